This is an optimization exercise on Yosys and OpenROAD, whose aim is small area, a short achievable clock period and few clock cycles per item, not a production implementation. Where RTL was checked, it was by simulation tests only, not by an equivalence proof against the original. Order is by start time. A run may have started before the one above it ended, and the first run may already hold edits. The series may have gaps, and a smaller design here may also do less where the tests do not look. Only the layout flow was run in runs 2 to 10; the RTL was not checked for function there.

--- design/flow/design.v ---
module bic_draw (
    input  wire [31:0] state,
    output wire [31:0] next_state,
    output wire [31:0] value
);
    function automatic [31:0] advance32(input [31:0] s);
        integer i;
        reg [31:0] x;
        begin
            x = s;
            for (i = 0; i < 32; i = i + 1)
                x = (x >> 1) ^ (x[0] ? 32'h8020_0003 : 32'h0);
            advance32 = x;
        end
    endfunction
    wire [31:0] w0 = next_state ^ (next_state >> 16);
    wire [31:0] w1 = w0 * 32'h2C1B_3C6D;
    assign next_state = advance32(state);
    assign value      = w1 ^ (w1 >> 15);
endmodule
module bic_elem (
    input  wire        sign,
    input  wire [3:0]  sig,
    input  wire [4:0]  shift,      
    input  wire [1:0]  rmode,      
    input  wire [31:0] draw,
    output wire [7:0]  q
);
    wire [39:0] wide = {sig, 36'b0} >> shift;
    wire [7:0]  ip   = wide[39:32];
    wire [31:0] frac = wide[31:0];
    wire [32:0] sr_sum = {1'b0, frac} + {1'b0, draw};
    wire        up_rne = frac[31] & ((|frac[30:0]) | ip[0]);
    wire        up_sr  = sr_sum[32];
    wire        up     = (rmode == 2'd0) ? up_rne :
                         (rmode == 2'd2) ? up_sr  : 1'b0;
    wire [7:0]  mag = ip + {7'b0, up};
    assign q = sign ? (8'd0 - mag) : mag;
endmodule
module fp8_block_int8 (
    input  wire        clk,
    input  wire        rst,
    input  wire        in_valid,
    output wire        in_ready,
    input  wire        in_wr,       
    input  wire [5:0]  in_idx,      
    input  wire [63:0] in_data,     
    input  wire        in_fmt,      
    input  wire [1:0]  in_rmode,    
    input  wire [7:0]  in_scale,    
    input  wire        in_first,    
    output wire        out_valid,
    input  wire        out_ready,
    output wire [63:0] out_data,    
    output wire [7:0]  out_scale,   
    output wire [3:0]  out_fault    
);
    localparam [2047:0] SEED_STATES = {
        32'h5aeeaacc, 32'h17a82c54, 32'h494b81db, 32'hf0251d56, 32'h1ea59256, 32'h3f6d0e8a, 32'h4dff1cc0, 32'hedb80d84,
        32'h1f567ccf, 32'hc9110276, 32'h2018b822, 32'hf4ae9604, 32'h6977b988, 32'h44c786da, 32'h6dfc012a, 32'hc6e7e736,
        32'h1d347a3f, 32'h48ba951c, 32'he6877b54, 32'h9eed372e, 32'h62d9fc9e, 32'h37feeba3, 32'h82ce0558, 32'h2379d67e,
        32'h6b2ced5a, 32'ha5fca182, 32'h880f0202, 32'hc0a45ae2, 32'hfab207b6, 32'h8bc9b2e8, 32'h1442e81e, 32'h451e52b6,
        32'h9f9937fb, 32'h839a17a1, 32'he11f2508, 32'h16acfebd, 32'h3d334ba5, 32'hfb9b1dbc, 32'h4812cd8a, 32'h283c73bd,
        32'h2f9b099a, 32'he03fdeb3, 32'hb1267b9f, 32'hcb0afefc, 32'h825e0887, 32'hb7f7a6c4, 32'he8b06896, 32'h087b9009,
        32'h13a6bf3c, 32'hb582420f, 32'h1625dc7a, 32'h669a7b44, 32'hc788f816, 32'h59cfd1d4, 32'hc534f82a, 32'h7f2cf253,
        32'h0c92b806, 32'h33c7a85f, 32'h27b53de6, 32'h4a91fdf1, 32'h8ac73944, 32'h86cd1857, 32'hcfc1fb9e, 32'h993d6596
    };
    localparam [1:0] S_LOAD = 2'd0, S_CALC = 2'd1, S_OUT = 2'd2;
    reg  [1:0]   st;
    reg  [1:0]   in_beat;
    reg  [1:0]   out_beat;
    reg  [255:0] blk;           
    reg          blk_fmt;
    reg  [1:0]   blk_rmode;
    reg  [7:0]   blk_scale;
    reg          blk_par;       
    reg          last_par;
    reg  [5:0]   emax_r;        
    reg  [7:0]   oscale_r;
    reg  [3:0]   fault_r;
    reg  [2047:0] gen;          
    assign in_ready = (st == S_LOAD);
    wire   in_fire  = in_valid & in_ready;
    reg  [5:0]  eb  [0:31];
    reg  [3:0]  sig [0:31];
    reg  [31:0] nz;
    reg  [31:0] bad;
    integer e;
    always @(*) begin
        for (e = 0; e < 32; e = e + 1) begin
            if (!blk_fmt) begin
                eb[e]  = ((blk[8*e+3 +: 4] == 4'd0) ? 6'd1 : {2'b0, blk[8*e+3 +: 4]}) + 6'd9;
                sig[e] = {blk[8*e+3 +: 4] != 4'd0, blk[8*e +: 3]};
                bad[e] = (blk[8*e +: 7] == 7'h7F);
            end else begin
                eb[e]  = ((blk[8*e+2 +: 5] == 5'd0) ? 6'd1 : {1'b0, blk[8*e+2 +: 5]}) + 6'd1;
                sig[e] = {1'b0, blk[8*e+2 +: 5] != 5'd0, blk[8*e +: 2]};
                bad[e] = (blk[8*e+2 +: 5] == 5'd31);
            end
            nz[e] = (blk[8*e +: 7] != 7'd0);
        end
    end
    reg [191:0] mx;
    reg [5:0]   emax;
    integer w;
    always @(*) begin
        for (e = 0; e < 32; e = e + 1)
            mx[6*e +: 6] = nz[e] ? eb[e] : 6'd0;
        for (w = 16; w >= 1; w = w / 2)
            for (e = 0; e < w; e = e + 1)
                mx[6*e +: 6] = (mx[12*e +: 6] > mx[12*e+6 +: 6]) ? mx[12*e +: 6] : mx[12*e+6 +: 6];
        emax = mx[5:0];
    end
    wire signed [9:0] oscale_full = $signed({2'b0, blk_scale}) + $signed({4'b0, emax}) - 10'sd22;
    reg [3:0] fault_c;
    reg [7:0] oscale_c;
    always @(*) begin
        fault_c  = 4'd0;
        oscale_c = blk_scale;
        if (blk_scale == 8'hFF)
            fault_c = 4'd2;
        else if (|bad)
            fault_c = 4'd3;
        else if (|nz) begin
            if (oscale_full < 0 || oscale_full > 10'sd254)
                fault_c = 4'd4;
            else
                oscale_c = oscale_full[7:0];
        end
        if (fault_c != 4'd0)
            oscale_c = 8'd0;
    end
    wire [2:0]   grp = {blk_par, out_beat};
    wire [255:0] gstate = gen[{grp, 8'b0} +: 256];
    wire [255:0] gnext;
    wire [255:0] gdraw;
    wire [63:0]  qbeat;
    genvar l;
    generate
        for (l = 0; l < 8; l = l + 1) begin : lane
            wire [4:0] ei = {out_beat, l[2:0]};
            wire [7:0] code = blk[8*ei +: 8];
            wire [5:0] k = emax_r - eb[ei];
            wire [5:0] sh = k + 6'd1 - {5'b0, blk_fmt};
            bic_draw u_draw (
                .state      (gstate[32*l +: 32]),
                .next_state (gnext[32*l +: 32]),
                .value      (gdraw[32*l +: 32])
            );
            bic_elem u_elem (
                .sign  (code[7]),
                .sig   (sig[ei]),
                .shift (sh[4:0]),
                .rmode (blk_rmode),
                .draw  (gdraw[32*l +: 32]),
                .q     (qbeat[8*l +: 8])
            );
        end
    endgenerate
    assign out_valid = (st == S_OUT);
    assign out_data  = (fault_r != 4'd0 || emax_r == 6'd0) ? 64'd0 : qbeat;
    assign out_scale = oscale_r;
    assign out_fault = fault_r;
    wire   out_fire  = out_valid & out_ready;
    always @(posedge clk) begin
        if (rst) begin
            st       <= S_LOAD;
            in_beat  <= 2'd0;
            out_beat <= 2'd0;
            last_par <= 1'b1;
            blk_par  <= 1'b0;
            gen      <= SEED_STATES;
        end else begin
            case (st)
                S_LOAD: if (in_fire) begin
                    if (in_wr) begin
                        if (in_data[31:0] != 32'd0)
                            gen[{in_idx, 5'b0} +: 32] <= in_data[31:0];
                    end else begin
                        if (in_beat == 2'd0) begin
                            blk_par  <= in_first ? 1'b0 : ~last_par;
                            last_par <= in_first ? 1'b0 : ~last_par;
                        end
                        in_beat <= in_beat + 2'd1;
                        if (in_beat == 2'd3)
                            st <= S_CALC;
                    end
                end
                S_CALC: st <= S_OUT;
                S_OUT: if (out_fire) begin
                    if (blk_rmode == 2'd2 && fault_r == 4'd0)
                        gen[{grp, 8'b0} +: 256] <= gnext;
                    out_beat <= out_beat + 2'd1;
                    if (out_beat == 2'd3)
                        st <= S_LOAD;
                end
                default: st <= S_LOAD;
            endcase
        end
    end
    always @(posedge clk) begin
        if (in_fire && !in_wr) begin
            blk[64*in_beat +: 64] <= in_data;
            if (in_beat == 2'd0) begin
                blk_fmt   <= in_fmt;
                blk_rmode <= in_rmode;
                blk_scale <= in_scale;
            end
        end
        if (st == S_CALC) begin
            emax_r   <= (|nz) ? emax : 6'd0;
            oscale_r <= oscale_c;
            fault_r  <= fault_c;
        end
    end
endmodule
--- design/flow/run.sh ---
#!/bin/bash
# synth_recipe.tcl (not shown) runs the flow's synth.tcl, then flattens the netlist and writes it again
# the make line also repeats each setting of config.mk as NAME=value (left out here)
make -C /OpenROAD-flow-scripts/flow DESIGN_CONFIG=/design/flow/config.mk WORK_HOME=/design/flow/orfs CLKGATE_MAP_FILE= SYNTH_SCRIPT=/design/flow/synth_recipe.tcl finish
--- design/flow/config.mk ---
export PLATFORM = sky130hd
export DESIGN_NAME = fp8_block_int8
export DESIGN_NICKNAME = fp8_block_int8
export VERILOG_FILES = /design/flow/design.v
export SDC_FILE = /design/flow/constraint.sdc
export NUM_CORES = 8
export LEC_CHECK = 0
export CAP_MARGIN = 20
export CORE_MARGIN = 2
export CORE_UTILIZATION = 40
export PLACE_DENSITY = 0.6
export SLEW_MARGIN = 20
--- design/flow/constraint.sdc ---
create_clock -name core_clock -period 40.0 [get_ports {clk}]
set_input_delay 8.0000 -clock core_clock [delete_from_list [all_inputs] [get_ports {clk}]]
set_output_delay 8.0000 -clock core_clock [all_outputs]
set_load 0.01 [all_outputs]
==> run summary, run 1 <==
- arrival time of data at the critical path endpoint: 21.85 ns
- type of element launching the critical path: register
- floorplan die area: 607000 um^2
- count of endpoints failing setup in the final report: 0
- portion of the post-synthesis area used by sequential elements: 20.7%
- total grt overflow: 0
- Reg-to-Reg End: oscale_r[4]$_SDFFCE_PP0N_
- insertion delay to the later sink of the worst-skew pair: 1.07 ns
- post-synthesis area per instance: 8.78 um^2
- setup clock skew after layout: 0.129 ns
- Final Routed Wirelength: 1120000 um
- ranking of synthesized cells by area: dfxtp_1 (17%), fa_1 (13%), ha_1 (11%), o21ai_0 (6.4%), a221oi_1 (5.1%)
- H-tree level count: 5
- count of unresolved DRC violations after routing: 0
- longest individual stage delay on the worst path: 0.94 ns
- path class of the lowest-slack min-delay path: register to register
- critical path capture point type: output pin
- proportion of register bits with asynchronous set or reset after synthesis: 0%
- final worst path period share: 74.6%
- area taken by multi-input logic gates: 171000 um^2
- count of flip-flops with a built-in enable after synthesis: 284
- fraction of layout instances using a drive strength above 1: 9.18%
- slowest library cell on the worst path: dfxtp_4
- required time of the critical path: 32.00 ns
- beginning of the worst register-to-register path: blk_fmt$_DFFE_PP_
- number of violations of the max-capacitance limit: 0
- clock transition at the registers of the reported paths: 0.06 ns
- Rel. slew slack: 3.39%
- most common cell in the synthesized netlist: o21ai_0
- Port-buffer cells: 163
- final hold vios: 0
- Worst Hold Launch: gen[1070]$_SDFFE_PP1P_
- vertical die dimension: 779 um
- unrepaired setup endpoints after global routing: false
- Tmin final: 29.85 ns
- buffer cell driving the clock tree root: clkbuf_16
- largest fanout of any net on the critical path: 40
- Layout Area Growth over Synthesis: 8.04%
- number of nets with antenna violations after routing: 0
- initial drt markers: 37900
- post-detail-place hpwl: 748000 um
- final slew viol count: 0
- Reg area: 49700 um^2
- transition time at the pin with the least slew margin: 1.44 ns
- commonest register cell after synthesis: dfxtp_1
- worst hold endpoint: gen[1070]$_SDFFE_PP1P_
- Post-Route Setup TNS: 0 ns
- Core Box Area: 598000 um^2
- first drt pass iteration count: 12
- Initial Utilization: 40.2%
- CTS hold repair buffers: 0
- Wirelength per Cell: 32.4 um
- number of buffers inserted during clock tree synthesis: 290
- library cell appearing most often on the critical path: fa_1
- maximum number of pins on one net before global-route repair: 221
- vias: 233000
- number of standard-cell rows in the floorplan: 284
- cell area after technology mapping: 240000 um^2
- clock tree from TritonCTS: done
- CTS Sinks: 2340
- fill cell total of the finished layout: 58100
- leading area contributor after synthesis: dfxtp_1
- Worst R2R Path Depth: 67
- number of cells traversed by the worst hold path: 2
- worst setup path category: register to output pin
- portion of synthesized cell area occupied by the leading cell type: 17.1%
- global placement routability congestion: 0.978
- cell count after synthesis: 27300
- detail-routed via count per cell: 6.72
- most used standard cells in the synthesized netlist: o21ai_0 (3065), inv_1 (3061), dfxtp_1 (2056)
- first-pass GRT wire length: 1590000 um
- via count of the first global-routing pass: 220000
- Global Route Usage Sum: 35.3%
- CTS resizes: 0
- number of storage elements in the synthesis netlist: 2340
- post-synthesis cell type count: 107
- maximum achievable frequency: 0.0335 GHz
- Die Span X: 779 um
- number of antenna violations at the first check in global routing: 107
- net count of the mapped netlist: 31000
- outcome: finished clean
- CTS max path bufs: 4
- slack of the worst reg-to-reg path: 23.83 ns
- Layout Nets: 29900
- synth warn: 6
- I/O pin count: 165
- number of setup buffers added after CTS: 0
per-layer routing:
metal | vias up | GRT usage, % | share of wire (%) | wire length (um)
met2 | 18700 | 49.9 | 40 | 450000
met1 | 113000 | 44.2 | 37 | 413000
met5 | - | 0.548 | 0.085 | 958
met3 | 4963 | 13.7 | 15 | 164000
met4 | 66 | 23.9 | 8.4 | 93700
li1 | 95800 | - | - | -
layout make-up:
cell class,count,area share (%)
Tap cell,8008,3.86
Sequential cell,2340,19.2
Multi-Input combinational cell,19700,66.0
Inverter,3064,4.44
Clock buffer,410,3.23
Clock inverter,108,0.482
Timing Repair Buffer,818,2.72
Antenna cell,128,0.123
flip-flops by register name (all words and copies together) (netlist names):
signal     flops
gen         2048
blk          256
blk_scale      8
oscale_r       8
emax_r         6
fault_r        3
blk_rmode      2
in_beat        2
out_beat       2
st             2
blk_fmt        1
blk_par        1
last_par       1
worst max path at each step:
stage | depth (start not counted) | end | slack [ns] | startpoint
detailed placement | 66 | out_data[39] | 11.66 | out_beat[0]$_SDFFE_PP0P_
floorplan | 68 | out_data[39] | 17.59 | out_beat[0]$_SDFFE_PP0P_
finish | 67 | out_data[7] | 10.15 | out_beat[1]$_SDFFE_PP0P_
global placement | 66 | out_data[39] | 11.79 | out_beat[0]$_SDFFE_PP0P_
global route | 65 | out_data[7] | 9.65 | out_beat[1]$_SDFFE_PP0P_
CTS | 66 | out_data[39] | 10.61 | out_beat[0]$_SDFFE_PP0P_
per-stage QoR:
stage	std cells	hold slack (ns)	instance area [um^2]	util [%]	setup WS [ns]
global route	34500	0.493	259000	43.3	9.65
finish	34600	0.469	259000	43.4	10.15
global placement	33900	0.444	249000	41.7	11.79
CTS	34500	0.469	259000	43.3	10.61
floorplan	27300	0.431	240000	-	17.59
detailed placement	33900	0.454	249000	41.7	11.66
cell families after synthesis:
family | Yosys count | synth area share (%)
AOI/OAI and AO/OA | 8440 | 23.4
muxes | 973 | 6.92
DFF | 2340 | 20.7
xor gates and xnor gates | 2140 | 8.46
and+or+nand+nor | 4579 | 8.29
other | 1 | 0.00156
buffers and inverters | 5285 | 8.68
adders and majority gates | 3589 | 23.5
placed cells by master, fill, tap and decap left out, types with 326 or more instances in the layout:
cell type | synthesis | layout
mux2i_1 | 401 | 399
mux4_2 | 446 | 446
nor2_1 | 1578 | 1482
a21oi_1 | 1549 | 1502
a221oi_1 | 1385 | 1385
dfxtp_1 | 2056 | 2053
o21ai_0 | 3065 | 3057
a221o_1 | 528 | 528
ha_1 | 2044 | 2036
nand2_1 | 1774 | 1748
buf_4 | 57 | 636
o221a_2 | 326 | 326
o22ai_1 | 382 | 382
xor2_1 | 716 | 701
xnor2_1 | 1283 | 1253
inv_1 | 3061 | 3058
fa_1 | 1545 | 1545
worst max-delay path, delay by kind of cell, from the launching register on:
family                     cells  cell delay (ns)
AOI/OAI and AO/OA             19             3.56
xor gates and xnor gates      14             5.75
adders and majority gates     12             4.94
buffers and inverters          9             3.63
DFF                            1             0.94
muxes                          1             0.43
and+or+nand+nor               12             1.41
Testbench counts, summed over its fixed seeds: cycles 22,504, blocks 2,494.
Power of run 1 is left out: the tool's default activity adds up to more than one toggle a clock period on the data nets, which glitch-free logic cannot reach.
==> run 2: changes to the inputs <==
==> design/flow/design.v (replaced) <==
module bic_adv (
    input  wire [31:0] s,
    output wire [31:0] n
);
    function automatic [31:0] advance32(input [31:0] v);
        integer i;
        reg [31:0] x;
        begin
            x = v;
            for (i = 0; i < 32; i = i + 1)
                x = (x >> 1) ^ (x[0] ? 32'h8020_0003 : 32'h0);
            advance32 = x;
        end
    endfunction
    assign n = advance32(s);
endmodule
module bic_whiten (
    input  wire [31:0] x,
    output wire [31:7] d
);
    wire [31:0] w0 = x ^ (x >> 16);
    wire [31:0] w1 = w0 - (w0 << 2) - (w0 << 4) + (w0 << 7) - (w0 << 10)
                   + (w0 << 14) - (w0 << 16) - (w0 << 18) + (w0 << 21)
                   - (w0 << 26) - (w0 << 28) + (w0 << 30);
    wire [31:0] v  = w1 ^ (w1 >> 15);
    assign d = v[31:7];
endmodule
module bic_elem (
    input  wire [7:0]  code,
    input  wire        fmt,        
    input  wire [4:0]  emx,
    input  wire [1:0]  rmode,      
    input  wire [31:7] draw,
    input  wire        kill,       
    output wire [7:0]  q
);
    wire [4:0] e   = fmt ? code[6:2] : {1'b0, code[6:3]};
    wire       en  = (e != 5'd0);
    wire [3:0] sig = fmt ? {1'b0, en, code[1:0]} : {en, code[2:0]};
    wire [4:0] sh  = emx - (en ? e : 5'd1);
    wire [39:0] wide = {sig, 36'b0} >> sh;    
    wire [7:0]  ip   = wide[39:32];
    wire [31:7] frac = wide[31:7];
    wire [25:0] sr_sum = {1'b0, frac} + {1'b0, draw};
    wire        up_rne = frac[31] & ((|frac[30:7]) | ip[0]);
    wire        up_sr  = sr_sum[25];
    wire        up     = (rmode == 2'd0) ? up_rne :
                         (rmode == 2'd2) ? up_sr  : 1'b0;
    wire [7:0]  mag = ip + {7'b0, up};
    assign q = kill ? 8'd0 : (code[7] ? (8'd0 - mag) : mag);
endmodule
module fp8_block_int8 (
    input  wire        clk,
    input  wire        rst,
    input  wire        in_valid,
    output wire        in_ready,
    input  wire        in_wr,       
    input  wire [5:0]  in_idx,      
    input  wire [63:0] in_data,     
    input  wire        in_fmt,      
    input  wire [1:0]  in_rmode,    
    input  wire [7:0]  in_scale,    
    input  wire        in_first,    
    output wire        out_valid,
    input  wire        out_ready,
    output wire [63:0] out_data,    
    output wire [7:0]  out_scale,   
    output wire [3:0]  out_fault    
);
    reg  [1:0] ph;
    reg        seeding;
    reg  [5:0] sc;            
    always @(posedge clk) begin
        if (rst) begin
            ph      <= 2'd0;
            seeding <= 1'b1;
            sc      <= 6'd0;
        end else begin
            ph <= ph + 2'd1;
            if (seeding) begin
                sc <= sc + 6'd1;
                if (sc == 6'd63)
                    seeding <= 1'b0;
            end
        end
    end
    reg [31:0] seed_rom;
    always @(*) begin
        case (sc)
            6'd0: seed_rom = 32'h993d6596;
            6'd1: seed_rom = 32'h7f2cf253;
            6'd2: seed_rom = 32'h087b9009;
            6'd3: seed_rom = 32'h283c73bd;
            6'd4: seed_rom = 32'hcfc1fb9e;
            6'd5: seed_rom = 32'hc534f82a;
            6'd6: seed_rom = 32'he8b06896;
            6'd7: seed_rom = 32'h4812cd8a;
            6'd8: seed_rom = 32'h86cd1857;
            6'd9: seed_rom = 32'h59cfd1d4;
            6'd10: seed_rom = 32'hb7f7a6c4;
            6'd11: seed_rom = 32'hfb9b1dbc;
            6'd12: seed_rom = 32'h8ac73944;
            6'd13: seed_rom = 32'hc788f816;
            6'd14: seed_rom = 32'h825e0887;
            6'd15: seed_rom = 32'h3d334ba5;
            6'd16: seed_rom = 32'h4a91fdf1;
            6'd17: seed_rom = 32'h669a7b44;
            6'd18: seed_rom = 32'hcb0afefc;
            6'd19: seed_rom = 32'h16acfebd;
            6'd20: seed_rom = 32'h27b53de6;
            6'd21: seed_rom = 32'h1625dc7a;
            6'd22: seed_rom = 32'hb1267b9f;
            6'd23: seed_rom = 32'he11f2508;
            6'd24: seed_rom = 32'h33c7a85f;
            6'd25: seed_rom = 32'hb582420f;
            6'd26: seed_rom = 32'he03fdeb3;
            6'd27: seed_rom = 32'h839a17a1;
            6'd28: seed_rom = 32'h0c92b806;
            6'd29: seed_rom = 32'h13a6bf3c;
            6'd30: seed_rom = 32'h2f9b099a;
            6'd31: seed_rom = 32'h9f9937fb;
            6'd32: seed_rom = 32'h451e52b6;
            6'd33: seed_rom = 32'h2379d67e;
            6'd34: seed_rom = 32'hc6e7e736;
            6'd35: seed_rom = 32'hedb80d84;
            6'd36: seed_rom = 32'h1442e81e;
            6'd37: seed_rom = 32'h82ce0558;
            6'd38: seed_rom = 32'h6dfc012a;
            6'd39: seed_rom = 32'h4dff1cc0;
            6'd40: seed_rom = 32'h8bc9b2e8;
            6'd41: seed_rom = 32'h37feeba3;
            6'd42: seed_rom = 32'h44c786da;
            6'd43: seed_rom = 32'h3f6d0e8a;
            6'd44: seed_rom = 32'hfab207b6;
            6'd45: seed_rom = 32'h62d9fc9e;
            6'd46: seed_rom = 32'h6977b988;
            6'd47: seed_rom = 32'h1ea59256;
            6'd48: seed_rom = 32'hc0a45ae2;
            6'd49: seed_rom = 32'h9eed372e;
            6'd50: seed_rom = 32'hf4ae9604;
            6'd51: seed_rom = 32'hf0251d56;
            6'd52: seed_rom = 32'h880f0202;
            6'd53: seed_rom = 32'he6877b54;
            6'd54: seed_rom = 32'h2018b822;
            6'd55: seed_rom = 32'h494b81db;
            6'd56: seed_rom = 32'ha5fca182;
            6'd57: seed_rom = 32'h48ba951c;
            6'd58: seed_rom = 32'hc9110276;
            6'd59: seed_rom = 32'h17a82c54;
            6'd60: seed_rom = 32'h6b2ced5a;
            6'd61: seed_rom = 32'h1d347a3f;
            6'd62: seed_rom = 32'h1f567ccf;
            6'd63: seed_rom = 32'h5aeeaacc;
            default: seed_rom = 32'h0;
        endcase
    end
    reg         in_ready_r;
    reg  [1:0]  icnt;           
    reg  [63:0] S0, S1, S2, S3, T;
    wire        fire = in_valid & in_ready_r;
    assign in_ready = in_ready_r;
    always @(posedge clk) begin
        S0 <= in_ready_r ? in_data : S3;
        S1 <= S0;
        S2 <= S1;
        S3 <= S2;
        T  <= S3;
    end
    reg        rin_wr, rin_fmt, rin_par, last_par;
    reg  [1:0] rin_rm;
    reg  [7:0] rin_sc;
    reg  [5:0] rin_idx;
    wire       cap0 = in_ready_r & (icnt == 2'd0);
    always @(posedge clk) begin
        if (cap0) begin
            rin_wr  <= in_wr;
            rin_fmt <= in_fmt;
            rin_rm  <= in_rmode;
            rin_sc  <= in_scale;
            rin_idx <= in_idx;
            rin_par <= in_first ? 1'b0 : ~last_par;
        end
    end
    reg        fire_r;
    reg  [1:0] fbeat_r;
    always @(posedge clk) begin
        fire_r  <= ~rst & fire;
        fbeat_r <= icnt;
        if (rst)
            last_par <= 1'b1;
        else if (fire_r && fbeat_r == 2'd0 && !rin_wr)
            last_par <= rin_par;
    end
    wire [9:0] thr_hi = 10'd276 - {2'b0, rin_sc};
    wire [9:0] thr_lo = 10'd22  - {2'b0, rin_sc};    
    reg  [47:0] mx;
    reg  [5:0]  bmax;
    reg         bnz, bbad, bhi, bge, nze;
    reg  [5:0]  ebv;
    integer e, w;
    always @(*) begin
        bnz  = 1'b0;
        bbad = 1'b0;
        bhi  = 1'b0;
        bge  = 1'b0;
        for (e = 0; e < 8; e = e + 1) begin
            if (!rin_fmt) begin
                ebv  = ((S0[8*e+3 +: 4] == 4'd0) ? 6'd1 : {2'b0, S0[8*e+3 +: 4]}) + 6'd9;
                bbad = bbad | (S0[8*e +: 7] == 7'h7F);
            end else begin
                ebv  = ((S0[8*e+2 +: 5] == 5'd0) ? 6'd1 : {1'b0, S0[8*e+2 +: 5]}) + 6'd1;
                bbad = bbad | (S0[8*e+2 +: 5] == 5'd31);
            end
            nze = (S0[8*e +: 7] != 7'd0);
            mx[6*e +: 6] = nze ? ebv : 6'd0;
            bnz = bnz | nze;
            bhi = bhi | (nze && {4'b0, ebv} > thr_hi);
            bge = bge | (nze && (thr_lo[9] || {4'b0, ebv} >= thr_lo));
        end
        for (w = 4; w >= 1; w = w / 2)
            for (e = 0; e < w; e = e + 1)
                mx[6*e +: 6] = (mx[12*e +: 6] > mx[12*e+6 +: 6]) ? mx[12*e +: 6] : mx[12*e+6 +: 6];
        bmax = mx[5:0];
    end
    reg  [5:0] acc_max;
    reg        acc_nz, acc_bad, acc_hi, acc_ge;
    wire       acc_new = fire_r & (fbeat_r == 2'd0);
    wire [5:0] n_max   = !fire_r ? acc_max : (acc_new || bmax > acc_max) ? bmax : acc_max;
    wire       n_nz    = !fire_r ? acc_nz  : bnz  | (acc_nz  & ~acc_new);
    wire       n_bad   = !fire_r ? acc_bad : bbad | (acc_bad & ~acc_new);
    wire       n_hi    = !fire_r ? acc_hi  : bhi  | (acc_hi  & ~acc_new);
    wire       n_ge    = !fire_r ? acc_ge  : bge  | (acc_ge  & ~acc_new);
    always @(posedge clk) begin
        acc_max <= n_max;
        acc_nz  <= n_nz;
        acc_bad <= n_bad;
        acc_hi  <= n_hi;
        acc_ge  <= n_ge;
    end
    wire       f_nan = (rin_sc == 8'hFF);
    wire       f_rng = n_nz & (n_hi | ~n_ge);
    wire [3:0] f_flt = f_nan ? 4'd2 : n_bad ? 4'd3 : f_rng ? 4'd4 : 4'd0;
    wire [7:0] f_sum = rin_sc + {2'b0, n_max} - 8'd22;
    wire [7:0] f_osc = (f_nan | n_bad | f_rng) ? 8'd0 : n_nz ? f_sum : rin_sc;
    wire       f_den = (rin_rm == 2'd2) & ~(f_nan | n_bad | f_rng);
    wire [5:0] f_emx = n_max - (rin_fmt ? 6'd1 : 6'd8);
    reg        busy, pend;
    reg  [1:0] pcnt;
    reg  [1:0] credits;
    reg        p_wr, p_fmt, p_par, p_den;
    reg  [1:0] p_rm;
    reg  [5:0] p_idx;
    reg  [4:0] p_emx;
    reg  [7:0] p_osc;
    reg  [3:0] p_flt;
    reg  [31:0] wd;
    wire start  = !seeding && ph == 2'd0 && !busy && pend && (rin_wr || credits != 2'd0);
    wire issue  = (start && !rin_wr) ||
                  (busy && !p_wr && ph == pcnt && credits != 2'd0);
    wire c_wr   = start ? rin_wr  : p_wr;
    wire [5:0] widx = start ? rin_idx : p_idx;
    wire wapply = (start || busy) && c_wr && ph == widx[4:3];
    wire den    = start ? f_den   : p_den;
    wire par    = start ? rin_par : p_par;
    reg  par_x;
    always @(posedge clk)
        par_x <= (ph == 2'd3) ? rin_par : par;
    wire dcommit = issue & den;
    wire [31:0] wsrc  = (ph == 2'd0) ? S3[31:0] : wd;
    wire [31:0] wval  = seeding ? seed_rom : wsrc;
    wire        wlive = seeding | (wapply & (wsrc != 32'd0));
    wire [5:0]  wgen  = seeding ? {sc[5], sc[1:0], sc[4:2]} : widx;
    wire pop = out_valid & out_ready;
    always @(posedge clk) begin
        if (rst) begin
            busy    <= 1'b0;
            pend    <= 1'b0;
            pcnt    <= 2'd0;
            credits <= 2'd3;
        end else begin
            pend    <= (fire && (icnt == 2'd3 || (icnt == 2'd0 && in_wr))) || (pend && !start);
            credits <= credits - {1'b0, issue} + {1'b0, pop};
            if (start) begin
                busy <= rin_wr ? (rin_idx[4:3] != 2'd0) : 1'b1;
                pcnt <= 2'd1;
            end else if (busy) begin
                if (p_wr) begin
                    if (ph == p_idx[4:3])
                        busy <= 1'b0;
                end else if (issue) begin
                    pcnt <= pcnt + 2'd1;
                    if (pcnt == 2'd3)
                        busy <= 1'b0;
                end
            end
        end
        if (start) begin
            p_wr  <= rin_wr;
            p_fmt <= rin_fmt;
            p_par <= rin_par;
            p_den <= f_den;
            p_rm  <= rin_rm;
            p_idx <= rin_idx;
            p_emx <= f_emx[4:0];
            p_osc <= f_osc;
            p_flt <= f_flt;
            wd    <= S3[31:0];
        end
    end
    reg  [255:0] G0 [0:3];
    reg  [255:0] G1 [0:3];
    wire [255:0] xr = par_x ? G1[0] : G0[0];
    wire [255:0] tail0, tail1;
    wire [199:0] dnext;      
    reg  [199:0] dreg;
    genvar l;
    generate
        for (l = 0; l < 8; l = l + 1) begin : lane
            wire        xw = wlive && wgen[2:0] == l;
            wire [31:0] xv = xw ? wval : xr[32*l +: 32];
            wire [31:0] nv;
            bic_adv u_adv (.s(xv), .n(nv));
            bic_whiten u_wht (.x(xr[32*l +: 32]), .d(dnext[25*l +: 25]));
            wire t0 = (dcommit && !par) || (xw && !wgen[5]);
            wire t1 = (dcommit &&  par) || (xw &&  wgen[5]);
            assign tail0[32*l +: 32] = t0 ? nv : G0[0][32*l +: 32];
            assign tail1[32*l +: 32] = t1 ? nv : G1[0][32*l +: 32];
        end
    endgenerate
    always @(posedge clk) begin
        G0[0] <= G0[1]; G0[1] <= G0[2]; G0[2] <= G0[3]; G0[3] <= tail0;
        G1[0] <= G1[1]; G1[1] <= G1[2]; G1[2] <= G1[3]; G1[3] <= tail1;
        dreg  <= dnext;
    end
    reg issue_r;
    always @(posedge clk)
        issue_r <= ~rst & issue;
    wire [63:0] qv;
    generate
        for (l = 0; l < 8; l = l + 1) begin : cv
            bic_elem u_elem (
                .code  (T[8*l +: 8]),
                .fmt   (p_fmt),
                .emx   (p_emx),
                .rmode (p_rm),
                .draw  (dreg[25*l +: 25]),
                .kill  (p_flt != 4'd0),
                .q     (qv[8*l +: 8])
            );
        end
    endgenerate
    wire [75:0] res = {p_flt, p_osc, qv};
    reg  [75:0] E0, E1, E2;
    reg  [1:0]  cnt;
    reg         ov_r;
    wire [1:0]  cnt_n = cnt - {1'b0, pop} + {1'b0, issue_r};
    always @(posedge clk) begin
        if (rst) begin
            cnt  <= 2'd0;
            ov_r <= 1'b0;
        end else begin
            cnt  <= cnt_n;
            ov_r <= (cnt_n != 2'd0);
        end
        if (pop) begin
            E0 <= (cnt >= 2'd2) ? E1 : res;
            E1 <= (cnt == 2'd3) ? E2 : res;
            E2 <= res;
        end else begin
            if (cnt == 2'd0) E0 <= res;
            if (cnt == 2'd1) E1 <= res;
            if (cnt == 2'd2) E2 <= res;
        end
    end
    assign out_valid = ov_r;
    assign out_data  = E0[63:0];
    assign out_scale = E0[71:64];
    assign out_fault = E0[75:72];
    wire [1:0] icnt_n   = fire ? ((icnt == 2'd0 && in_wr) ? 2'd0 : icnt + 2'd1) : icnt;
    wire [1:0] ph_n     = ph + 2'd1;
    wire       seed_n   = seeding && sc != 6'd63;
    wire       pend_n   = (fire && (icnt == 2'd3 || (icnt == 2'd0 && in_wr))) || (pend && !start);
    wire       busy_n   = start ? (rin_wr ? (rin_idx[4:3] != 2'd0) : 1'b1) :
                          (busy && !(p_wr ? ph == p_idx[4:3] : (issue && pcnt == 2'd3)));
    wire       pwr_n    = start ? rin_wr : p_wr;
    wire [1:0] pcnt_n   = start ? 2'd1 : (busy && !p_wr && issue) ? pcnt + 2'd1 : pcnt;
    wire [1:0] cred_n   = credits - {1'b0, issue} + {1'b0, pop};
    wire       rwr_n    = cap0 ? in_wr : rin_wr;
    wire       start_n  = !seed_n && ph_n == 2'd0 && !busy_n && pend_n && (rwr_n || cred_n != 2'd0);
    wire       issue_n  = busy_n && !pwr_n && ph_n == pcnt_n && cred_n != 2'd0;
    wire       slot_ok  = (icnt_n == 2'd0) ? (!pend_n || start_n)
                                           : (!busy_n || pwr_n || pcnt_n > icnt_n || issue_n);
    always @(posedge clk) begin
        in_ready_r <= !rst && !seed_n && ph_n == icnt_n && slot_ok;
        icnt       <= rst ? 2'd0 : icnt_n;
    end
endmodule
==> run summary, run 2 <==
- outcome: finished clean
- cell area after technology mapping: 157000 um^2, -35%
- fraction of layout instances using a drive strength above 1: 10.9%, +1.7 points
- post-synthesis area per instance: 11.0 um^2, +25%
- Final Routed Wirelength: 443000 um, -61%
- net count of the mapped netlist: 16700, -46%
- beginning of the worst register-to-register path: S0[3]$_DFF_P_
- worst setup path category: register to register
- clock tree from TritonCTS: done
- mux share of post-synthesis cell area: 8.07%, +1.2 points
- Layout Nets: 17100, -43%
- portion of the post-synthesis area used by sequential elements: 39.5%, +19 points
- Die Span X: 630 um, -19%
- first-pass GRT wire length: 655000 um, -59%
- required time of the critical path: 40.69 ns, +8.69 ns
- most used standard cells in the synthesized netlist: dfxtp_1 (2647), inv_1 (2066), ha_1 (1307)
- portion of synthesized cell area occupied by the leading cell type: 33.8%, +17 points
- launching instance or port of the critical path: S0[3]$_DFF_P_
- final worst path period share: 30.2%, -44 points
- critical path capture point type: register
- total grt overflow: 0, unchanged
- met2 layer usage reported by global route: 34.1%, -16 points
- number of violations of the max-capacitance limit: 0, unchanged
- detail-routed via count per cell: 4.92, -27%
- Rel. slew slack: 8.89%, +5.5 points
- maximum number of pins on one net before global-route repair: 110, -50%
- buffer cell driving the clock tree root: clkbuf_16
- maximum achievable frequency: 0.0828 GHz, +150%
- CTS resizes: 0, unchanged
- share of the synthesized area in compound gates (AO/OA/AOI/OAI): 6.05%, -17 points
- unrepaired setup endpoints after global routing: false
- setup clock skew after layout: 0.115 ns, -0.0136 ns
- most frequent standard cell in the layout excluding fill and tap cells: dfxtp_1
- leading area contributor after synthesis: dfxtp_1
- slowest library cell on the worst path: or4_1
- most used cells in the layout excluding fill and tap cells: dfxtp_1 (2644), inv_1 (2065), ha_1 (1306)
- largest family of logic cells by synthesized area: adder cells
- CTS Sinks: 2941, +26%
- synth warn: 4, -2
- largest registers ranked by flip-flop count: G0 x1024, G1 x1024, dreg x200
- commonest register cell after synthesis: dfxtp_1
- transition time at the pin with the least slew margin: 1.37 ns, -0.0771 ns
- I/O pin count: 165, unchanged
- insertion delay to the later sink of the worst-skew pair: 0.97 ns, -0.10 ns
- vertical die dimension: 630 um, -19%
- number of buffers inserted during clock tree synthesis: 307, +5.9%
- vias: 99000, -57%
- longest individual stage delay on the worst path: 0.64 ns, -0.30 ns
- count of endpoints failing setup in the final report: 0, unchanged
- GR met1 Demand/Resource: 31.0%, -13 points
- via count of the first global-routing pass: 99500, -55%
- CTS max path bufs: 4, unchanged
- Tmin final: 12.07 ns, -17.78 ns
- most common cell in the synthesized netlist: dfxtp_1
- number of setup buffers added after CTS: 0, unchanged
- Port-buffer cells: 163, unchanged
- proportion of register bits with asynchronous set or reset after synthesis: 0%, unchanged
- global-route layer with the greatest usage: met2
- clock transition at the registers of the reported paths: 0.06 ns, about the same
- number of antenna violations at the first check in global routing: 20, -81%
- post-synthesis cell type count: 103, -3.7%
- final slew viol count: 0, unchanged
- Initial Utilization: 40.2%, +0.070 points
- Worst Hold Launch: G0[1][136]$_DFF_P_
- Wirelength per Cell: 22.0 um, -32%
- kind of cell adding the most delay to the critical path: compound AO/OA/AOI/OAI gates
- path class of the lowest-slack min-delay path: register to register
- largest fanout of any net on the critical path: 10, -75%
- count of unresolved DRC violations after routing: 0, unchanged
- number of nets with antenna violations after routing: 0, unchanged
- CTS hold repair buffers: 0, unchanged
- post-detail-place hpwl: 342000 um, -54%
- cell count after synthesis: 14300, -48%
- initial drt markers: 6915, -82%
- Global Route Usage Sum: 22.0%, -13 points
- met3 track demand over resource in global routing: 3.04%, -11 points
- Layout Area Growth over Synthesis: 12.7%
- first drt pass iteration count: 6, -6
- count of flip-flops with a built-in enable after synthesis: 294, +3.5%
- type of element launching the critical path: register
- arrival time of data at the critical path endpoint: 12.76 ns, -9.09 ns
- share of the synthesized netlist area taken by xor and xnor gates: 10.1%, +1.6 points
- number of standard-cell rows in the floorplan: 229, -19%
- adder and majority gate portion of the synthesized area: 24.2%, +0.65 points
- number of storage elements in the synthesis netlist: 2941, +26%
- Post-Route Setup TNS: 0 ns, unchanged
- H-tree level count: 5, unchanged
- simple logic cell fraction of the synthesized area: 6.24%, -2.1 points
- Core Box Area: 389000 um^2, -35%
- global placement routability congestion: 0.951, -2.8%
- ranking of synthesized cells by area: dfxtp_1 (34%), fa_1 (14%), ha_1 (10%), xnor2_1 (5.9%), edfxtp_1 (5.6%)
- final hold vios: 0, unchanged
- floorplan die area: 397000 um^2, -35%
- critical path buffer and inverter count: 1, -8
run 2: cell types whose count changed after synthesis, moves of 995 or more:
cell	delta
o21ai_0	-2616
clkbuf_1	-1635
a221oi_1	-1377
nand2_1	-1096
a21oi_1	-1092
inv_1	-995
run 2: area by class of cell:
cell class                      instances  area, um^2
Sequential cell                      2941       61800
Timing Repair Buffer                  441        3750
Fill cell                           36300      213000
Tap cell                             5197        6500
Multi-Input combinational cell       8906       86200
Clock buffer                          413        8680
Antenna cell                           11        27.5
Inverter                             2073        7790
Clock inverter                        141        1690
run 2: through the flow:
stage / util, % / cell area [um^2] / hold slack, ns / setup slack, ns / instances
global placement: 42.6 / 166000 / 0.309 / 27.95 / 19600
detailed placement: 42.7 / 166000 / 0.312 / 28.03 / 19600
finish: 45.3 / 176000 / 0.263 / 27.93 / 20100
global route: 45.3 / 176000 / 0.269 / 27.10 / 20100
floorplan: - / 157000 / 0.310 / 28.49 / 14300
CTS: 45.3 / 176000 / 0.263 / 27.94 / 20100
run 2: final timing paths:
| path | end | cells after the start | slack, ns |
|---|---|---|---|
| worst max-delay path | p_osc[7]$_SDFFCE_PP0P_ | 49 | 27.93 |
| worst min-delay path | G0[0][136]$_DFF_P_ | 0 | 0.26 |
| worst max register to register | p_osc[7]$_SDFFCE_PP0P_ | 49 | 27.93 |
| worst min register to register | G0[0][136]$_DFF_P_ | 0 | 0.26 |
run 2: logic make-up (layout without fill, tap and decap cells):
kind of cell | count (synthesis) | in the layout
AOI/OAI and AO/OA | 1552 | 1552
xor gates and xnor gates | 1707 | 1707
adders and majority gates | 2384 | 2384
buffers and inverters | 2428 | 3068
DFF | 2941 | 2941
muxes | 1166 | 1166
other | 1 | 12
and+or+nand+nor | 2096 | 2096
run 2: routing by layer:
layer	part of all wire (%)	vias up
li1	-	47400
met1	47	48400
met2	44	2506
met3	5.4	687
met4	4.2	2
met5	0.0018	-
Power of run 2 is left out for the same reason.
==> run 3: changes to the inputs <==
--- a/design/flow/design.v
+++ b/design/flow/design.v
@@ -18,10 +18,336 @@
     input  wire [31:0] x,
     output wire [31:7] d
 );
-    wire [31:0] w0 = x ^ (x >> 16);
-    wire [31:0] w1 = w0 - (w0 << 2) - (w0 << 4) + (w0 << 7) - (w0 << 10)
-                   + (w0 << 14) - (w0 << 16) - (w0 << 18) + (w0 << 21)
-                   - (w0 << 26) - (w0 << 28) + (w0 << 30);
+    wire [31:0] w0  = x ^ (x >> 16);
+    wire t1 = w0[26] ^ w0[19];
+    wire t2 = w0[26] & w0[19];
+    wire t3 = w0[25] ^ w0[23] ^ w0[17];
+    wire t4 = (w0[25] & w0[23]) | (w0[17] & (w0[25] ^ w0[23]));
+    wire t5 = w0[27] ^ w0[20];
+    wire t6 = w0[27] & w0[20];
+    wire t7 = w0[26] ^ w0[24] ^ w0[18];
+    wire t8 = (w0[26] & w0[24]) | (w0[18] & (w0[26] ^ w0[24]));
+    wire t9 = w0[12] ^ w0[10] ^ w0[2];
+    wire t10 = (w0[12] & w0[10]) | (w0[2] & (w0[12] ^ w0[10]));
+    wire t11 = w0[27] ^ w0[25] ^ w0[19];
+    wire t12 = (w0[27] & w0[25]) | (w0[19] & (w0[27] ^ w0[25]));
+    wire t13 = w0[13] ^ w0[11] ^ w0[3];
+    wire t14 = (w0[13] & w0[11]) | (w0[3] & (w0[13] ^ w0[11]));
+    wire t15 = w0[29] ^ w0[22];
+    wire t16 = w0[29] & w0[22];
+    wire t17 = w0[28] ^ w0[26] ^ w0[20];
+    wire t18 = (w0[28] & w0[26]) | (w0[20] & (w0[28] ^ w0[26]));
+    wire t19 = w0[14] ^ w0[12] ^ w0[4];
+    wire t20 = (w0[14] & w0[12]) | (w0[4] & (w0[14] ^ w0[12]));
+    wire t21 = w0[30] ^ w0[23] ^ w0[16];
+    wire t22 = (w0[30] & w0[23]) | (w0[16] & (w0[30] ^ w0[23]));
+    wire t23 = w0[29] ^ w0[27] ^ w0[21];
+    wire t25 = w0[15] ^ w0[13] ^ w0[5];
+    wire t27 = w0[31] ^ w0[24] ^ w0[17];
+    wire t29 = w0[16] ^ w0[9];
+    wire t30 = w0[16] & w0[9];
+    wire t31 = w0[15] ^ w0[13] ^ w0[7];
+    wire t32 = (w0[15] & w0[13]) | (w0[7] & (w0[15] ^ w0[13]));
+    wire t33 = w0[17] ^ w0[10];
+    wire t34 = w0[17] & w0[10];
+    wire t35 = w0[16] ^ w0[14] ^ w0[8];
+    wire t36 = (w0[16] & w0[14]) | (w0[8] & (w0[16] ^ w0[14]));
+    wire t37 = w0[18] ^ w0[11] ^ w0[4];
+    wire t38 = (w0[18] & w0[11]) | (w0[4] & (w0[18] ^ w0[11]));
+    wire t39 = w0[17] ^ w0[15] ^ w0[9];
+    wire t40 = (w0[17] & w0[15]) | (w0[9] & (w0[17] ^ w0[15]));
+    wire t41 = w0[3] ^ w0[0] ^ w0[1];
+    wire t42 = (w0[3] & w0[0]) | (w0[1] & (w0[3] ^ w0[0]));
+    wire t43 = w0[19] ^ w0[12];
+    wire t44 = w0[19] & w0[12];
+    wire t45 = w0[18] ^ w0[16] ^ w0[10];
+    wire t46 = (w0[18] & w0[16]) | (w0[10] & (w0[18] ^ w0[16]));
+    wire t47 = w0[20] ^ w0[13] ^ w0[6];
+    wire t48 = (w0[20] & w0[13]) | (w0[6] & (w0[20] ^ w0[13]));
+    wire t49 = ~w0[4] ^ ~w0[2];
+    wire t50 = ~w0[4] & ~w0[2];
+    wire t51 = w0[19] ^ w0[17] ^ w0[11];
+    wire t52 = (w0[19] & w0[17]) | (w0[11] & (w0[19] ^ w0[17]));
+    wire t53 = w0[21] ^ w0[14] ^ w0[7];
+    wire t54 = (w0[21] & w0[14]) | (w0[7] & (w0[21] ^ w0[14]));
+    wire t55 = ~w0[0] ^ w0[5] ^ w0[3];
+    wire t56 = (~w0[0] & w0[5]) | (w0[3] & (~w0[0] ^ w0[5]));
+    wire t57 = w0[20] ^ w0[18] ^ w0[12];
+    wire t58 = (w0[20] & w0[18]) | (w0[12] & (w0[20] ^ w0[18]));
+    wire t59 = w0[22] ^ w0[15] ^ w0[8];
+    wire t60 = (w0[22] & w0[15]) | (w0[8] & (w0[22] ^ w0[15]));
+    wire t61 = ~w0[1] ^ w0[6] ^ w0[4];
+    wire t62 = (~w0[1] & w0[6]) | (w0[4] & (~w0[1] ^ w0[6]));
+    wire t63 = w0[21] ^ w0[19] ^ w0[13];
+    wire t64 = (w0[21] & w0[19]) | (w0[13] & (w0[21] ^ w0[19]));
+    wire t65 = w0[23] ^ w0[16] ^ w0[9];
+    wire t66 = (w0[23] & w0[16]) | (w0[9] & (w0[23] ^ w0[16]));
+    wire t67 = ~w0[2] ^ w0[7] ^ w0[5];
+    wire t68 = (~w0[2] & w0[7]) | (w0[5] & (~w0[2] ^ w0[7]));
+    wire t69 = w0[22] ^ w0[20] ^ w0[14];
+    wire t70 = (w0[22] & w0[20]) | (w0[14] & (w0[22] ^ w0[20]));
+    wire t71 = w0[24] ^ w0[17] ^ w0[10];
+    wire t72 = (w0[24] & w0[17]) | (w0[10] & (w0[24] ^ w0[17]));
+    wire t73 = ~w0[3] ^ w0[8] ^ w0[6];
+    wire t74 = (~w0[3] & w0[8]) | (w0[6] & (~w0[3] ^ w0[8]));
+    wire t75 = w0[23] ^ w0[21] ^ w0[15];
+    wire t76 = (w0[23] & w0[21]) | (w0[15] & (w0[23] ^ w0[21]));
+    wire t77 = w0[25] ^ w0[18] ^ w0[11];
+    wire t78 = (w0[25] & w0[18]) | (w0[11] & (w0[25] ^ w0[18]));
+    wire t79 = ~w0[4] ^ w0[9] ^ w0[7];
+    wire t80 = (~w0[4] & w0[9]) | (w0[7] & (~w0[4] ^ w0[9]));
+    wire t81 = w0[24] ^ w0[22] ^ w0[16];
+    wire t82 = (w0[24] & w0[22]) | (w0[16] & (w0[24] ^ w0[22]));
+    wire t83 = t1 ^ w0[12] ^ w0[5];
+    wire t84 = (t1 & w0[12]) | (w0[5] & (t1 ^ w0[12]));
+    wire t85 = w0[10] ^ w0[8] ^ ~w0[0];
+    wire t86 = (w0[10] & w0[8]) | (~w0[0] & (w0[10] ^ w0[8]));
+    wire t87 = t3 ^ w0[11] ^ w0[9];
+    wire t88 = (t3 & w0[11]) | (w0[9] & (t3 ^ w0[11]));
+    wire t89 = t5 ^ w0[13] ^ w0[6];
+    wire t90 = (t5 & w0[13]) | (w0[6] & (t5 ^ w0[13]));
+    wire t91 = w0[0] ^ w0[1] ^ ~t2;
+    wire t92 = (w0[0] & w0[1]) | (~t2 & (w0[0] ^ w0[1]));
+    wire t93 = t7 ^ t9 ^ t4;
+    wire t94 = (t7 & t9) | (t4 & (t7 ^ t9));
+    wire t95 = w0[28] ^ w0[21] ^ w0[14];
+    wire t96 = (w0[28] & w0[21]) | (w0[14] & (w0[28] ^ w0[21]));
+    wire t97 = w0[7] ^ w0[0] ^ t6;
+    wire t98 = (w0[7] & w0[0]) | (t6 & (w0[7] ^ w0[0]));
+    wire t99 = t11 ^ t13 ^ w0[0];
+    wire t100 = (t11 & t13) | (w0[0] & (t11 ^ t13));
+    wire t101 = w0[1] ^ t8 ^ t10;
+    wire t102 = (w0[1] & t8) | (t10 & (w0[1] ^ t8));
+    wire t103 = t15 ^ w0[15] ^ w0[8];
+    wire t104 = (t15 & w0[15]) | (w0[8] & (t15 ^ w0[15]));
+    wire t105 = t17 ^ t19 ^ w0[2];
+    wire t106 = (t17 & t19) | (w0[2] & (t17 ^ t19));
+    wire t107 = t21 ^ w0[9] ^ w0[0];
+    wire t108 = (t21 & w0[9]) | (w0[0] & (t21 ^ w0[9]));
+    wire t109 = t12 ^ t14 ^ ~t16;
+    wire t110 = (t12 & t14) | (~t16 & (t12 ^ t14));
+    wire t111 = t23 ^ t25 ^ w0[3];
+    wire t113 = t27 ^ w0[10] ^ w0[1];
+    wire t115 = t18 ^ t20 ^ ~t22;
+    wire t117 = w0[10] ^ w0[3];
+    wire t118 = w0[10] & w0[3];
+    wire t119 = w0[9] ^ w0[7] ^ w0[0];
+    wire t120 = (w0[9] & w0[7]) | (w0[0] & (w0[9] ^ w0[7]));
+    wire t121 = w0[11] ^ w0[4];
+    wire t122 = w0[11] & w0[4];
+    wire t123 = w0[10] ^ w0[8] ^ w0[2];
+    wire t124 = (w0[10] & w0[8]) | (w0[2] & (w0[10] ^ w0[8]));
+    wire t125 = w0[12] ^ w0[5];
+    wire t126 = w0[12] & w0[5];
+    wire t127 = w0[11] ^ w0[9] ^ w0[3];
+    wire t128 = (w0[11] & w0[9]) | (w0[3] & (w0[11] ^ w0[9]));
+    wire t129 = w0[13] ^ w0[6];
+    wire t130 = w0[13] & w0[6];
+    wire t131 = w0[12] ^ w0[10] ^ w0[4];
+    wire t132 = (w0[12] & w0[10]) | (w0[4] & (w0[12] ^ w0[10]));
+    wire t133 = w0[14] ^ w0[7] ^ w0[0];
+    wire t134 = (w0[14] & w0[7]) | (w0[0] & (w0[14] ^ w0[7]));
+    wire t135 = w0[13] ^ w0[11] ^ w0[5];
+    wire t136 = (w0[13] & w0[11]) | (w0[5] & (w0[13] ^ w0[11]));
+    wire t137 = w0[15] ^ w0[8] ^ w0[1];
+    wire t138 = (w0[15] & w0[8]) | (w0[1] & (w0[15] ^ w0[8]));
+    wire t139 = w0[14] ^ w0[12] ^ w0[6];
+    wire t140 = (w0[14] & w0[12]) | (w0[6] & (w0[14] ^ w0[12]));
+    wire t141 = t29 ^ w0[2] ^ w0[0];
+    wire t142 = (t29 & w0[2]) | (w0[0] & (t29 ^ w0[2]));
+    wire t143 = t31 ^ w0[0] ^ w0[1];
+    wire t144 = (t31 & w0[0]) | (w0[1] & (t31 ^ w0[0]));
+    wire t145 = t33 ^ w0[3] ^ t30;
+    wire t146 = (t33 & w0[3]) | (t30 & (t33 ^ w0[3]));
+    wire t147 = t35 ^ w0[2] ^ t32;
+    wire t148 = (t35 & w0[2]) | (t32 & (t35 ^ w0[2]));
+    wire t149 = t37 ^ w0[0] ^ t34;
+    wire t150 = (t37 & w0[0]) | (t34 & (t37 ^ w0[0]));
+    wire t151 = t39 ^ t41 ^ t36;
+    wire t152 = (t39 & t41) | (t36 & (t39 ^ t41));
+    wire t153 = t43 ^ w0[5] ^ t38;
+    wire t154 = (t43 & w0[5]) | (t38 & (t43 ^ w0[5]));
+    wire t155 = t45 ^ t40 ^ t42;
+    wire t156 = (t45 & t40) | (t42 & (t45 ^ t40));
+    wire t157 = t47 ^ t49 ^ t44;
+    wire t158 = (t47 & t49) | (t44 & (t47 ^ t49));
+    wire t159 = t51 ^ t55 ^ t46;
+    wire t160 = (t51 & t55) | (t46 & (t51 ^ t55));
+    wire t161 = t53 ^ t48 ^ t50;
+    wire t162 = (t53 & t48) | (t50 & (t53 ^ t48));
+    wire t163 = t57 ^ t61 ^ t52;
+    wire t164 = (t57 & t61) | (t52 & (t57 ^ t61));
+    wire t165 = t59 ^ t54 ^ ~t56;
+    wire t166 = (t59 & t54) | (~t56 & (t59 ^ t54));
+    wire t167 = t63 ^ t67 ^ t58;
+    wire t168 = (t63 & t67) | (t58 & (t63 ^ t67));
+    wire t169 = t65 ^ t60 ^ ~t62;
+    wire t170 = (t65 & t60) | (~t62 & (t65 ^ t60));
+    wire t171 = t69 ^ t73 ^ t64;
+    wire t172 = (t69 & t73) | (t64 & (t69 ^ t73));
+    wire t173 = t71 ^ t66 ^ ~t68;
+    wire t174 = (t71 & t66) | (~t68 & (t71 ^ t66));
+    wire t175 = t75 ^ t79 ^ t70;
+    wire t176 = (t75 & t79) | (t70 & (t75 ^ t79));
+    wire t177 = t77 ^ t72 ^ ~t74;
+    wire t178 = (t77 & t72) | (~t74 & (t77 ^ t72));
+    wire t179 = t81 ^ t85 ^ t76;
+    wire t180 = (t81 & t85) | (t76 & (t81 ^ t85));
+    wire t181 = t83 ^ t78 ^ ~t80;
+    wire t182 = (t83 & t78) | (~t80 & (t83 ^ t78));
+    wire t183 = t87 ^ t91 ^ t82;
+    wire t184 = (t87 & t91) | (t82 & (t87 ^ t91));
+    wire t185 = t89 ^ t84 ^ ~t86;
+    wire t186 = (t89 & t84) | (~t86 & (t89 ^ t84));
+    wire t187 = t93 ^ t88 ^ t92;
+    wire t188 = (t93 & t88) | (t92 & (t93 ^ t88));
+    wire t189 = t95 ^ t97 ^ t90;
+    wire t190 = (t95 & t97) | (t90 & (t95 ^ t97));
+    wire t191 = t99 ^ t101 ^ t94;
+    wire t192 = (t99 & t101) | (t94 & (t99 ^ t101));
+    wire t193 = t103 ^ t96 ^ t98;
+    wire t194 = (t103 & t96) | (t98 & (t103 ^ t96));
+    wire t195 = t105 ^ t109 ^ t100;
+    wire t196 = (t105 & t109) | (t100 & (t105 ^ t109));
+    wire t197 = t107 ^ ~t102 ^ t104;
+    wire t198 = (t107 & ~t102) | (t104 & (t107 ^ ~t102));
+    wire t199 = t111 ^ t115 ^ t106;
+    wire t201 = t113 ^ t108 ^ ~t110;
+    wire t203 = w0[5] ^ ~w0[3];
+    wire t204 = w0[5] & ~w0[3];
+    wire t205 = w0[6] ^ ~w0[4];
+    wire t206 = w0[6] & ~w0[4];
+    wire t207 = w0[7] ^ w0[0] ^ ~w0[5];
+    wire t208 = (w0[7] & w0[0]) | (~w0[5] & (w0[7] ^ w0[0]));
+    wire t209 = w0[8] ^ w0[1] ^ ~w0[6];
+    wire t210 = (w0[8] & w0[1]) | (~w0[6] & (w0[8] ^ w0[1]));
+    wire t211 = w0[9] ^ w0[2] ^ ~w0[7];
+    wire t212 = (w0[9] & w0[2]) | (~w0[7] & (w0[9] ^ w0[2]));
+    wire t213 = ~t117 ^ w0[8] ^ w0[6];
+    wire t214 = (~t117 & w0[8]) | (w0[6] & (~t117 ^ w0[8]));
+    wire t215 = t119 ^ ~t121 ^ w0[1];
+    wire t216 = (t119 & ~t121) | (w0[1] & (t119 ^ ~t121));
+    wire t217 = t123 ^ ~t125 ^ t120;
+    wire t218 = (t123 & ~t125) | (t120 & (t123 ^ ~t125));
+    wire t219 = t127 ^ ~t129 ^ t124;
+    wire t220 = (t127 & ~t129) | (t124 & (t127 ^ ~t129));
+    wire t221 = t131 ^ ~t133 ^ t128;
+    wire t222 = (t131 & ~t133) | (t128 & (t131 ^ ~t133));
+    wire t223 = t135 ^ ~t137 ^ t132;
+    wire t224 = (t135 & ~t137) | (t132 & (t135 ^ ~t137));
+    wire t225 = t139 ^ ~t141 ^ t136;
+    wire t226 = (t139 & ~t141) | (t136 & (t139 ^ ~t141));
+    wire t227 = t143 ^ ~t145 ^ t140;
+    wire t228 = (t143 & ~t145) | (t140 & (t143 ^ ~t145));
+    wire t229 = t147 ^ ~t149 ^ t144;
+    wire t230 = (t147 & ~t149) | (t144 & (t147 ^ ~t149));
+    wire t231 = t151 ^ ~t153 ^ t148;
+    wire t232 = (t151 & ~t153) | (t148 & (t151 ^ ~t153));
+    wire t233 = t155 ^ ~t157 ^ t152;
+    wire t234 = (t155 & ~t157) | (t152 & (t155 ^ ~t157));
+    wire t235 = t159 ^ ~t161 ^ t156;
+    wire t236 = (t159 & ~t161) | (t156 & (t159 ^ ~t161));
+    wire t237 = t163 ^ ~t165 ^ t160;
+    wire t238 = (t163 & ~t165) | (t160 & (t163 ^ ~t165));
+    wire t239 = t167 ^ ~t169 ^ t164;
+    wire t240 = (t167 & ~t169) | (t164 & (t167 ^ ~t169));
+    wire t241 = t171 ^ ~t173 ^ t168;
+    wire t242 = (t171 & ~t173) | (t168 & (t171 ^ ~t173));
+    wire t243 = t175 ^ ~t177 ^ t172;
+    wire t244 = (t175 & ~t177) | (t172 & (t175 ^ ~t177));
+    wire t245 = t179 ^ ~t181 ^ t176;
+    wire t246 = (t179 & ~t181) | (t176 & (t179 ^ ~t181));
+    wire t247 = t183 ^ ~t185 ^ t180;
+    wire t248 = (t183 & ~t185) | (t180 & (t183 ^ ~t185));
+    wire t249 = t187 ^ ~t189 ^ t184;
+    wire t250 = (t187 & ~t189) | (t184 & (t187 ^ ~t189));
+    wire t251 = t191 ^ ~t193 ^ t188;
+    wire t252 = (t191 & ~t193) | (t188 & (t191 ^ ~t193));
+    wire t253 = t195 ^ ~t197 ^ t192;
+    wire t254 = (t195 & ~t197) | (t192 & (t195 ^ ~t197));
+    wire t255 = t199 ^ ~t201 ^ t196;
+    wire t257 = w0[3] ^ ~w0[0];
+    wire t258 = w0[3] & ~w0[0];
+    wire t259 = w0[4] ^ ~w0[2] ^ w0[0];
+    wire t260 = (w0[4] & ~w0[2]) | (w0[0] & (w0[4] ^ ~w0[2]));
+    wire t261 = ~t203 ^ w0[0] ^ w0[1];
+    wire t262 = (~t203 & w0[0]) | (w0[1] & (~t203 ^ w0[0]));
+    wire t263 = t205 ^ ~w0[2] ^ t204;
+    wire t264 = (t205 & ~w0[2]) | (t204 & (t205 ^ ~w0[2]));
+    wire t265 = t207 ^ ~w0[3] ^ t206;
+    wire t266 = (t207 & ~w0[3]) | (t206 & (t207 ^ ~w0[3]));
+    wire t267 = t209 ^ ~w0[4] ^ t208;
+    wire t268 = (t209 & ~w0[4]) | (t208 & (t209 ^ ~w0[4]));
+    wire t269 = t211 ^ ~w0[5] ^ t210;
+    wire t270 = (t211 & ~w0[5]) | (t210 & (t211 ^ ~w0[5]));
+    wire t271 = ~t213 ^ w0[0] ^ t212;
+    wire t272 = (~t213 & w0[0]) | (t212 & (~t213 ^ w0[0]));
+    wire t273 = t215 ^ ~t118 ^ t214;
+    wire t274 = (t215 & ~t118) | (t214 & (t215 ^ ~t118));
+    wire t275 = t217 ^ ~t122 ^ t216;
+    wire t276 = (t217 & ~t122) | (t216 & (t217 ^ ~t122));
+    wire t277 = t219 ^ ~t126 ^ t218;
+    wire t278 = (t219 & ~t126) | (t218 & (t219 ^ ~t126));
+    wire t279 = t221 ^ ~t130 ^ t220;
+    wire t280 = (t221 & ~t130) | (t220 & (t221 ^ ~t130));
+    wire t281 = t223 ^ ~t134 ^ t222;
+    wire t282 = (t223 & ~t134) | (t222 & (t223 ^ ~t134));
+    wire t283 = t225 ^ ~t138 ^ t224;
+    wire t284 = (t225 & ~t138) | (t224 & (t225 ^ ~t138));
+    wire t285 = t227 ^ ~t142 ^ t226;
+    wire t286 = (t227 & ~t142) | (t226 & (t227 ^ ~t142));
+    wire t287 = t229 ^ ~t146 ^ t228;
+    wire t288 = (t229 & ~t146) | (t228 & (t229 ^ ~t146));
+    wire t289 = t231 ^ ~t150 ^ t230;
+    wire t290 = (t231 & ~t150) | (t230 & (t231 ^ ~t150));
+    wire t291 = t233 ^ ~t154 ^ t232;
+    wire t292 = (t233 & ~t154) | (t232 & (t233 ^ ~t154));
+    wire t293 = t235 ^ ~t158 ^ t234;
+    wire t294 = (t235 & ~t158) | (t234 & (t235 ^ ~t158));
+    wire t295 = t237 ^ ~t162 ^ t236;
+    wire t296 = (t237 & ~t162) | (t236 & (t237 ^ ~t162));
+    wire t297 = t239 ^ ~t166 ^ t238;
+    wire t298 = (t239 & ~t166) | (t238 & (t239 ^ ~t166));
+    wire t299 = t241 ^ ~t170 ^ t240;
+    wire t300 = (t241 & ~t170) | (t240 & (t241 ^ ~t170));
+    wire t301 = t243 ^ ~t174 ^ t242;
+    wire t302 = (t243 & ~t174) | (t242 & (t243 ^ ~t174));
+    wire t303 = t245 ^ ~t178 ^ t244;
+    wire t304 = (t245 & ~t178) | (t244 & (t245 ^ ~t178));
+    wire t305 = t247 ^ ~t182 ^ t246;
+    wire t306 = (t247 & ~t182) | (t246 & (t247 ^ ~t182));
+    wire t307 = t249 ^ ~t186 ^ t248;
+    wire t308 = (t249 & ~t186) | (t248 & (t249 ^ ~t186));
+    wire t309 = t251 ^ ~t190 ^ t250;
+    wire t310 = (t251 & ~t190) | (t250 & (t251 ^ ~t190));
+    wire t311 = t253 ^ ~t194 ^ t252;
+    wire t312 = (t253 & ~t194) | (t252 & (t253 ^ ~t194));
+    wire t313 = t255 ^ ~t198 ^ t254;
+    wire [31:0] ra = {~t313, ~t311, ~t309, ~t307, ~t305, ~t303, ~t301, ~t299, ~t297, ~t295, ~t293, ~t291, ~t289, ~t287, ~t285, ~t283, ~t281, ~t279, ~t277, ~t275, ~t273, t271, t269, t267, t265, t263, ~t261, t259, t257, w0[2], w0[1], w0[0]};
+    wire [31:0] rb = {~t312, ~t310, ~t308, ~t306, ~t304, ~t302, ~t300, ~t298, ~t296, ~t294, ~t292, ~t290, ~t288, ~t286, ~t284, ~t282, ~t280, ~t278, ~t276, ~t274, t272, t270, t268, t266, t264, ~t262, t260, t258, ~w0[1], w0[0], 1'b0, 1'b0};
+    wire [31:0] g0 = ra & rb;
+    wire [31:0] p0 = ra ^ rb;
+    reg  [31:0] G, Pp;
+    reg  [31:0] c;         
+    integer i, s;
+    always @(*) begin
+        G  = g0;
+        Pp = p0;
+        for (s = 1; s < 32; s = s * 2)
+            for (i = 2*s - 1; i < 32; i = i + 2*s) begin
+                G[i]  = G[i] | (Pp[i] & G[i-s]);
+                Pp[i] = Pp[i] & Pp[i-s];
+            end
+        for (s = 8; s >= 1; s = s / 2)
+            for (i = 3*s - 1; i < 32; i = i + 2*s) begin
+                G[i]  = G[i] | (Pp[i] & G[i-s]);
+                Pp[i] = Pp[i] & Pp[i-s];
+            end
+        c[0] = 1'b0;
+        for (i = 1; i < 32; i = i + 1)
+            c[i] = G[i-1];
+    end
+    wire [31:0] w1 = p0 ^ c;
     wire [31:0] v  = w1 ^ (w1 >> 15);
     assign d = v[31:7];
 endmodule
@@ -38,16 +364,36 @@
     wire       en  = (e != 5'd0);
     wire [3:0] sig = fmt ? {1'b0, en, code[1:0]} : {en, code[2:0]};
     wire [4:0] sh  = emx - (en ? e : 5'd1);
-    wire [39:0] wide = {sig, 36'b0} >> sh;    
-    wire [7:0]  ip   = wide[39:32];
+    reg  [38:7] wide;
+    integer b, k;
+    always @(*) begin
+        for (b = 7; b <= 38; b = b + 1) begin
+            wide[b] = 1'b0;
+            for (k = 0; k < 4; k = k + 1)
+                if (36 + k - b >= 0 && 36 + k - b <= 31)
+                    wide[b] = wide[b] | (sig[k] & (sh == 36 + k - b));
+        end
+    end
+    wire [6:0]  ip   = wide[38:32];
     wire [31:7] frac = wide[31:7];
-    wire [25:0] sr_sum = {1'b0, frac} + {1'b0, draw};
-    wire        up_rne = frac[31] & ((|frac[30:7]) | ip[0]);
-    wire        up_sr  = sr_sum[25];
-    wire        up     = (rmode == 2'd0) ? up_rne :
-                         (rmode == 2'd2) ? up_sr  : 1'b0;
-    wire [7:0]  mag = ip + {7'b0, up};
-    assign q = kill ? 8'd0 : (code[7] ? (8'd0 - mag) : mag);
+    reg  [31:0] g, p;
+    integer s, i;
+    always @(*) begin
+        g = {7'b0, frac & draw};
+        p = {7'h7F, frac | draw};
+        for (s = 1; s < 32; s = s * 2)
+            for (i = 0; i < 32; i = i + 2 * s) begin
+                g[i + 2*s - 1] = g[i + 2*s - 1] | (p[i + 2*s - 1] & g[i + s - 1]);
+                p[i + 2*s - 1] = p[i + 2*s - 1] & p[i + s - 1];
+            end
+    end
+    wire up_sr  = g[31];
+    wire up_rne = frac[31] & ((|frac[30:7]) | ip[0]);
+    wire up     = (rmode == 2'd0) ? up_rne :
+                  (rmode == 2'd2) ? up_sr  : 1'b0;
+    wire       sn = code[7];
+    wire [7:0] qq = {sn, ip ^ {7{sn}}} + {7'b0, up ^ sn};
+    assign q = kill ? 8'd0 : qq;
 endmodule
 module fp8_block_int8 (
     input  wire        clk,
@@ -67,11 +413,14 @@
     output wire [7:0]  out_scale,   
     output wire [3:0]  out_fault    
 );
+    reg        rst_r;
+    always @(posedge clk)
+        rst_r <= rst;
     reg  [1:0] ph;
     reg        seeding;
     reg  [5:0] sc;            
     always @(posedge clk) begin
-        if (rst) begin
+        if (rst_r) begin
             ph      <= 2'd0;
             seeding <= 1'b1;
             sc      <= 6'd0;
@@ -184,18 +533,27 @@
     reg        fire_r;
     reg  [1:0] fbeat_r;
     always @(posedge clk) begin
-        fire_r  <= ~rst & fire;
+        fire_r  <= ~rst_r & fire;
         fbeat_r <= icnt;
-        if (rst)
+        if (rst_r)
             last_par <= 1'b1;
         else if (fire_r && fbeat_r == 2'd0 && !rin_wr)
             last_par <= rin_par;
     end
+    function automatic gt5(input [4:0] a, input [4:0] b);
+        gt5 = (a[4] & ~b[4]) | (~(a[4] ^ b[4]) & ((a[3] & ~b[3]) | (~(a[3] ^ b[3]) &
+              ((a[2] & ~b[2]) | (~(a[2] ^ b[2]) & ((a[1] & ~b[1]) | (~(a[1] ^ b[1]) &
+              (a[0] & ~b[0]))))))));
+    endfunction
+    function automatic [4:0] max5(input [4:0] a, input [4:0] b);
+        max5 = gt5(a, b) ? a : b;
+    endfunction
     wire [9:0] thr_hi = 10'd276 - {2'b0, rin_sc};
     wire [9:0] thr_lo = 10'd22  - {2'b0, rin_sc};    
-    reg  [47:0] mx;
-    reg  [5:0]  bmax;
+    reg  [39:0] mx;
+    reg  [4:0]  bmax;
     reg         bnz, bbad, bhi, bge, nze;
+    reg  [4:0]  ef;
     reg  [5:0]  ebv;
     integer e, w;
     always @(*) begin
@@ -205,27 +563,30 @@
         bge  = 1'b0;
         for (e = 0; e < 8; e = e + 1) begin
             if (!rin_fmt) begin
-                ebv  = ((S0[8*e+3 +: 4] == 4'd0) ? 6'd1 : {2'b0, S0[8*e+3 +: 4]}) + 6'd9;
+                ef   = {1'b0, S0[8*e+3 +: 4]};
                 bbad = bbad | (S0[8*e +: 7] == 7'h7F);
             end else begin
-                ebv  = ((S0[8*e+2 +: 5] == 5'd0) ? 6'd1 : {1'b0, S0[8*e+2 +: 5]}) + 6'd1;
+                ef   = S0[8*e+2 +: 5];
                 bbad = bbad | (S0[8*e+2 +: 5] == 5'd31);
             end
+            if (ef == 5'd0)
+                ef = 5'd1;
+            ebv = {1'b0, ef} + (rin_fmt ? 6'd1 : 6'd9);
             nze = (S0[8*e +: 7] != 7'd0);
-            mx[6*e +: 6] = nze ? ebv : 6'd0;
+            mx[5*e +: 5] = nze ? ef : 5'd0;
             bnz = bnz | nze;
             bhi = bhi | (nze && {4'b0, ebv} > thr_hi);
             bge = bge | (nze && (thr_lo[9] || {4'b0, ebv} >= thr_lo));
         end
         for (w = 4; w >= 1; w = w / 2)
             for (e = 0; e < w; e = e + 1)
-                mx[6*e +: 6] = (mx[12*e +: 6] > mx[12*e+6 +: 6]) ? mx[12*e +: 6] : mx[12*e+6 +: 6];
-        bmax = mx[5:0];
+                mx[5*e +: 5] = max5(mx[10*e +: 5], mx[10*e+5 +: 5]);
+        bmax = mx[4:0];
     end
-    reg  [5:0] acc_max;
+    reg  [4:0] acc_max;
     reg        acc_nz, acc_bad, acc_hi, acc_ge;
     wire       acc_new = fire_r & (fbeat_r == 2'd0);
-    wire [5:0] n_max   = !fire_r ? acc_max : (acc_new || bmax > acc_max) ? bmax : acc_max;
+    wire [4:0] n_max   = !fire_r ? acc_max : acc_new ? bmax : max5(bmax, acc_max);
     wire       n_nz    = !fire_r ? acc_nz  : bnz  | (acc_nz  & ~acc_new);
     wire       n_bad   = !fire_r ? acc_bad : bbad | (acc_bad & ~acc_new);
     wire       n_hi    = !fire_r ? acc_hi  : bhi  | (acc_hi  & ~acc_new);
@@ -240,13 +601,12 @@
     wire       f_nan = (rin_sc == 8'hFF);
     wire       f_rng = n_nz & (n_hi | ~n_ge);
     wire [3:0] f_flt = f_nan ? 4'd2 : n_bad ? 4'd3 : f_rng ? 4'd4 : 4'd0;
-    wire [7:0] f_sum = rin_sc + {2'b0, n_max} - 8'd22;
+    wire [7:0] f_sum = rin_sc + {3'b0, n_max} - (rin_fmt ? 8'd21 : 8'd13);
     wire [7:0] f_osc = (f_nan | n_bad | f_rng) ? 8'd0 : n_nz ? f_sum : rin_sc;
     wire       f_den = (rin_rm == 2'd2) & ~(f_nan | n_bad | f_rng);
-    wire [5:0] f_emx = n_max - (rin_fmt ? 6'd1 : 6'd8);
+    wire [4:0] f_emx = n_max + {4'b0, ~rin_fmt};
     reg        busy, pend;
     reg  [1:0] pcnt;
-    reg  [1:0] credits;
     reg        p_wr, p_fmt, p_par, p_den;
     reg  [1:0] p_rm;
     reg  [5:0] p_idx;
@@ -254,9 +614,11 @@
     reg  [7:0] p_osc;
     reg  [3:0] p_flt;
     reg  [31:0] wd;
-    wire start  = !seeding && ph == 2'd0 && !busy && pend && (rin_wr || credits != 2'd0);
+    reg  issue_r;
+    wire room;
+    wire start  = !seeding && ph == 2'd0 && !busy && pend && (rin_wr || room);
     wire issue  = (start && !rin_wr) ||
-                  (busy && !p_wr && ph == pcnt && credits != 2'd0);
+                  (busy && !p_wr && ph == pcnt && room);
     wire c_wr   = start ? rin_wr  : p_wr;
     wire [5:0] widx = start ? rin_idx : p_idx;
     wire wapply = (start || busy) && c_wr && ph == widx[4:3];
@@ -270,16 +632,13 @@
     wire [31:0] wval  = seeding ? seed_rom : wsrc;
     wire        wlive = seeding | (wapply & (wsrc != 32'd0));
     wire [5:0]  wgen  = seeding ? {sc[5], sc[1:0], sc[4:2]} : widx;
-    wire pop = out_valid & out_ready;
     always @(posedge clk) begin
-        if (rst) begin
+        if (rst_r) begin
             busy    <= 1'b0;
             pend    <= 1'b0;
             pcnt    <= 2'd0;
-            credits <= 2'd3;
         end else begin
             pend    <= (fire && (icnt == 2'd3 || (icnt == 2'd0 && in_wr))) || (pend && !start);
-            credits <= credits - {1'b0, issue} + {1'b0, pop};
             if (start) begin
                 busy <= rin_wr ? (rin_idx[4:3] != 2'd0) : 1'b1;
                 pcnt <= 2'd1;
@@ -301,7 +660,7 @@
             p_den <= f_den;
             p_rm  <= rin_rm;
             p_idx <= rin_idx;
-            p_emx <= f_emx[4:0];
+            p_emx <= f_emx;
             p_osc <= f_osc;
             p_flt <= f_flt;
             wd    <= S3[31:0];
@@ -332,9 +691,8 @@
         G1[0] <= G1[1]; G1[1] <= G1[2]; G1[2] <= G1[3]; G1[3] <= tail1;
         dreg  <= dnext;
     end
-    reg issue_r;
     always @(posedge clk)
-        issue_r <= ~rst & issue;
+        issue_r <= ~rst_r & issue;
     wire [63:0] qv;
     generate
         for (l = 0; l < 8; l = l + 1) begin : cv
@@ -350,32 +708,39 @@
         end
     endgenerate
     wire [75:0] res = {p_flt, p_osc, qv};
-    reg  [75:0] E0, E1, E2;
-    reg  [1:0]  cnt;
-    reg         ov_r;
-    wire [1:0]  cnt_n = cnt - {1'b0, pop} + {1'b0, issue_r};
+    assign room = (qn + {2'b0, issue_r}) < 3'd4;
+    reg  [75:0] F [0:3];
+    reg  [75:0] H;
+    reg  [1:0]  wp;            
+    reg  [1:0]  hc;            
+    reg  [2:0]  qn;            
+    reg         ov_r;          
+    wire        pop   = ov_r & out_ready;
+    wire        push  = issue_r;
+    wire [1:0]  nxt   = hc + {1'b0, ov_r};
+    wire [2:0]  qrem  = qn - {2'b0, ov_r};           
+    wire        nxt_ok = (qrem != 3'd0) || push;
+    wire [75:0] nxt_v = (qrem == 3'd0) ? res : F[nxt];
     always @(posedge clk) begin
-        if (rst) begin
-            cnt  <= 2'd0;
+        if (push)
+            F[wp] <= res;
+        H <= nxt_v;
+        if (rst_r) begin
+            wp   <= 2'd0;
+            hc   <= 2'd0;
+            qn   <= 3'd0;
             ov_r <= 1'b0;
         end else begin
-            cnt  <= cnt_n;
-            ov_r <= (cnt_n != 2'd0);
-        end
-        if (pop) begin
-            E0 <= (cnt >= 2'd2) ? E1 : res;
-            E1 <= (cnt == 2'd3) ? E2 : res;
-            E2 <= res;
-        end else begin
-            if (cnt == 2'd0) E0 <= res;
-            if (cnt == 2'd1) E1 <= res;
-            if (cnt == 2'd2) E2 <= res;
+            wp   <= wp + {1'b0, push};
+            hc   <= hc + {1'b0, pop};
+            qn   <= qn + {2'b0, push} - {2'b0, pop};
+            ov_r <= !rst && !rst_r && nxt_ok && (!ov_r || out_ready);
         end
     end
     assign out_valid = ov_r;
-    assign out_data  = E0[63:0];
-    assign out_scale = E0[71:64];
-    assign out_fault = E0[75:72];
+    assign out_data  = H[63:0];
+    assign out_scale = H[71:64];
+    assign out_fault = H[75:72];
     wire [1:0] icnt_n   = fire ? ((icnt == 2'd0 && in_wr) ? 2'd0 : icnt + 2'd1) : icnt;
     wire [1:0] ph_n     = ph + 2'd1;
     wire       seed_n   = seeding && sc != 6'd63;
@@ -384,14 +749,14 @@
                           (busy && !(p_wr ? ph == p_idx[4:3] : (issue && pcnt == 2'd3)));
     wire       pwr_n    = start ? rin_wr : p_wr;
     wire [1:0] pcnt_n   = start ? 2'd1 : (busy && !p_wr && issue) ? pcnt + 2'd1 : pcnt;
-    wire [1:0] cred_n   = credits - {1'b0, issue} + {1'b0, pop};
+    wire       room_n   = (qn + {2'b0, issue_r} + {2'b0, issue}) < 3'd4;
     wire       rwr_n    = cap0 ? in_wr : rin_wr;
-    wire       start_n  = !seed_n && ph_n == 2'd0 && !busy_n && pend_n && (rwr_n || cred_n != 2'd0);
-    wire       issue_n  = busy_n && !pwr_n && ph_n == pcnt_n && cred_n != 2'd0;
+    wire       start_n  = !seed_n && ph_n == 2'd0 && !busy_n && pend_n && (rwr_n || room_n);
+    wire       issue_n  = busy_n && !pwr_n && ph_n == pcnt_n && room_n;
     wire       slot_ok  = (icnt_n == 2'd0) ? (!pend_n || start_n)
                                            : (!busy_n || pwr_n || pcnt_n > icnt_n || issue_n);
     always @(posedge clk) begin
-        in_ready_r <= !rst && !seed_n && ph_n == icnt_n && slot_ok;
-        icnt       <= rst ? 2'd0 : icnt_n;
+        in_ready_r <= !rst && !rst_r && !seed_n && ph_n == icnt_n && slot_ok;
+        icnt       <= rst_r ? 2'd0 : icnt_n;
     end
 endmodule
==> run summary, run 3 <==
- setup clock skew after layout: 0.0848 ns, -0.0302 ns
- most used cells in the layout excluding fill and tap cells: dfxtp_1 (2722), inv_1 (1597), fa_1 (1171)
- Rel. slew slack: 16.7%, +7.8 points
- CTS hold repair buffers: 0, unchanged
- area taken by multi-input logic gates: 79600 um^2, -7.7%
- outcome: finished clean
- final worst path period share: 28.6%, -1.6 points
- final hold vios: 0, unchanged
- number of antenna violations at the first check in global routing: 18, -10%
- unrepaired setup endpoints after global routing: false
- post-detail-place hpwl: 323000 um, -5.5%
- type of element launching the critical path: register
- synth warn: 6, +2
- first-pass GRT wire length: 641000 um, -2.1%
- buffer cell driving the clock tree root: clkbuf_16
- share of the synthesized netlist area taken by xor and xnor gates: 9.76%, -0.31 points
- count of flip-flops with a built-in enable after synthesis: 369, +26%
- Port-buffer cells: 163, unchanged
- most used standard cells in the synthesized netlist: dfxtp_1 (2725), inv_1 (1597), fa_1 (1171)
- first drt pass iteration count: 9, +3
- maximum achievable frequency: 0.0875 GHz, +5.6%
- slowest library cell on the worst path: xor2_1
- largest fanout of any net on the critical path: 103, +93
- CTS max path bufs: 4, unchanged
- global placement routability congestion: 0.957, +0.59%
- proportion of register bits with asynchronous set or reset after synthesis: 0%, unchanged
- longest individual stage delay on the worst path: 0.82 ns, +0.18 ns
- count of placed standard cells in the final layout, fillers left out: 19300, -4.2%
- CTS resizes: 0, unchanged
- Layout Area Growth over Synthesis: 13.3%
- transition time at the pin with the least slew margin: 1.25 ns, -0.121 ns
- number of violations of the max-capacitance limit: 0, unchanged
- count of endpoints failing setup in the final report: 0, unchanged
- simple logic cell fraction of the synthesized area: 6.64%, +0.40 points
- number of buffers inserted during clock tree synthesis: 319, +3.9%
- total grt overflow: 0, unchanged
- Wirelength per Cell: 22.3 um, +1.5%
- Global Route Usage Sum: 22.0%, about the same
- leading area contributor after synthesis: dfxtp_1
- portion of synthesized cell area occupied by the leading cell type: 35.8%, +2.0 points
- cell count after synthesis: 13600, -5.0%
- count of unresolved DRC violations after routing: 0, unchanged
- worst setup path category: register to register
- number of nets with antenna violations after routing: 0, unchanged
- adder and majority gate portion of the synthesized area: 20.5%, -3.7 points
- initial drt markers: 7363, +6.5%
- number of setup buffers added after CTS: 0, unchanged
- Inst Count DP: 18700, -4.4%
- number of standard-cell rows in the floorplan: 226, -1.3%
- clock tree from TritonCTS: done
- Core Box Area: 379000 um^2, -2.7%
- maximum number of pins on one net before global-route repair: 104, -5.5%
- Tmin final: 11.43 ns, -0.642 ns
- final slew viol count: 0, unchanged
- mux share of post-synthesis cell area: 7.65%, -0.42 points
- largest registers ranked by flip-flop count: G0 x1024, G1 x1024, F x300
- I/O pin count: 165, unchanged
- detail-routed via count per cell: 5.05, +2.6%
- post-synthesis area per instance: 11.2 um^2, +2.3%
- pre-CTS worst setup slack: 28.64 ns, +0.615 ns
- Layout Nets: 15800, -7.6%
- arrival time of data at the critical path endpoint: 12.30 ns, -0.46 ns
- insertion delay to the later sink of the worst-skew pair: 0.98 ns, about the same
- Die Span X: 621 um, -1.4%
- via count of the first global-routing pass: 97300, -2.2%
- library cell appearing most often on the critical path: xnor2_1
- cell area after technology mapping: 152000 um^2, -2.8%
- most frequent standard cell in the layout excluding fill and tap cells: dfxtp_1
- net count of the mapped netlist: 15400, -8.0%
- H-tree level count: 5, unchanged
- Reg area: 65600 um^2, +6.2%
- commonest register cell after synthesis: dfxtp_1
- path class of the lowest-slack min-delay path: register to register
- fill cell total of the finished layout: 35100, -3.2%
- vertical die dimension: 621 um, -1.4%
- final worst setup slack: 28.57 ns, +0.642 ns
- required time of the critical path: 40.87 ns, +0.18 ns
- Post-Route Setup TNS: 0 ns, unchanged
- floorplan die area: 386000 um^2, -2.8%
- vias: 97400, -1.7%
- post-synthesis cell type count: 106, +2.9%
- final core occ: 45.5%, +0.22 points
- critical path capture point type: register
- share of the synthesized area in compound gates (AO/OA/AOI/OAI): 7.33%, +1.3 points
- fraction of layout instances using a drive strength above 1: 10.7%, -0.22 points
- clock transition at the registers of the reported paths: 0.08 ns, +0.02 ns
- portion of the post-synthesis area used by sequential elements: 43.1%, +3.6 points
- most common cell in the synthesized netlist: dfxtp_1
- Final Routed Wirelength: 431000 um, -2.7%
- CTS Sinks: 3094, +5.2%
- number of storage elements in the synthesis netlist: 3094, +5.2%
- largest family of logic cells by synthesized area: adder cells
- Initial Utilization: 40.2%, about the same
- ranking of synthesized cells by area: dfxtp_1 (36%), fa_1 (15%), edfxtp_1 (7.3%), xnor2_1 (6.1%), ha_1 (4.8%)
run 3: per-stage QoR:
step                      instance area, um^2  hold slack, ns
final                                  173000           0.290
after global routing                   173000           0.308
after CTS                              172000           0.300
after floorplan                        152000           0.310
after detailed placement               162000           0.312
after global placement                 162000           0.309
run 3: final cells by class:
cell class                      instances  share of cell area [%]
Multi-Input combinational cell       8472                    46.1
Tap cell                             5016                    3.64
Antenna cell                            9                  0.0131
Clock buffer                          435                    5.26
Timing Repair Buffer                  509                    2.46
Clock inverter                        145                   0.962
Sequential cell                      3094                    38.0
Inverter                             1605                    3.49
run 3: logic make-up after synthesis:
kind of cell / count (synthesis)
AOI/OAI and AO/OA: 1775
xor gates and xnor gates: 1646
adders and majority gates: 1798
buffers and inverters: 2000
DFF: 3094
muxes: 1017
other: 1
and+or+nand+nor: 2235
run 3: final timing paths:
check / slack (ns) / to / startpoint / cells past startpoint
min: 0.29 / G0[0][241]$_DFF_P_ / G0[1][241]$_DFF_P_ / 0
max reg2reg: 28.57 / dreg[84]$_DFF_P_ / par_x$_DFF_P_ / 28
max: 28.57 / dreg[84]$_DFF_P_ / par_x$_DFF_P_ / 28
min reg2reg: 0.29 / G0[0][241]$_DFF_P_ / G0[1][241]$_DFF_P_ / 0
run 3: metal layers:
metal	part of all wire, %	global-route usage, %
met1	45	30.4
met5	0.0053	0
met3	6.3	3.67
met4	4.2	8.57
met2	44	34.5
run 3: critical path, delay by kind of cell, from the launching register on:
| family | cells | cell delay [ns] |
|---|---|---|
| flip-flops | 1 | 0.75 |
| AND/OR/NAND/NOR | 4 | 1.06 |
| adder cells (fa/ha/maj) | 6 | 2.83 |
| XOR/XNOR | 7 | 1.81 |
| buffers and inverters | 7 | 3.25 |
| AO/OA/AOI/OAI | 3 | 0.63 |
| multiplexers | 1 | 0.70 |
Power of run 3 is left out for the same reason.
==> run 4: changes to the inputs <==
--- a/design/flow/config.mk
+++ b/design/flow/config.mk
@@ -7,6 +7,6 @@
 export LEC_CHECK = 0
 export CAP_MARGIN = 20
 export CORE_MARGIN = 2
-export CORE_UTILIZATION = 40
-export PLACE_DENSITY = 0.6
+export CORE_UTILIZATION = 65
+export PLACE_DENSITY = 0.75
 export SLEW_MARGIN = 20
==> run summary, run 4 <==
- Worst R2R Path Depth: 28, unchanged
- commonest register cell after synthesis: dfxtp_1
- transition time at the pin with the least slew margin: 1.19 ns, -0.0601 ns
- net count of the mapped netlist: 15400, unchanged
- first drt pass iteration count: 8, -1
- Initial Utilization: 65.4%, +25 points
- Layout Area Growth over Synthesis: 11.4%
- cell area after technology mapping: 152000 um^2, unchanged
- detail-routed via count per cell: 5.87, +16%
- count of unresolved DRC violations after routing: 0, unchanged
- post-synthesis cell type count: 106, unchanged
- required time of the critical path: 40.87 ns, about the same
- worst setup path category: register to register
- Wirelength per Cell: 25.5 um, +14%
- final hold vios: 0, unchanged
- slack of the worst reg-to-reg path: 29.05 ns, +0.48 ns
- most used cells in the layout excluding fill and tap cells: dfxtp_1 (2722), inv_1 (1594), fa_1 (1171)
- number of setup buffers added after CTS: 0, unchanged
- fraction of layout instances using a drive strength above 1: 10.1%, -0.51 points
- CTS hold repair buffers: 0, unchanged
- count of endpoints failing setup in the final report: 0, unchanged
- fill cell total of the finished layout: 15800, -55%
- slowest library cell on the worst path: xor2_1
- ranking of synthesized cells by area: dfxtp_1 (36%), fa_1 (15%), edfxtp_1 (7.3%), xnor2_1 (6.1%), ha_1 (4.8%)
- Post-Route Setup TNS: 0 ns, unchanged
- buffer cell driving the clock tree root: clkbuf_16
- H-tree level count: 5, unchanged
- Rel. slew slack: 20.4%, +3.7 points
- CTS Sinks: 3094, unchanged
- Tmin final: 10.95 ns, -0.480 ns
- number of antenna violations at the first check in global routing: 30, +12
- beginning of the worst register-to-register path: par_x$_DFF_P_
- insertion delay to the later sink of the worst-skew pair: 0.99 ns, about the same
- Layout Nets: 15800, -0.22%
- vias: 102000, +4.6%
- unrepaired setup endpoints after global routing: false
- vertical die dimension: 488 um, -21%
- largest registers ranked by flip-flop count: G0 x1024, G1 x1024, F x300
- Global Route Usage Sum: 37.0%, +15 points
- Final Routed Wirelength: 441000 um, +2.5%
- arrival time of data at the critical path endpoint: 11.82 ns, -0.48 ns
- number of nets with antenna violations after routing: 0, unchanged
- most used standard cells in the synthesized netlist: dfxtp_1 (2725), inv_1 (1597), fa_1 (1171)
- post-synthesis area per instance: 11.2 um^2, unchanged
- via count of the first global-routing pass: 105000, +7.9%
- largest fanout of any net on the critical path: 50, -51%
- Reg-to-Reg End: dreg[184]$_DFF_P_
- number of storage elements in the synthesis netlist: 3094, unchanged
- portion of the post-synthesis area used by sequential elements: 43.1%, unchanged
- Worst Hold Launch: G0[2][155]$_DFF_P_
- count of flip-flops with a built-in enable after synthesis: 369, unchanged
- proportion of register bits with asynchronous set or reset after synthesis: 0%, unchanged
- type of element launching the critical path: register
- library cell appearing most often on the critical path: xnor2_1
- initial drt markers: 9078, +23%
- longest individual stage delay on the worst path: 0.94 ns, +0.12 ns
- global placement routability congestion: 1.00, +4.9%
- CTS resizes: 0, unchanged
- most common cell in the synthesized netlist: dfxtp_1
- leading area contributor after synthesis: dfxtp_1
- most frequent standard cell in the layout excluding fill and tap cells: dfxtp_1
- clock tree from TritonCTS: done
- final slew viol count: 0, unchanged
- Die Span X: 488 um, -21%
- CTS max path bufs: 4, unchanged
- final worst path period share: 27.4%, -1.2 points
- floorplan die area: 238000 um^2, -38%
- setup clock skew after layout: 0.0895 ns, +0.00469 ns
- number of violations of the max-capacitance limit: 0, unchanged
- maximum number of pins on one net before global-route repair: 123, +18%
- outcome: finished clean
- number of standard-cell rows in the floorplan: 177, -22%
- first-pass GRT wire length: 660000 um, +2.9%
- number of buffers inserted during clock tree synthesis: 314, -1.6%
- number of cells traversed by the worst hold path: 0, unchanged
- worst hold endpoint: G0[1][155]$_DFF_P_
- clock transition at the registers of the reported paths: 0.06 ns, -0.02 ns
- I/O pin count: 165, unchanged
- portion of synthesized cell area occupied by the leading cell type: 35.8%, unchanged
- cell count after synthesis: 13600, unchanged
- synth warn: 6, unchanged
- maximum achievable frequency: 0.0913 GHz, +4.4%
- total grt overflow: 0, unchanged
- critical path capture point type: register
- path class of the lowest-slack min-delay path: register to register
- post-detail-place hpwl: 322000 um, -0.59%
- Core Box Area: 233000 um^2, -39%
- Port-buffer cells: 163, unchanged
## run 4: cell counts after synthesis
No cell type changed its count.
## run 4: how the worst max path moves through the flow
stage	depth (start not counted)	slack (ns)	startpoint	to
2_1_floorplan	41	29.84	par_x$_DFF_P_	dreg[9]$_DFF_P_
3_3_place_gp	10	29.21	in_valid	in_ready_r$_DFF_P_
3_5_place_dp	10	29.30	in_valid	in_ready_r$_DFF_P_
4_1_cts	28	29.37	par_x$_DFF_P_	dreg[184]$_DFF_P_
5_1_grt	30	28.59	par_x$_DFF_P_	dreg[134]$_DFF_P_
6_report	28	29.05	par_x$_DFF_P_	dreg[184]$_DFF_P_
## run 4: area by class of cell
type / instances / area [um^2] / area share [%]
multi-input combinational: 8472 / 79500 / 46.9
sequential: 3094 / 65600 / 38.7
clock buffer: 426 / 8960 / 5.28
inverter: 1605 / 6030 / 3.55
timing repair buffer: 479 / 4050 / 2.39
tap: 3132 / 3920 / 2.31
clock inverter: 114 / 1520 / 0.897
antenna: 21 / 52.6 / 0.0310
## run 4: logic make-up after synthesis
kind of cell | count (synthesis) | share of synthesized area [%]
other cells | 1 | 0.00246
xor+xnor | 1646 | 9.76
compound gates | 1775 | 7.33
flops | 3094 | 43.1
fa+ha+maj | 1798 | 20.5
simple gates | 2235 | 6.64
mux | 1017 | 7.65
buf+inv | 2000 | 5.06
## run 4: metrics by stage
step	area, um^2	hold slack [ns]	std cells	setup slack (ns)	utilization, %
after floorplan	152000	0.310	13600	29.84	-
after global placement	159000	0.309	16800	29.21	68.3
after detailed placement	159000	0.312	16800	29.30	68.4
after CTS	170000	0.293	17300	29.37	72.9
after global routing	170000	0.296	17300	28.59	72.9
final	170000	0.288	17300	29.05	72.9
## run 4: critical path, delay by kind of cell (launching register included)
family	cells	cell delay, ns
simple gates	1	0.05
compound gates	7	1.52
flops	1	0.79
xor+xnor	8	2.31
buf+inv	5	2.64
fa+ha+maj	6	2.82
mux	1	0.60
## run 4: metal layers
layer  GRT usage [%]  up-vias  routed length (um)
li1                -    45500                   -
met1            49.3    50900              180000
met2            56.9     4433              196000
met3            8.57      990               40300
met4            18.8       10               24900
met5               0        -                  70
Power of run 4 is left out for the same reason.
==> run 5: changes to the inputs <==
--- a/design/flow/config.mk
+++ b/design/flow/config.mk
@@ -5,8 +5,8 @@
 export SDC_FILE = /design/flow/constraint.sdc
 export NUM_CORES = 8
 export LEC_CHECK = 0
-export CAP_MARGIN = 20
+export CAP_MARGIN = 50
 export CORE_MARGIN = 2
 export CORE_UTILIZATION = 65
 export PLACE_DENSITY = 0.75
-export SLEW_MARGIN = 20
+export SLEW_MARGIN = 80
==> run summary, run 5 <==
- final slew viol count: 0, unchanged
- buffer cell driving the clock tree root: clkbuf_16
- Inst Count DP: 17600, +4.9%
- Initial Utilization: 65.4%, unchanged
- CTS hold repair buffers: 0, unchanged
- detail-routed via count per cell: 6.24, +6.2%
- transition time at the pin with the least slew margin: 0.524 ns, -0.661 ns
- slowest library cell on the worst path: clkdlybuf4s50_1
- outcome: finished clean
- largest registers ranked by flip-flop count: G0 x1024, G1 x1024, F x300
- first drt pass iteration count: 9, +1
- leading area contributor after synthesis: dfxtp_1
- total grt overflow: 0, unchanged
- critical path capture point type: register
- CTS max path bufs: 4, unchanged
- slack of the worst reg-to-reg path: 28.75 ns, -0.30 ns
- critical path buffer and inverter count: 19, +14
- required time of the critical path: 40.89 ns, +0.02 ns
- longest individual stage delay on the worst path: 0.54 ns, -0.40 ns
- initial drt markers: 12700, +40%
- clock transition at the registers of the reported paths: 0.08 ns, +0.02 ns
- worst hold margin: 0.258 ns, -0.0307 ns
- via count of the first global-routing pass: 116000, +10%
- net count of the mapped netlist: 15400, unchanged
- Layout Nets: 16700, +5.9%
- kind of cell adding the most delay to the critical path: buffers and inverters
- number of antenna violations at the first check in global routing: 36, +20%
- most used standard cells in the synthesized netlist: dfxtp_1 (2725), inv_1 (1597), fa_1 (1171)
- portion of synthesized cell area occupied by the leading cell type: 35.8%, unchanged
- floorplan die area: 238000 um^2, unchanged
- maximum achievable frequency: 0.0889 GHz, -2.7%
- count of unresolved DRC violations after routing: 0, unchanged
- synth warn: 6, unchanged
- Port-buffer cells: 163, unchanged
- Die Span X: 488 um, unchanged
- clock tree from TritonCTS: done
- I/O pin count: 165, unchanged
- H-tree level count: 5, unchanged
- count of placed standard cells in the final layout, fillers left out: 18300, +5.4%
- fraction of layout instances using a drive strength above 1: 26.2%, +16 points
- path class of the lowest-slack min-delay path: register to register
- setup clock skew after layout: 0.111 ns, +0.0211 ns
- maximum number of pins on one net before global-route repair: 45, -63%
- arrival time of data at the critical path endpoint: 12.14 ns, +0.32 ns
- number of buffers inserted during clock tree synthesis: 316, +0.64%
- vias: 114000, +12%
- worst setup path category: register to register
- post-synthesis cell type count: 106, unchanged
- Core Box Area: 233000 um^2, unchanged
- final worst path period share: 28.1%, +0.76 points
- number of nets with antenna violations after routing: 0, unchanged
- count of endpoints failing setup in the final report: 0, unchanged
- count of flip-flops with a built-in enable after synthesis: 369, unchanged
- Final Routed Wirelength: 536000 um, +21%
- library cell appearing most often on the critical path: xnor2_1
- fill cell total of the finished layout: 11300, -29%
- Tmin final: 11.25 ns, +0.303 ns
- cell area after technology mapping: 152000 um^2, unchanged
- ranking of synthesized cells by area: dfxtp_1 (36%), fa_1 (15%), edfxtp_1 (7.3%), xnor2_1 (6.1%), ha_1 (4.8%)
- most used cells in the layout excluding fill and tap cells: dfxtp_1 (2586), inv_1 (1494), fa_1 (1162)
- type of element launching the critical path: register
- portion of the post-synthesis area used by sequential elements: 43.1%, unchanged
- Global Route Usage Sum: 41.1%, +4.1 points
- commonest register cell after synthesis: dfxtp_1
- cell count after synthesis: 13600, unchanged
- vertical die dimension: 488 um, unchanged
- Post-Route Setup TNS: 0 ns, unchanged
- final hold vios: 0, unchanged
- unrepaired setup endpoints after global routing: false
- CTS resizes: 0, unchanged
- insertion delay to the later sink of the worst-skew pair: 1.02 ns, +0.03 ns
- proportion of register bits with asynchronous set or reset after synthesis: 0%, unchanged
- first-pass GRT wire length: 730000 um, +11%
- most common cell in the synthesized netlist: dfxtp_1
- number of storage elements in the synthesis netlist: 3094, unchanged
- Rel. slew slack: 64.9%, +45 points
- post-synthesis area per instance: 11.2 um^2, unchanged
- post-detail-place hpwl: 360000 um, +12%
- number of setup buffers added after CTS: 0, unchanged
- Layout Area Growth over Synthesis: 27.2%
- most frequent standard cell in the layout excluding fill and tap cells: dfxtp_1
- global placement routability congestion: 1.00, unchanged
- number of violations of the max-capacitance limit: 0, unchanged
- CTS Sinks: 3094, unchanged
- largest fanout of any net on the critical path: 20, -60%
- Wirelength per Cell: 29.3 um, +15%
- number of standard-cell rows in the floorplan: 177, unchanged
run 5: cell counts after synthesis:
Identical to the previous run, type by type.
run 5: metal layers:
layer  share of wire (%)  track usage, %  vias to the layer above  routed length (um)
li1                    -               -                    47400                   -
met1                  36            52.2                    56400              192000
met2                  45            63.5                     7760              239000
met3                  11            9.75                     2408               59000
met4                 8.5            26.2                       20               45800
met5               0.029               0                        -                 158
run 5: kinds of logic after synthesis:
| family | after synthesis | synth area share, % |
|---|---|---|
| AND/OR/NAND/NOR | 2235 | 6.64 |
| multiplexers | 1017 | 7.65 |
| adder cells (fa/ha/maj) | 1798 | 20.5 |
| other | 1 | 0.00246 |
| XOR/XNOR | 1646 | 9.76 |
| flip-flops | 3094 | 43.1 |
| AO/OA/AOI/OAI | 1775 | 7.33 |
| buffers and inverters | 2000 | 5.06 |
run 5: worst paths after layout:
check | cells after the start | startpoint | to
setup reg to reg | 42 | par_x$_DFF_P_ | dreg[34]$_DFF_P_
setup / recovery | 42 | par_x$_DFF_P_ | dreg[34]$_DFF_P_
hold / removal | 0 | G1[2][144]$_DFF_P_ | G1[1][144]$_DFF_P_
hold reg to reg | 0 | G1[2][144]$_DFF_P_ | G1[1][144]$_DFF_P_
run 5: cell type report:
cell class / count / area, um^2 / share of cell area, %
clock buffer: 422 / 8980 / 4.63
multi-input combinational: 8472 / 95000 / 49.0
sequential: 3094 / 65900 / 34.0
clock inverter: 132 / 1550 / 0.801
tap: 3132 / 3920 / 2.02
antenna: 20 / 50.0 / 0.0258
inverter: 1605 / 6140 / 3.17
timing repair buffer: 1404 / 12300 / 6.36
run 5: through the flow:
step | cell area [um^2] | setup slack, ns | utilization (%)
2_1_floorplan | 152000 | 29.84 | -
3_3_place_gp | 159000 | 29.21 | 68.3
3_5_place_dp | 178000 | 28.52 | 76.4
4_1_cts | 188000 | 28.95 | 80.9
5_1_grt | 194000 | 28.40 | 83.2
6_report | 194000 | 28.75 | 83.3
Power of run 5 is left out for the same reason.
==> run 6: changes to the inputs <==
--- a/design/flow/design.v
+++ b/design/flow/design.v
@@ -624,13 +624,10 @@
     wire wapply = (start || busy) && c_wr && ph == widx[4:3];
     wire den    = start ? f_den   : p_den;
     wire par    = start ? rin_par : p_par;
-    reg  par_x;
-    always @(posedge clk)
-        par_x <= (ph == 2'd3) ? rin_par : par;
     wire dcommit = issue & den;
     wire [31:0] wsrc  = (ph == 2'd0) ? S3[31:0] : wd;
     wire [31:0] wval  = seeding ? seed_rom : wsrc;
-    wire        wlive = seeding | (wapply & (wsrc != 32'd0));
+    wire        wnz   = seeding | (wsrc != 32'd0);    
     wire [5:0]  wgen  = seeding ? {sc[5], sc[1:0], sc[4:2]} : widx;
     always @(posedge clk) begin
         if (rst_r) begin
@@ -668,25 +665,30 @@
     end
     reg  [255:0] G0 [0:3];
     reg  [255:0] G1 [0:3];
-    wire [255:0] xr = par_x ? G1[0] : G0[0];
+    reg  [23:0]  xsel;
+    wire [23:0]  xsel_n;
     wire [255:0] tail0, tail1;
     wire [199:0] dnext;      
     reg  [199:0] dreg;
     genvar l;
     generate
         for (l = 0; l < 8; l = l + 1) begin : lane
-            wire        xw = wlive && wgen[2:0] == l;
-            wire [31:0] xv = xw ? wval : xr[32*l +: 32];
+            wire [2:0]  sl = xsel[3*l +: 3];
+            wire [31:0] xv = ({32{sl[0]}} & G0[0][32*l +: 32]) |
+                             ({32{sl[1]}} & G1[0][32*l +: 32]) |
+                             ({32{sl[2]}} & wval);
             wire [31:0] nv;
             bic_adv u_adv (.s(xv), .n(nv));
-            bic_whiten u_wht (.x(xr[32*l +: 32]), .d(dnext[25*l +: 25]));
-            wire t0 = (dcommit && !par) || (xw && !wgen[5]);
-            wire t1 = (dcommit &&  par) || (xw &&  wgen[5]);
+            bic_whiten u_wht (.x(xv), .d(dnext[25*l +: 25]));
+            wire tw = sl[2] && wnz;
+            wire t0 = (dcommit && !par) || (tw && !wgen[5]);
+            wire t1 = (dcommit &&  par) || (tw &&  wgen[5]);
             assign tail0[32*l +: 32] = t0 ? nv : G0[0][32*l +: 32];
             assign tail1[32*l +: 32] = t1 ? nv : G1[0][32*l +: 32];
         end
     endgenerate
     always @(posedge clk) begin
+        xsel  <= xsel_n;
         G0[0] <= G0[1]; G0[1] <= G0[2]; G0[2] <= G0[3]; G0[3] <= tail0;
         G1[0] <= G1[1]; G1[1] <= G1[2]; G1[2] <= G1[3]; G1[3] <= tail1;
         dreg  <= dnext;
@@ -708,39 +710,34 @@
         end
     endgenerate
     wire [75:0] res = {p_flt, p_osc, qv};
-    assign room = (qn + {2'b0, issue_r}) < 3'd4;
-    reg  [75:0] F [0:3];
-    reg  [75:0] H;
-    reg  [1:0]  wp;            
-    reg  [1:0]  hc;            
-    reg  [2:0]  qn;            
-    reg         ov_r;          
+    assign room = ({1'b0, cnt} + {2'b0, issue_r}) < 3'd3;
+    reg  [75:0] E0, E1, E2;
+    reg  [1:0]  cnt;
+    reg         ov_r;
     wire        pop   = ov_r & out_ready;
-    wire        push  = issue_r;
-    wire [1:0]  nxt   = hc + {1'b0, ov_r};
-    wire [2:0]  qrem  = qn - {2'b0, ov_r};           
-    wire        nxt_ok = (qrem != 3'd0) || push;
-    wire [75:0] nxt_v = (qrem == 3'd0) ? res : F[nxt];
+    wire [1:0]  cnt_n = cnt - {1'b0, pop} + {1'b0, issue_r};
     always @(posedge clk) begin
-        if (push)
-            F[wp] <= res;
-        H <= nxt_v;
         if (rst_r) begin
-            wp   <= 2'd0;
-            hc   <= 2'd0;
-            qn   <= 3'd0;
+            cnt  <= 2'd0;
             ov_r <= 1'b0;
         end else begin
-            wp   <= wp + {1'b0, push};
-            hc   <= hc + {1'b0, pop};
-            qn   <= qn + {2'b0, push} - {2'b0, pop};
-            ov_r <= !rst && !rst_r && nxt_ok && (!ov_r || out_ready);
+            cnt  <= cnt_n;
+            ov_r <= !rst && (cnt_n != 2'd0);
+        end
+        if (pop) begin
+            E0 <= (cnt >= 2'd2) ? E1 : res;
+            E1 <= (cnt == 2'd3) ? E2 : res;
+            E2 <= res;
+        end else begin
+            if (cnt == 2'd0) E0 <= res;
+            if (cnt == 2'd1) E1 <= res;
+            if (cnt == 2'd2) E2 <= res;
         end
     end
     assign out_valid = ov_r;
-    assign out_data  = H[63:0];
-    assign out_scale = H[71:64];
-    assign out_fault = H[75:72];
+    assign out_data  = E0[63:0];
+    assign out_scale = E0[71:64];
+    assign out_fault = E0[75:72];
     wire [1:0] icnt_n   = fire ? ((icnt == 2'd0 && in_wr) ? 2'd0 : icnt + 2'd1) : icnt;
     wire [1:0] ph_n     = ph + 2'd1;
     wire       seed_n   = seeding && sc != 6'd63;
@@ -749,12 +746,28 @@
                           (busy && !(p_wr ? ph == p_idx[4:3] : (issue && pcnt == 2'd3)));
     wire       pwr_n    = start ? rin_wr : p_wr;
     wire [1:0] pcnt_n   = start ? 2'd1 : (busy && !p_wr && issue) ? pcnt + 2'd1 : pcnt;
-    wire       room_n   = (qn + {2'b0, issue_r} + {2'b0, issue}) < 3'd4;
+    wire       room_n   = ({1'b0, cnt_n} + {2'b0, issue}) < 3'd3;
     wire       rwr_n    = cap0 ? in_wr : rin_wr;
     wire       start_n  = !seed_n && ph_n == 2'd0 && !busy_n && pend_n && (rwr_n || room_n);
     wire       issue_n  = busy_n && !pwr_n && ph_n == pcnt_n && room_n;
     wire       slot_ok  = (icnt_n == 2'd0) ? (!pend_n || start_n)
                                            : (!busy_n || pwr_n || pcnt_n > icnt_n || issue_n);
+    wire       seed_nx  = rst_r || (seeding && sc != 6'd63);
+    wire [5:0] sc_nx    = rst_r ? 6'd0 : seeding ? sc + 6'd1 : sc;
+    wire [5:0] pidx_n   = start ? rin_idx : p_idx;
+    wire [5:0] widx_n   = start_n ? rin_idx : pidx_n;
+    wire       cwr_n    = start_n ? rwr_n : pwr_n;
+    wire       wapp_n   = !rst_r && (start_n || busy_n) && cwr_n && ph_n == widx_n[4:3];
+    wire [2:0] wlane_n  = seed_nx ? sc_nx[4:2] : widx_n[2:0];
+    wire       wsel_n   = seed_nx || wapp_n;
+    wire       par_n    = (ph == 2'd3) ? rin_par : par;
+    genvar m;
+    generate
+        for (m = 0; m < 8; m = m + 1) begin : nsel
+            wire w = wsel_n && wlane_n == m;
+            assign xsel_n[3*m +: 3] = {w, !w && par_n, !w && !par_n};
+        end
+    endgenerate
     always @(posedge clk) begin
         in_ready_r <= !rst && !rst_r && !seed_n && ph_n == icnt_n && slot_ok;
         icnt       <= rst_r ? 2'd0 : icnt_n;
--- a/design/flow/config.mk
+++ b/design/flow/config.mk
@@ -5,8 +5,8 @@
 export SDC_FILE = /design/flow/constraint.sdc
 export NUM_CORES = 8
 export LEC_CHECK = 0
-export CAP_MARGIN = 50
+export CAP_MARGIN = 20
 export CORE_MARGIN = 2
 export CORE_UTILIZATION = 65
 export PLACE_DENSITY = 0.75
-export SLEW_MARGIN = 80
+export SLEW_MARGIN = 20
==> run summary, run 6 <==
- number of violations of the max-capacitance limit: 0, unchanged
- Die Span X: 477 um, -2.3%
- floorplan die area: 227000 um^2, -4.6%
- total grt overflow: 0, unchanged
- type of element launching the critical path: register
- post-place instance area: 152000 um^2, -15%
- largest registers ranked by flip-flop count: G0 x1024, G1 x1024, dreg x200
- leading area contributor after synthesis: dfxtp_1
- Global Route Usage Sum: 36.9%, -4.1 points
- outcome: finished clean
- number of nets with antenna violations after routing: 0, unchanged
- final slew viol count: 0, unchanged
- via count of the first global-routing pass: 102000, -12%
- CTS hold repair buffers: 0, unchanged
- Port-buffer cells: 163, unchanged
- final worst path period share: 29.2%, +1.1 points
- maximum number of pins on one net before global-route repair: 91, +100%
- largest family of logic cells by synthesized area: adder cells
- critical path buffer and inverter count: 8, -11
- most used cells in the layout excluding fill and tap cells: dfxtp_1 (2629), inv_1 (1768), fa_1 (1179)
- count of endpoints failing setup in the final report: 0, unchanged
- Rel. slew slack: 21.9%, -43 points
- Core Box Area: 222000 um^2, -4.6%
- insertion delay to the later sink of the worst-skew pair: 0.99 ns, -0.03 ns
- final hold vios: 0, unchanged
- Layout Area Growth over Synthesis: 11.3%
- longest individual stage delay on the worst path: 0.74 ns, +0.20 ns
- setup clock skew after layout: 0.0830 ns, -0.0276 ns
- library cell appearing most often on the critical path: xnor2_1
- transition time at the pin with the least slew margin: 1.17 ns, +0.648 ns
- vias: 98300, -14%
- clock transition at the registers of the reported paths: 0.06 ns, -0.02 ns
- number of setup buffers added after CTS: 0, unchanged
- ranking of synthesized cells by area: dfxtp_1 (36%), fa_1 (16%), edfxtp_1 (6.1%), xnor2_1 (5.8%), ha_1 (5.0%)
- count of unresolved DRC violations after routing: 0, unchanged
- required time of the critical path: 40.88 ns, about the same
- vertical die dimension: 477 um, -2.3%
- count of flip-flops with a built-in enable after synthesis: 294, -20%
- Layout Nets: 15200, -8.9%
- number of storage elements in the synthesis netlist: 2930, -5.3%
- most common cell in the synthesized netlist: dfxtp_1
- Post-Route Setup TNS: 0 ns, unchanged
- mux share of post-synthesis cell area: 5.03%, -2.6 points
- CTS max path bufs: 4, unchanged
- Wirelength per Cell: 25.4 um, -13%
- proportion of register bits with asynchronous set or reset after synthesis: 0%, unchanged
- initial drt markers: 9589, -25%
- Final Cell Area: 162000 um^2, -17%
- worst setup path category: register to register
- most frequent standard cell in the layout excluding fill and tap cells: dfxtp_1
- path class of the lowest-slack min-delay path: register to register
- share of the synthesized netlist area taken by xor and xnor gates: 9.27%, -0.49 points
- Final Routed Wirelength: 422000 um, -21%
- kind of cell adding the most delay to the critical path: compound AO/OA/AOI/OAI gates
- critical path capture point type: register
- share of the synthesized area in compound gates (AO/OA/AOI/OAI): 9.10%, +1.8 points
- CTS resizes: 0, unchanged
- clock tree from TritonCTS: done
- CTS Sinks: 2930, -5.3%
- adder and majority gate portion of the synthesized area: 21.8%, +1.3 points
- commonest register cell after synthesis: dfxtp_1
- largest fanout of any net on the critical path: 34, +70%
- number of standard-cell rows in the floorplan: 173, -2.3%
- Initial Utilization: 65.4%, about the same
- number of antenna violations at the first check in global routing: 34, -5.6%
- first-pass GRT wire length: 635000 um, -13%
- first drt pass iteration count: 9, unchanged
- arrival time of data at the critical path endpoint: 12.56 ns, +0.42 ns
- unrepaired setup endpoints after global routing: false
- number of buffers inserted during clock tree synthesis: 300, -5.1%
- I/O pin count: 165, unchanged
- portion of synthesized cell area occupied by the leading cell type: 36.3%, +0.52 points
- most used standard cells in the synthesized netlist: dfxtp_1 (2636), inv_1 (1770), fa_1 (1179)
- count of placed standard cells in the final layout, fillers left out: 16600, -9.1%
- global placement routability congestion: 1.02, +1.2%
- buffer cell driving the clock tree root: clkbuf_16
- H-tree level count: 5, unchanged
- simple logic cell fraction of the synthesized area: 6.45%, -0.19 points
- post-synthesis cell type count: 120, +13%
- portion of the post-synthesis area used by sequential elements: 42.4%, -0.68 points
- slowest library cell on the worst path: xor2_1
- maximum achievable frequency: 0.0856 GHz, -3.7%
- fraction of layout instances using a drive strength above 1: 11.5%, -15 points
- cell area after technology mapping: 145000 um^2, -4.6%
- post-synthesis area per instance: 11.1 um^2, -0.69%
- net count of the mapped netlist: 14900, -3.4%
- synth warn: 6, unchanged
- detail-routed via count per cell: 5.92, -5.1%
- Tmin final: 11.68 ns, +0.434 ns
- cell count after synthesis: 13000, -4.0%
- Inst Count DP: 16100, -8.7%
- post-detail-place hpwl: 305000 um, -15%
[run 6: worst paths after layout]
kind	to	startpoint	slack (ns)	depth (start not counted)
max	dreg[159]$_DFF_P_	sc[1]$_SDFFE_PP0P_	28.32	42
min	G1[2][84]$_DFF_P_	G1[3][84]$_DFF_P_	0.27	0
max reg2reg	dreg[159]$_DFF_P_	sc[1]$_SDFFE_PP0P_	28.32	42
min reg2reg	G1[2][84]$_DFF_P_	G1[3][84]$_DFF_P_	0.27	0
[run 6: cell families after synthesis]
kind of cell | count (synthesis)
multiplexers | 656
adder cells (fa/ha/maj) | 1833
other | 1
flip-flops | 2930
AO/OA/AOI/OAI | 1933
AND/OR/NAND/NOR | 2033
XOR/XNOR | 1422
buffers and inverters | 2217
[run 6: final cells by class]
| cell class | count | area [um^2] |
|---|---|---|
| Antenna cell | 28 | 70.1 |
| Inverter | 1780 | 6680 |
| Tap cell | 2975 | 3720 |
| Fill cell | 15300 | 60500 |
| Sequential cell | 2930 | 61600 |
| Multi-Input combinational cell | 7878 | 75500 |
| Clock buffer | 405 | 8530 |
| Timing Repair Buffer | 498 | 4160 |
| Clock inverter | 121 | 1370 |
[run 6: metrics by stage]
step           setup WS, ns  util, %  hold slack [ns]
3_5_place_dp          27.59     68.3            0.312
4_1_cts               28.42     72.7            0.272
5_1_grt               27.92     72.8            0.278
6_report              28.32     72.8            0.266
3_3_place_gp          27.52     68.3            0.309
2_1_floorplan         28.36        -            0.310
[run 6: metal layers]
| metal | vias to the layer above | track usage, % | wire length, um |
|---|---|---|---|
| met5 | - | 0 | 80 |
| met4 | 12 | 19.4 | 23700 |
| met3 | 1029 | 7.92 | 35300 |
| met2 | 4464 | 57.5 | 191000 |
| met1 | 49100 | 48.7 | 172000 |
| li1 | 43700 | - | - |
Power of run 6 is left out for the same reason.
==> run 7: changes to the inputs <==
--- a/design/flow/design.v
+++ b/design/flow/design.v
@@ -12,13 +12,14 @@
             advance32 = x;
         end
     endfunction
-    assign n = advance32(s);
+    wire [31:0] u = s ^ (s >> 16);
+    wire [31:0] a = advance32(u);
+    assign n = a ^ (a >> 16);
 endmodule
 module bic_whiten (
-    input  wire [31:0] x,
-    output wire [31:7] d
+    input  wire [31:0] w0,
+    output wire [31:7] w1h
 );
-    wire [31:0] w0  = x ^ (x >> 16);
     wire t1 = w0[26] ^ w0[19];
     wire t2 = w0[26] & w0[19];
     wire t3 = w0[25] ^ w0[23] ^ w0[17];
@@ -348,22 +349,23 @@
             c[i] = G[i-1];
     end
     wire [31:0] w1 = p0 ^ c;
-    wire [31:0] v  = w1 ^ (w1 >> 15);
-    assign d = v[31:7];
+    assign w1h = w1[31:7];
 endmodule
 module bic_elem (
     input  wire [7:0]  code,
     input  wire        fmt,        
     input  wire [4:0]  emx,
     input  wire [1:0]  rmode,      
-    input  wire [31:7] draw,
+    input  wire [31:7] w1,         
     input  wire        kill,       
     output wire [7:0]  q
 );
+    wire [31:7] draw = w1 ^ {15'b0, w1[31:22]};
     wire [4:0] e   = fmt ? code[6:2] : {1'b0, code[6:3]};
     wire       en  = (e != 5'd0);
     wire [3:0] sig = fmt ? {1'b0, en, code[1:0]} : {en, code[2:0]};
-    wire [4:0] sh  = emx - (en ? e : 5'd1);
+    wire [4:0] ebx = (en ? e : 5'd1) - {4'b0, ~fmt};
+    wire [4:0] sh  = emx - ebx;
     reg  [38:7] wide;
     integer b, k;
     always @(*) begin
@@ -433,83 +435,85 @@
             end
         end
     end
+    wire [5:0] si;
     reg [31:0] seed_rom;
     always @(*) begin
-        case (sc)
-            6'd0: seed_rom = 32'h993d6596;
-            6'd1: seed_rom = 32'h7f2cf253;
-            6'd2: seed_rom = 32'h087b9009;
-            6'd3: seed_rom = 32'h283c73bd;
-            6'd4: seed_rom = 32'hcfc1fb9e;
-            6'd5: seed_rom = 32'hc534f82a;
-            6'd6: seed_rom = 32'he8b06896;
-            6'd7: seed_rom = 32'h4812cd8a;
-            6'd8: seed_rom = 32'h86cd1857;
-            6'd9: seed_rom = 32'h59cfd1d4;
-            6'd10: seed_rom = 32'hb7f7a6c4;
-            6'd11: seed_rom = 32'hfb9b1dbc;
-            6'd12: seed_rom = 32'h8ac73944;
-            6'd13: seed_rom = 32'hc788f816;
-            6'd14: seed_rom = 32'h825e0887;
-            6'd15: seed_rom = 32'h3d334ba5;
-            6'd16: seed_rom = 32'h4a91fdf1;
-            6'd17: seed_rom = 32'h669a7b44;
-            6'd18: seed_rom = 32'hcb0afefc;
-            6'd19: seed_rom = 32'h16acfebd;
-            6'd20: seed_rom = 32'h27b53de6;
-            6'd21: seed_rom = 32'h1625dc7a;
-            6'd22: seed_rom = 32'hb1267b9f;
-            6'd23: seed_rom = 32'he11f2508;
-            6'd24: seed_rom = 32'h33c7a85f;
-            6'd25: seed_rom = 32'hb582420f;
-            6'd26: seed_rom = 32'he03fdeb3;
-            6'd27: seed_rom = 32'h839a17a1;
-            6'd28: seed_rom = 32'h0c92b806;
-            6'd29: seed_rom = 32'h13a6bf3c;
-            6'd30: seed_rom = 32'h2f9b099a;
-            6'd31: seed_rom = 32'h9f9937fb;
-            6'd32: seed_rom = 32'h451e52b6;
-            6'd33: seed_rom = 32'h2379d67e;
-            6'd34: seed_rom = 32'hc6e7e736;
-            6'd35: seed_rom = 32'hedb80d84;
-            6'd36: seed_rom = 32'h1442e81e;
-            6'd37: seed_rom = 32'h82ce0558;
-            6'd38: seed_rom = 32'h6dfc012a;
-            6'd39: seed_rom = 32'h4dff1cc0;
-            6'd40: seed_rom = 32'h8bc9b2e8;
-            6'd41: seed_rom = 32'h37feeba3;
-            6'd42: seed_rom = 32'h44c786da;
-            6'd43: seed_rom = 32'h3f6d0e8a;
-            6'd44: seed_rom = 32'hfab207b6;
-            6'd45: seed_rom = 32'h62d9fc9e;
-            6'd46: seed_rom = 32'h6977b988;
-            6'd47: seed_rom = 32'h1ea59256;
-            6'd48: seed_rom = 32'hc0a45ae2;
-            6'd49: seed_rom = 32'h9eed372e;
-            6'd50: seed_rom = 32'hf4ae9604;
-            6'd51: seed_rom = 32'hf0251d56;
-            6'd52: seed_rom = 32'h880f0202;
-            6'd53: seed_rom = 32'he6877b54;
-            6'd54: seed_rom = 32'h2018b822;
-            6'd55: seed_rom = 32'h494b81db;
-            6'd56: seed_rom = 32'ha5fca182;
-            6'd57: seed_rom = 32'h48ba951c;
-            6'd58: seed_rom = 32'hc9110276;
-            6'd59: seed_rom = 32'h17a82c54;
-            6'd60: seed_rom = 32'h6b2ced5a;
-            6'd61: seed_rom = 32'h1d347a3f;
-            6'd62: seed_rom = 32'h1f567ccf;
-            6'd63: seed_rom = 32'h5aeeaacc;
+        case (si)
+            6'd0: seed_rom = 32'h993dfcab;
+            6'd1: seed_rom = 32'h7f2c8d7f;
+            6'd2: seed_rom = 32'h087b9872;
+            6'd3: seed_rom = 32'h283c5b81;
+            6'd4: seed_rom = 32'hcfc1345f;
+            6'd5: seed_rom = 32'hc5343d1e;
+            6'd6: seed_rom = 32'he8b08026;
+            6'd7: seed_rom = 32'h48128598;
+            6'd8: seed_rom = 32'h86cd9e9a;
+            6'd9: seed_rom = 32'h59cf881b;
+            6'd10: seed_rom = 32'hb7f71133;
+            6'd11: seed_rom = 32'hfb9be627;
+            6'd12: seed_rom = 32'h8ac7b383;
+            6'd13: seed_rom = 32'hc7883f9e;
+            6'd14: seed_rom = 32'h825e8ad9;
+            6'd15: seed_rom = 32'h3d337696;
+            6'd16: seed_rom = 32'h4a91b760;
+            6'd17: seed_rom = 32'h669a1dde;
+            6'd18: seed_rom = 32'hcb0a35f6;
+            6'd19: seed_rom = 32'h16ace811;
+            6'd20: seed_rom = 32'h27b51a53;
+            6'd21: seed_rom = 32'h1625ca5f;
+            6'd22: seed_rom = 32'hb126cab9;
+            6'd23: seed_rom = 32'he11fc417;
+            6'd24: seed_rom = 32'h33c79b98;
+            6'd25: seed_rom = 32'hb582f78d;
+            6'd26: seed_rom = 32'he03f3e8c;
+            6'd27: seed_rom = 32'h839a943b;
+            6'd28: seed_rom = 32'h0c92b494;
+            6'd29: seed_rom = 32'h13a6ac9a;
+            6'd30: seed_rom = 32'h2f9b2601;
+            6'd31: seed_rom = 32'h9f99a862;
+            6'd32: seed_rom = 32'h451e17a8;
+            6'd33: seed_rom = 32'h2379f507;
+            6'd34: seed_rom = 32'hc6e721d1;
+            6'd35: seed_rom = 32'hedb8e03c;
+            6'd36: seed_rom = 32'h1442fc5c;
+            6'd37: seed_rom = 32'h82ce8796;
+            6'd38: seed_rom = 32'h6dfc6cd6;
+            6'd39: seed_rom = 32'h4dff513f;
+            6'd40: seed_rom = 32'h8bc93921;
+            6'd41: seed_rom = 32'h37fedc5d;
+            6'd42: seed_rom = 32'h44c7c21d;
+            6'd43: seed_rom = 32'h3f6d31e7;
+            6'd44: seed_rom = 32'hfab2fd04;
+            6'd45: seed_rom = 32'h62d99e47;
+            6'd46: seed_rom = 32'h6977d0ff;
+            6'd47: seed_rom = 32'h1ea58cf3;
+            6'd48: seed_rom = 32'hc0a49a46;
+            6'd49: seed_rom = 32'h9eeda9c3;
+            6'd50: seed_rom = 32'hf4ae62aa;
+            6'd51: seed_rom = 32'hf025ed73;
+            6'd52: seed_rom = 32'h880f8a0d;
+            6'd53: seed_rom = 32'he6879dd3;
+            6'd54: seed_rom = 32'h2018983a;
+            6'd55: seed_rom = 32'h494bc890;
+            6'd56: seed_rom = 32'ha5fc047e;
+            6'd57: seed_rom = 32'h48badda6;
+            6'd58: seed_rom = 32'hc911cb67;
+            6'd59: seed_rom = 32'h17a83bfc;
+            6'd60: seed_rom = 32'h6b2c8676;
+            6'd61: seed_rom = 32'h1d34670b;
+            6'd62: seed_rom = 32'h1f566399;
+            6'd63: seed_rom = 32'h5aeef022;
             default: seed_rom = 32'h0;
         endcase
     end
     reg         in_ready_r;
+    reg         ins_r;          
     reg  [1:0]  icnt;           
     reg  [63:0] S0, S1, S2, S3, T;
     wire        fire = in_valid & in_ready_r;
     assign in_ready = in_ready_r;
     always @(posedge clk) begin
-        S0 <= in_ready_r ? in_data : S3;
+        S0 <= ins_r ? in_data : S3;
         S1 <= S0;
         S2 <= S1;
         S3 <= S2;
@@ -519,7 +523,7 @@
     reg  [1:0] rin_rm;
     reg  [7:0] rin_sc;
     reg  [5:0] rin_idx;
-    wire       cap0 = in_ready_r & (icnt == 2'd0);
+    wire       cap0 = ins_r & (icnt == 2'd0);
     always @(posedge clk) begin
         if (cap0) begin
             rin_wr  <= in_wr;
@@ -604,7 +608,6 @@
     wire [7:0] f_sum = rin_sc + {3'b0, n_max} - (rin_fmt ? 8'd21 : 8'd13);
     wire [7:0] f_osc = (f_nan | n_bad | f_rng) ? 8'd0 : n_nz ? f_sum : rin_sc;
     wire       f_den = (rin_rm == 2'd2) & ~(f_nan | n_bad | f_rng);
-    wire [4:0] f_emx = n_max + {4'b0, ~rin_fmt};
     reg        busy, pend;
     reg  [1:0] pcnt;
     reg        p_wr, p_fmt, p_par, p_den;
@@ -625,9 +628,7 @@
     wire den    = start ? f_den   : p_den;
     wire par    = start ? rin_par : p_par;
     wire dcommit = issue & den;
-    wire [31:0] wsrc  = (ph == 2'd0) ? S3[31:0] : wd;
-    wire [31:0] wval  = seeding ? seed_rom : wsrc;
-    wire        wnz   = seeding | (wsrc != 32'd0);    
+    wire        wnz   = seeding | (wd != 32'd0);      
     wire [5:0]  wgen  = seeding ? {sc[5], sc[1:0], sc[4:2]} : widx;
     always @(posedge clk) begin
         if (rst_r) begin
@@ -657,10 +658,9 @@
             p_den <= f_den;
             p_rm  <= rin_rm;
             p_idx <= rin_idx;
-            p_emx <= f_emx;
+            p_emx <= n_max;
             p_osc <= f_osc;
             p_flt <= f_flt;
-            wd    <= S3[31:0];
         end
     end
     reg  [255:0] G0 [0:3];
@@ -676,10 +676,10 @@
             wire [2:0]  sl = xsel[3*l +: 3];
             wire [31:0] xv = ({32{sl[0]}} & G0[0][32*l +: 32]) |
                              ({32{sl[1]}} & G1[0][32*l +: 32]) |
-                             ({32{sl[2]}} & wval);
+                             ({32{sl[2]}} & wd);
             wire [31:0] nv;
             bic_adv u_adv (.s(xv), .n(nv));
-            bic_whiten u_wht (.x(xv), .d(dnext[25*l +: 25]));
+            bic_whiten u_wht (.w0(xv), .w1h(dnext[25*l +: 25]));
             wire tw = sl[2] && wnz;
             wire t0 = (dcommit && !par) || (tw && !wgen[5]);
             wire t1 = (dcommit &&  par) || (tw &&  wgen[5]);
@@ -703,62 +703,84 @@
                 .fmt   (p_fmt),
                 .emx   (p_emx),
                 .rmode (p_rm),
-                .draw  (dreg[25*l +: 25]),
+                .w1    (dreg[25*l +: 25]),
                 .kill  (p_flt != 4'd0),
                 .q     (qv[8*l +: 8])
             );
         end
     endgenerate
     wire [75:0] res = {p_flt, p_osc, qv};
-    assign room = ({1'b0, cnt} + {2'b0, issue_r}) < 3'd3;
-    reg  [75:0] E0, E1, E2;
-    reg  [1:0]  cnt;
-    reg         ov_r;
-    wire        pop   = ov_r & out_ready;
-    wire [1:0]  cnt_n = cnt - {1'b0, pop} + {1'b0, issue_r};
+    reg  [75:0] F [0:2];
+    reg  [75:0] H;
+    reg  [1:0]  wp;            
+    reg  [1:0]  hc;            
+    reg  [1:0]  qn;            
+    reg         ov_r;          
+    wire        pop  = ov_r & out_ready;
+    wire        push = issue_r;
+    function automatic [1:0] inc3(input [1:0] x);
+        inc3 = (x == 2'd2) ? 2'd0 : x + 2'd1;
+    endfunction
+    wire [1:0]  nxt    = ov_r ? inc3(hc) : hc;
+    wire [1:0]  qrem   = qn - {1'b0, ov_r};         
+    wire        nxt_ok = (qrem != 2'd0) || push;
+    wire [75:0] nxt_v  = (qrem == 2'd0) ? res : F[nxt];
+    assign room = ({1'b0, qn} + {2'b0, issue_r}) < 3'd3;
     always @(posedge clk) begin
+        if (push)
+            F[wp] <= res;
+        H <= nxt_v;
         if (rst_r) begin
-            cnt  <= 2'd0;
+            wp   <= 2'd0;
+            hc   <= 2'd0;
+            qn   <= 2'd0;
             ov_r <= 1'b0;
         end else begin
-            cnt  <= cnt_n;
-            ov_r <= !rst && (cnt_n != 2'd0);
-        end
-        if (pop) begin
-            E0 <= (cnt >= 2'd2) ? E1 : res;
-            E1 <= (cnt == 2'd3) ? E2 : res;
-            E2 <= res;
-        end else begin
-            if (cnt == 2'd0) E0 <= res;
-            if (cnt == 2'd1) E1 <= res;
-            if (cnt == 2'd2) E2 <= res;
+            if (push)
+                wp <= inc3(wp);
+            if (pop)
+                hc <= inc3(hc);
+            qn   <= qn + {1'b0, push} - {1'b0, pop};
+            ov_r <= !rst && nxt_ok && (!ov_r || out_ready);
         end
     end
     assign out_valid = ov_r;
-    assign out_data  = E0[63:0];
-    assign out_scale = E0[71:64];
-    assign out_fault = E0[75:72];
-    wire [1:0] icnt_n   = fire ? ((icnt == 2'd0 && in_wr) ? 2'd0 : icnt + 2'd1) : icnt;
+    assign out_data  = H[63:0];
+    assign out_scale = H[71:64];
+    assign out_fault = H[75:72];
     wire [1:0] ph_n     = ph + 2'd1;
     wire       seed_n   = seeding && sc != 6'd63;
-    wire       pend_n   = (fire && (icnt == 2'd3 || (icnt == 2'd0 && in_wr))) || (pend && !start);
     wire       busy_n   = start ? (rin_wr ? (rin_idx[4:3] != 2'd0) : 1'b1) :
                           (busy && !(p_wr ? ph == p_idx[4:3] : (issue && pcnt == 2'd3)));
     wire       pwr_n    = start ? rin_wr : p_wr;
     wire [1:0] pcnt_n   = start ? 2'd1 : (busy && !p_wr && issue) ? pcnt + 2'd1 : pcnt;
-    wire       room_n   = ({1'b0, cnt_n} + {2'b0, issue}) < 3'd3;
-    wire       rwr_n    = cap0 ? in_wr : rin_wr;
-    wire       start_n  = !seed_n && ph_n == 2'd0 && !busy_n && pend_n && (rwr_n || room_n);
-    wire       issue_n  = busy_n && !pwr_n && ph_n == pcnt_n && room_n;
-    wire       slot_ok  = (icnt_n == 2'd0) ? (!pend_n || start_n)
-                                           : (!busy_n || pwr_n || pcnt_n > icnt_n || issue_n);
-    wire       seed_nx  = rst_r || (seeding && sc != 6'd63);
+    wire [7:0] rdy_c;
+    genvar k;
+    generate
+        for (k = 0; k < 8; k = k + 1) begin : rc
+            localparam [0:0] KF = k & 1;           
+            localparam [0:0] KW = (k >> 1) & 1;    
+            localparam [0:0] KP = (k >> 2) & 1;    
+            wire [1:0] icn = KF ? ((icnt == 2'd0 && KW) ? 2'd0 : icnt + 2'd1) : icnt;
+            wire       pnd = (KF && (icnt == 2'd3 || (icnt == 2'd0 && KW))) || (pend && !start);
+            wire [2:0] qnn = {1'b0, qn} + {2'b0, push} - {2'b0, KP};
+            wire       rmn = (qnn + {2'b0, issue}) < 3'd3;
+            wire       stn = ph_n == 2'd0 && !busy_n && pnd && (rin_wr || rmn);
+            wire       isn = busy_n && !pwr_n && ph_n == pcnt_n && rmn;
+            wire       sok = (icn == 2'd0) ? (!pnd || stn)
+                                           : (!busy_n || pwr_n || pcnt_n > icn || isn);
+            assign rdy_c[k] = !seed_n && ph_n == icn && sok;
+        end
+    endgenerate
+    wire       rdy_n    = rdy_c[{pop, in_wr, fire}];
+    wire [1:0] icnt_n   = fire ? ((icnt == 2'd0 && in_wr) ? 2'd0 : icnt + 2'd1) : icnt;
+    wire       seed_nx  = rst_r || seed_n;
     wire [5:0] sc_nx    = rst_r ? 6'd0 : seeding ? sc + 6'd1 : sc;
     wire [5:0] pidx_n   = start ? rin_idx : p_idx;
-    wire [5:0] widx_n   = start_n ? rin_idx : pidx_n;
-    wire       cwr_n    = start_n ? rwr_n : pwr_n;
-    wire       wapp_n   = !rst_r && (start_n || busy_n) && cwr_n && ph_n == widx_n[4:3];
-    wire [2:0] wlane_n  = seed_nx ? sc_nx[4:2] : widx_n[2:0];
+    wire       wstart_n = !seed_n && ph == 2'd3 && !busy_n && pend && rin_wr;
+    wire       wapp_n   = !rst_r && ((wstart_n && rin_idx[4:3] == 2'd0) ||
+                                     (busy_n && pwr_n && ph_n == pidx_n[4:3]));
+    wire [2:0] wlane_n  = seed_nx ? sc_nx[4:2] : wstart_n ? rin_idx[2:0] : pidx_n[2:0];
     wire       wsel_n   = seed_nx || wapp_n;
     wire       par_n    = (ph == 2'd3) ? rin_par : par;
     genvar m;
@@ -768,8 +790,17 @@
             assign xsel_n[3*m +: 3] = {w, !w && par_n, !w && !par_n};
         end
     endgenerate
+    assign si = sc_nx;
+    wire [31:0] wslot = S2[31:0];
+    always @(posedge clk) begin
+        if (seed_nx)
+            wd <= seed_rom;
+        else if (wstart_n)
+            wd <= wslot ^ (wslot >> 16);
+    end
     always @(posedge clk) begin
-        in_ready_r <= !rst && !rst_r && !seed_n && ph_n == icnt_n && slot_ok;
+        in_ready_r <= !rst && !rst_r && rdy_n;
+        ins_r      <= rdy_n;
         icnt       <= rst_r ? 2'd0 : icnt_n;
     end
 endmodule
--- a/design/flow/config.mk
+++ b/design/flow/config.mk
@@ -8,5 +8,7 @@
 export CAP_MARGIN = 20
 export CORE_MARGIN = 2
 export CORE_UTILIZATION = 65
+export CTS_CLUSTER_DIAMETER = 80
+export CTS_CLUSTER_SIZE = 30
 export PLACE_DENSITY = 0.75
 export SLEW_MARGIN = 20
==> run summary, run 7 <==
- count of flip-flops with a built-in enable after synthesis: 295, +0.34%
- type of element launching the critical path: register
- largest fanout of any net on the critical path: 6, -82%
- buffer cell driving the clock tree root: clkbuf_16
- required time of the critical path: 32.00 ns, -8.88 ns
- maximum achievable frequency: 0.0992 GHz, +16%
- post-synthesis cell type count: 96, -20%
- longest individual stage delay on the worst path: 0.69 ns, -0.05 ns
- Port-buffer cells: 163, unchanged
- most used cells in the layout excluding fill and tap cells: dfxtp_1 (2714), inv_1 (1410), fa_1 (1172)
- first drt pass iteration count: 10, +1
- global placement routability congestion: 0.989, -2.7%
- leading area contributor after synthesis: dfxtp_1
- Wirelength per Cell: 25.7 um, +1.1%
- arrival time of data at the critical path endpoint: 2.08 ns, -10.48 ns
- Die Span X: 477 um, about the same
- kind of cell adding the most delay to the critical path: buffers and inverters
- proportion of register bits with asynchronous set or reset after synthesis: 0%, unchanged
- cell count after synthesis: 12500, -3.9%
- slowest library cell on the worst path: clkdlybuf4s50_1
- count of unresolved DRC violations after routing: 0, unchanged
- synth warn: 6, unchanged
- transition time at the pin with the least slew margin: 1.18 ns, +0.0108 ns
- Global Route Usage Sum: 35.7%, -1.3 points
- I/O pin count: 165, unchanged
- area taken by multi-input logic gates: 75500 um^2, about the same
- final hold vios: 0, unchanged
- number of antenna violations at the first check in global routing: 45, +32%
- critical path capture point type: output pin
- final worst path period share: 25.2%, -4.0 points
- Core Box Area: 222000 um^2, about the same
- floorplan die area: 227000 um^2, about the same
- insertion delay to the later sink of the worst-skew pair: 0.88 ns, -0.11 ns
- Final Routed Wirelength: 407000 um, -3.5%
- CTS resizes: 0, unchanged
- Post-Route Setup TNS: 0 ns, unchanged
- number of buffers inserted during clock tree synthesis: 144, -52%
- CTS hold repair buffers: 0, unchanged
- most frequent standard cell in the layout excluding fill and tap cells: dfxtp_1
- cell area after technology mapping: 145000 um^2, about the same
- list of cells traversed by the critical path: clkdlybuf4s50_1
- most used standard cells in the synthesized netlist: dfxtp_1 (2715), inv_1 (1411), fa_1 (1172), xnor2_1 (1172), ha_1 (613)
- detail-routed via count per cell: 5.98, +1.0%
- Layout Nets: 14600, -4.0%
- portion of the post-synthesis area used by sequential elements: 43.5%, +1.1 points
- path class of the lowest-slack min-delay path: register to register
- setup clock skew after layout: 0.0761 ns, -0.00690 ns
- clock tree from TritonCTS: done
- Tmin final: 10.08 ns, -1.60 ns
- Layout Area Growth over Synthesis: 8.13%
- post-detail-place hpwl: 297000 um, -2.4%
- fill cell total of the finished layout: 16000, +4.3%
- number of standard-cell rows in the floorplan: 173, unchanged
- commonest register cell after synthesis: dfxtp_1
- net count of the mapped netlist: 14400, -3.3%
- portion of synthesized cell area occupied by the leading cell type: 37.4%, +1.1 points
- CTS Sinks: 3010, +2.7%
- total grt overflow: 0, unchanged
- final slew viol count: 0, unchanged
- Rel. slew slack: 21.2%, -0.72 points
- worst setup path category: register to output pin
- number of storage elements in the synthesis netlist: 3010, +2.7%
- count of endpoints failing setup in the final report: 0, unchanged
- Reg area: 63200 um^2, +2.6%
- most common cell in the synthesized netlist: dfxtp_1
- unrepaired setup endpoints after global routing: false
- vertical die dimension: 477 um, about the same
- Initial Utilization: 65.4%, about the same
- CTS max path bufs: 3, -1
- ranking of synthesized cells by area: dfxtp_1 (37%), fa_1 (16%), xnor2_1 (7.1%), edfxtp_1 (6.1%), ha_1 (5.3%)
- post-synthesis area per instance: 11.6 um^2, +4.1%
- number of violations of the max-capacitance limit: 0, unchanged
- first-pass GRT wire length: 610000 um, -3.9%
- critical path buffer and inverter count: 1, -7
- via count of the first global-routing pass: 96700, -4.9%
- number of setup buffers added after CTS: 0, unchanged
- vias: 94800, -3.6%
- outcome: finished clean
- maximum number of pins on one net before global-route repair: 77, -15%
- clock transition at the registers of the reported paths: 0.11 ns, +0.05 ns
- largest registers ranked by flip-flop count: G0 x1024, G1 x1024, F x225
- number of nets with antenna violations after routing: 0, unchanged
- fraction of layout instances using a drive strength above 1: 10.3%, -1.2 points
- H-tree level count: 4, -1
- initial drt markers: 10700, +12%
[run 7: stage by stage]
stage / utilization (%) / setup WS [ns] / cell area [um^2] / hold slack, ns / cells
after global routing: 70.7 / 29.46 / 157000 / 0.310 / 15800
final: 70.7 / 29.92 / 157000 / 0.305 / 15900
after global placement: 68.4 / 30.04 / 152000 / 0.310 / 15600
after floorplan: - / 30.57 / 145000 / 0.310 / 12500
after detailed placement: 68.4 / 30.00 / 152000 / 0.312 / 15600
after CTS: 70.6 / 29.86 / 157000 / 0.309 / 15800
[run 7: metal layers]
layer | global-route usage [%] | vias up | wire (um)
met2 | 54.4 | 4370 | 182000
met1 | 48.5 | 47200 | 167000
met5 | 0.357 | - | 219
met3 | 7.67 | 887 | 37700
li1 | - | 42300 | -
met4 | 17.3 | 18 | 20700
[run 7: cell type report]
type                    count  area share (%)
diodes                     47          0.0748
flip-flops and latches   3010            40.2
well taps                2975            2.37
multi-input cells        7654            48.0
repair buffers            523            2.76
clock inverters            65           0.695
inverters                1418            3.39
clock buffers             165            2.47
[run 7: cell families after synthesis]
group / count (synthesis) / share of synthesized area [%]
AO/OA/AOI/OAI: 1793 / 8.66
adder cells (fa/ha/maj): 1831 / 21.7
buffers and inverters: 1856 / 4.82
multiplexers: 786 / 5.94
flip-flops: 3010 / 43.5
XOR/XNOR: 1637 / 10.2
other: 1 / 0.00258
AND/OR/NAND/NOR: 1606 / 5.13
[run 7: path summary, 6_finish.rpt]
kind	startpoint	endpoint	slack (ns)	cells past startpoint
setup / recovery	ov_r$_SDFF_PP0_	out_valid	29.92	1
hold / removal	G0[2][63]$_DFF_P_	G0[1][63]$_DFF_P_	0.30	0
hold reg to reg	G0[2][63]$_DFF_P_	G0[1][63]$_DFF_P_	0.30	0
setup reg to reg	rin_fmt$_DFFE_PP_	p_osc[7]$_SDFFCE_PP0P_	30.31	40
Power of run 7 is left out for the same reason.
==> run 8: changes to the inputs <==
--- a/design/flow/config.mk
+++ b/design/flow/config.mk
@@ -8,7 +8,7 @@
 export CAP_MARGIN = 20
 export CORE_MARGIN = 2
 export CORE_UTILIZATION = 65
-export CTS_CLUSTER_DIAMETER = 80
-export CTS_CLUSTER_SIZE = 30
+export CTS_CLUSTER_DIAMETER = 100
+export CTS_CLUSTER_SIZE = 25
 export PLACE_DENSITY = 0.75
 export SLEW_MARGIN = 20
==> run summary, run 8 <==
- arrival time of data at the critical path endpoint: 2.08 ns, about the same
- commonest register cell after synthesis: dfxtp_1
- Final Cell Area: 157000 um^2, -0.29%
- ranking of synthesized cells by area: dfxtp_1 (37%), fa_1 (16%), xnor2_1 (7.1%), edfxtp_1 (6.1%), ha_1 (5.3%)
- list of cells traversed by the critical path: clkdlybuf4s50_1
- required time of the critical path: 32.00 ns, about the same
- Worst R2R Path Depth: 40, unchanged
- Layout Nets: 14600, +0.041%
- leading area contributor after synthesis: dfxtp_1
- number of storage elements in the synthesis netlist: 3010, unchanged
- count of endpoints failing setup in the final report: 0, unchanged
- post-synthesis cell type count: 96, unchanged
- insertion delay to the later sink of the worst-skew pair: 0.86 ns, -0.02 ns
- CTS resizes: 0, unchanged
- count of placed standard cells in the final layout, fillers left out: 15800, -0.14%
- Die Span X: 477 um, unchanged
- total grt overflow: 0, unchanged
- Post-Route Setup TNS: 0 ns, unchanged
- Tmin final: 10.08 ns, -0.00390 ns
- Final Routed Wirelength: 409000 um, +0.58%
- most used standard cells in the synthesized netlist: dfxtp_1 (2715), inv_1 (1411), fa_1 (1172), xnor2_1 (1172), ha_1 (613)
- CTS Sinks: 3010, unchanged
- final worst path period share: 25.2%, about the same
- number of cells traversed by the worst hold path: 0, unchanged
- I/O pin count: 165, unchanged
- kind of cell adding the most delay to the critical path: buffers and inverters
- most used cells in the layout excluding fill and tap cells: dfxtp_1 (2714), inv_1 (1410), fa_1 (1172)
- Wirelength per Cell: 25.9 um, +0.72%
- worst setup path category: register to output pin
- Global Route Usage Sum: 35.8%, +0.18 points
- count of unresolved DRC violations after routing: 0, unchanged
- portion of synthesized cell area occupied by the leading cell type: 37.4%, unchanged
- longest individual stage delay on the worst path: 0.68 ns, about the same
- transition time at the pin with the least slew margin: 1.18 ns, -0.00301 ns
- final hold vios: 0, unchanged
- H-tree level count: 4, unchanged
- vias: 94700, -0.11%
- via count of the first global-routing pass: 97000, +0.30%
- first drt pass iteration count: 10, unchanged
- floorplan die area: 227000 um^2, unchanged
- number of buffers inserted during clock tree synthesis: 150, +4.2%
- fraction of layout instances using a drive strength above 1: 10.1%, -0.19 points
- Core Box Area: 222000 um^2, unchanged
- critical path capture point type: output pin
- clock tree from TritonCTS: done
- largest fanout of any net on the critical path: 6, unchanged
- number of standard-cell rows in the floorplan: 173, unchanged
- Rel. slew slack: 21.4%, +0.20 points
- Inst Count DP: 15600, unchanged
- Crit path depth: 1, unchanged
- most frequent standard cell in the layout excluding fill and tap cells: dfxtp_1
- most common cell in the synthesized netlist: dfxtp_1
- final core occ: 70.5%, -0.21 points
- type of element launching the critical path: register
- vertical die dimension: 477 um, unchanged
- Port-buffer cells: 163, unchanged
- CTS max path bufs: 3, unchanged
- initial drt markers: 10900, +1.4%
- portion of the post-synthesis area used by sequential elements: 43.5%, unchanged
- setup clock skew after layout: 0.0343 ns, -0.0418 ns
- critical path buffer and inverter count: 1, unchanged
- outcome: finished clean
- Layout Area Growth over Synthesis: 7.81%
- largest registers ranked by flip-flop count: G0 x1024, G1 x1024, F x225
- net count of the mapped netlist: 14400, unchanged
- clock transition at the registers of the reported paths: 0.10 ns, about the same
- post-detail-place hpwl: 297000 um, unchanged
- path class of the lowest-slack min-delay path: register to register
- CTS hold repair buffers: 0, unchanged
- maximum achievable frequency: 0.0992 GHz, about the same
- slowest library cell on the worst path: clkdlybuf4s50_1
- post-synthesis area per instance: 11.6 um^2, unchanged
- post-place instance area: 152000 um^2, unchanged
- cell area after technology mapping: 145000 um^2, unchanged
- cell count after synthesis: 12500, unchanged
- count of flip-flops with a built-in enable after synthesis: 295, unchanged
- detail-routed via count per cell: 5.98, about the same
- number of nets with antenna violations after routing: 0, unchanged
- Initial Utilization: 65.4%, unchanged
- maximum number of pins on one net before global-route repair: 77, unchanged
- buffer cell driving the clock tree root: clkbuf_16
- unrepaired setup endpoints after global routing: false
- first-pass GRT wire length: 612000 um, +0.42%
- number of setup buffers added after CTS: 0, unchanged
- number of violations of the max-capacitance limit: 0, unchanged
- number of antenna violations at the first check in global routing: 38, -16%
- proportion of register bits with asynchronous set or reset after synthesis: 0%, unchanged
- final slew viol count: 0, unchanged
- global placement routability congestion: 0.989, unchanged
- synth warn: 6, unchanged
## run 8: cell count changes in the layout (fill, tap and decap cells not counted), moves of 2 or more
cell,previous run,this run
clkinv_4,5,1
inv_16,12,8
inv_6,4,7
clkinv_16,11,4
diode_2,47,38
clkbuf_1,11,25
inv_12,10,4
inv_2,4,2
inv_8,6,2
## run 8: final timing paths
kind,startpoint,to,slack [ns]
worst min register to register,G1[3][210]$_DFF_P_,G1[2][210]$_DFF_P_,0.31
worst max register to register,rin_fmt$_DFFE_PP_,p_osc[7]$_SDFFCE_PP0P_,30.36
worst min-delay path,G1[3][210]$_DFF_P_,G1[2][210]$_DFF_P_,0.31
worst max-delay path,ov_r$_SDFF_PP0_,out_valid,29.92
## run 8: cell type report
class | count | area, um^2
diodes | 38 | 95.1
clock buffers | 178 | 3920
clock inverters | 39 | 613
fillers | 16000 | 65600
inverters | 1418 | 5320
multi-input cells | 7654 | 75500
flip-flops and latches | 3010 | 63200
well taps | 2975 | 3720
repair buffers | 523 | 4340
## run 8: metal layers
layer	share of wire (%)	up-vias	track usage [%]
met4	5.4	18	17.4
met5	0.066	-	0.525
li1	-	42300	-
met1	41	47200	48.6
met3	8.9	886	7.71
met2	45	4390	54.8
## run 8: worst register-to-register path: cells and delay by family (launching register included)
| kind | cells | cell delay [ns] |
|---|---|---|
| adders and majority gates | 6 | 1.79 |
| and+or+nand+nor | 5 | 0.44 |
| muxes | 4 | 1.33 |
| DFF | 1 | 0.35 |
| buffers and inverters | 4 | 1.22 |
| xor gates and xnor gates | 1 | 0.16 |
| AOI/OAI and AO/OA | 20 | 4.19 |
## run 8: kinds of logic (layout without fill, tap and decap cells)
logic type                 Yosys count  in the layout  synth area share, %
AOI/OAI and AO/OA                 1793           1793                 8.66
xor gates and xnor gates          1637           1637                 10.2
adders and majority gates         1831           1831                 21.7
buffers and inverters             1856           2158                 4.82
DFF                               3010           3010                 43.5
muxes                              786            786                 5.94
other                                1             39              0.00258
and+or+nand+nor                   1606           1606                 5.13
## run 8: metrics by stage
stage | hold slack, ns | worst slack [ns]
3_3_place_gp | 0.310 | 30.04
4_1_cts | 0.307 | 29.86
2_1_floorplan | 0.310 | 30.57
5_1_grt | 0.310 | 29.50
3_5_place_dp | 0.312 | 30.00
6_report | 0.308 | 29.92
Power of run 8 is left out for the same reason.
==> run 9: changes to the inputs <==
--- a/design/flow/design.v
+++ b/design/flow/design.v
@@ -605,8 +605,6 @@
     wire       f_nan = (rin_sc == 8'hFF);
     wire       f_rng = n_nz & (n_hi | ~n_ge);
     wire [3:0] f_flt = f_nan ? 4'd2 : n_bad ? 4'd3 : f_rng ? 4'd4 : 4'd0;
-    wire [7:0] f_sum = rin_sc + {3'b0, n_max} - (rin_fmt ? 8'd21 : 8'd13);
-    wire [7:0] f_osc = (f_nan | n_bad | f_rng) ? 8'd0 : n_nz ? f_sum : rin_sc;
     wire       f_den = (rin_rm == 2'd2) & ~(f_nan | n_bad | f_rng);
     reg        busy, pend;
     reg  [1:0] pcnt;
@@ -615,6 +613,7 @@
     reg  [5:0] p_idx;
     reg  [4:0] p_emx;
     reg  [7:0] p_osc;
+    reg  [7:0] p_sc;
     reg  [3:0] p_flt;
     reg  [31:0] wd;
     reg  issue_r;
@@ -659,7 +658,7 @@
             p_rm  <= rin_rm;
             p_idx <= rin_idx;
             p_emx <= n_max;
-            p_osc <= f_osc;
+            p_sc  <= rin_sc;
             p_flt <= f_flt;
         end
     end
@@ -709,7 +708,16 @@
             );
         end
     endgenerate
-    wire [75:0] res = {p_flt, p_osc, qv};
+    reg        first_r;
+    always @(posedge clk)
+        first_r <= start & ~rin_wr;
+    wire [7:0] osc_sum = p_sc + {3'b0, acc_max} - (p_fmt ? 8'd21 : 8'd13);
+    wire [7:0] osc_c   = (p_flt != 4'd0) ? 8'd0 : acc_nz ? osc_sum : p_sc;
+    wire [7:0] osc     = first_r ? osc_c : p_osc;
+    always @(posedge clk)
+        if (first_r)
+            p_osc <= osc_c;
+    wire [75:0] res = {p_flt, osc, qv};
     reg  [75:0] F [0:2];
     reg  [75:0] H;
     reg  [1:0]  wp;            
==> run summary, run 9 <==
- net count of the mapped netlist: 14500, +0.85%
- maximum achievable frequency: 0.100 GHz, +1.2%
- initial drt markers: 10400, -5.0%
- Post-Route Setup TNS: 0 ns, unchanged
- Layout Nets: 14700, +0.44%
- Global Route Usage Sum: 36.2%, +0.32 points
- outcome: finished clean
- slack of the worst reg-to-reg path: 31.00 ns, +0.64 ns
- arrival time of data at the critical path endpoint: 1.96 ns, -0.12 ns
- count of unresolved DRC violations after routing: 0, unchanged
- insertion delay to the later sink of the worst-skew pair: 0.89 ns, +0.03 ns
- synth warn: 6, unchanged
- Core Box Area: 224000 um^2, +0.87%
- most frequent standard cell in the layout excluding fill and tap cells: dfxtp_1
- portion of synthesized cell area occupied by the leading cell type: 37.3%, -0.090 points
- path class of the lowest-slack min-delay path: register to register
- buffer cell driving the clock tree root: clkbuf_16
- number of antenna violations at the first check in global routing: 38, unchanged
- cell count after synthesis: 12600, +1.0%
- share of the synthesized netlist area taken by xor and xnor gates: 10.3%, +0.090 points
- count of flip-flops with a built-in enable after synthesis: 295, unchanged
- cell area after technology mapping: 146000 um^2, +0.57%
- number of violations of the max-capacitance limit: 0, unchanged
- commonest register cell after synthesis: dfxtp_1
- type of element launching the critical path: register
- vias: 96300, +1.7%
- number of storage elements in the synthesis netlist: 3019, +0.30%
- most used cells in the layout excluding fill and tap cells: dfxtp_1 (2723), inv_1 (1386), fa_1 (1172)
- critical path capture point type: output pin
- simple logic cell fraction of the synthesized area: 5.56%, +0.43 points
- H-tree level count: 4, unchanged
- portion of the post-synthesis area used by sequential elements: 43.4%, -0.12 points
- post-synthesis area per instance: 11.6 um^2, -0.42%
- vertical die dimension: 478 um, +0.28%
- Inst Count DP: 15700, +0.51%
- largest fanout of any net on the critical path: 5, -1
- setup clock skew after layout: 0.0514 ns, +0.0171 ns
- required time of the critical path: 32.00 ns, about the same
- fraction of layout instances using a drive strength above 1: 9.76%, -0.34 points
- first drt pass iteration count: 10, unchanged
- kind of cell adding the most delay to the critical path: buffers and inverters
- clock tree from TritonCTS: done
- most used standard cells in the synthesized netlist: dfxtp_1 (2724), inv_1 (1389), fa_1 (1172)
- worst hold margin: 0.295 ns, -0.0136 ns
- number of nets with antenna violations after routing: 0, unchanged
- Die Span X: 478 um, +0.28%
- CTS Sinks: 3019, +0.30%
- number of standard-cell rows in the floorplan: 174, +0.58%
- count of placed standard cells in the final layout, fillers left out: 15900, +0.59%
- proportion of register bits with asynchronous set or reset after synthesis: 0%, unchanged
- Final Routed Wirelength: 415000 um, +1.4%
- CTS resizes: 0, unchanged
- Rel. slew slack: 12.8%, -8.6 points
- post-synthesis cell type count: 91, -5.2%
- unrepaired setup endpoints after global routing: false
- CTS hold repair buffers: 0, unchanged
- global placement routability congestion: 0.984, -0.46%
- mux share of post-synthesis cell area: 5.55%, -0.38 points
- number of setup buffers added after CTS: 0, unchanged
- first-pass GRT wire length: 619000 um, +1.2%
- floorplan die area: 229000 um^2, +0.57%
- adder and majority gate portion of the synthesized area: 21.6%, -0.11 points
- Layout Area Growth over Synthesis: 7.51%
- final worst path period share: 24.9%, -0.30 points
- largest registers ranked by flip-flop count: G0 x1024, G1 x1024, F x225
- leading area contributor after synthesis: dfxtp_1
- fill cell total of the finished layout: 16200, +1.1%
- CTS max path bufs: 3, unchanged
- count of endpoints failing setup in the final report: 0, unchanged
- maximum number of pins on one net before global-route repair: 75, -2.6%
- slowest library cell on the worst path: clkdlybuf4s50_1
- list of cells traversed by the critical path: clkdlybuf4s50_1
- clock transition at the registers of the reported paths: 0.10 ns, about the same
- critical path buffer and inverter count: 1, unchanged
- Port-buffer cells: 163, unchanged
- worst setup path category: register to output pin
- final hold vios: 0, unchanged
- number of buffers inserted during clock tree synthesis: 149, -0.67%
- Wirelength per Cell: 26.1 um, +0.78%
- final slew viol count: 0, unchanged
- post-detail-place hpwl: 302000 um, +1.6%
- transition time at the pin with the least slew margin: 1.31 ns, +0.126 ns
- ranking of synthesized cells by area: dfxtp_1 (37%), fa_1 (16%), xnor2_1 (6.5%), edfxtp_1 (6.1%), ha_1 (5.2%)
- I/O pin count: 165, unchanged
- total grt overflow: 0, unchanged
- largest family of logic cells by synthesized area: adder cells
- Tmin final: 9.96 ns, -0.119 ns
- detail-routed via count per cell: 6.04, +1.1%
- longest individual stage delay on the worst path: 0.66 ns, -0.02 ns
- share of the synthesized area in compound gates (AO/OA/AOI/OAI): 8.77%, +0.10 points
- Initial Utilization: 65.2%, -0.19 points
- via count of the first global-routing pass: 97200, +0.28%
- most common cell in the synthesized netlist: dfxtp_1
[run 9: worst paths after layout]
path,cells after the start,end,start
worst min register to register,0,G0[0][228]$_DFF_P_,G0[1][228]$_DFF_P_
worst min-delay path,0,G0[0][228]$_DFF_P_,G0[1][228]$_DFF_P_
worst max-delay path,1,out_valid,ov_r$_SDFF_PP0_
worst max register to register,29,dreg[149]$_DFF_P_,wd[9]$_DFFE_PP_
[run 9: area by class of cell]
cell class / instances / area (um^2) / area share [%]
multi-input combinational: 7758 / 75900 / 48.3
sequential: 3019 / 63400 / 40.3
inverter: 1392 / 5230 / 3.32
timing repair buffer: 504 / 4220 / 2.69
clock buffer: 174 / 3840 / 2.44
tap: 2992 / 3740 / 2.38
clock inverter: 38 / 688 / 0.438
antenna: 52 / 130 / 0.0828
[run 9: metal layers]
layer,up-vias,global-route usage [%],routed length [um]
met5,-,0,116
met4,20,18.2,22600
met3,987,8.67,39000
met2,4517,54.9,185000
met1,48100,48.6,169000
li1,42600,-,-
[run 9: cell families after synthesis]
| logic type | after synthesis |
|---|---|
| DFF | 3019 |
| adders and majority gates | 1834 |
| other | 1 |
| muxes | 738 |
| AOI/OAI and AO/OA | 1812 |
| and+or+nand+nor | 1758 |
| buffers and inverters | 1868 |
| xor gates and xnor gates | 1615 |
[run 9: through the flow]
step	area (um^2)	utilization, %	setup WS, ns
after floorplan	146000	-	30.77
after CTS	157000	70.0	30.00
final	157000	70.1	30.04
after global placement	152000	67.9	29.97
after detailed placement	152000	68.0	30.04
after global routing	157000	70.0	29.95
Power of run 9 is left out for the same reason.
==> run 10: changes to the inputs <==
--- a/design/flow/design.v
+++ b/design/flow/design.v
@@ -394,7 +394,9 @@
     wire up     = (rmode == 2'd0) ? up_rne :
                   (rmode == 2'd2) ? up_sr  : 1'b0;
     wire       sn = code[7];
-    wire [7:0] qq = {sn, ip ^ {7{sn}}} + {7'b0, up ^ sn};
+    wire [7:0] q0 = {sn, ip ^ {7{sn}}};
+    wire [7:0] q1 = q0 + 8'd1;
+    wire [7:0] qq = (up ^ sn) ? q1 : q0;
     assign q = kill ? 8'd0 : qq;
 endmodule
 module fp8_block_int8 (
@@ -724,13 +726,14 @@
     reg  [1:0]  hc;            
     reg  [1:0]  qn;            
     reg         ov_r;          
-    wire        pop  = ov_r & out_ready;
+    reg         ovi;           
+    wire        pop  = ovi & out_ready;
     wire        push = issue_r;
     function automatic [1:0] inc3(input [1:0] x);
         inc3 = (x == 2'd2) ? 2'd0 : x + 2'd1;
     endfunction
-    wire [1:0]  nxt    = ov_r ? inc3(hc) : hc;
-    wire [1:0]  qrem   = qn - {1'b0, ov_r};         
+    wire [1:0]  nxt    = ovi ? inc3(hc) : hc;
+    wire [1:0]  qrem   = qn - {1'b0, ovi};          
     wire        nxt_ok = (qrem != 2'd0) || push;
     wire [75:0] nxt_v  = (qrem == 2'd0) ? res : F[nxt];
     assign room = ({1'b0, qn} + {2'b0, issue_r}) < 3'd3;
@@ -743,13 +746,15 @@
             hc   <= 2'd0;
             qn   <= 2'd0;
             ov_r <= 1'b0;
+            ovi  <= 1'b0;
         end else begin
             if (push)
                 wp <= inc3(wp);
             if (pop)
                 hc <= inc3(hc);
             qn   <= qn + {1'b0, push} - {1'b0, pop};
-            ov_r <= !rst && nxt_ok && (!ov_r || out_ready);
+            ov_r <= !rst && nxt_ok && (!ovi || out_ready);
+            ovi  <= nxt_ok && (!ovi || out_ready);
         end
     end
     assign out_valid = ov_r;
==> design/flow/flow/run.sh (new file) <==
#!/bin/bash
# Layout flow: the standard flow (standard.sh), run in two steps so that
# synthesis is exactly the standard one, with one change for the layout:
# the input and output port buffers are buf_2 cells (buffer_ports otherwise
# picks clkdlybuf4s50 delay cells). Each step's full output goes to its log.
set -euo pipefail
bash standard.sh synth > synth.log 2>&1
bash standard.sh "BUFFER_PORTS_ARGS=-buffer_cell sky130_fd_sc_hd__buf_2" finish > layout.log 2>&1
==> design/flow/standard.sh (new file) <==
#!/bin/bash
# synth_recipe.tcl (not shown) runs the flow's synth.tcl, then flattens the netlist and writes it again
# the make line also repeats each setting of config.mk as NAME=value (left out here)
make -C /OpenROAD-flow-scripts/flow DESIGN_CONFIG=/design/flow/config.mk WORK_HOME=/design/flow/orfs CLKGATE_MAP_FILE= SYNTH_SCRIPT=/design/flow/synth_recipe.tcl "${@:-finish}"
--- a/design/flow/config.mk
+++ b/design/flow/config.mk
@@ -7,8 +7,8 @@
 export LEC_CHECK = 0
 export CAP_MARGIN = 20
 export CORE_MARGIN = 2
-export CORE_UTILIZATION = 65
+export CORE_UTILIZATION = 75
 export CTS_CLUSTER_DIAMETER = 100
 export CTS_CLUSTER_SIZE = 25
-export PLACE_DENSITY = 0.75
+export PLACE_DENSITY = 0.85
 export SLEW_MARGIN = 20
removed: design/flow/run.sh
==> run summary, run 10 <==
- outcome: finished clean
- ranking of synthesized cells by area: dfxtp_1 (37%), fa_1 (16%), xnor2_1 (7.0%), edfxtp_1 (6.1%), ha_1 (5.2%)
- most frequent standard cell in the layout excluding fill and tap cells: dfxtp_1
- list of cells traversed by the critical path: buf_2
- largest registers ranked by flip-flop count: G0 x1024, G1 x1024, F x225
- Wirelength per Cell: 28.5 um, +9.4%
- CTS Sinks: 3020, +0.033%
- kind of cell adding the most delay to the critical path: flip-flops
- adder and majority gate portion of the synthesized area: 21.5%, -0.097 points
- type of element launching the critical path: register
- maximum number of pins on one net before global-route repair: 88, +17%
- Layout Area Growth over Synthesis: 6.75%
- H-tree level count: 4, unchanged
- number of buffers inserted during clock tree synthesis: 147, -1.3%
- initial drt markers: 14200, +37%
- simple logic cell fraction of the synthesized area: 5.23%, -0.33 points
- Tmin final: 9.49 ns, -0.474 ns
- post-synthesis cell type count: 89, -2.2%
- most used standard cells in the synthesized netlist: dfxtp_1 (2725), inv_1 (1412), fa_1 (1172)
- Port-buffer cells: 163, unchanged
- launching instance or port of the critical path: ov_r$_SDFF_PP0_
- I/O pin count: 165, unchanged
- critical path capture point type: output pin
- first drt pass iteration count: 13, +3
- Core Box Area: 193000 um^2, -14%
- most common cell in the synthesized netlist: dfxtp_1
- fraction of layout instances using a drive strength above 1: 10.9%, +1.2 points
- post-detail-place hpwl: 307000 um, +1.8%
- buffer cell driving the clock tree root: clkbuf_16
- CTS max path bufs: 3, unchanged
- final worst path period share: 23.7%, -1.2 points
- critical path buffer and inverter count: 1, unchanged
- global placement routability congestion: 1.02, +3.7%
- path class of the lowest-slack min-delay path: register to register
- Global Route Usage Sum: 44.2%, +8.1 points
- number of standard-cell rows in the floorplan: 161, -7.5%
- share of the synthesized area in compound gates (AO/OA/AOI/OAI): 8.82%, +0.053 points
- insertion delay to the later sink of the worst-skew pair: 0.91 ns, +0.02 ns
- vertical die dimension: 445 um, -7.0%
- total grt overflow: 0, unchanged
- mux share of post-synthesis cell area: 6.03%, +0.47 points
- Final Routed Wirelength: 442000 um, +6.4%
- final slew viol count: 0, unchanged
- CTS resizes: 0, unchanged
- cell area after technology mapping: 146000 um^2, -0.28%
- Post-Route Setup TNS: 0 ns, unchanged
- proportion of register bits with asynchronous set or reset after synthesis: 0%, unchanged
- portion of the post-synthesis area used by sequential elements: 43.5%, +0.14 points
- number of nets with antenna violations after routing: 0, unchanged
- maximum achievable frequency: 0.105 GHz, +5.0%
- share of the synthesized netlist area taken by xor and xnor gates: 10.1%, -0.26 points
- most used cells in the layout excluding fill and tap cells: dfxtp_1 (2724), inv_1 (1410), fa_1 (1172)
- unrepaired setup endpoints after global routing: false
- Die Span X: 445 um, -7.0%
- net count of the mapped netlist: 14500, -0.19%
- largest fanout of any net on the critical path: 1, -4
- number of antenna violations at the first check in global routing: 41, +7.9%
- final worst setup slack: 30.51 ns, +0.474 ns
- floorplan die area: 198000 um^2, -13%
- worst setup path category: register to output pin
- pre-CTS worst setup slack: 30.56 ns, +0.527 ns
- longest individual stage delay on the worst path: 0.43 ns, -0.23 ns
- clock transition at the registers of the reported paths: 0.10 ns, about the same
- clock tree from TritonCTS: done
- vias: 102000, +5.9%
- cell count after synthesis: 12600, -0.16%
- required time of the critical path: 32.00 ns, about the same
- count of unresolved DRC violations after routing: 0, unchanged
- first-pass GRT wire length: 653000 um, +5.4%
- number of storage elements in the synthesis netlist: 3020, +0.033%
- number of setup buffers added after CTS: 0, unchanged
- leading area contributor after synthesis: dfxtp_1
- commonest register cell after synthesis: dfxtp_1
- count of flip-flops with a built-in enable after synthesis: 295, unchanged
- largest family of logic cells by synthesized area: adder cells
- arrival time of data at the critical path endpoint: 1.49 ns, -0.47 ns
- post-synthesis area per instance: 11.5 um^2, -0.12%
- detail-routed via count per cell: 6.58, +8.8%
- setup clock skew after layout: 0.0526 ns, +0.00117 ns
- transition time at the pin with the least slew margin: 1.24 ns, -0.0637 ns
- slack of the worst reg-to-reg path: 31.20 ns, +0.20 ns
- via count of the first global-routing pass: 104000, +6.6%
- Worst Hold Launch: G1[2][225]$_DFF_P_
- CTS hold repair buffers: 0, unchanged
- synth warn: 6, unchanged
- number of violations of the max-capacitance limit: 0, unchanged
- Rel. slew slack: 16.6%, +3.8 points
- Layout Nets: 14700, +0.014%
- Initial Utilization: 75.6%, +10 points
- slowest library cell on the worst path: dfxtp_1
- count of endpoints failing setup in the final report: 0, unchanged
- portion of synthesized cell area occupied by the leading cell type: 37.4%, +0.12 points
- final hold vios: 0, unchanged
- beginning of the worst register-to-register path: wd[9]$_DFFE_PP_
## run 10: stage by stage
| step | util (%) | instances | cell area (um^2) | hold WS [ns] |
|---|---|---|---|---|
| 2_1_floorplan | - | 12600 | 146000 | 0.310 |
| 3_3_place_gp | 78.3 | 15200 | 151000 | 0.310 |
| 3_5_place_dp | 78.3 | 15200 | 151000 | 0.312 |
| 4_1_cts | 80.6 | 15400 | 155000 | 0.303 |
| 5_1_grt | 80.6 | 15400 | 155000 | 0.314 |
| 6_report | 80.7 | 15500 | 156000 | 0.299 |
## run 10: final timing paths
kind,endpoint,depth (start not counted)
setup / recovery,out_valid,1
hold / removal,G1[1][225]$_DFF_P_,0
setup reg to reg,dreg[74]$_DFF_P_,29
hold reg to reg,G1[1][225]$_DFF_P_,0
## run 10: logic make-up after synthesis
kind of cell,after synthesis
and+or+nand+nor,1642
DFF,3020
muxes,803
other,1
adders and majority gates,1813
xor gates and xnor gates,1620
buffers and inverters,1875
AOI/OAI and AO/OA,1851
## run 10: layout make-up
| type | instances | area, um^2 |
|---|---|---|
| diodes | 70 | 175 |
| fillers | 10600 | 37200 |
| inverters | 1416 | 5320 |
| flip-flops and latches | 3020 | 63400 |
| repair buffers | 519 | 3510 |
| well taps | 2526 | 3160 |
| clock buffers | 182 | 3830 |
| clock inverters | 36 | 629 |
| multi-input cells | 7730 | 75600 |
## run 10: per-layer routing
layer	part of all wire (%)	GRT usage (%)	vias up
li1	-	-	42700
met1	36	54.5	50100
met2	45	67.8	7223
met3	12	12.5	1861
met4	7.3	30.2	20
met5	0.042	0	-
Power of run 10 is left out for the same reason.
==> run 11: changes to the inputs <==
--- a/design/flow/design.v
+++ b/design/flow/design.v
@@ -12,14 +12,13 @@
             advance32 = x;
         end
     endfunction
-    wire [31:0] u = s ^ (s >> 16);
-    wire [31:0] a = advance32(u);
-    assign n = a ^ (a >> 16);
+    assign n = advance32(s);
 endmodule
 module bic_whiten (
-    input  wire [31:0] w0,
+    input  wire [31:0] x,
     output wire [31:7] w1h
 );
+    wire [31:0] w0 = x ^ (x >> 16);
     wire t1 = w0[26] ^ w0[19];
     wire t2 = w0[26] & w0[19];
     wire t3 = w0[25] ^ w0[23] ^ w0[17];
@@ -363,7 +362,7 @@
     wire [31:7] draw = w1 ^ {15'b0, w1[31:22]};
     wire [4:0] e   = fmt ? code[6:2] : {1'b0, code[6:3]};
     wire       en  = (e != 5'd0);
-    wire [3:0] sig = fmt ? {1'b0, en, code[1:0]} : {en, code[2:0]};
+    wire [3:0] sig = kill ? 4'd0 : fmt ? {1'b0, en, code[1:0]} : {en, code[2:0]};
     wire [4:0] ebx = (en ? e : 5'd1) - {4'b0, ~fmt};
     wire [4:0] sh  = emx - ebx;
     reg  [38:7] wide;
@@ -394,10 +393,8 @@
     wire up     = (rmode == 2'd0) ? up_rne :
                   (rmode == 2'd2) ? up_sr  : 1'b0;
     wire       sn = code[7];
-    wire [7:0] q0 = {sn, ip ^ {7{sn}}};
-    wire [7:0] q1 = q0 + 8'd1;
-    wire [7:0] qq = (up ^ sn) ? q1 : q0;
-    assign q = kill ? 8'd0 : qq;
+    wire [7:0] qq = {sn, ip ^ {7{sn}}} + {7'b0, up ^ sn};
+    assign q = qq;
 endmodule
 module fp8_block_int8 (
     input  wire        clk,
@@ -441,70 +438,70 @@
     reg [31:0] seed_rom;
     always @(*) begin
         case (si)
-            6'd0: seed_rom = 32'h993dfcab;
-            6'd1: seed_rom = 32'h7f2c8d7f;
-            6'd2: seed_rom = 32'h087b9872;
-            6'd3: seed_rom = 32'h283c5b81;
-            6'd4: seed_rom = 32'hcfc1345f;
-            6'd5: seed_rom = 32'hc5343d1e;
-            6'd6: seed_rom = 32'he8b08026;
-            6'd7: seed_rom = 32'h48128598;
-            6'd8: seed_rom = 32'h86cd9e9a;
-            6'd9: seed_rom = 32'h59cf881b;
-            6'd10: seed_rom = 32'hb7f71133;
-            6'd11: seed_rom = 32'hfb9be627;
-            6'd12: seed_rom = 32'h8ac7b383;
-            6'd13: seed_rom = 32'hc7883f9e;
-            6'd14: seed_rom = 32'h825e8ad9;
-            6'd15: seed_rom = 32'h3d337696;
-            6'd16: seed_rom = 32'h4a91b760;
-            6'd17: seed_rom = 32'h669a1dde;
-            6'd18: seed_rom = 32'hcb0a35f6;
-            6'd19: seed_rom = 32'h16ace811;
-            6'd20: seed_rom = 32'h27b51a53;
-            6'd21: seed_rom = 32'h1625ca5f;
-            6'd22: seed_rom = 32'hb126cab9;
-            6'd23: seed_rom = 32'he11fc417;
-            6'd24: seed_rom = 32'h33c79b98;
-            6'd25: seed_rom = 32'hb582f78d;
-            6'd26: seed_rom = 32'he03f3e8c;
-            6'd27: seed_rom = 32'h839a943b;
-            6'd28: seed_rom = 32'h0c92b494;
-            6'd29: seed_rom = 32'h13a6ac9a;
-            6'd30: seed_rom = 32'h2f9b2601;
-            6'd31: seed_rom = 32'h9f99a862;
-            6'd32: seed_rom = 32'h451e17a8;
-            6'd33: seed_rom = 32'h2379f507;
-            6'd34: seed_rom = 32'hc6e721d1;
-            6'd35: seed_rom = 32'hedb8e03c;
-            6'd36: seed_rom = 32'h1442fc5c;
-            6'd37: seed_rom = 32'h82ce8796;
-            6'd38: seed_rom = 32'h6dfc6cd6;
-            6'd39: seed_rom = 32'h4dff513f;
-            6'd40: seed_rom = 32'h8bc93921;
-            6'd41: seed_rom = 32'h37fedc5d;
-            6'd42: seed_rom = 32'h44c7c21d;
-            6'd43: seed_rom = 32'h3f6d31e7;
-            6'd44: seed_rom = 32'hfab2fd04;
-            6'd45: seed_rom = 32'h62d99e47;
-            6'd46: seed_rom = 32'h6977d0ff;
-            6'd47: seed_rom = 32'h1ea58cf3;
-            6'd48: seed_rom = 32'hc0a49a46;
-            6'd49: seed_rom = 32'h9eeda9c3;
-            6'd50: seed_rom = 32'hf4ae62aa;
-            6'd51: seed_rom = 32'hf025ed73;
-            6'd52: seed_rom = 32'h880f8a0d;
-            6'd53: seed_rom = 32'he6879dd3;
-            6'd54: seed_rom = 32'h2018983a;
-            6'd55: seed_rom = 32'h494bc890;
-            6'd56: seed_rom = 32'ha5fc047e;
-            6'd57: seed_rom = 32'h48badda6;
-            6'd58: seed_rom = 32'hc911cb67;
-            6'd59: seed_rom = 32'h17a83bfc;
-            6'd60: seed_rom = 32'h6b2c8676;
-            6'd61: seed_rom = 32'h1d34670b;
-            6'd62: seed_rom = 32'h1f566399;
-            6'd63: seed_rom = 32'h5aeef022;
+            6'd0: seed_rom = 32'h993d6596;
+            6'd1: seed_rom = 32'h7f2cf253;
+            6'd2: seed_rom = 32'h087b9009;
+            6'd3: seed_rom = 32'h283c73bd;
+            6'd4: seed_rom = 32'hcfc1fb9e;
+            6'd5: seed_rom = 32'hc534f82a;
+            6'd6: seed_rom = 32'he8b06896;
+            6'd7: seed_rom = 32'h4812cd8a;
+            6'd8: seed_rom = 32'h86cd1857;
+            6'd9: seed_rom = 32'h59cfd1d4;
+            6'd10: seed_rom = 32'hb7f7a6c4;
+            6'd11: seed_rom = 32'hfb9b1dbc;
+            6'd12: seed_rom = 32'h8ac73944;
+            6'd13: seed_rom = 32'hc788f816;
+            6'd14: seed_rom = 32'h825e0887;
+            6'd15: seed_rom = 32'h3d334ba5;
+            6'd16: seed_rom = 32'h4a91fdf1;
+            6'd17: seed_rom = 32'h669a7b44;
+            6'd18: seed_rom = 32'hcb0afefc;
+            6'd19: seed_rom = 32'h16acfebd;
+            6'd20: seed_rom = 32'h27b53de6;
+            6'd21: seed_rom = 32'h1625dc7a;
+            6'd22: seed_rom = 32'hb1267b9f;
+            6'd23: seed_rom = 32'he11f2508;
+            6'd24: seed_rom = 32'h33c7a85f;
+            6'd25: seed_rom = 32'hb582420f;
+            6'd26: seed_rom = 32'he03fdeb3;
+            6'd27: seed_rom = 32'h839a17a1;
+            6'd28: seed_rom = 32'h0c92b806;
+            6'd29: seed_rom = 32'h13a6bf3c;
+            6'd30: seed_rom = 32'h2f9b099a;
+            6'd31: seed_rom = 32'h9f9937fb;
+            6'd32: seed_rom = 32'h451e52b6;
+            6'd33: seed_rom = 32'h2379d67e;
+            6'd34: seed_rom = 32'hc6e7e736;
+            6'd35: seed_rom = 32'hedb80d84;
+            6'd36: seed_rom = 32'h1442e81e;
+            6'd37: seed_rom = 32'h82ce0558;
+            6'd38: seed_rom = 32'h6dfc012a;
+            6'd39: seed_rom = 32'h4dff1cc0;
+            6'd40: seed_rom = 32'h8bc9b2e8;
+            6'd41: seed_rom = 32'h37feeba3;
+            6'd42: seed_rom = 32'h44c786da;
+            6'd43: seed_rom = 32'h3f6d0e8a;
+            6'd44: seed_rom = 32'hfab207b6;
+            6'd45: seed_rom = 32'h62d9fc9e;
+            6'd46: seed_rom = 32'h6977b988;
+            6'd47: seed_rom = 32'h1ea59256;
+            6'd48: seed_rom = 32'hc0a45ae2;
+            6'd49: seed_rom = 32'h9eed372e;
+            6'd50: seed_rom = 32'hf4ae9604;
+            6'd51: seed_rom = 32'hf0251d56;
+            6'd52: seed_rom = 32'h880f0202;
+            6'd53: seed_rom = 32'he6877b54;
+            6'd54: seed_rom = 32'h2018b822;
+            6'd55: seed_rom = 32'h494b81db;
+            6'd56: seed_rom = 32'ha5fca182;
+            6'd57: seed_rom = 32'h48ba951c;
+            6'd58: seed_rom = 32'hc9110276;
+            6'd59: seed_rom = 32'h17a82c54;
+            6'd60: seed_rom = 32'h6b2ced5a;
+            6'd61: seed_rom = 32'h1d347a3f;
+            6'd62: seed_rom = 32'h1f567ccf;
+            6'd63: seed_rom = 32'h5aeeaacc;
             default: seed_rom = 32'h0;
         endcase
     end
@@ -680,7 +677,7 @@
                              ({32{sl[2]}} & wd);
             wire [31:0] nv;
             bic_adv u_adv (.s(xv), .n(nv));
-            bic_whiten u_wht (.w0(xv), .w1h(dnext[25*l +: 25]));
+            bic_whiten u_wht (.x(xv), .w1h(dnext[25*l +: 25]));
             wire tw = sl[2] && wnz;
             wire t0 = (dcommit && !par) || (tw && !wgen[5]);
             wire t1 = (dcommit &&  par) || (tw &&  wgen[5]);
@@ -804,12 +801,11 @@
         end
     endgenerate
     assign si = sc_nx;
-    wire [31:0] wslot = S2[31:0];
     always @(posedge clk) begin
         if (seed_nx)
             wd <= seed_rom;
         else if (wstart_n)
-            wd <= wslot ^ (wslot >> 16);
+            wd <= S2[31:0];
     end
     always @(posedge clk) begin
         in_ready_r <= !rst && !rst_r && rdy_n;
--- a/design/flow/config.mk
+++ b/design/flow/config.mk
@@ -7,8 +7,8 @@
 export LEC_CHECK = 0
 export CAP_MARGIN = 20
 export CORE_MARGIN = 2
-export CORE_UTILIZATION = 75
+export CORE_UTILIZATION = 65
 export CTS_CLUSTER_DIAMETER = 100
 export CTS_CLUSTER_SIZE = 25
-export PLACE_DENSITY = 0.85
+export PLACE_DENSITY = 0.75
 export SLEW_MARGIN = 20
==> run summary, run 11 <==
- CTS hold repair buffers: 0, unchanged
- number of setup buffers added after CTS: 0, unchanged
- total grt overflow: 0, unchanged
- critical path capture point type: output pin
- largest registers ranked by flip-flop count: G0 x1024, G1 x1024, F x225
- transition time at the pin with the least slew margin: 1.28 ns, +0.0430 ns
- vertical die dimension: 477 um, +7.3%
- most used cells in the layout excluding fill and tap cells: dfxtp_1 (2724), inv_1 (1366), fa_1 (1172)
- Initial Utilization: 65.4%, -10 points
- final slew viol count: 0, unchanged
- floorplan die area: 228000 um^2, +15%
- final hold vios: 0, unchanged
- Reg area: 63400 um^2, unchanged
- Core Box Area: 223000 um^2, +15%
- cell area after technology mapping: 146000 um^2, -0.15%
- first drt pass iteration count: 11, -2
- fraction of layout instances using a drive strength above 1: 11.4%, +0.45 points
- fill cell total of the finished layout: 16200, +53%
- Wirelength per Cell: 25.9 um, -9.1%
- number of nets with antenna violations after routing: 0, unchanged
- kind of cell adding the most delay to the critical path: flip-flops
- setup clock skew after layout: 0.0597 ns, +0.00708 ns
- worst setup path category: register to output pin
- number of buffers inserted during clock tree synthesis: 148, +0.68%
- type of element launching the critical path: register
- commonest register cell after synthesis: dfxtp_1
- Tmin final: 9.73 ns, +0.240 ns
- Inst Count DP: 15600, +2.5%
- clock tree from TritonCTS: done
- number of antenna violations at the first check in global routing: 38, -7.3%
- H-tree level count: 4, unchanged
- arrival time of data at the critical path endpoint: 1.73 ns, +0.24 ns
- most used standard cells in the synthesized netlist: dfxtp_1 (2725), inv_1 (1367), fa_1 (1172)
- post-synthesis cell type count: 95, +6.7%
- unrepaired setup endpoints after global routing: false
- longest individual stage delay on the worst path: 0.63 ns, +0.20 ns
- post-place instance area: 151000 um^2, +0.25%
- final worst path period share: 24.3%, +0.60 points
- proportion of register bits with asynchronous set or reset after synthesis: 0%, unchanged
- number of storage elements in the synthesis netlist: 3020, unchanged
- portion of the post-synthesis area used by sequential elements: 43.6%, +0.064 points
- buffer cell driving the clock tree root: clkbuf_16
- I/O pin count: 165, unchanged
- most common cell in the synthesized netlist: dfxtp_1
- number of violations of the max-capacitance limit: 0, unchanged
- post-detail-place hpwl: 299000 um, -2.7%
- CTS resizes: 0, unchanged
- Layout Nets: 14600, -0.42%
- first-pass GRT wire length: 615000 um, -5.8%
- count of endpoints failing setup in the final report: 0, unchanged
- slowest library cell on the worst path: dfxtp_1
- worst hold margin: 0.311 ns, +0.0125 ns
- largest fanout of any net on the critical path: 1, unchanged
- area taken by multi-input logic gates: 75400 um^2, -0.17%
- count of unresolved DRC violations after routing: 0, unchanged
- maximum achievable frequency: 0.103 GHz, -2.5%
- count of flip-flops with a built-in enable after synthesis: 295, unchanged
- initial drt markers: 10600, -25%
- leading area contributor after synthesis: dfxtp_1
- Layout Area Growth over Synthesis: 7.16%
- Die Span X: 477 um, +7.3%
- clock transition at the registers of the reported paths: 0.09 ns, about the same
- Final Cell Area: 156000 um^2, +0.24%
- Port-buffer cells: 163, unchanged
- path class of the lowest-slack min-delay path: register to register
- outcome: finished clean
- vias: 96300, -5.5%
- critical path buffer and inverter count: 1, unchanged
- insertion delay to the later sink of the worst-skew pair: 0.88 ns, -0.03 ns
- ranking of synthesized cells by area: dfxtp_1 (37%), fa_1 (16%), edfxtp_1 (6.1%), xnor2_1 (5.5%), ha_1 (5.3%)
- cell count after synthesis: 12600, -0.43%
- via count of the first global-routing pass: 97900, -5.5%
- Rel. slew slack: 14.0%, -2.7 points
- maximum number of pins on one net before global-route repair: 151, +72%
- list of cells traversed by the critical path: buf_2
- most frequent standard cell in the layout excluding fill and tap cells: dfxtp_1
- detail-routed via count per cell: 6.08, -7.6%
- Post-Route Setup TNS: 0 ns, unchanged
- required time of the critical path: 32.00 ns, about the same
- count of placed standard cells in the final layout, fillers left out: 15900, +2.3%
- number of standard-cell rows in the floorplan: 173, +7.5%
- Final Routed Wirelength: 411000 um, -7.1%
- net count of the mapped netlist: 14400, -0.31%
- Global Route Usage Sum: 35.8%, -8.4 points
- synth warn: 6, unchanged
- CTS max path bufs: 3, unchanged
- CTS Sinks: 3020, unchanged
- post-synthesis area per instance: 11.6 um^2, +0.28%
- global placement routability congestion: 1.01, -1.5%
- portion of synthesized cell area occupied by the leading cell type: 37.5%, +0.055 points
## run 11: metrics by stage
step | worst slack, ns | utilization (%)
CTS | 30.24 | 70.0
global placement | 30.33 | 68.0
floorplan | 30.65 | -
detailed placement | 30.30 | 68.0
finish | 30.27 | 70.1
global route | 30.29 | 70.0
## run 11: final timing paths
path,slack [ns],to,cells after the start,start
worst min-delay path,0.31,G1[0][75]$_DFF_P_,0,G1[1][75]$_DFF_P_
worst min register to register,0.31,G1[0][75]$_DFF_P_,0,G1[1][75]$_DFF_P_
worst max register to register,30.95,F[0][6]$_DFFE_PP_,27,p_fmt$_DFFE_PP_
worst max-delay path,30.27,out_data[6],1,H[6]$_DFF_P_
## run 11: layer usage
metal,share of wire (%),GRT usage [%]
met1,41,48.1
met3,8.7,7.27
met5,0.012,0
met2,46,55.3
met4,4.9,18.2
## run 11: cells by family (layout without fill, tap and decap cells)
| group | Yosys count | after routing | synth area share [%] |
|---|---|---|---|
| adder cells (fa/ha/maj) | 1831 | 1831 | 21.7 |
| AO/OA/AOI/OAI | 1896 | 1896 | 9.15 |
| XOR/XNOR | 1471 | 1471 | 9.32 |
| AND/OR/NAND/NOR | 1710 | 1710 | 5.54 |
| multiplexers | 780 | 780 | 5.89 |
| other | 1 | 53 | 0.00258 |
| buffers and inverters | 1862 | 2116 | 4.83 |
| flip-flops | 3020 | 3020 | 43.6 |
## run 11: area by class of cell
type                       instances  share of cell area, %
multi-input combinational       7689                   48.4
sequential                      3020                   40.7
inverter                        1373                   3.30
clock buffer                     174                   2.46
tap                             2975                   2.39
timing repair buffer             531                   2.32
clock inverter                    38                  0.415
antenna                           52                 0.0834
Testbench counts for the RTL of run 11, summed over its fixed seeds: cycles 10,288, blocks 2,494.
Power of run 11 is left out for the same reason.

## afterwards: timing with drivers on the ports
How much do the figures lean on ideal ports? The routed layouts below were timed once more, with nothing changed but the port constraints.
Step 1 sets driving cells, clkbuf_16 on the clock port and buf_2 on the other inputs (assumed; they add their load-dependent delay and slew).
Step 2 times the ports against the registers' clock, not the clock port: input delays grow and output delays shrink by t, the midpoint of the rising clock arrivals with the driver on.
a / b / c = ideal / step 1 / step 2; a / b = the first two.
| run | t, ns | setup WS [ns] | worst register clock-pin slew, ns | worst data-port slew with drivers (ns) | pins driven straight from the clock port |
|---|---|---|---|---|---|
| run 1 | 1.140 | 10.154 / 10.019 / 11.159 | 0.07 / 0.07 | 0.43 | 1 |
| run 2 | 1.020 | 27.930 / 27.930 / 27.930 | 0.07 / 0.07 | 0.06 | 1 |
| run 3 | 1.022 | 28.572 / 28.572 / 28.572 | 0.08 / 0.08 | 0.05 | 1 |
| run 4 | 1.046 | 29.052 / 29.052 / 29.052 | 0.08 / 0.08 | 0.14 | 1 |
| run 5 | 1.069 | 28.749 / 28.749 / 28.389 | 0.09 / 0.09 | 0.13 | 1 |
| run 6 | 1.031 | 28.316 / 28.316 / 27.498 | 0.07 / 0.07 | 0.10 | 1 |
| run 7 | 0.949 | 29.916 / 29.808 / 29.932 | 0.11 / 0.11 | 0.11 | 1 |
| run 8 | 0.948 | 29.920 / 29.824 / 29.868 | 0.11 / 0.11 | 0.11 | 1 |
| run 9 | 0.966 | 30.039 / 29.932 / 29.977 | 0.10 / 0.10 | 0.10 | 1 |
| run 10 | 0.964 | 30.513 / 30.431 / 30.478 | 0.12 / 0.12 | 0.11 | 1 |
| run 11 | 0.945 | 30.273 / 30.177 / 30.210 | 0.11 / 0.11 | 0.06 | 1 |
After both steps setup and hold are still met in every run listed. The setup slack of run 6, which loses most, moves by 0.000 ns with the drivers and by -0.818 ns with both steps.
